This design comes from an exercise in tuning for small area, a short achievable clock period and few clock cycles on the open sky130 flow, not from production work.
Where RTL was checked, it was by simulation tests only, not by an equivalence proof against the original.
Runs are listed by start time; runs that overlapped did not see each other's results, and the first one shown may already differ from the original design.
The series may have gaps, and a smaller design here may also do less where the tests do not look.
The RTL of run 12 was laid out without a check of its function.
No activity file was given, so power comes from the tool's default toggle rates.

<file path="design/flow/config.mk">
export PLATFORM = sky130hd
export DESIGN_NAME = canopy_fec_rx
export DESIGN_NICKNAME = canopy_fec_rx
export VERILOG_FILES = /design/flow/design.v
export SDC_FILE = /design/flow/constraint.sdc
export NUM_CORES = 4
export LEC_CHECK = 0
export CAP_MARGIN = 20
export CORE_MARGIN = 2
export CORE_UTILIZATION = 40
export SLEW_MARGIN = 20
</file>
<file path="design/flow/run.sh">
#!/bin/bash
# synth_recipe.tcl (not shown) runs the flow's synth.tcl, then flattens the netlist and writes it again
# the make line also repeats each setting of config.mk as NAME=value (left out here)
make -C /OpenROAD-flow-scripts/flow DESIGN_CONFIG=/design/flow/config.mk WORK_HOME=/design/flow/orfs CLKGATE_MAP_FILE= SYNTH_SCRIPT=/design/flow/synth_recipe.tcl finish
</file>
<file path="design/flow/design.v">
module canopy_fec_rx (
    input  wire         clk,
    input  wire         rst,         
    input  wire         start,
    input  wire [30:0]  seed,
    input  wire         in_valid,
    output wire         in_ready,
    input  wire [13:0]  in_trits,
    output reg          out_valid,
    input  wire         out_ready,
    output reg  [9:0]   out_sym,
    output reg          out_era,     
    output reg          out_last,    
    output wire [159:0] out_synd,    
    output reg  [9:0]   out_nera     
);
    localparam integer N = 544;
    reg [11:0] gval;
    integer t;
    always @(*) begin
        gval = 12'd0;
        for (t = 6; t >= 0; t = t - 1)
            gval = gval * 3 + in_trits[2*t +: 2];
    end
    wire        g_era  = (gval >= 12'd2048);
    wire [10:0] g_bits = g_era ? 11'd0 : gval[10:0];
    reg  [20:0] bit_buf;
    reg  [20:0] era_buf;
    reg  [4:0]  bit_cnt;
    wire        pop       = (bit_cnt >= 5'd10) && (!out_valid || out_ready) && !start;
    wire [4:0]  after_pop = pop ? bit_cnt - 5'd10 : bit_cnt;
    wire        room      = (after_pop <= 5'd10);
    assign      in_ready  = room && !start;
    wire        push      = in_valid && in_ready;
    reg [20:0] buf_next, era_next;
    always @(*) begin
        buf_next = pop ? {bit_buf[10:0], 10'd0} : bit_buf;
        era_next = pop ? {era_buf[10:0], 10'd0} : era_buf;
        if (push) begin
            buf_next = buf_next | ({g_bits, 10'd0} >> after_pop);
            era_next = era_next | ({{11{g_era}}, 10'd0} >> after_pop);
        end
    end
    always @(posedge clk) begin
        if (rst || start) begin
            bit_buf <= 21'd0;
            era_buf <= 21'd0;
            bit_cnt <= 5'd0;
        end else begin
            bit_buf <= buf_next;
            era_buf <= era_next;
            bit_cnt <= after_pop + (push ? 5'd11 : 5'd0);
        end
    end
    reg  [30:0] scr;
    reg  [30:0] scr_next;
    reg  [9:0]  key;
    integer b;
    always @(*) begin
        scr_next = scr;
        for (b = 9; b >= 0; b = b - 1) begin
            key[b]   = scr_next[30] ^ scr_next[27];
            scr_next = {scr_next[29:0], key[b]};
        end
    end
    always @(posedge clk) begin
        if (rst)
            scr <= 31'd0;
        else if (start)
            scr <= seed;
        else if (pop)
            scr <= scr_next;
    end
    wire [9:0] sym     = bit_buf[20:11] ^ key;
    wire       sym_era = |era_buf[20:11];
    function [9:0] gf_mul(input [9:0] a, input [9:0] c);
        integer i;
        reg [9:0] acc;
        reg [9:0] sh;
        begin
            acc = 10'd0;
            sh  = a;
            for (i = 0; i < 10; i = i + 1) begin
                if (c[i])
                    acc = acc ^ sh;
                sh = {sh[8:0], 1'b0} ^ (sh[9] ? 10'h009 : 10'h000);
            end
            gf_mul = acc;
        end
    endfunction
    function [9:0] alpha_pow(input integer j);
        integer i;
        reg [9:0] p;
        begin
            p = 10'd1;
            for (i = 0; i < j; i = i + 1)
                p = gf_mul(p, 10'd2);
            alpha_pow = p;
        end
    endfunction
    reg [9:0] synd [0:15];
    reg [9:0] pos;
    integer j;
    always @(posedge clk) begin
        if (rst || start) begin
            pos       <= 10'd0;
            out_valid <= 1'b0;
            out_sym   <= 10'd0;
            out_era   <= 1'b0;
            out_last  <= 1'b0;
            out_nera  <= 10'd0;
            for (j = 0; j < 16; j = j + 1)
                synd[j] <= 10'd0;
        end else if (pop) begin
            out_valid <= 1'b1;
            out_sym   <= sym;
            out_era   <= sym_era;
            out_last  <= (pos == N - 1);
            out_nera  <= ((pos == 10'd0) ? 10'd0 : out_nera) + {9'd0, sym_era};
            for (j = 0; j < 16; j = j + 1)
                synd[j] <= ((pos == 10'd0) ? 10'd0 : gf_mul(synd[j], alpha_pow(j))) ^ sym;
            pos <= (pos == N - 1) ? 10'd0 : pos + 10'd1;
        end else if (out_ready) begin
            out_valid <= 1'b0;
        end
    end
    genvar g;
    generate
        for (g = 0; g < 16; g = g + 1) begin : g_synd
            assign out_synd[10*g +: 10] = synd[g];
        end
    endgenerate
endmodule
</file>
<file path="design/flow/constraint.sdc">
create_clock -name core_clock -period 13.0 [get_ports {clk}]
set_input_delay 2.6000 -clock core_clock [delete_from_list [all_inputs] [get_ports {clk}]]
set_output_delay 2.6000 -clock core_clock [all_outputs]
set_load 0.01 [all_outputs]
</file>
==> run notes, run 1 <==
FMAX - 88.6 MHz
#FFs+latches synth - 271
Synth Area per Inst - 7.95 sq um
Max Transition Viols Final - 0
DP HPWL - 33300 microns
fraction of layout cells with a size suffix above 1 - 5.72%
cts bufs inserted - 31
number of global-route vias before repair - 13846
hold path endpoint - bit_buf[5]$_SDFF_PP0_
# resized after CTS - 0
Synth Cell Area - 16300 sq um
CTS tree - done
Starting DRT DRC Count - 994
Post-synth ARST share - 0%
via count - 14878
Post-synth EDFFs - 0
most frequent cells in the layout - 271 x nor2_1, 271 x dfxtp_1, 266 x nand2_1
htree depth - 1
global placer's final weighted congestion - 0.850
Detailed Routing Iterations Pass 1 - 6
Die W - 206 microns
Setup-failing EPs final - 0
most frequent CP cell - ha_1
Starting Density - 40.3%
CP Buf/Inv Count - 6
max cap viols - 0
CP arrival - 11.77 ns
core footprint - 40600 sq um
Clock Tree Root - clkbuf_16
Total Wirelength - 49600 microns
GRT overflow - 0
Die Area - 42400 sq um
slew margin rel. - 27.0%
clk slew on worst S/H paths - 0.06 ns
setup slack, reg-to-reg - 8.87 ns
reg2reg end - bit_cnt[4]$_SDFF_PP0_
Tmin final - 11.28 ns
Sink Count - 271
clock latency (worst-skew pair) - 0.58 ns
Synth cell types - 71
Tcrit/Tclk final - 86.8%
hold path cells - 2
IO buf count - 233
Rows - 74
Worst path max stage delay - 0.52 ns
Top Family by Delay on Critical Path - adder cells
initial antenna violation count - 0
total track usage - 22.9%
status - no timing/DRC/antenna violations
Setup CP Type - input port to register
CP Data Required Time - 13.48 ns
ys flop type - dfxtp_1
Antenna Cells - 0
first-pass GRT wire length - 77500 microns
Clock Skew - 0.0194 ns
Max Root-Sink Buffers - 3
Worst Path Max Fanout - 34
min-delay src - bit_buf[5]$_SDFF_PP0_
Worst Setup Start Kind - input port
worst-margin pin slew - 1.10 ns
DR DRC count - 0
Fin. Hold Viols - 0
reg2reg path depth - 14
unrepaired setup endpoints after global routing - false
synth warn - 2
Mapped Cells - 2052
area delta synth->final - 22.9%
Min-Delay Path Class - register to register
Die Height - 206 microns
post-synthesis sequential area ratio - 33.2%
Hold Buf Count CTS - 0
crit path capture type - register
vias per cell - 5.40
pin count of the biggest net entering global routing - 254
worst reg2reg path startpoint - bit_cnt[0]$_SDFF_PP0_
Nets - 2340
Post-CTS Setup Bufs - 0
CP max-delay cell - clkdlybuf4s50_1
Post-Syn Nets - 2195
total negative slack - 0 ns
# IOs - 234
antenna-violating nets left - 0
average routed wire per standard cell - 18.0 microns
sequential cells by signal, indices dropped and copies added (netlist names):
register   count
out_nera      10
out_sym       10
out_era        1
bit_buf       21
synd         160
bit_cnt        5
out_valid      1
out_last       1
pos           10
era_buf       21
scr           31
routing by layer:
metal,global-route usage (%),share of wire [%],vias to the layer above
met2,37.2,46,435
met1,31.6,45,7029
met5,0,0,-
met3,4.05,6.9,59
li1,-,-,7355
met4,5.46,2.1,0
cell type report:
type / count / area (sq um)
clock buffers: 45 / 928
clock inverters: 12 / 73.8
fillers: 3976 / 20500
inverters: 35 / 131
multi-input cells: 1599 / 10300
flip-flops and latches: 271 / 5430
well taps: 532 / 666
repair buffers: 259 / 2530
how the worst max path moves through the flow:
stage                     depth (start not counted)    startpoint                      to  slack (ns)
after floorplan                                  36  in_trits[11]  bit_buf[13]$_SDFF_PP0_        2.30
after global placement                           35  in_trits[13]  era_buf[18]$_SDFF_PP0_        1.34
after detailed placement                         38  in_trits[13]  era_buf[18]$_SDFF_PP0_        1.14
after CTS                                        38  in_trits[13]  era_buf[18]$_SDFF_PP0_        1.70
after global routing                             36  in_trits[13]  era_buf[18]$_SDFF_PP0_        1.15
final                                            38  in_trits[13]  era_buf[18]$_SDFF_PP0_        1.72
stage by stage:
step | area, sq um | utilization [%] | instances | setup slack [ns] | hold slack [ns]
6_report | 20100 | 49.5 | 2753 | 1.72 | 0.451
3_5_place_dp | 19100 | 47.0 | 2696 | 1.14 | 0.438
5_1_grt | 20100 | 49.5 | 2753 | 1.15 | 0.472
3_3_place_gp | 19100 | 47.0 | 2696 | 1.34 | 0.436
2_1_floorplan | 16300 | - | 2052 | 2.30 | 0.423
4_1_cts | 20100 | 49.5 | 2753 | 1.70 | 0.447
cells by family after synthesis:
logic type / share of synthesized area (%)
simple gates: 16.9
xor+xnor: 15.4
fa+ha+maj: 7.73
mux: 3.11
buf+inv: 4.28
flops: 33.2
compound gates: 19.3
cell usage after synthesis, drive strengths merged, types with 2 or more instances:
cell     instances  area, sq um
nand4           10         62.6
nor3            26          146
o21ai           96          484
mux2i           20          204
a22oi            4         30.0
a311oi           5         61.3
o21a             3         22.5
a221oi           3         26.3
nand3           31          155
buf             32          135
o31ai            2         15.0
nor4b            2         17.5
fa              13          260
nand2          267         1000
o22ai           22          138
xnor2          180         1580
dfxtp          271         5430
or3              7         43.8
mux2             9          101
nand2b          11         68.8
o211ai           6         45.0
o22a             2         17.5
or2              3         18.8
o2bb2ai          2         17.5
mux4             9          203
a22o             7         61.3
a211o            3         26.3
a211oi          93          703
nor2b            2         12.5
o221ai           3         26.3
nand3b           3         22.5
a32o             2         20.0
nor2           274         1030
ha              80         1000
inv             35          131
and3            11         68.8
clkbuf         115          432
a32oi            4         35.0
nor4             5         31.3
a31oi           17          106
o21bai          10         75.1
a21o            10         75.1
and2             9         56.3
xor2           104          911
a21oi          216         1080
worst min-delay path, stage by stage (launching register included):
cell     delay (ns)
dfxtp_1        0.31
nand2_1        0.05
nand2_1        0.04
Testbench counts, summed over its fixed seeds: cycles 52,240.
Power of run 1 is not shown: default switching activity piles up to over one toggle a cycle in this logic, so the estimate is an artifact.
==> inputs of run 2 (changes only) <==
==> design/flow/design.v (replaced) <==
module canopy_fec_rx (
    input  wire         clk,
    input  wire         rst,         
    input  wire         start,
    input  wire [30:0]  seed,
    input  wire         in_valid,
    output wire         in_ready,
    input  wire [13:0]  in_trits,
    output reg          out_valid,
    input  wire         out_ready,
    output reg  [9:0]   out_sym,
    output reg          out_era,     
    output reg          out_last,    
    output wire [159:0] out_synd,    
    output reg  [9:0]   out_nera     
);
    localparam integer N = 544;
    wire clr = rst | start;
    reg [13:0] ir_t;
    reg        ir_v;
    reg        rdy;
    assign in_ready = rdy;
    always @(posedge clk) begin
        ir_t <= in_trits;
        ir_v <= in_valid & rdy & ~clr;
    end
    wire [1:0] t0 = ir_t[1:0],   t1 = ir_t[3:2],   t2 = ir_t[5:4];
    wire [1:0] t3 = ir_t[7:6],   t4 = ir_t[9:8],   t5 = ir_t[11:10];
    wire [1:0] t6 = ir_t[13:12];
    wire [11:0] gval = {10'd0, t0} + 12'd3 * t1 + 12'd9 * t2 + 12'd27 * t3
                     + 12'd81 * t4 + 12'd243 * t5 + 12'd729 * t6;
    wire        g_era  = gval[11];
    wire [10:0] g_bits = g_era ? 11'd0 : gval[10:0];
    reg  [30:0] scr;
    reg  [30:0] scr_next;
    reg  [10:0] key;
    integer b;
    always @(*) begin
        scr_next = scr;
        for (b = 10; b >= 0; b = b - 1) begin
            key[b]   = scr_next[30] ^ scr_next[27];
            scr_next = {scr_next[29:0], key[b]};
        end
    end
    always @(posedge clk) begin
        if (start)
            scr <= seed;
        else if (ir_v)
            scr <= scr_next;
    end
    wire [10:0] g_desc = g_bits ^ key;
    reg [10:0] qd [0:3];
    reg [3:0]  qe;
    reg [2:0]  n;
    reg [3:0]  o;
    wire have = (n >= 3'd2) | ((n == 3'd1) & (o <= 4'd1));
    wire pop  = have & (~out_valid | out_ready);
    wire drop = pop & (o != 4'd0);
    wire [2:0] n_sh = n - {2'd0, drop};
    wire [2:0] n_nx = n_sh + {2'd0, ir_v};
    integer i;
    always @(posedge clk) begin
        for (i = 0; i < 4; i = i + 1) begin
            if (i[2:0] >= n_sh) begin
                qd[i] <= g_desc;
                qe[i] <= g_era;
            end else if (drop) begin
                qd[i] <= (i < 3) ? qd[(i + 1) % 4] : qd[i];
                qe[i] <= (i < 3) ? qe[(i + 1) % 4] : qe[i];
            end
        end
    end
    always @(posedge clk) begin
        if (clr) begin
            n   <= 3'd0;
            o   <= 4'd0;
            rdy <= 1'b1;
        end else begin
            n   <= n_nx;
            if (pop)
                o <= (o == 4'd0) ? 4'd10 : o - 4'd1;
            rdy <= ({1'b0, n_nx} + {3'd0, in_valid & rdy}) <= 4'd3;
        end
    end
    wire [21:0] win = {qd[0], qd[1]};
    wire [21:0] win_sh = win << o;
    wire [9:0]  sym = win_sh[21:12];
    wire        sym_era = qe[0] | (qe[1] & (o >= 4'd2));
    function [9:0] gf_mul(input [9:0] a, input [9:0] c);
        integer k;
        reg [9:0] acc;
        reg [9:0] sh;
        begin
            acc = 10'd0;
            sh  = a;
            for (k = 0; k < 10; k = k + 1) begin
                if (c[k])
                    acc = acc ^ sh;
                sh = {sh[8:0], 1'b0} ^ (sh[9] ? 10'h009 : 10'h000);
            end
            gf_mul = acc;
        end
    endfunction
    function [9:0] alpha_pow(input integer jj);
        integer k;
        reg [9:0] p;
        begin
            p = 10'd1;
            for (k = 0; k < jj; k = k + 1)
                p = gf_mul(p, 10'd2);
            alpha_pow = p;
        end
    endfunction
    reg [9:0] synd [0:15];
    reg [9:0] pos;
    wire      first = out_last;
    integer j;
    always @(posedge clk) begin
        if (clr) begin
            pos       <= 10'd0;
            out_valid <= 1'b0;
            out_last  <= 1'b1;
        end else if (pop) begin
            out_valid <= 1'b1;
            out_last  <= (pos == N - 1);
            pos       <= (pos == N - 1) ? 10'd0 : pos + 10'd1;
        end else if (out_ready) begin
            out_valid <= 1'b0;
        end
    end
    always @(posedge clk) begin
        if (pop) begin
            out_sym  <= sym;
            out_era  <= sym_era;
            out_nera <= (first ? 10'd0 : out_nera) + {9'd0, sym_era};
            for (j = 0; j < 16; j = j + 1)
                synd[j] <= (first ? 10'd0 : gf_mul(synd[j], alpha_pow(j))) ^ sym;
        end
    end
    genvar g;
    generate
        for (g = 0; g < 16; g = g + 1) begin : g_synd
            assign out_synd[10*g +: 10] = synd[g];
        end
    endgenerate
endmodule
==> run 2 against run 1 <==
  * Still clean on timing, DRC and antenna
  * Worst hold slack improved by 0.052 ns
  * Non-clock buffer count decreased by 18
  * Synthesized cell count decreased by 33%
  * Cell count decreased by 22%
  * Critical path depth decreased by 24
  * Sequential share of layout area increased by 14 points
  * Register-to-register slack got worse by 1.5 ns
  * Clock skew decreased by 0.0033 ns
==> run notes, run 2 <==
status - no timing/DRC/antenna violations (unchanged)
#FFs+latches synth - 295 (was 271)
Rows - 74 (unchanged)
vias per cell - 4.97 (was 5.40)
post-synth top area share - 46.9% (was 33.2%)
ys flop type - edfxtp_1 (was dfxtp_1)
via count - 10678 (was 14878)
unrepaired setup endpoints after global routing - false (unchanged)
reg2reg end - qd[0][10]$_DFFE_PP_ (was bit_cnt[4]$_SDFF_PP0_)
max cap viols - 0 (unchanged)
htree depth - 2 (was 1)
maximum vdd drop - 98.9 uV
total track usage - 18.4% (was 22.9%)
placed insts - 2084 (was 2696)
fin area - 20500 sq um (was 20100 sq um)
clock latency (worst-skew pair) - 0.55 ns (was 0.58 ns)
number of global-route vias before repair - 10773 (was 13846)
Tmin final - 6.27 ns (was 11.28 ns)
Min-Delay Path Class - register to register (unchanged)
Non-Filler Instances - 2148 (was 2753)
Top reg by flops - synd (unchanged)
Max Transition Viols Final - 0 (unchanged)
Tcrit/Tclk final - 48.2% (was 86.8%)
global placer's final weighted congestion - 0.812 (was 0.850)
Synth Cell Area - 16600 sq um (was 16300 sq um)
Clock Tree Root - clkbuf_16 (unchanged)
Die Height - 208 microns (was 206 microns)
worst-margin pin slew - 1.10 ns (about the same)
DP HPWL - 27500 microns (was 33300 microns)
Pwr Density - 182 nW/um^2
largest registers - synd: 160 flops, qd: 44 flops, scr: 31 flops (was synd: 160 flops, scr: 31 flops)
Post-Place Cell Area - 19300 sq um (was 19100 sq um)
FMAX - 160 MHz (was 88.6 MHz)
hold path cells - 2 (unchanged)
Worst Setup Start Kind - input port (unchanged)
# IOs - 234 (unchanged)
cts bufs inserted - 36 (was 31)
Commonest cells post-synth - 260 x edfxtp_1, 235 x xnor2_1, 160 x nor2_1 (was 274 x nor2_1, 271 x dfxtp_1, 266 x nand2_1)
min-delay src - pos[1]$_SDFFE_PP0P_ (was bit_buf[5]$_SDFF_PP0_)
Fin. Hold Viols - 0 (unchanged)
Sink Count - 295 (was 271)
Clock Skew - 0.0162 ns (was 0.0194 ns)
Setup CP Type - input port to register (unchanged)
pin count of the biggest net entering global routing - 93 (was 254)
CTS tree - done (unchanged)
Post-Syn Nets - 1500 (was 2195)
Die W - 208 microns (was 206 microns)
total negative slack - 0 ns (unchanged)
Synth cell types - 63 (was 71)
dominant cells by area after synthesis - edfxtp_1 47%, xnor2_1 12%, dfxtp_1 4.2% (was dfxtp_1 33%, xnor2_1 9.6%, a21oi_1 6.6%)
GRT overflow - 0 (unchanged)
crit path capture type - register (unchanged)
Starting DRT DRC Count - 783 (was 994)
Starting Density - 40.7% (was 40.3%)
# resized after CTS - 0 (unchanged)
Die Area - 43200 sq um (was 42400 sq um)
Post-CTS Setup Bufs - 0 (unchanged)
core footprint - 40900 sq um (was 40600 sq um)
clk slew on worst S/H paths - 0.06 ns (about the same)
footprint of the multi-input gates - 7430 sq um (was 10300 sq um)
total area of sequential cells - 8510 sq um (was 5430 sq um)
initial antenna violation count - 1 (was 0)
reg2reg path depth - 16 (was 14)
fraction of layout cells with a size suffix above 1 - 7.49% (was 5.72%)
cell with the most instances after synthesis - edfxtp_1 (was nor2_1)
IO buf count - 233 (unchanged)
Post-synth ARST share - 0% (unchanged)
Post-synth EDFFs - 260 (was 0)
antenna-violating nets left - 0 (unchanged)
first-pass GRT wire length - 62300 microns (was 77500 microns)
Tot Pwr - 0.00375 W
Hold Worst Slack - 0.503 ns (was 0.451 ns)
max FFs per register - 160 (unchanged)
CP arrival - 6.65 ns (was 11.77 ns)
hold path endpoint - pos[1]$_SDFFE_PP0P_ (was bit_buf[5]$_SDFF_PP0_)
most frequent cells in the layout - 260 x edfxtp_1, 235 x xnor2_1, 233 x clkdlybuf4s50_1 (was 271 x nor2_1, 271 x dfxtp_1, 266 x nand2_1)
Hold Buf Count CTS - 0 (unchanged)
Mapped Cells - 1371 (was 2052)
most common cell after layout, fill and taps aside - edfxtp_1
synth warn - 3 (was 2)
CP Data Required Time - 13.39 ns (was 13.48 ns)
area delta synth->final - 23.5% (was 22.9%)
worst reg2reg path startpoint - o[0]$_SDFFE_PP0P_ (was bit_cnt[0]$_SDFF_PP0_)
Setup-failing EPs final - 0 (unchanged)
Worst Path Max Fanout - 85 (was 34)
setup slack, reg-to-reg - 7.36 ns (was 8.87 ns)
Total Wirelength - 39500 microns (was 49600 microns)
Synth Area per Inst - 12.1 sq um (was 7.95 sq um)
leading area contributor after synthesis - edfxtp_1 (was dfxtp_1)
Nets - 1719 (was 2340)
average routed wire per standard cell - 18.4 microns (was 18.0 microns)
Max Root-Sink Buffers - 3 (unchanged)
DR DRC count - 0 (unchanged)
Detailed Routing Iterations Pass 1 - 5 (was 6)
slew margin rel. - 26.1% (was 27.0%)
post-synthesis sequential area ratio - 51.1% (was 33.2%)
FILL cells - 3634 (was 3976)
leak pwr - 7.25 nW
==> run 2: cell types whose count changed after synthesis, sizes merged, moves of 29 or more <==
cell and delta:
a21oi -197, edfxtp +260, ha -29, dfxtp -236, clkbuf -82, xnor2 +60, a211oi -90, o21ai -79
nand2 -199, nor2 -114, nor2b +43, inv +50
==> run 2: power breakdown <==
part / internal (W) / switching (W) / total (W)
combinational: 0.000564 / 0.000765 / 0.00133
sequential: 0.00130 / 0.0000795 / 0.00138
clock: 0.000651 / 0.000389 / 0.00104
==> run 2: how the worst max path moves through the flow <==
stage | start | endpoint | slack, ns | cells past startpoint
floorplan | out_ready | qd[0][0]$_DFFE_PP_ | 5.19 | 14
global placement | out_ready | qd[0][4]$_DFFE_PP_ | 6.23 | 13
detailed placement | out_ready | qd[0][7]$_DFFE_PP_ | 6.10 | 13
CTS | out_ready | qd[0][9]$_DFFE_PP_ | 6.67 | 13
global route | out_ready | qd[0][9]$_DFFE_PP_ | 6.20 | 13
finish | out_ready | qd[0][10]$_DFFE_PP_ | 6.73 | 14
==> run 2: area by class of cell <==
| type | instances | area share, % |
|---|---|---|
| antenna | 1 | 0.0122 |
| clock buffer | 46 | 4.77 |
| clock inverter | 17 | 1.15 |
| inverter | 86 | 1.60 |
| multi-input combinational | 930 | 36.2 |
| sequential | 295 | 41.4 |
| tap | 532 | 3.24 |
| timing repair buffer | 241 | 11.6 |
==> run 2: kinds of logic after synthesis <==
family | Yosys count | synth area share [%]
and+or+nand+nor | 373 | 10.8
xor gates and xnor gates | 320 | 17.1
DFF | 295 | 51.1
buffers and inverters | 146 | 4.26
AOI/OAI and AO/OA | 92 | 4.37
adders and majority gates | 79 | 7.20
muxes | 66 | 5.14
==> run 2: per-stage QoR <==
step / utilization [%] / setup slack [ns]
finish: 50.2 / 6.73
global route: 50.2 / 6.20
CTS: 50.2 / 6.67
detailed placement: 47.2 / 6.10
global placement: 47.2 / 6.23
floorplan: - / 5.19
==> run 2: metal layers <==
metal | track usage, % | vias up | routed length [microns]
li1 | - | 5119 | -
met2 | 29.6 | 301 | 18500
met4 | 6.02 | 0 | 971
met1 | 25.7 | 5208 | 17800
met3 | 2.54 | 50 | 2150
met5 | 0 | - | 0
==> run 2: worst max-delay path, stage by stage <==
cell and delay (ns):
clkdlybuf4s50_1 0.44, nand2b_1 0.17, nand2_1 0.20, inv_6 0.55, nand2_1 0.28, inv_1 0.15, ha_1 0.16, ha_1 0.16
xnor2_1 0.11, buf_4 0.26, and2_1 0.32, nand2_1 0.48, or4_1 0.65, o211ai_1 0.12
Testbench counts for the RTL of run 2, summed over its fixed seeds: cycles 52,248.
==> inputs of run 3 (changes only) <==
--- a/design/flow/design.v
+++ b/design/flow/design.v
@@ -14,15 +14,15 @@
     output wire [159:0] out_synd,    
     output reg  [9:0]   out_nera     
 );
-    localparam integer N = 544;
     wire clr = rst | start;
     reg [13:0] ir_t;
     reg        ir_v;
     reg        rdy;
     assign in_ready = rdy;
     always @(posedge clk) begin
-        ir_t <= in_trits;
-        ir_v <= in_valid & rdy & ~clr;
+        if (rdy)
+            ir_t <= in_trits;
+        ir_v <= ~clr & (in_valid | ~rdy);
     end
     wire [1:0] t0 = ir_t[1:0],   t1 = ir_t[3:2],   t2 = ir_t[5:4];
     wire [1:0] t3 = ir_t[7:6],   t4 = ir_t[9:8],   t5 = ir_t[11:10];
@@ -42,50 +42,56 @@
             scr_next = {scr_next[29:0], key[b]};
         end
     end
+    reg [10:0] qd [0:2];
+    reg [2:0]  qe;
+    reg [2:0]  wp, rp;           
+    reg [1:0]  n;                
+    reg [3:0]  o;
+    wire mv   = ir_v & (n != 2'd3);
+    wire have = n[1] | (n[0] & (o[3:1] == 3'd0));
+    wire pop  = have & (~out_valid | out_ready);
+    wire drop = pop & (o != 4'd0);
+    wire [1:0] n_nx = n + {1'b0, mv} - {1'b0, drop};
     always @(posedge clk) begin
         if (start)
             scr <= seed;
-        else if (ir_v)
+        else if (mv)
             scr <= scr_next;
     end
-    wire [10:0] g_desc = g_bits ^ key;
-    reg [10:0] qd [0:3];
-    reg [3:0]  qe;
-    reg [2:0]  n;
-    reg [3:0]  o;
-    wire have = (n >= 3'd2) | ((n == 3'd1) & (o <= 4'd1));
-    wire pop  = have & (~out_valid | out_ready);
-    wire drop = pop & (o != 4'd0);
-    wire [2:0] n_sh = n - {2'd0, drop};
-    wire [2:0] n_nx = n_sh + {2'd0, ir_v};
     integer i;
     always @(posedge clk) begin
-        for (i = 0; i < 4; i = i + 1) begin
-            if (i[2:0] >= n_sh) begin
-                qd[i] <= g_desc;
+        for (i = 0; i < 3; i = i + 1)
+            if (mv & wp[i]) begin
+                qd[i] <= g_bits ^ key;
                 qe[i] <= g_era;
-            end else if (drop) begin
-                qd[i] <= (i < 3) ? qd[(i + 1) % 4] : qd[i];
-                qe[i] <= (i < 3) ? qe[(i + 1) % 4] : qe[i];
             end
-        end
     end
     always @(posedge clk) begin
         if (clr) begin
-            n   <= 3'd0;
+            n   <= 2'd0;
             o   <= 4'd0;
+            wp  <= 3'b001;
+            rp  <= 3'b001;
             rdy <= 1'b1;
         end else begin
             n   <= n_nx;
             if (pop)
                 o <= (o == 4'd0) ? 4'd10 : o - 4'd1;
-            rdy <= ({1'b0, n_nx} + {3'd0, in_valid & rdy}) <= 4'd3;
+            if (mv)
+                wp <= {wp[1:0], wp[2]};
+            if (drop)
+                rp <= {rp[1:0], rp[2]};
+            rdy <= ~(in_valid | ~rdy) | (n_nx != 2'd3);
         end
     end
-    wire [21:0] win = {qd[0], qd[1]};
+    wire [10:0] qa = ({11{rp[0]}} & qd[0]) | ({11{rp[1]}} & qd[1]) | ({11{rp[2]}} & qd[2]);
+    wire [10:0] qb = ({11{rp[2]}} & qd[0]) | ({11{rp[0]}} & qd[1]) | ({11{rp[1]}} & qd[2]);
+    wire        ea = |(rp & qe);
+    wire        eb = |({rp[1:0], rp[2]} & qe);
+    wire [21:0] win    = {qa, qb};
     wire [21:0] win_sh = win << o;
-    wire [9:0]  sym = win_sh[21:12];
-    wire        sym_era = qe[0] | (qe[1] & (o >= 4'd2));
+    wire [9:0]  sym     = win_sh[21:12];
+    wire        sym_era = ea | (eb & (o >= 4'd2));
     function [9:0] gf_mul(input [9:0] a, input [9:0] c);
         integer k;
         reg [9:0] acc;
@@ -111,19 +117,22 @@
             alpha_pow = p;
         end
     endfunction
+    localparam [9:0] POS0 = 10'h3ff;
+    localparam [9:0] POSL = 10'h15b;
+    reg  [9:0] pos;
+    wire       is_last = (pos == POSL);
+    wire       first   = out_last;
     reg [9:0] synd [0:15];
-    reg [9:0] pos;
-    wire      first = out_last;
     integer j;
     always @(posedge clk) begin
         if (clr) begin
-            pos       <= 10'd0;
+            pos       <= POS0;
             out_valid <= 1'b0;
             out_last  <= 1'b1;
         end else if (pop) begin
             out_valid <= 1'b1;
-            out_last  <= (pos == N - 1);
-            pos       <= (pos == N - 1) ? 10'd0 : pos + 10'd1;
+            out_last  <= is_last;
+            pos       <= is_last ? POS0 : {pos[8:0], pos[9] ^ pos[6]};
         end else if (out_ready) begin
             out_valid <= 1'b0;
         end
==> run 3 against run 2 <==
  * Clock power is 14% lower
  * Cell count is 4.4% lower
  * Worst hold slack worse by 0.049 ns
  * Critical path depth is 9 lower
  * Core utilization is 0.51 points higher
  * First-iteration DRC count is 18% lower
  * Highest routed layer unchanged
  * Fmax is 26% higher
  * Sequential share of layout area is 1.2 points higher
  * Clock skew is 0.0028 ns higher
  * Total power is 25% lower
  * Critical path type unchanged
  * Sequential cell count is 7 lower
  * Synthesized cell count is 5.8% lower
==> run notes, run 3 <==
status - no timing/DRC/antenna violations (unchanged)
Rows - 72 (was 74)
clock latency (worst-skew pair) - 0.53 ns (was 0.55 ns)
crit path capture type - register (unchanged)
dominant cells by area after synthesis - edfxtp_1 50%, xnor2_1 13%, xor2_1 4.6% (was edfxtp_1 47%, xnor2_1 12%, dfxtp_1 4.2%)
core footprint - 38800 sq um (was 40900 sq um)
Clock Tree Root - clkbuf_16 (unchanged)
worst-margin pin slew - 1.02 ns (was 1.10 ns)
Antenna Cells - 0 (was 1)
CP endpoint - synd[3][8]$_DFFE_PP_ (was qd[0][10]$_DFFE_PP_)
Max Transition Viols Final - 0 (unchanged)
Net Sw Frac - 29.3% (was 32.9%)
Die Height - 203 microns (was 208 microns)
Internal Power - 0.00199 W (was 0.00251 W)
area delta synth->final - 24.3% (was 23.5%)
cell with the most instances after synthesis - edfxtp_1 (unchanged)
Starting Density - 40.8% (was 40.7%)
vias per cell - 4.97 (about the same)
Synth Cell Area - 15800 sq um (was 16600 sq um)
Worst Setup Start Kind - input port (unchanged)
Detailed Routing Iterations Pass 1 - 5 (unchanged)
total negative slack - 0 ns (unchanged)
Tmin final - 4.98 ns (was 6.27 ns)
fraction of layout cells with a size suffix above 1 - 7.49% (about the same)
Starting DRT DRC Count - 639 (was 783)
max FFs per register - 160 (unchanged)
global placer's final weighted congestion - 0.887 (was 0.812)
Core Util, Final - 50.7% (was 50.2%)
slew margin rel. - 31.7% (was 26.1%)
FILL cells - 3459 (was 3634)
CP arrival - 5.12 ns (was 6.65 ns)
CP max-delay cell - buf_4 (was or4_1)
total area of sequential cells - 8390 sq um (was 8510 sq um)
antenna-violating nets left - 0 (unchanged)
Total Wirelength - 37100 microns (was 39500 microns)
synth warn - 3 (unchanged)
Clock Skew - 0.0189 ns (was 0.0162 ns)
leading area contributor after synthesis - edfxtp_1 (unchanged)
GRT overflow - 0 (unchanged)
Comb power frac - 26.6% (was 35.5%)
htree depth - 2 (unchanged)
# resized after CTS - 0 (unchanged)
initial antenna violation count - 0 (was 1)
Net Sw Power - 0.000827 W (was 0.00123 W)
maximum vdd drop - 86.9 uV (was 98.9 uV)
FMAX - 201 MHz (was 160 MHz)
Tcrit/Tclk final - 38.3% (was 48.2%)
dpl ws - 7.27 ns (was 6.10 ns)
largest registers - synd: 160 flops, qd: 33 flops, scr: 31 flops (was synd: 160 flops, qd: 44 flops, scr: 31 flops)
Worst Path Max Fanout - 122 (was 85)
setup ws final - 8.02 ns (was 6.73 ns)
pin count of the biggest net entering global routing - 123 (was 93)
average routed wire per standard cell - 18.1 microns (was 18.4 microns)
cts bufs inserted - 34 (was 36)
reg2reg path depth - 15 (was 16)
worst reg2reg path startpoint - ir_t[10]$_DFFE_PP_ (was o[0]$_SDFFE_PP0P_)
max cap viols - 0 (unchanged)
setup slack, reg-to-reg - 8.13 ns (was 7.36 ns)
number of global-route vias before repair - 10066 (was 10773)
via count - 10206 (was 10678)
Setup-failing EPs final - 0 (unchanged)
footprint of the multi-input gates - 6870 sq um (was 7430 sq um)
most frequent cells in the layout - 262 x edfxtp_1, 233 x xnor2_1, 233 x clkdlybuf4s50_1 (was 260 x edfxtp_1, 235 x xnor2_1, 233 x clkdlybuf4s50_1)
Nets - 1638 (was 1719)
first-pass GRT wire length - 58500 microns (was 62300 microns)
Die Area - 41200 sq um (was 43200 sq um)
IO buf count - 233 (unchanged)
Post-CTS Setup Bufs - 0 (unchanged)
Commonest cells post-synth - 262 x edfxtp_1, 233 x xnor2_1, 127 x nor2_1 (was 260 x edfxtp_1, 235 x xnor2_1, 160 x nor2_1)
DR DRC count - 0 (unchanged)
Max Root-Sink Buffers - 3 (unchanged)
most common cell after layout, fill and taps aside - edfxtp_1 (unchanged)
Setup CP Type - input port to register (unchanged)
Post-Syn Nets - 1416 (was 1500)
clk slew on worst S/H paths - 0.06 ns (about the same)
Mapped Cells - 1291 (was 1371)
ys flop type - edfxtp_1 (unchanged)
Post-synth ARST share - 0% (unchanged)
Fin. Hold Viols - 0 (unchanged)
CP Data Required Time - 13.14 ns (was 13.39 ns)
CTS tree - done (unchanged)
DP HPWL - 25200 microns (was 27500 microns)
#FFs+latches synth - 288 (was 295)
Hold Buf Count CTS - 0 (unchanged)
CP cell instances - clkdlybuf4s50_1, inv_1, a21o_1, inv_8, buf_4 (was clkdlybuf4s50_1, nand2b_1, nand2_1, inv_6, nand2_1, inv_1, ha_1, ha_1, xnor2_1, buf_4, and2_1, nand2_1, or4_1, o211ai_1)
Die W - 203 microns (was 208 microns)
Top reg by flops - synd (unchanged)
clock network power share - 31.7% (was 27.8%)
reg2reg end - qd[2][10]$_DFFE_PP_ (was qd[0][10]$_DFFE_PP_)
Critical Path Start - out_ready (unchanged)
Flop pwr share - 41.7% (was 36.8%)
min-delay src - wp[0]$_SDFFE_PN1P_ (was pos[1]$_SDFFE_PP0P_)
Post-synth EDFFs - 262 (was 260)
# IOs - 234 (unchanged)
total track usage - 18.1% (was 18.4%)
Worst path max stage delay - 0.86 ns (was 0.65 ns)
unrepaired setup endpoints after global routing - false (unchanged)
Pwr Density - 143 nW/um^2 (was 182 nW/um^2)
leak pwr - 6.98 nW (was 7.25 nW)
Sink Count - 288 (was 295)
Synth Area per Inst - 12.3 sq um (was 12.1 sq um)
Synth cell types - 64 (was 63)
post-synth top area share - 49.7% (was 46.9%)
post-synthesis sequential area ratio - 53.0% (was 51.1%)
Min-Delay Path Class - register to register (unchanged)
-- run 3: cell types whose count changed after synthesis, moves of 9 or more --
cell	change
and4_1	-16
a222oi_1	+24
buf_6	-10
mux4_2	-9
nor2_1	-33
nor2b_1	-20
or4_1	-9
a221o_1	-13
nand2b_1	+14
dfxtp_1	-9
-- run 3: area by class of cell --
type / instances / area share [%]
Clock inverter: 15 / 0.635
Sequential cell: 288 / 42.6
Inverter: 82 / 1.60
Multi-Input combinational cell: 860 / 34.9
Timing Repair Buffer: 247 / 12.4
Tap cell: 518 / 3.29
Clock buffer: 44 / 4.62
-- run 3: cells by family (layout without fill, tap and decap cells) --
logic type,count (synthesis),in the layout,synth area share [%]
AOI/OAI and AO/OA,97,97,4.96
xor gates and xnor gates,317,317,17.5
adders and majority gates,75,75,7.25
buffers and inverters,143,388,3.82
DFF,288,288,53.0
muxes,62,62,4.38
and+or+nand+nor,309,309,9.11
-- run 3: through the flow --
step | instances | total power [W] | cell area [sq um] | hold slack (ns)
2_1_floorplan | 1291 | 0.00173 | 15800 | 0.428
3_3_place_gp | 1995 | 0.00194 | 18700 | 0.439
3_5_place_dp | 1995 | 0.00196 | 18700 | 0.444
4_1_cts | 2054 | 0.00286 | 19700 | 0.457
5_1_grt | 2054 | 0.00297 | 19700 | 0.479
6_report | 2054 | 0.00282 | 19700 | 0.454
-- run 3: worst min-delay path by stage --
stage	endpoint	slack (ns)	cells after the start
6_report	wp[0]$_SDFFE_PN1P_	0.45	1
5_1_grt	wp[0]$_SDFFE_PN1P_	0.48	1
4_1_cts	wp[0]$_SDFFE_PN1P_	0.46	1
3_5_place_dp	wp[0]$_SDFFE_PN1P_	0.44	1
3_3_place_gp	wp[0]$_SDFFE_PN1P_	0.44	1
2_1_floorplan	wp[0]$_SDFFE_PN1P_	0.43	1
-- run 3: power by group through the flow --
| stage | Sequential [W] | Combinational (W) | Clock, W |
|---|---|---|---|
| 2_1_floorplan | 0.00120 | 0.000536 | 0 |
| 3_3_place_gp | 0.00119 | 0.000746 | 0 |
| 3_5_place_dp | 0.00120 | 0.000763 | 0 |
| 4_1_cts | 0.00118 | 0.000768 | 0.000919 |
| 5_1_grt | 0.00118 | 0.000843 | 0.000949 |
| 6_report | 0.00118 | 0.000751 | 0.000893 |
-- run 3: metal layers --
| metal | routed length, microns | up-vias | part of all wire (%) | track usage [%] |
|---|---|---|---|---|
| met5 | 0 | - | 0 | 0 |
| met4 | 659 | 0 | 1.8 | 4.69 |
| met3 | 2260 | 44 | 6.1 | 3.23 |
| met2 | 17500 | 311 | 47 | 29.2 |
| met1 | 16700 | 4975 | 45 | 25.2 |
| li1 | - | 4876 | - | - |
-- run 3: worst max-delay path: cells and delay by family --
kind,cells,cell delay [ns]
AOI/OAI and AO/OA,1,0.39
buffers and inverters,4,2.00
Testbench counts for the RTL of run 3, summed over its fixed seeds: cycles 52,248.
==> inputs of run 4 (changes only) <==
==> design/flow/flow/run.sh (new file) <==
#!/bin/bash
# Standard ORFS layout, with plain buffers on the ports instead of the
# delay cell buffer_ports picks by default.
set -euo pipefail
bash standard.sh "BUFFER_PORTS_ARGS=-buffer_cell sky130_fd_sc_hd__buf_2" finish > standard_flow.log 2>&1
==> design/flow/standard.sh (new file) <==
#!/bin/bash
# synth_recipe.tcl (not shown) runs the flow's synth.tcl, then flattens the netlist and writes it again
# the make line also repeats each setting of config.mk as NAME=value (left out here)
make -C /OpenROAD-flow-scripts/flow DESIGN_CONFIG=/design/flow/config.mk WORK_HOME=/design/flow/orfs CLKGATE_MAP_FILE= SYNTH_SCRIPT=/design/flow/synth_recipe.tcl "${@:-finish}"
removed: design/flow/run.sh
==> run 4 against run 3 <==
  * Still clean
  * Critical path depth increased by 10
  * Sequential cell count unchanged
  * Worst hold slack got worse by 0.0014 ns
  * Count of clock-buffer cells in the layout decreased by 5
  * Cell count about the same
  * Core utilization decreased by 2.8 points
  * First-iteration DRC count increased by 9.5%
  * Synthesized cell count unchanged
  * Fmax increased by 2.7%
  * Global-route usage about the same
  * Sequential share of layout area increased by 2.5 points
  * Wire length decreased by 0.39%
  * Critical path type is now register to register
  * Largest cell class unchanged
  * Largest power group unchanged
  * Highest routed layer is now met5
==> run notes, run 4 <==
average routed wire per standard cell - 18.0 microns (was 18.1 microns)
Worst Path Max Fanout - 3 (was 122)
Hold Buf Count CTS - 0 (unchanged)
DR DRC count - 0 (unchanged)
Setup CP Type - register to register (was input port to register)
compound-cell area share of the yosys netlist - 4.96% (unchanged)
setup slack, reg-to-reg - 8.15 ns (was 8.13 ns)
Fin. Hold Viols - 0 (unchanged)
#FFs+latches synth - 288 (unchanged)
worst-margin pin slew - 1.08 ns (was 1.02 ns)
Post-synth EDFFs - 262 (unchanged)
total area of sequential cells - 8390 sq um (unchanged)
reg2reg path depth - 15 (unchanged)
clock latency (worst-skew pair) - 0.54 ns (was 0.53 ns)
Nets - 1639 (was 1638)
Setup-failing EPs final - 0 (unchanged)
unrepaired setup endpoints after global routing - false (unchanged)
area delta synth->final - 17.4% (was 24.3%)
Antenna Cells - 0 (unchanged)
post-synthesis mux area share - 4.38% (unchanged)
vias per cell - 4.97 (about the same)
dominant cells by area after synthesis - edfxtp_1 50%, xnor2_1 13%, xor2_1 4.6% (unchanged)
Top reg by flops - synd (unchanged)
main combinational cell family by area after synthesis - XOR/XNOR gates (unchanged)
Synth Area per Inst - 12.3 sq um (unchanged)
Die W - 203 microns (unchanged)
leak pwr - 7.01 nW (was 6.98 nW)
largest registers - synd: 160 flops, qd: 33 flops, scr: 31 flops (unchanged)
Starting Density - 40.8% (unchanged)
first-pass GRT wire length - 57900 microns (was 58500 microns)
core footprint - 38800 sq um (unchanged)
Critical Path Start - ir_t[2]$_DFFE_PP_ (was out_ready)
most common cell after layout, fill and taps aside - edfxtp_1 (unchanged)
CP cell instances - fa_1, inv_1, fa_1, inv_1, fa_1, fa_1, fa_1, ha_1, fa_1, a21oi_1, o211ai_1, o41ai_1, xnor2_1, nand2_1, xnor2_1 (was clkdlybuf4s50_1, inv_1, a21o_1, inv_8, buf_4)
crit path capture type - register (unchanged)
Pwr Density - 154 nW/um^2 (was 143 nW/um^2)
CTS tree - done (unchanged)
max cap viols - 0 (unchanged)
maximum vdd drop - 93.3 uV (was 86.9 uV)
post-synthesis sequential area ratio - 53.0% (unchanged)
Tcrit/Tclk final - 37.3% (was 38.3%)
via count - 10213 (was 10206)
Post-Syn Nets - 1416 (unchanged)
Detailed Routing Iterations Pass 1 - 9 (was 5)
Worst path max stage delay - 0.53 ns (was 0.86 ns)
antenna-violating nets left - 0 (unchanged)
Rows - 72 (unchanged)
worst reg2reg path startpoint - ir_t[2]$_DFFE_PP_ (was ir_t[10]$_DFFE_PP_)
Synth cell types - 64 (unchanged)
# IOs - 234 (unchanged)
placed insts - 1994 (was 1995)
Post-synth ARST share - 0% (unchanged)
CP endpoint - qd[0][10]$_DFFE_PP_ (was synd[3][8]$_DFFE_PP_)
most frequent cells in the layout - 262 x edfxtp_1, 233 x xnor2_1, 233 x buf_2 (was 262 x edfxtp_1, 233 x xnor2_1, 233 x clkdlybuf4s50_1)
Clock Skew - 0.0152 ns (was 0.0189 ns)
Starting DRT DRC Count - 700 (was 639)
post-synth top area share - 49.7% (unchanged)
Min-Delay Path Class - register to register (unchanged)
synth warn - 3 (unchanged)
Total Wirelength - 37000 microns (was 37100 microns)
CP arrival - 5.12 ns (about the same)
adder-cell area share of the yosys netlist - 7.25% (unchanged)
Top Family by Delay on Critical Path - adder cells (was buffers and inverters)
Die Height - 203 microns (unchanged)
reg2reg end - qd[0][10]$_DFFE_PP_ (was qd[2][10]$_DFFE_PP_)
Max Transition Viols Final - 0 (unchanged)
status - no timing/DRC/antenna violations (unchanged)
Mapped Cells - 1291 (unchanged)
Max Root-Sink Buffers - 3 (unchanged)
total negative slack - 0 ns (unchanged)
CP max-delay cell - fa_1 (was buf_4)
Critical Path Stages - 15 (was 5)
global placer's final weighted congestion - 0.834 (was 0.887)
clk slew on worst S/H paths - 0.06 ns (about the same)
FMAX - 206 MHz (was 201 MHz)
max FFs per register - 160 (unchanged)
initial antenna violation count - 1 (was 0)
slew margin rel. - 28.0% (was 31.7%)
Synth Cell Area - 15800 sq um (unchanged)
GRT overflow - 0 (unchanged)
CP Buf/Inv Count - 2 (was 4)
pin count of the biggest net entering global routing - 121 (was 123)
Clock Tree Root - clkbuf_16 (unchanged)
footprint of the multi-input gates - 6870 sq um (unchanged)
fraction of layout cells with a size suffix above 1 - 22.8% (was 7.49%)
simple-gate share of the synthesized area - 9.11% (unchanged)
Tmin final - 4.85 ns (was 4.98 ns)
# resized after CTS - 0 (unchanged)
CP Data Required Time - 13.27 ns (was 13.14 ns)
ys flop type - edfxtp_1 (unchanged)
xor/xnor share of the synthesized area - 17.5% (unchanged)
Post-CTS Setup Bufs - 0 (unchanged)
htree depth - 2 (unchanged)
Non-Filler Instances - 2056 (was 2054)
total track usage - 18.1% (about the same)
most frequent CP cell - fa_1
cell with the most instances after synthesis - edfxtp_1 (unchanged)
Die Area - 41200 sq um (unchanged)
Worst Setup Start Kind - register (was input port)
DP HPWL - 24900 microns (was 25200 microns)
IO buf count - 233 (unchanged)
Sink Count - 288 (unchanged)
leading area contributor after synthesis - edfxtp_1 (unchanged)
Commonest cells post-synth - 262 x edfxtp_1, 233 x xnor2_1, 127 x nor2_1 (unchanged)
FILL cells - 3558 (was 3459)
number of global-route vias before repair - 9946 (was 10066)
cts bufs inserted - 36 (was 34)
## run 4: cell counts after synthesis
No cell type changed its count.
## run 4: logic make-up after synthesis
group,Yosys count
xor gates and xnor gates,317
and+or+nand+nor,309
DFF,288
buffers and inverters,143
AOI/OAI and AO/OA,97
adders and majority gates,75
muxes,62
## run 4: report_power, final
group | total (W) | switching (W) | internal (W)
clock | 0.000955 | 0.000402 | 0.000552
sequential | 0.00117 | 0.0000259 | 0.00115
combinational | 0.000732 | 0.000424 | 0.000308
## run 4: how the worst min path moves through the flow
stage                       startpoint                 end  slack [ns]  depth (start not counted)
global route        wp[0]$_SDFFE_PN1P_  wp[0]$_SDFFE_PN1P_        0.47                          1
finish              wp[0]$_SDFFE_PN1P_  wp[0]$_SDFFE_PN1P_        0.45                          1
global placement    wp[0]$_SDFFE_PN1P_  wp[0]$_SDFFE_PN1P_        0.44                          1
CTS                 wp[0]$_SDFFE_PN1P_  wp[0]$_SDFFE_PN1P_        0.46                          1
floorplan           wp[0]$_SDFFE_PN1P_  wp[0]$_SDFFE_PN1P_        0.43                          1
detailed placement  wp[0]$_SDFFE_PN1P_  wp[0]$_SDFFE_PN1P_        0.44                          1
## run 4: layer usage
layer	share of wire, %	global-route usage [%]	vias up
met4	2.0	5.60	2
met3	5.6	3.07	41
met5	0.030	0	-
li1	-	-	4876
met2	47	29.2	304
met1	45	25.0	4990
## run 4: layout make-up
cell class	count	share of cell area (%)
sequential	288	45.1
multi-input combinational	860	36.9
timing repair buffer	246	6.79
clock buffer	39	4.90
tap	518	3.48
inverter	82	1.70
clock inverter	23	1.08
## run 4: metrics by stage
| stage | hold slack, ns | cell area [sq um] | util (%) | total power (W) | setup WS, ns |
|---|---|---|---|---|---|
| floorplan | 0.428 | 15800 | - | 0.00173 | 4.13 |
| global placement | 0.442 | 17500 | 45.0 | 0.00192 | 7.63 |
| detailed placement | 0.442 | 17500 | 45.0 | 0.00194 | 7.61 |
| CTS | 0.455 | 18600 | 47.9 | 0.00290 | 8.14 |
| global route | 0.474 | 18600 | 47.9 | 0.00302 | 7.85 |
| finish | 0.453 | 18600 | 47.9 | 0.00286 | 8.15 |
==> inputs of run 5 (changes only) <==
==> design/flow/run.sh (new file) <==
#!/bin/bash
# synth_recipe.tcl (not shown) runs the flow's synth.tcl, then flattens the netlist and writes it again
# the make line also repeats each setting of config.mk as NAME=value (left out here)
make -C /OpenROAD-flow-scripts/flow DESIGN_CONFIG=/design/flow/config.mk WORK_HOME=/design/flow/orfs CLKGATE_MAP_FILE= SYNTH_SCRIPT=/design/flow/synth_recipe.tcl finish
--- a/design/flow/config.mk
+++ b/design/flow/config.mk
@@ -5,7 +5,7 @@
 export SDC_FILE = /design/flow/constraint.sdc
 export NUM_CORES = 4
 export LEC_CHECK = 0
-export CAP_MARGIN = 20
+export CAP_MARGIN = 50
 export CORE_MARGIN = 2
 export CORE_UTILIZATION = 40
-export SLEW_MARGIN = 20
+export SLEW_MARGIN = 70
removed: design/flow/flow/run.sh
removed: design/flow/standard.sh
==> run 5 against run 4 <==
  * Largest cell class unchanged
  * Clock skew grew 0.0050 ns
  * Worst hold slack gained 0.023 ns
  * Cell count grew 1.9%
  * Non-clock buffer count grew 38
  * Synthesized area is the same
  * Global-route usage grew 0.16 points
  * Core utilization grew 4.4 points
  * Still clean on timing, DRC and antenna
  * Sequential share of layout area shrank 3.7 points
  * Critical path depth is the same
  * Total power grew 1.7%
  * Combinational power grew 6.3%
==> run notes, run 5 <==
Setup-failing EPs final - 0 (unchanged)
footprint of the multi-input gates - 6940 sq um (was 6870 sq um)
reg2reg end - qd[0][10]$_DFFE_PP_ (unchanged)
clk slew on worst S/H paths - 0.06 ns (about the same)
pin count of the biggest net entering global routing - 52 (was 121)
clock latency (worst-skew pair) - 0.53 ns (was 0.54 ns)
FILL cells - 3410 (was 3558)
Worst Setup Start Kind - register (unchanged)
hold path cells - 2 (was 1)
Die W - 203 microns (unchanged)
#FFs+latches synth - 288 (unchanged)
Die Area - 41200 sq um (unchanged)
max cap viols - 0 (unchanged)
Post-synth ARST share - 0% (unchanged)
total area of sequential cells - 8420 sq um (was 8390 sq um)
synth warn - 3 (unchanged)
maximum vdd drop - 103 uV (was 93.3 uV)
total track usage - 18.2% (was 18.1%)
Detailed Routing Iterations Pass 1 - 7 (was 9)
Non-Filler Instances - 2095 (was 2056)
GRT overflow - 0 (unchanged)
most frequent cells in the layout - 262 x edfxtp_1, 241 x clkdlybuf4s50_1, 233 x xnor2_1 (was 262 x edfxtp_1, 233 x xnor2_1, 233 x buf_2)
crit path capture type - register (unchanged)
Synth Cell Area - 15800 sq um (unchanged)
Starting DRT DRC Count - 718 (was 700)
total negative slack - 0 ns (unchanged)
Hold Buf Count CTS - 0 (unchanged)
area delta synth->final - 28.2% (was 17.4%)
ys flop type - edfxtp_1 (unchanged)
worst reg2reg path startpoint - ir_t[2]$_DFFE_PP_ (unchanged)
fraction of layout cells with a size suffix above 1 - 9.58% (was 22.8%)
via count - 10420 (was 10213)
Pwr Density - 143 nW/um^2 (was 154 nW/um^2)
status - no timing/DRC/antenna violations (unchanged)
Commonest cells post-synth - 262 x edfxtp_1, 233 x xnor2_1, 127 x nor2_1 (unchanged)
Nets - 1676 (was 1639)
core footprint - 38800 sq um (unchanged)
Clock Tree Root - clkbuf_16 (unchanged)
post-synth top area share - 49.7% (unchanged)
Synth cell types - 64 (unchanged)
Min-Delay Path Class - register to register (unchanged)
Top reg by flops - synd (unchanged)
unrepaired setup endpoints after global routing - false (unchanged)
dominant cells by area after synthesis - edfxtp_1 50%, xnor2_1 13%, xor2_1 4.6% (unchanged)
Mapped Cells - 1291 (unchanged)
Clock Skew - 0.0203 ns (was 0.0152 ns)
Die Height - 203 microns (unchanged)
leading area contributor after synthesis - edfxtp_1 (unchanged)
Starting Density - 40.8% (unchanged)
most common cell after layout, fill and taps aside - edfxtp_1 (unchanged)
CP arrival - 5.16 ns (was 5.12 ns)
IO buf count - 233 (unchanged)
initial antenna violation count - 0 (was 1)
global placer's final weighted congestion - 0.887 (was 0.834)
cell with the most instances after synthesis - edfxtp_1 (unchanged)
Tmin final - 4.91 ns (was 4.85 ns)
vias per cell - 4.97 (about the same)
first-pass GRT wire length - 59200 microns (was 57900 microns)
min-delay src - wp[1]$_SDFFE_PN0P_ (was wp[0]$_SDFFE_PN1P_)
hold path endpoint - wp[1]$_SDFFE_PN0P_ (was wp[0]$_SDFFE_PN1P_)
Tcrit/Tclk final - 37.8% (was 37.3%)
Total Wirelength - 37700 microns (was 37000 microns)
setup slack, reg-to-reg - 8.09 ns (was 8.15 ns)
number of global-route vias before repair - 10371 (was 9946)
DP HPWL - 26400 microns (was 24900 microns)
leak pwr - 7.23 nW (was 7.01 nW)
Rows - 72 (unchanged)
# IOs - 234 (unchanged)
Post-CTS Setup Bufs - 0 (unchanged)
Post-Syn Nets - 1416 (unchanged)
FMAX - 204 MHz (was 206 MHz)
CP Data Required Time - 13.25 ns (was 13.27 ns)
average routed wire per standard cell - 18.0 microns (about the same)
reg2reg path depth - 15 (unchanged)
Sink Count - 288 (unchanged)
Fin. Hold Viols - 0 (unchanged)
Worst Path Max Fanout - 3 (unchanged)
cts bufs inserted - 35 (was 36)
post-synthesis sequential area ratio - 53.0% (unchanged)
htree depth - 2 (unchanged)
DR DRC count - 0 (unchanged)
Setup CP Type - register to register (unchanged)
worst-margin pin slew - 0.471 ns (was 1.08 ns)
# resized after CTS - 0 (unchanged)
placed insts - 2032 (was 1994)
Post-synth EDFFs - 262 (unchanged)
antenna-violating nets left - 0 (unchanged)
CTS tree - done (unchanged)
slew margin rel. - 68.6% (was 28.0%)
Synth Area per Inst - 12.3 sq um (unchanged)
Max Root-Sink Buffers - 3 (unchanged)
Max Transition Viols Final - 0 (unchanged)
max FFs per register - 160 (unchanged)
largest registers - synd: 160 flops, qd: 33 flops, scr: 31 flops (unchanged)
Antenna Cells - 0 (unchanged)
run 5: cell count changes in the layout (fill, tap and decap cells not counted), moves of 3 or more:
cell / previous run / this run
buf_2: 233 / 2
dfxtp_4: 1 / 7
and3_2: 0 / 3
buf_1: 0 / 10
clkbuf_1: 3 / 7
clkdlybuf4s25_1: 0 / 4
clkdlybuf4s50_1: 0 / 241
dfxtp_1: 25 / 17
buf_8: 0 / 3
buf_12: 0 / 3
buf_6: 0 / 3
and3_1: 5 / 2
buf_16: 0 / 4
run 5: report_power, final:
part,leakage (nW),internal [W],switching [W]
sequential,2.64,0.00115,0.0000267
clock,0.548,0.000577,0.000382
combinational,4.04,0.000347,0.000431
run 5: stage by stage:
stage	total power, W	util [%]	setup slack [ns]	area [sq um]	hold WS [ns]
4_1_cts	0.00295	52.2	8.08	20300	0.473
6_report	0.00291	52.3	8.09	20300	0.475
2_1_floorplan	0.00173	-	4.13	15800	0.428
3_5_place_dp	0.00198	49.3	8.00	19100	0.460
5_1_grt	0.00307	52.3	7.91	20300	0.483
3_3_place_gp	0.00194	48.1	7.24	18700	0.439
run 5: per-layer routing:
metal	part of all wire [%]	vias up	GRT usage, %
met5	0	-	0
met4	2.0	0	4.93
met3	6.1	54	3.10
met2	48	319	30.1
met1	44	5097	24.9
li1	-	4950	-
run 5: worst max path at each step:
stage                      endpoint               start  depth (start not counted)  slack, ns
2_1_floorplan     o[1]$_SDFFE_PN0P_           out_ready                          6       4.13
4_1_cts         qd[2][10]$_DFFE_PP_   ir_t[2]$_DFFE_PP_                         15       8.08
6_report        qd[0][10]$_DFFE_PP_   ir_t[2]$_DFFE_PP_                         15       8.09
3_3_place_gp   synd[6][9]$_DFFE_PP_           out_ready                          5       7.24
3_5_place_dp   synd[0][5]$_DFFE_PP_           out_ready                          8       8.00
5_1_grt          qd[0][4]$_DFFE_PP_  ir_t[10]$_DFFE_PP_                         15       7.91
run 5: logic make-up after synthesis:
logic type,Yosys count,share of synthesized area [%]
AND/OR/NAND/NOR,309,9.11
flip-flops,288,53.0
adder cells (fa/ha/maj),75,7.25
XOR/XNOR,317,17.5
buffers and inverters,143,3.82
AO/OA/AOI/OAI,97,4.96
multiplexers,62,4.38
run 5: cell type report:
| class | instances | area share [%] |
|---|---|---|
| Clock buffer | 42 | 4.44 |
| Clock inverter | 21 | 1.09 |
| Multi-Input combinational cell | 860 | 34.2 |
| Inverter | 82 | 1.63 |
| Timing Repair Buffer | 284 | 14.1 |
| Tap cell | 518 | 3.19 |
| Sequential cell | 288 | 41.4 |
run 5: critical path, cell delays in order, from the launching register on:
cell and delay [ns]:
edfxtp_1 0.44, fa_1 0.44, inv_1 0.08, fa_1 0.41, inv_1 0.09, fa_1 0.42
fa_1 0.51, fa_1 0.42, ha_1 0.23, fa_1 0.47, a21oi_1 0.22, o211ai_1 0.16
o41ai_1 0.36, xnor2_1 0.17, nand2_1 0.08, xnor2_1 0.15
==> inputs of run 6 (changes only) <==
--- a/design/flow/design.v
+++ b/design/flow/design.v
@@ -19,16 +19,61 @@
     reg        ir_v;
     reg        rdy;
     assign in_ready = rdy;
-    always @(posedge clk) begin
-        if (rdy)
+    wire       ir_free;              
+    always @(posedge clk) begin
+        if (ir_free)
             ir_t <= in_trits;
         ir_v <= ~clr & (in_valid | ~rdy);
     end
-    wire [1:0] t0 = ir_t[1:0],   t1 = ir_t[3:2],   t2 = ir_t[5:4];
-    wire [1:0] t3 = ir_t[7:6],   t4 = ir_t[9:8],   t5 = ir_t[11:10];
-    wire [1:0] t6 = ir_t[13:12];
-    wire [11:0] gval = {10'd0, t0} + 12'd3 * t1 + 12'd9 * t2 + 12'd27 * t3
-                     + 12'd81 * t4 + 12'd243 * t5 + 12'd729 * t6;
+    wire dc_1 = ir_t[0] ^ ir_t[2] ^ ir_t[4];
+    wire dc_2 = (ir_t[0] & ir_t[2]) | (ir_t[0] & ir_t[4]) | (ir_t[2] & ir_t[4]);
+    wire dc_3 = ir_t[6] ^ ir_t[8] ^ ir_t[10];
+    wire dc_4 = (ir_t[6] & ir_t[8]) | (ir_t[6] & ir_t[10]) | (ir_t[8] & ir_t[10]);
+    wire dc_5 = ir_t[1] ^ (ir_t[2] | ir_t[3]) ^ ir_t[5];
+    wire dc_6 = (ir_t[1] & (ir_t[2] | ir_t[3])) | (ir_t[1] & ir_t[5]) | ((ir_t[2] | ir_t[3]) & ir_t[5]);
+    wire dc_7 = (ir_t[6] | ir_t[7]) ^ ir_t[9] ^ (ir_t[10] | ir_t[11]);
+    wire dc_8 = ((ir_t[6] | ir_t[7]) & ir_t[9]) | ((ir_t[6] | ir_t[7]) & (ir_t[10] | ir_t[11])) | (ir_t[9] & (ir_t[10] | ir_t[11]));
+    wire dc_9 = ir_t[3] ^ ir_t[7] ^ ir_t[11];
+    wire dc_10 = (ir_t[3] & ir_t[7]) | (ir_t[3] & ir_t[11]) | (ir_t[7] & ir_t[11]);
+    wire dc_11 = ir_t[4] ^ ir_t[6] ^ ir_t[12];
+    wire dc_12 = (ir_t[4] & ir_t[6]) | (ir_t[4] & ir_t[12]) | (ir_t[6] & ir_t[12]);
+    wire dc_13 = ir_t[5] ^ (ir_t[6] | ir_t[7]) ^ ir_t[8];
+    wire dc_14 = (ir_t[5] & (ir_t[6] | ir_t[7])) | (ir_t[5] & ir_t[8]) | ((ir_t[6] | ir_t[7]) & ir_t[8]);
+    wire dc_15 = ir_t[7] ^ ir_t[9] ^ (ir_t[10] | ir_t[11]);
+    wire dc_16 = (ir_t[7] & ir_t[9]) | (ir_t[7] & (ir_t[10] | ir_t[11])) | (ir_t[9] & (ir_t[10] | ir_t[11]));
+    wire dc_17 = ir_t[8] ^ (ir_t[10] | ir_t[11]) ^ ir_t[12];
+    wire dc_18 = (ir_t[8] & (ir_t[10] | ir_t[11])) | (ir_t[8] & ir_t[12]) | ((ir_t[10] | ir_t[11]) & ir_t[12]);
+    wire dc_19 = ir_t[9] ^ (ir_t[10] | ir_t[11]) ^ (ir_t[12] | ir_t[13]);
+    wire dc_20 = (ir_t[9] & (ir_t[10] | ir_t[11])) | (ir_t[9] & (ir_t[12] | ir_t[13])) | ((ir_t[10] | ir_t[11]) & (ir_t[12] | ir_t[13]));
+    wire dc_21 = dc_1 ^ dc_3 ^ ir_t[12];
+    wire dc_22 = (dc_1 & dc_3) | (dc_1 & ir_t[12]) | (dc_3 & ir_t[12]);
+    wire dc_23 = dc_2 ^ dc_4 ^ dc_5;
+    wire dc_24 = (dc_2 & dc_4) | (dc_2 & dc_5) | (dc_4 & dc_5);
+    wire dc_25 = dc_6 ^ dc_8 ^ dc_9;
+    wire dc_26 = (dc_6 & dc_8) | (dc_6 & dc_9) | (dc_8 & dc_9);
+    wire dc_27 = dc_12 ^ dc_13 ^ ir_t[10];
+    wire dc_28 = (dc_12 & dc_13) | (dc_12 & ir_t[10]) | (dc_13 & ir_t[10]);
+    wire dc_29 = dc_14 ^ dc_15 ^ ir_t[13];
+    wire dc_30 = (dc_14 & dc_15) | (dc_14 & ir_t[13]) | (dc_15 & ir_t[13]);
+    wire dc_31 = dc_20 ^ ir_t[11] ^ ir_t[13];
+    wire dc_32 = (dc_20 & ir_t[11]) | (dc_20 & ir_t[13]) | (ir_t[11] & ir_t[13]);
+    wire dc_33 = dc_22 ^ dc_23 ^ dc_7;
+    wire dc_34 = (dc_22 & dc_23) | (dc_22 & dc_7) | (dc_23 & dc_7);
+    wire dc_35 = dc_26 ^ dc_10 ^ dc_11;
+    wire dc_36 = (dc_26 & dc_10) | (dc_26 & dc_11) | (dc_10 & dc_11);
+    wire dc_37 = dc_30 ^ dc_16 ^ dc_17;
+    wire dc_38 = (dc_30 & dc_16) | (dc_30 & dc_17) | (dc_16 & dc_17);
+    wire dc_39 = dc_34 ^ dc_24 ^ dc_25;
+    wire dc_40 = (dc_34 & dc_24) | (dc_34 & dc_25) | (dc_24 & dc_25);
+    wire dc_41 = dc_36 ^ dc_27 ^ (ir_t[12] | ir_t[13]);
+    wire dc_42 = (dc_36 & dc_27) | (dc_36 & (ir_t[12] | ir_t[13])) | (dc_27 & (ir_t[12] | ir_t[13]));
+    wire dc_43 = dc_38 ^ dc_18 ^ dc_19;
+    wire dc_44 = (dc_38 & dc_18) | (dc_38 & dc_19) | (dc_18 & dc_19);
+    wire dc_45 = dc_42 ^ dc_28 ^ dc_29;
+    wire dc_46 = (dc_42 & dc_28) | (dc_42 & dc_29) | (dc_28 & dc_29);
+    wire [11:0] dc_ra = {1'b0, ir_t[13], dc_32, dc_44, dc_43, dc_46, dc_45, dc_41, dc_40, dc_39, dc_33, dc_21};
+    wire [11:0] dc_rb = {1'b0, 1'b0, ir_t[12], dc_31, 1'b0, dc_37, 1'b0, 1'b0, dc_35, 1'b0, ir_t[13], 1'b0};
+    wire [11:0] gval = dc_ra + dc_rb;
     wire        g_era  = gval[11];
     wire [10:0] g_bits = g_era ? 11'd0 : gval[10:0];
     reg  [30:0] scr;
@@ -48,6 +93,7 @@
     reg [1:0]  n;                
     reg [3:0]  o;
     wire mv   = ir_v & (n != 2'd3);
+    assign ir_free = ~ir_v | (n != 2'd3);
     wire have = n[1] | (n[0] & (o[3:1] == 3'd0));
     wire pop  = have & (~out_valid | out_ready);
     wire drop = pop & (o != 4'd0);
@@ -121,17 +167,19 @@
     localparam [9:0] POSL = 10'h15b;
     reg  [9:0] pos;
     wire       is_last = (pos == POSL);
-    wire       first   = out_last;
+    reg        first;                
     reg [9:0] synd [0:15];
     integer j;
     always @(posedge clk) begin
         if (clr) begin
             pos       <= POS0;
             out_valid <= 1'b0;
-            out_last  <= 1'b1;
+            out_last  <= 1'b0;
+            first     <= 1'b1;
         end else if (pop) begin
             out_valid <= 1'b1;
             out_last  <= is_last;
+            first     <= is_last;
             pos       <= is_last ? POS0 : {pos[8:0], pos[9] ^ pos[6]};
         end else if (out_ready) begin
             out_valid <= 1'b0;
==> design/flow/flow/run.sh (new file) <==
#!/bin/bash
# Standard ORFS layout, with plain buffers on the ports.
set -euo pipefail
bash standard.sh "BUFFER_PORTS_ARGS=-buffer_cell sky130_fd_sc_hd__buf_1" finish > standard_flow.log 2>&1
==> design/flow/standard.sh (new file) <==
#!/bin/bash
# synth_recipe.tcl (not shown) runs the flow's synth.tcl, then flattens the netlist and writes it again
# the make line also repeats each setting of config.mk as NAME=value (left out here)
make -C /OpenROAD-flow-scripts/flow DESIGN_CONFIG=/design/flow/config.mk WORK_HOME=/design/flow/orfs CLKGATE_MAP_FILE= SYNTH_SCRIPT=/design/flow/synth_recipe.tcl "${@:-finish}"
--- a/design/flow/config.mk
+++ b/design/flow/config.mk
@@ -5,7 +5,7 @@
 export SDC_FILE = /design/flow/constraint.sdc
 export NUM_CORES = 4
 export LEC_CHECK = 0
-export CAP_MARGIN = 50
+export CAP_MARGIN = 20
 export CORE_MARGIN = 2
 export CORE_UTILIZATION = 40
-export SLEW_MARGIN = 70
+export SLEW_MARGIN = 20
removed: design/flow/run.sh
==> run 6 against run 5 <==
  * Largest cell class unchanged
  * Count of clock-buffer cells in the layout increased by 6
  * Non-clock buffer count shrank 34
  * Die area is 2.9% lower
  * Total power decreased by 14%
  * Sequential power down 4%
  * Still clean
  * First-iteration DRC count up 25%
  * Sequential cell count is 1 higher
  * Worst hold slack worse by 0.0052 ns
==> run notes, run 6 <==
status - no timing/DRC/antenna violations (unchanged)
IO buf count - 233 (unchanged)
clk slew on worst S/H paths - 0.06 ns (about the same)
Commonest cells post-synth - 262 x edfxtp_1, 219 x xnor2_1, 131 x nor2_1 (was 262 x edfxtp_1, 233 x xnor2_1, 127 x nor2_1)
Max Root-Sink Buffers - 3 (unchanged)
cts bufs inserted - 34 (was 35)
Clock Tree Root - clkbuf_16 (unchanged)
Min-Delay Path Class - register to register (unchanged)
unrepaired setup endpoints after global routing - false (unchanged)
clock network power share - 39.4% (was 32.9%)
setup slack, reg-to-reg - 8.48 ns (was 8.09 ns)
Starting DRT DRC Count - 895 (was 718)
Fin. Hold Viols - 0 (unchanged)
simple-gate share of the synthesized area - 9.41% (was 9.11%)
CP arrival - 5.21 ns (was 5.16 ns)
antenna-violating nets left - 0 (unchanged)
footprint of the multi-input gates - 6460 sq um (was 6940 sq um)
Worst path max stage delay - 0.90 ns (was 0.51 ns)
clock latency (worst-skew pair) - 0.53 ns (about the same)
Max Transition Viols Final - 0 (unchanged)
Tcrit/Tclk final - 36.7% (was 37.8%)
Synth cell types - 65 (was 64)
total track usage - 18.3% (was 18.2%)
total negative slack - 0 ns (unchanged)
via count - 9887 (was 10420)
vias per cell - 4.98 (was 4.97)
main combinational cell family by area after synthesis - XOR/XNOR gates (unchanged)
global placer's final weighted congestion - 0.881 (was 0.887)
Net Sw Power - 0.000634 W (was 0.000840 W)
Post-synth EDFFs - 262 (unchanged)
Post-synth ARST share - 0% (unchanged)
number of global-route vias before repair - 9460 (was 10371)
htree depth - 2 (unchanged)
largest registers - synd: 160 flops, qd: 33 flops, scr: 31 flops (unchanged)
slew margin rel. - 24.6% (was 68.6%)
CP Data Required Time - 13.45 ns (was 13.25 ns)
maximum vdd drop - 170 uV (was 103 uV)
Setup-failing EPs final - 0 (unchanged)
Post-CTS Setup Bufs - 0 (unchanged)
Tmin final - 4.77 ns (was 4.91 ns)
#FFs+latches synth - 289 (was 288)
max cap viols - 0 (unchanged)
Nets - 1535 (was 1676)
Comb power frac - 15.8% (was 26.7%)
placed insts - 1924 (was 2032)
CP cell instances - buf_1, nor2b_1, or2_2, inv_8, buf_4, a21oi_1, a311oi_1 (was fa_1, inv_1, fa_1, inv_1, fa_1, fa_1, fa_1, ha_1, fa_1, a21oi_1, o211ai_1, o41ai_1, xnor2_1, nand2_1, xnor2_1)
adder-cell area share of the yosys netlist - 4.06% (was 7.25%)
max FFs per register - 160 (unchanged)
most frequent cells in the layout - 262 x edfxtp_1, 232 x buf_1, 219 x xnor2_1 (was 262 x edfxtp_1, 241 x clkdlybuf4s50_1, 233 x xnor2_1)
# resized after CTS - 0 (unchanged)
met3 wire len - 3010 microns (was 2310 microns)
Post-Syn Nets - 1315 (was 1416)
leading area contributor after synthesis - edfxtp_1 (unchanged)
total area of sequential cells - 8410 sq um (was 8420 sq um)
FMAX - 210 MHz (was 204 MHz)
FILL cells - 3451 (was 3410)
Non-Filler Instances - 1986 (was 2095)
initial antenna violation count - 0 (unchanged)
Flop pwr share - 44.9% (was 40.3%)
average routed wire per standard cell - 18.6 microns (was 18.0 microns)
xor/xnor share of the synthesized area - 18.0% (was 17.5%)
Detailed Routing Iterations Pass 1 - 6 (was 7)
CTS tree - done (unchanged)
fraction of layout cells with a size suffix above 1 - 8.61% (was 9.58%)
Internal Power - 0.00186 W (was 0.00207 W)
post-synthesis mux area share - 5.50% (was 4.38%)
pin count of the biggest net entering global routing - 120 (was 52)
CP max-delay cell - buf_4 (was fa_1)
post-synthesis sequential area ratio - 54.7% (was 53.0%)
Net Sw Frac - 25.4% (was 28.8%)
Mapped Cells - 1229 (was 1291)
Top reg by flops - synd (unchanged)
Die W - 200 microns (was 203 microns)
DR DRC count - 0 (unchanged)
Synth Area per Inst - 12.5 sq um (was 12.3 sq um)
Antenna Cells - 0 (unchanged)
Worst Path Max Fanout - 119 (was 3)
Hold Buf Count CTS - 0 (unchanged)
dominant cells by area after synthesis - edfxtp_1 51%, xnor2_1 12%, xor2_1 5.5% (was edfxtp_1 50%, xnor2_1 13%, xor2_1 4.6%)
cell with the most instances after synthesis - edfxtp_1 (unchanged)
Die Height - 200 microns (was 203 microns)
GRT overflow - 0 (unchanged)
ys flop type - edfxtp_1 (unchanged)
leak pwr - 5.97 nW (was 7.23 nW)
Sink Count - 289 (was 288)
worst-margin pin slew - 1.11 ns (was 0.471 ns)
Setup CP Type - input port to register (was register to register)
uppermost layer routed - met4 (unchanged)
crit path capture type - register (unchanged)
Synth Cell Area - 15400 sq um (was 15800 sq um)
synth warn - 3 (unchanged)
Clock Skew - 0.0129 ns (was 0.0203 ns)
DP HPWL - 24600 microns (was 26400 microns)
first-pass GRT wire length - 55700 microns (was 59200 microns)
compound-cell area share of the yosys netlist - 5.00% (was 4.96%)
post-synth top area share - 51.2% (was 49.7%)
Total Wirelength - 36900 microns (was 37700 microns)
Die Area - 40000 sq um (was 41200 sq um)
Rows - 71 (was 72)
met2 routed WL - 16500 microns (was 18000 microns)
Pwr Density - 140 nW/um^2 (was 143 nW/um^2)
M1 WL - 16600 microns (was 16700 microns)
# IOs - 234 (unchanged)
Worst Setup Start Kind - input port (was register)
most common cell after layout, fill and taps aside - edfxtp_1 (unchanged)
core footprint - 37800 sq um (was 38800 sq um)
area delta synth->final - 16.1% (was 28.2%)
Starting Density - 40.7% (was 40.8%)
-- run 6: cells by family (layout without fill, tap and decap cells) --
group,after synthesis,count (layout)
and+or+nand+nor,309,309
buffers and inverters,107,353
DFF,289,289
adders and majority gates,36,36
AOI/OAI and AO/OA,96,96
xor gates and xnor gates,315,315
muxes,77,77
-- run 6: worst max-delay path: cells and delay by family --
family                 cells  cell delay [ns]
buffers and inverters      3             1.59
AND/OR/NAND/NOR            2             0.51
AO/OA/AOI/OAI              2             0.35
-- run 6: cell type report --
type	instances	area share [%]
timing repair buffer	250	5.63
inverter	41	0.905
clock buffer	48	5.62
multi-input combinational	833	36.3
tap	511	3.59
sequential	289	47.2
clock inverter	14	0.828
-- run 6: power groups by stage --
stage	combinational (W)	sequential (W)	clock [W]
2_1_floorplan	0.000288	0.00114	0
5_1_grt	0.000436	0.00112	0.00104
3_5_place_dp	0.000395	0.00114	0
6_report	0.000394	0.00112	0.000981
3_3_place_gp	0.000389	0.00114	0
4_1_cts	0.000398	0.00112	0.00100
-- run 6: routing by layer --
metal	track usage, %	up-vias
li1	-	4693
met1	26.0	4797
met2	27.5	347
met3	4.13	50
met4	6.20	0
met5	0	-
-- run 6: final timing paths --
check / startpoint / endpoint / depth (start not counted)
min: wp[0]$_SDFFE_PN1P_ / wp[0]$_SDFFE_PN1P_ / 1
max reg2reg: ir_t[7]$_DFFE_PP_ / qd[1][6]$_DFFE_PP_ / 13
min reg2reg: wp[0]$_SDFFE_PN1P_ / wp[0]$_SDFFE_PN1P_ / 1
max: out_ready / o[3]$_SDFFE_PN0P_ / 7
-- run 6: metrics by stage --
stage / power, W / hold slack (ns) / area (sq um) / util, % / setup slack (ns)
after floorplan: 0.00143 / 0.427 / 15400 / - / 4.11
after global placement: 0.00153 / 0.438 / 16700 / 44.2 / 7.73
after detailed placement: 0.00153 / 0.454 / 16700 / 44.2 / 7.70
after CTS: 0.00252 / 0.469 / 17800 / 47.2 / 8.27
after global routing: 0.00260 / 0.492 / 17800 / 47.2 / 8.00
final: 0.00249 / 0.470 / 17800 / 47.2 / 8.23
Testbench counts for the RTL of run 6, summed over its fixed seeds: cycles 52,248.
==> inputs of run 7 (changes only) <==
==> design/flow/flow/run.sh (replaced) <==
#!/bin/bash
# Standard ORFS layout, with plain buffers on the ports and repair aiming at more slack.
set -euo pipefail
bash standard.sh "BUFFER_PORTS_ARGS=-buffer_cell sky130_fd_sc_hd__buf_1" SETUP_SLACK_MARGIN=9 finish > standard_flow.log 2>&1
==> run 7 against run 6 <==
  * Non-clock buffer count rose by 6
  * Clock skew down 0.0035 ns
  * Sequential cell count is the same
  * Via count increased by 1.0%
  * Critical path type is now register to register
  * Critical endpoint is now qd[0][1]$_DFFE_PP_
==> run notes, run 7 <==
maximum vdd drop - 111 uV (was 170 uV)
core footprint - 37800 sq um (unchanged)
clock latency (worst-skew pair) - 0.52 ns (was 0.53 ns)
CP Data Required Time - 13.24 ns (was 13.45 ns)
Critical Path Start - ir_t[3]$_DFFE_PP_ (was out_ready)
#FFs+latches synth - 289 (unchanged)
slew margin rel. - 27.8% (was 24.6%)
post-synthesis sequential area ratio - 54.7% (unchanged)
status - no timing/DRC/antenna violations (unchanged)
Fin. Hold Viols - 0 (unchanged)
clock network power share - 36.0% (was 39.4%)
worst-margin pin slew - 1.08 ns (was 1.11 ns)
Pwr Density - 137 nW/um^2 (was 140 nW/um^2)
first-pass GRT wire length - 55600 microns (was 55700 microns)
Post-synth ARST share - 0% (unchanged)
Max Root-Sink Buffers - 3 (unchanged)
Starting Density - 40.7% (unchanged)
Synth Cell Area - 15400 sq um (unchanged)
crit path capture type - register (unchanged)
Clock Tree Root - clkbuf_16 (unchanged)
Flop pwr share - 45.2% (was 44.9%)
Tcrit/Tclk final - 30.5% (was 36.7%)
post-synth top area share - 51.2% (unchanged)
Setup CP Type - register to register (was input port to register)
Post-Place Cell Area - 16700 sq um (about the same)
# IOs - 234 (unchanged)
Worst Setup Start Kind - register (was input port)
worst reg2reg path startpoint - ir_t[3]$_DFFE_PP_ (was ir_t[7]$_DFFE_PP_)
Die Height - 200 microns (unchanged)
total negative slack - 0 ns (unchanged)
Die Area - 40000 sq um (unchanged)
max FFs per register - 160 (unchanged)
CTS tree - done (unchanged)
Max Transition Viols Final - 0 (unchanged)
initial antenna violation count - 0 (unchanged)
unrepaired setup endpoints after global routing - true (was false)
most frequent cells in the layout - 262 x edfxtp_1, 232 x buf_1, 210 x xnor2_1 (was 262 x edfxtp_1, 232 x buf_1, 219 x xnor2_1)
FMAX - 252 MHz (was 210 MHz)
fin area - 18000 sq um (was 17800 sq um)
clk slew on worst S/H paths - 0.06 ns (about the same)
Internal Power - 0.00184 W (was 0.00186 W)
htree depth - 2 (unchanged)
ys flop type - edfxtp_1 (unchanged)
Setup-failing EPs final - 0 (unchanged)
CP arrival - 4.21 ns (was 5.21 ns)
Top reg by flops - synd (unchanged)
GRT overflow - 0 (unchanged)
Total Wirelength - 37000 microns (was 36900 microns)
Top Family by Delay on Critical Path - adder cells (was buffers and inverters)
Synth cell types - 65 (unchanged)
min-delay src - wp[0]$_SDFFE_PN1P_ (unchanged)
total track usage - 18.3% (about the same)
Post-Syn Nets - 1315 (unchanged)
CP cell instances - or2_4, fa_1, fa_1, inv_2, fa_2, fa_2, inv_2, ha_4, a21o_1, a21oi_2, buf_4, o21ai_4, nand2_4, nand2_1, xnor2_2 (was buf_1, nor2b_1, or2_2, inv_8, buf_4, a21oi_1, a311oi_1)
area delta synth->final - 17.4% (was 16.1%)
Synth Area per Inst - 12.5 sq um (unchanged)
Tot Pwr - 0.00248 W (was 0.00249 W)
most common cell after layout, fill and taps aside - edfxtp_1 (unchanged)
DP HPWL - 24600 microns (about the same)
Die W - 200 microns (unchanged)
Post-synth EDFFs - 262 (unchanged)
Min-Delay Path Class - register to register (unchanged)
Mapped Cells - 1229 (unchanged)
DR DRC count - 0 (unchanged)
largest registers - synd: 160 flops, qd: 33 flops, scr: 31 flops (unchanged)
global placer's final weighted congestion - 0.852 (was 0.881)
Starting DRT DRC Count - 746 (was 895)
Commonest cells post-synth - 262 x edfxtp_1, 219 x xnor2_1, 131 x nor2_1 (unchanged)
cell with the most instances after synthesis - edfxtp_1 (unchanged)
Clock Skew - 0.00944 ns (was 0.0129 ns)
leading area contributor after synthesis - edfxtp_1 (unchanged)
antenna-violating nets left - 0 (unchanged)
Worst Path Max Fanout - 5 (was 119)
CP Buf/Inv Count - 3 (unchanged)
average routed wire per standard cell - 18.6 microns (about the same)
Antenna Cells - 0 (unchanged)
Detailed Routing Iterations Pass 1 - 6 (unchanged)
CP max-delay cell - fa_2 (was buf_4)
Rows - 71 (unchanged)
max cap viols - 0 (unchanged)
vias per cell - 5.02 (was 4.98)
Tmin final - 3.97 ns (was 4.77 ns)
Sink Count - 289 (unchanged)
dominant cells by area after synthesis - edfxtp_1 51%, xnor2_1 12%, xor2_1 5.5% (unchanged)
fraction of layout cells with a size suffix above 1 - 11.5% (was 8.61%)
Worst path max stage delay - 0.56 ns (was 0.90 ns)
pin count of the biggest net entering global routing - 113 (was 120)
IO buf count - 233 (unchanged)
synth warn - 3 (unchanged)
Net Sw Power - 0.000640 W (was 0.000634 W)
number of global-route vias before repair - 9574 (was 9460)
Core Util, Final - 47.8% (was 47.2%)
Nets - 1542 (was 1535)
Comb power frac - 18.7% (was 15.8%)
Net Sw Frac - 25.9% (was 25.4%)
leak pwr - 6.02 nW (was 5.97 nW)
via count - 9987 (was 9887)
cts bufs inserted - 34 (unchanged)
## run 7: cell counts after synthesis
No cell type changed its count.
## run 7: kinds of logic (layout without fill, tap and decap cells)
group | count (synthesis) | count (layout) | synth area share, %
xor+xnor | 315 | 315 | 18.0
buf+inv | 107 | 355 | 3.36
fa+ha+maj | 36 | 36 | 4.06
simple gates | 309 | 310 | 9.41
compound gates | 96 | 96 | 5.00
flops | 289 | 289 | 54.7
mux | 77 | 77 | 5.50
## run 7: power by group through the flow
stage / combinational, W / sequential (W) / clock [W]
final: 0.000464 / 0.00112 / 0.000893
after global routing: 0.000508 / 0.00112 / 0.000948
after CTS: 0.000432 / 0.00112 / 0.000918
after detailed placement: 0.000396 / 0.00114 / 0
after global placement: 0.000387 / 0.00114 / 0
after floorplan: 0.000292 / 0.00114 / 0
## run 7: worst reg2reg max path, stage by stage (launching register included)
cell	delay, ns
edfxtp_1	0.39
or2_4	0.26
fa_1	0.45
fa_1	0.51
inv_2	0.04
fa_2	0.34
fa_2	0.56
inv_2	0.05
ha_4	0.15
a21o_1	0.19
a21oi_2	0.14
buf_4	0.14
o21ai_4	0.06
nand2_4	0.13
nand2_1	0.11
xnor2_2	0.17
## run 7: stage by stage
stage / std cells / worst slack [ns] / hold WS [ns]
4_1_cts: 1986 / 8.99 / 0.461
2_1_floorplan: 1229 / 8.72 / 0.427
3_3_place_gp: 1920 / 7.83 / 0.437
3_5_place_dp: 1920 / 7.81 / 0.446
5_1_grt: 1989 / 8.92 / 0.483
6_report: 1989 / 9.03 / 0.460
## run 7: path summary, 6_finish.rpt
| kind | endpoint | slack, ns | cells after the start |
|---|---|---|---|
| setup reg to reg | qd[0][1]$_DFFE_PP_ | 9.03 | 15 |
| setup / recovery | qd[0][1]$_DFFE_PP_ | 9.03 | 15 |
| hold reg to reg | wp[0]$_SDFFE_PN1P_ | 0.46 | 1 |
| hold / removal | wp[0]$_SDFFE_PN1P_ | 0.46 | 1 |
## run 7: final cells by class
type	count	area, sq um
tap	511	639
multi-input combinational	834	6700
sequential	289	8410
fill	3453	19700
clock buffer	50	1000
inverter	41	173
clock inverter	8	40.0
timing repair buffer	256	1070
## run 7: timing repair
action | CTS | global route
pin swaps | 15 | 9
cloned | 1 | 0
endpoints found under the setup margin | 123 | 119
hold endpoints to repair | 0 | 0
gates resized for setup | 22 | 22
hold buffers | 0 | 0
setup buffers | 7 | 3
## run 7: per-layer routing
metal / GRT usage, % / routed length, microns
met5: 0 / 0
met4: 5.82 / 717
met3: 3.19 / 2460
met2: 28.6 / 17100
met1: 25.8 / 16700
==> inputs of run 8 (changes only) <==
==> design/flow/flow/run.sh (replaced) <==
#!/bin/bash
set -euo pipefail
bash standard.sh "BUFFER_PORTS_ARGS=-buffer_cell sky130_fd_sc_hd__buf_1" SETUP_SLACK_MARGIN=9.6 finish > standard_flow.log 2>&1
==> run 8 against run 7 <==
  * Sequential cell count is the same
  * Worst setup slack gained 0.066 ns
  * Final area grew 14%
  * Clock power grew 2.4%
  * Sequential share of layout area shrank 5.8 points
  * Cell count grew 11%
  * Critical path depth shrank 3
  * Register-to-register slack gained 0.07 ns
  * Clock skew grew 0.0093 ns
  * Critical path type unchanged
  * Highest routed layer unchanged
==> run notes, run 8 <==
Synth cell types - 65 (unchanged)
cts bufs inserted - 34 (unchanged)
DP HPWL - 24200 microns (was 24600 microns)
status - no timing/DRC/antenna violations (unchanged)
Top Family by Delay on Critical Path - adder cells (unchanged)
area delta synth->final - 34.2% (was 17.4%)
vias per cell - 4.96 (was 5.02)
Worst Setup Start Kind - register (unchanged)
Sink Count - 289 (unchanged)
# IOs - 234 (unchanged)
Antenna Cells - 0 (unchanged)
unrepaired setup endpoints after global routing - true (unchanged)
post-synthesis sequential area ratio - 54.7% (unchanged)
FMAX - 256 MHz (was 252 MHz)
number of global-route vias before repair - 10671 (was 9574)
Tmin final - 3.90 ns (was 3.97 ns)
CP cell instances - or2_4, fa_1, fa_1, fa_2, fa_2, ha_4, and3_4, o21a_1, nor2_2, a211o_1, o211ai_1, xnor2_1 (was or2_4, fa_1, fa_1, inv_2, fa_2, fa_2, inv_2, ha_4, a21o_1, a21oi_2, buf_4, o21ai_4, nand2_4, nand2_1, xnor2_2)
Worst path max stage delay - 0.50 ns (was 0.56 ns)
Post-synth EDFFs - 262 (unchanged)
reg2reg path depth - 12 (was 15)
Commonest cells post-synth - 262 x edfxtp_1, 219 x xnor2_1, 131 x nor2_1 (unchanged)
core footprint - 37800 sq um (unchanged)
leak pwr - 7.89 nW (was 6.02 nW)
CP arrival - 4.15 ns (was 4.21 ns)
Starting DRT DRC Count - 832 (was 746)
Hold Buf Count CTS - 0 (unchanged)
first-pass GRT wire length - 60300 microns (was 55600 microns)
#FFs+latches synth - 289 (unchanged)
Hold Worst Slack - 0.462 ns (was 0.460 ns)
Setup-failing EPs final - 0 (unchanged)
ys flop type - edfxtp_1 (unchanged)
cell with the most instances after synthesis - edfxtp_1 (unchanged)
leading area contributor after synthesis - edfxtp_1 (unchanged)
synth warn - 3 (unchanged)
fraction of layout cells with a size suffix above 1 - 34.5% (was 11.5%)
Comb power frac - 21.4% (was 18.7%)
Core Util, Final - 54.6% (was 47.8%)
Max Root-Sink Buffers - 3 (unchanged)
Net Sw Power - 0.000681 W (was 0.000640 W)
max cap viols - 0 (unchanged)
Synth Cell Area - 15400 sq um (unchanged)
CP Data Required Time - 13.25 ns (was 13.24 ns)
Rows - 71 (unchanged)
GRT overflow - 0 (unchanged)
hold path cells - 1 (unchanged)
Setup CP Type - register to register (unchanged)
post-synth top area share - 51.2% (unchanged)
Clock Skew - 0.0187 ns (was 0.00944 ns)
global placer's final weighted congestion - 0.868 (was 0.852)
slew margin rel. - 38.3% (was 27.8%)
most common cell after layout, fill and taps aside - edfxtp_1 (unchanged)
antenna-violating nets left - 0 (unchanged)
Detailed Routing Iterations Pass 1 - 6 (unchanged)
Mapped Cells - 1229 (unchanged)
Flop pwr share - 43.2% (was 45.2%)
Die Area - 40000 sq um (unchanged)
initial antenna violation count - 0 (unchanged)
htree depth - 2 (unchanged)
Max Transition Viols Final - 0 (unchanged)
Post-Syn Nets - 1315 (unchanged)
via count - 10973 (was 9987)
Post-synth ARST share - 0% (unchanged)
most frequent cells in the layout - 262 x edfxtp_1, 224 x buf_4, 211 x xnor2_1 (was 262 x edfxtp_1, 232 x buf_1, 210 x xnor2_1)
Starting Density - 40.7% (unchanged)
Die Height - 200 microns (unchanged)
largest registers - synd: 160 flops, qd: 33 flops, scr: 31 flops (unchanged)
total track usage - 19.9% (was 18.3%)
Die W - 200 microns (unchanged)
Pwr Density - 125 nW/um^2 (was 137 nW/um^2)
Fin. Hold Viols - 0 (unchanged)
dominant cells by area after synthesis - edfxtp_1 51%, xnor2_1 12%, xor2_1 5.5% (unchanged)
max FFs per register - 160 (unchanged)
crit path capture type - register (unchanged)
DR DRC count - 0 (unchanged)
maximum vdd drop - 90.1 uV (was 111 uV)
Tcrit/Tclk final - 30.0% (was 30.5%)
pin count of the biggest net entering global routing - 97 (was 113)
Top reg by flops - synd (unchanged)
Worst Path Max Fanout - 3 (was 5)
clk slew on worst S/H paths - 0.06 ns (about the same)
clock network power share - 35.4% (was 36.0%)
CTS tree - done (unchanged)
IO buf count - 233 (unchanged)
Internal Power - 0.00190 W (was 0.00184 W)
Min-Delay Path Class - register to register (unchanged)
CP Buf/Inv Count - 0 (was 3)
Total Wirelength - 40400 microns (was 37000 microns)
Nets - 1762 (was 1542)
CP max-delay cell - fa_1 (was fa_2)
average routed wire per standard cell - 18.3 microns (was 18.6 microns)
total negative slack - 0 ns (unchanged)
clock latency (worst-skew pair) - 0.53 ns (was 0.52 ns)
Net Sw Frac - 26.4% (was 25.9%)
Clock Tree Root - clkbuf_16 (unchanged)
Critical Path Stages - 12 (was 15)
Synth Area per Inst - 12.5 sq um (unchanged)
worst-margin pin slew - 0.925 ns (was 1.08 ns)
==> run 8: per-layer routing <==
| layer | part of all wire (%) | track usage, % |
|---|---|---|
| met5 | 0 | 0 |
| met4 | 3.1 | 7.85 |
| met3 | 7.0 | 4.13 |
| met2 | 47 | 31.6 |
| met1 | 43 | 26.7 |
==> run 8: worst register-to-register path, cell delays in order, from the launching register on <==
cell and delay [ns]:
edfxtp_1 0.43, or2_4 0.26, fa_1 0.50, fa_1 0.44, fa_2 0.38, fa_2 0.39
ha_4 0.28, and3_4 0.19, o21a_1 0.16, nor2_2 0.05, a211o_1 0.25, o211ai_1 0.15
xnor2_1 0.16
==> run 8: logic make-up (layout without fill, tap and decap cells) <==
group                      after synthesis  after routing  share of synthesized area, %
muxes                                   77             77                          5.50
AOI/OAI and AO/OA                       96             96                          5.00
DFF                                    289            289                          54.7
adders and majority gates               36             36                          4.06
xor gates and xnor gates               315            315                          18.0
buffers and inverters                  107            577                          3.36
and+or+nand+nor                        309            311                          9.41
==> run 8: path summary, 6_finish.rpt <==
check                                        start                  end  slack [ns]
worst min-delay path            wp[0]$_SDFFE_PN1P_   wp[0]$_SDFFE_PN1P_        0.46
worst max-delay path             ir_t[7]$_DFFE_PP_  qd[2][10]$_DFFE_PP_        9.10
worst min register to register  wp[0]$_SDFFE_PN1P_   wp[0]$_SDFFE_PN1P_        0.46
worst max register to register   ir_t[7]$_DFFE_PP_  qd[2][10]$_DFFE_PP_        9.10
==> run 8: area by class of cell <==
type | count | area, sq um
inverters | 41 | 173
flip-flops and latches | 289 | 8420
fillers | 3204 | 17100
clock inverters | 14 | 93.8
well taps | 511 | 639
repair inverters | 3 | 33.8
clock buffers | 47 | 963
repair buffers | 472 | 3360
multi-input cells | 835 | 6930
==> run 8: power groups by stage <==
stage	registers [W]	logic, W	clock network, W
after CTS	0.00112	0.000490	0.000937
after global placement	0.00114	0.000411	0
after floorplan	0.00114	0.000313	0
final	0.00112	0.000552	0.000914
after global routing	0.00112	0.000597	0.000972
after detailed placement	0.00114	0.000421	0
==> run 8: what timing repair did <==
action / CTS / global route
pin swaps: 21 / 19
gates resized for setup: 132 / 193
cloned: 8 / 0
setup buffers: 156 / 68
endpoints found under the setup margin: 520 / 347
==> run 8: per-stage QoR <==
step	instances	power (W)	setup WS (ns)	cell area [sq um]
final	2212	0.00258	9.10	20600
after floorplan	1229	0.00145	8.74	15700
after global placement	1919	0.00155	7.82	16900
after detailed placement	1919	0.00156	8.11	16900
after global routing	2212	0.00269	8.99	20600
after CTS	2144	0.00254	9.08	19600
==> inputs of run 9 (changes only) <==
--- a/design/flow/config.mk
+++ b/design/flow/config.mk
@@ -7,5 +7,5 @@
 export LEC_CHECK = 0
 export CAP_MARGIN = 20
 export CORE_MARGIN = 2
-export CORE_UTILIZATION = 40
+export CORE_UTILIZATION = 65
 export SLEW_MARGIN = 20
==> run 9 against run 8 <==
  * Critical path depth increased by 3
  * Count of clock-buffer cells in the layout fell by 2
  * Sequential power barely moved
  * Core utilization up 34 points
  * Non-clock buffer count grew 36
  * Die area down 38%
  * Clock skew is 0.0052 ns lower
  * Global-route usage is 12 points higher
  * Sequential cell count stayed put
  * Critical endpoint is now qd[1][6]$_DFFE_PP_
  * Highest routed layer unchanged
==> run notes, run 9 <==
status - no timing/DRC/antenna violations (unchanged)
worst reg2reg path startpoint - ir_t[2]$_DFFE_PP_ (was ir_t[7]$_DFFE_PP_)
Clock Skew - 0.0135 ns (was 0.0187 ns)
Starting DRT DRC Count - 1256 (was 832)
post-synth top area share - 51.2% (unchanged)
cell with the most instances after synthesis - edfxtp_1 (unchanged)
first-pass GRT wire length - 61300 microns (was 60300 microns)
Mapped Cells - 1229 (unchanged)
Setup CP Type - register to register (unchanged)
Max Transition Viols Final - 0 (unchanged)
Starting Density - 65.9% (was 40.7%)
CP Data Required Time - 13.37 ns (was 13.25 ns)
Non-Filler Instances - 2051 (was 2212)
pin count of the biggest net entering global routing - 80 (was 97)
ys flop type - edfxtp_1 (unchanged)
number of global-route vias before repair - 11180 (was 10671)
Tot Pwr - 0.00255 W (was 0.00258 W)
Worst Path Max Fanout - 5 (was 3)
Nets - 1793 (was 1762)
area delta synth->final - 33.9% (was 34.2%)
Post-synth ARST share - 0% (unchanged)
CTS tree - done (unchanged)
clock latency (worst-skew pair) - 0.55 ns (was 0.53 ns)
Pwr Density - 124 nW/um^2 (was 125 nW/um^2)
synth warn - 3 (unchanged)
Worst Setup Start Kind - register (unchanged)
Clock Tree Root - clkbuf_16 (unchanged)
Synth Cell Area - 15400 sq um (unchanged)
Tcrit/Tclk final - 30.3% (was 30.0%)
Setup-failing EPs final - 0 (unchanged)
Commonest cells post-synth - 262 x edfxtp_1, 219 x xnor2_1, 131 x nor2_1 (unchanged)
clk slew on worst S/H paths - 0.06 ns (about the same)
setup ws final - 9.06 ns (was 9.10 ns)
leading area contributor after synthesis - edfxtp_1 (unchanged)
post-synthesis sequential area ratio - 54.7% (unchanged)
CP endpoint - qd[1][6]$_DFFE_PP_ (was qd[2][10]$_DFFE_PP_)
max cap viols - 0 (unchanged)
antenna-violating nets left - 0 (unchanged)
initial antenna violation count - 0 (unchanged)
largest registers - synd: 160 flops, qd: 33 flops, scr: 31 flops (unchanged)
Die W - 158 microns (was 200 microns)
footprint of the multi-input gates - 6950 sq um (was 6930 sq um)
DP HPWL - 23500 microns (was 24200 microns)
total track usage - 32.1% (was 19.9%)
Fin. Hold Viols - 0 (unchanged)
cts bufs inserted - 30 (was 34)
IO buf count - 233 (unchanged)
reg2reg end - qd[1][6]$_DFFE_PP_ (was qd[2][10]$_DFFE_PP_)
unrepaired setup endpoints after global routing - true (unchanged)
most frequent cells in the layout - 262 x edfxtp_1, 257 x buf_4, 206 x xnor2_1 (was 262 x edfxtp_1, 224 x buf_4, 211 x xnor2_1)
most common cell after layout, fill and taps aside - edfxtp_1 (unchanged)
worst-margin pin slew - 0.964 ns (was 0.925 ns)
Post-synth EDFFs - 262 (unchanged)
via count - 12038 (was 10973)
#FFs+latches synth - 289 (unchanged)
Post-Syn Nets - 1315 (unchanged)
Top reg by flops - synd (unchanged)
global placer's final weighted congestion - 0.923 (was 0.868)
Synth cell types - 65 (unchanged)
Core Util, Final - 88.2% (was 54.6%)
reg2reg path depth - 15 (was 12)
maximum vdd drop - 154 uV (was 90.1 uV)
Sink Count - 289 (unchanged)
fraction of layout cells with a size suffix above 1 - 35.5% (was 34.5%)
total area of sequential cells - 8420 sq um (about the same)
leak pwr - 8.05 nW (was 7.89 nW)
Total Wirelength - 46300 microns (was 40400 microns)
Synth Area per Inst - 12.5 sq um (unchanged)
Die Height - 158 microns (was 200 microns)
Detailed Routing Iterations Pass 1 - 8 (was 6)
placed insts - 1735 (was 1919)
Hold Buf Count CTS - 0 (unchanged)
core footprint - 23300 sq um (was 37800 sq um)
Max Root-Sink Buffers - 3 (unchanged)
Tmin final - 3.94 ns (was 3.90 ns)
max FFs per register - 160 (unchanged)
Rows - 56 (was 71)
slew margin rel. - 35.7% (was 38.3%)
vias per cell - 5.87 (was 4.96)
FILL cells - 1004 (was 3204)
htree depth - 1 (was 2)
Die Area - 24900 sq um (was 40000 sq um)
average routed wire per standard cell - 22.6 microns (was 18.3 microns)
setup slack, reg-to-reg - 9.06 ns (was 9.10 ns)
crit path capture type - register (unchanged)
total negative slack - 0 ns (unchanged)
DR DRC count - 0 (unchanged)
dpl ws - 7.39 ns (was 8.11 ns)
dominant cells by area after synthesis - edfxtp_1 51%, xnor2_1 12%, xor2_1 5.5% (unchanged)
Critical Path Start - ir_t[2]$_DFFE_PP_ (was ir_t[7]$_DFFE_PP_)
FMAX - 254 MHz (was 256 MHz)
CP arrival - 4.31 ns (was 4.15 ns)
GRT overflow - 0 (unchanged)
# IOs - 234 (unchanged)
Min-Delay Path Class - register to register (unchanged)
-- run 9: cell types whose count changed in the layout (fill, tap and decap cells not counted), moves of 4 or more --
cell / previous run / this run
clkbuf_2: 110 / 134
clkbuf_16: 37 / 32
clkinv_2: 5 / 0
xnor2_2: 6 / 11
buf_4: 224 / 257
buf_1: 49 / 53
xnor2_1: 211 / 206
buf_2: 28 / 16
bufbuf_16: 0 / 4
buf_6: 50 / 32
-- run 9: layout make-up --
type | instances | share of cell area, %
antenna | 1 | 0.0122
clock buffer | 45 | 4.07
clock inverter | 11 | 0.511
inverter | 41 | 0.888
multi-input combinational | 835 | 33.8
sequential | 289 | 40.9
tap | 319 | 1.94
timing repair buffer | 508 | 17.7
timing repair inverter | 2 | 0.176
-- run 9: how the worst min path moves through the flow --
stage,start,to,depth (start not counted)
CTS,out_last$_SDFFE_PN0P_,out_last$_SDFFE_PN0P_,2
global route,wp[0]$_SDFFE_PN1P_,wp[0]$_SDFFE_PN1P_,1
floorplan,wp[0]$_SDFFE_PN1P_,wp[0]$_SDFFE_PN1P_,1
detailed placement,wp[0]$_SDFFE_PN1P_,wp[0]$_SDFFE_PN1P_,1
global placement,wp[0]$_SDFFE_PN1P_,wp[0]$_SDFFE_PN1P_,1
finish,wp[0]$_SDFFE_PN1P_,wp[0]$_SDFFE_PN1P_,1
-- run 9: metrics by stage --
step / hold WS (ns) / area [sq um]
2_1_floorplan: 0.427 / 15700
3_3_place_gp: 0.439 / 16600
3_5_place_dp: 0.453 / 16600
4_1_cts: 0.468 / 19600
5_1_grt: 0.475 / 20600
6_report: 0.462 / 20600
-- run 9: layer usage --
metal	share of wire, %	vias to the layer above	GRT usage, %
met5	0	-	0
met4	5.4	0	12.4
met3	8.8	198	4.57
met2	49	746	55.5
met1	36	5868	41.2
li1	-	5226	-
-- run 9: where the power goes --
| group | internal (W) | switching, W |
|---|---|---|
| registers | 0.00110 | 0.0000201 |
| clock network | 0.000484 | 0.000361 |
| logic | 0.000270 | 0.000315 |
| total | 0.00185 | 0.000696 |
-- run 9: cell families after synthesis --
kind of cell             after synthesis  synth area share [%]
XOR/XNOR                             315                  18.0
AND/OR/NAND/NOR                      309                  9.41
adder cells (fa/ha/maj)               36                  4.06
buffers and inverters                107                  3.36
multiplexers                          77                  5.50
flip-flops                           289                  54.7
AO/OA/AOI/OAI                         96                  5.00
-- run 9: worst max-delay path: stages, from the launching register on --
cell	delay (ns)
edfxtp_1	0.38
or2_4	0.26
fa_1	0.45
fa_1	0.50
inv_1	0.05
fa_2	0.33
fa_2	0.55
inv_2	0.05
ha_4	0.15
a21o_1	0.19
a21oi_4	0.21
o21ai_4	0.10
nand2_4	0.19
inv_4	0.05
nor2_4	0.09
xor2_2	0.21
-- run 9: what timing repair did --
item,4_1_cts,5_1_grt
pin swaps,32,12
setup endpoints to repair,498,298
setup buffers,163,84
gates resized for setup,126,189
cloned,11,1
==> inputs of run 10 (changes only) <==
==> design/flow/flow/run.sh (replaced) <==
#!/bin/bash
set -euo pipefail
bash standard.sh "BUFFER_PORTS_ARGS=-buffer_cell sky130_fd_sc_hd__buf_1" SETUP_SLACK_MARGIN=9 finish > standard_flow.log 2>&1
--- a/design/flow/config.mk
+++ b/design/flow/config.mk
@@ -7,5 +7,5 @@
 export LEC_CHECK = 0
 export CAP_MARGIN = 20
 export CORE_MARGIN = 2
-export CORE_UTILIZATION = 65
+export CORE_UTILIZATION = 55
 export SLEW_MARGIN = 20
==> run 10 against run 9 <==
  * Fmax down 0.44%
  * Still clean on timing, DRC and antenna
  * Sequential cell count stayed put
  * Combinational power down 21%
  * Synthesized cell count is the same
  * Via count shrank 17%
  * Count of clock-buffer cells in the layout rose by 3
  * Sequential power hardly changed
  * Largest cell class unchanged
  * Non-clock buffer count is 249 lower
==> run notes, run 10 <==
status - no timing/DRC/antenna violations (unchanged)
Post-Syn Nets - 1315 (unchanged)
most common cell after layout, fill and taps aside - edfxtp_1 (unchanged)
Setup-failing EPs final - 0 (unchanged)
Hold Worst Slack - 0.452 ns (was 0.462 ns)
CP Data Required Time - 13.22 ns (was 13.37 ns)
CP cell instances - or2_2, fa_1, fa_1, fa_2, fa_2, ha_4, and3_4, o21a_1, nor2_2, a211o_1, o211ai_1, xnor2_1 (was or2_4, fa_1, fa_1, inv_1, fa_2, fa_2, inv_2, ha_4, a21o_1, a21oi_4, o21ai_4, nand2_4, inv_4, nor2_4, xor2_2)
Clock Tree Root - clkbuf_16 (unchanged)
Clock Skew - 0.0167 ns (was 0.0135 ns)
ys flop type - edfxtp_1 (unchanged)
number of global-route vias before repair - 9762 (was 11180)
first-pass GRT wire length - 54700 microns (was 61300 microns)
hold path endpoint - out_last$_SDFFE_PN0P_ (was wp[0]$_SDFFE_PN1P_)
reg2reg end - qd[0][10]$_DFFE_PP_ (was qd[1][6]$_DFFE_PP_)
Antenna Cells - 0 (was 1)
Post-Place Cell Area - 16600 sq um (about the same)
Tot Pwr - 0.00250 W (was 0.00255 W)
FMAX - 253 MHz (was 254 MHz)
footprint of the multi-input gates - 6670 sq um (was 6950 sq um)
crit path capture type - register (unchanged)
leading area contributor after synthesis - edfxtp_1 (unchanged)
CP max-delay cell - fa_1 (was fa_2)
fraction of layout cells with a size suffix above 1 - 10.8% (was 35.5%)
IO buf count - 233 (unchanged)
average routed wire per standard cell - 19.4 microns (was 22.6 microns)
Post-synth ARST share - 0% (unchanged)
Min-Delay Path Class - register to register (unchanged)
dominant cells by area after synthesis - edfxtp_1 51%, xnor2_1 12%, xor2_1 5.5% (unchanged)
core footprint - 27600 sq um (was 23300 sq um)
clock latency (worst-skew pair) - 0.51 ns (was 0.55 ns)
cts bufs inserted - 34 (was 30)
setup slack, reg-to-reg - 9.04 ns (was 9.06 ns)
Tcrit/Tclk final - 30.5% (was 30.3%)
DP HPWL - 23500 microns (about the same)
FILL cells - 2227 (was 1004)
Starting DRT DRC Count - 879 (was 1256)
Nets - 1545 (was 1793)
Top reg by flops - synd (unchanged)
#FFs+latches synth - 289 (unchanged)
worst reg2reg path startpoint - ir_t[7]$_DFFE_PP_ (was ir_t[2]$_DFFE_PP_)
htree depth - 2 (was 1)
Total Wirelength - 36200 microns (was 46300 microns)
Fin. Hold Viols - 0 (unchanged)
Max Root-Sink Buffers - 3 (unchanged)
initial antenna violation count - 0 (unchanged)
Detailed Routing Iterations Pass 1 - 6 (was 8)
maximum vdd drop - 123 uV (was 154 uV)
post-synthesis sequential area ratio - 54.7% (unchanged)
unrepaired setup endpoints after global routing - true (unchanged)
Max Transition Viols Final - 0 (unchanged)
GRT overflow - 0 (unchanged)
# IOs - 234 (unchanged)
Post-synth EDFFs - 262 (unchanged)
worst-margin pin slew - 1.12 ns (was 0.964 ns)
via count - 9986 (was 12038)
max FFs per register - 160 (unchanged)
Sink Count - 289 (unchanged)
CP arrival - 4.18 ns (was 4.31 ns)
hold path cells - 2 (was 1)
largest registers - synd: 160 flops, qd: 33 flops, scr: 31 flops (unchanged)
leak pwr - 6.04 nW (was 8.05 nW)
Worst Setup Start Kind - register (unchanged)
slew margin rel. - 25.2% (was 35.7%)
Commonest cells post-synth - 262 x edfxtp_1, 219 x xnor2_1, 131 x nor2_1 (unchanged)
fin area - 17900 sq um (was 20600 sq um)
max cap viols - 0 (unchanged)
global placer's final weighted congestion - 0.865 (was 0.923)
Die W - 171 microns (was 158 microns)
Synth cell types - 65 (unchanged)
total area of sequential cells - 8410 sq um (was 8420 sq um)
cell with the most instances after synthesis - edfxtp_1 (unchanged)
total track usage - 24.4% (was 32.1%)
vias per cell - 5.36 (was 5.87)
Mapped Cells - 1229 (unchanged)
total negative slack - 0 ns (unchanged)
reg2reg path depth - 12 (was 15)
Starting Density - 55.6% (was 65.9%)
DR DRC count - 0 (unchanged)
pin count of the biggest net entering global routing - 126 (was 80)
CTS tree - done (unchanged)
Setup CP Type - register to register (unchanged)
Die Area - 29300 sq um (was 24900 sq um)
Rows - 61 (was 56)
antenna-violating nets left - 0 (unchanged)
Pwr Density - 140 nW/um^2 (was 124 nW/um^2)
Die Height - 171 microns (was 158 microns)
most frequent cells in the layout - 262 x edfxtp_1, 232 x buf_1, 213 x xnor2_1 (was 262 x edfxtp_1, 257 x buf_4, 206 x xnor2_1)
min-delay src - out_last$_SDFFE_PN0P_ (was wp[0]$_SDFFE_PN1P_)
Synth Cell Area - 15400 sq um (unchanged)
Synth Area per Inst - 12.5 sq um (unchanged)
Worst Path Max Fanout - 3 (was 5)
Worst path max stage delay - 0.50 ns (was 0.55 ns)
clk slew on worst S/H paths - 0.06 ns (about the same)
synth warn - 3 (unchanged)
Tmin final - 3.96 ns (was 3.94 ns)
area delta synth->final - 16.7% (was 33.9%)
post-synth top area share - 51.2% (unchanged)
[run 10: cell counts after synthesis]
No cell type changed its count.
[run 10: worst max path at each step]
stage | start | endpoint | cells after the start
6_report | ir_t[7]$_DFFE_PP_ | qd[0][10]$_DFFE_PP_ | 12
5_1_grt | ir_t[3]$_DFFE_PP_ | qd[1][5]$_DFFE_PP_ | 15
4_1_cts | out_ready | o[3]$_SDFFE_PN0P_ | 7
3_5_place_dp | out_ready | o[3]$_SDFFE_PN0P_ | 7
3_3_place_gp | out_ready | o[3]$_SDFFE_PN0P_ | 7
2_1_floorplan | out_ready | rdy$_SDFF_PN1_ | 10
[run 10: through the flow]
stage	setup WS (ns)	utilization (%)	cells
6_report	9.04	64.9	1862
2_1_floorplan	8.72	-	1229
3_3_place_gp	7.66	59.8	1786
5_1_grt	8.87	64.9	1862
4_1_cts	8.97	64.3	1857
3_5_place_dp	7.61	59.9	1787
[run 10: layout make-up]
| type | count | area share [%] |
|---|---|---|
| inverters | 41 | 1.02 |
| well taps | 378 | 2.64 |
| multi-input cells | 834 | 37.2 |
| repair buffers | 259 | 6.22 |
| clock buffers | 48 | 5.39 |
| flip-flops and latches | 289 | 46.9 |
| clock inverters | 13 | 0.586 |
[run 10: what timing repair did]
| action | CTS | global route |
|---|---|---|
| cloned | 1 | 0 |
| pin swaps | 13 | 9 |
| gates resized for setup | 18 | 26 |
| hold buffers | 0 | 0 |
| setup buffers | 8 | 5 |
| endpoints found under the setup margin | 111 | 120 |
[run 10: kinds of logic after synthesis]
group	Yosys count	share of synthesized area, %
simple gates	309	9.41
compound gates	96	5.00
mux	77	5.50
flops	289	54.7
fa+ha+maj	36	4.06
buf+inv	107	3.36
xor+xnor	315	18.0
[run 10: power by group]
group	switching, W	internal, W
clock network	0.000365	0.000557
registers	0.0000217	0.00110
logic	0.000260	0.000202
[run 10: metal layers]
layer	up-vias	part of all wire (%)	track usage, %
met3	49	5.7	3.42
met5	-	0	0
met4	0	2.2	6.89
met2	313	50	41.7
met1	4894	42	32.7
li1	4730	-	-
[run 10: critical path, delay by kind of cell, from the launching register on]
family          cells  cell delay, ns
fa+ha+maj           5            2.01
xor+xnor            1            0.14
compound gates      3            0.55
flops               1            0.41
simple gates        3            0.57
==> inputs of run 11 (changes only) <==
==> design/flow/flow/run.sh (replaced) <==
#!/bin/bash
# The standard ORFS layout (standard.sh: standard synthesis, floorplan,
# placement, CTS, routing), with two changes:
#  - the ports get plain sky130 buf_1 buffers instead of the delay cell that
#    buffer_ports picks by default (every port still gets its buffer);
#  - the resizer's repair_timing aims for 9 ns of setup slack instead of 0, so it
#    also works on paths that already meet the 13 ns clock.
# The SDC (clock period, I/O delays, loads) is the standard flow's, unchanged.
set -euo pipefail
bash standard.sh "BUFFER_PORTS_ARGS=-buffer_cell sky130_fd_sc_hd__buf_1" SETUP_SLACK_MARGIN=9 finish > standard_flow.log 2>&1
--- a/design/flow/config.mk
+++ b/design/flow/config.mk
@@ -7,5 +7,5 @@
 export LEC_CHECK = 0
 export CAP_MARGIN = 20
 export CORE_MARGIN = 2
-export CORE_UTILIZATION = 55
+export CORE_UTILIZATION = 40
 export SLEW_MARGIN = 20
==> run 11 against run 10 <==
  * Still clean on timing, DRC and antenna
  * First-iteration DRC count down 15%
  * Critical path depth up 3
  * Worst hold slack better by 0.0079 ns
  * Critical endpoint is now qd[0][1]$_DFFE_PP_
==> run notes, run 11 <==
status - no timing/DRC/antenna violations (unchanged)
Starting Density - 40.7% (was 55.6%)
post-synthesis sequential area ratio - 54.7% (unchanged)
reg2reg path depth - 15 (was 12)
area delta synth->final - 17.4% (was 16.7%)
first-pass GRT wire length - 55600 microns (was 54700 microns)
Antenna Cells - 0 (unchanged)
setup slack, reg-to-reg - 9.03 ns (was 9.04 ns)
Synth cell types - 65 (unchanged)
Synth Area per Inst - 12.5 sq um (unchanged)
DR DRC count - 0 (unchanged)
Max Transition Viols Final - 0 (unchanged)
Sink Count - 289 (unchanged)
dominant cells by area after synthesis - edfxtp_1 51%, xnor2_1 12%, xor2_1 5.5% (unchanged)
global placer's final weighted congestion - 0.852 (was 0.865)
Starting DRT DRC Count - 746 (was 879)
max cap viols - 0 (unchanged)
Post-synth EDFFs - 262 (unchanged)
total track usage - 18.3% (was 24.4%)
Pwr Density - 137 nW/um^2 (was 140 nW/um^2)
Net Sw Power - 0.000640 W (was 0.000647 W)
largest registers - synd: 160 flops, qd: 33 flops, scr: 31 flops (unchanged)
max FFs per register - 160 (unchanged)
min-delay src - wp[0]$_SDFFE_PN1P_ (was out_last$_SDFFE_PN0P_)
Die Height - 200 microns (was 171 microns)
post-synth top area share - 51.2% (unchanged)
CTS tree - done (unchanged)
IO buf count - 233 (unchanged)
crit path capture type - register (unchanged)
worst reg2reg path startpoint - ir_t[3]$_DFFE_PP_ (was ir_t[7]$_DFFE_PP_)
Rows - 71 (was 61)
Clock Tree Root - clkbuf_16 (unchanged)
Internal Power - 0.00184 W (was 0.00186 W)
total area of sequential cells - 8410 sq um (unchanged)
Worst Path Max Fanout - 5 (was 3)
Tcrit/Tclk final - 30.5% (about the same)
CP Data Required Time - 13.24 ns (was 13.22 ns)
Detailed Routing Iterations Pass 1 - 6 (unchanged)
average routed wire per standard cell - 18.6 microns (was 19.4 microns)
Die Area - 40000 sq um (was 29300 sq um)
unrepaired setup endpoints after global routing - true (unchanged)
initial antenna violation count - 0 (unchanged)
cell with the most instances after synthesis - edfxtp_1 (unchanged)
worst-margin pin slew - 1.08 ns (was 1.12 ns)
GRT overflow - 0 (unchanged)
cts bufs inserted - 34 (unchanged)
most frequent cells in the layout - 262 x edfxtp_1, 232 x buf_1, 210 x xnor2_1 (was 262 x edfxtp_1, 232 x buf_1, 213 x xnor2_1)
clk slew on worst S/H paths - 0.06 ns (about the same)
Max Root-Sink Buffers - 3 (unchanged)
Top reg by flops - synd (unchanged)
slew margin rel. - 27.8% (was 25.2%)
footprint of the multi-input gates - 6700 sq um (was 6670 sq um)
via count - 9987 (was 9986)
number of global-route vias before repair - 9574 (was 9762)
antenna-violating nets left - 0 (unchanged)
DP HPWL - 24600 microns (was 23500 microns)
Mapped Cells - 1229 (unchanged)
FILL cells - 3453 (was 2227)
Setup CP Type - register to register (unchanged)
hold path endpoint - wp[0]$_SDFFE_PN1P_ (was out_last$_SDFFE_PN0P_)
Commonest cells post-synth - 262 x edfxtp_1, 219 x xnor2_1, 131 x nor2_1 (unchanged)
Comb power frac - 18.7% (was 18.5%)
vias per cell - 5.02 (was 5.36)
maximum vdd drop - 111 uV (was 123 uV)
# IOs - 234 (unchanged)
reg2reg end - qd[0][1]$_DFFE_PP_ (was qd[0][10]$_DFFE_PP_)
Setup-failing EPs final - 0 (unchanged)
core footprint - 37800 sq um (was 27600 sq um)
Die W - 200 microns (was 171 microns)
ys flop type - edfxtp_1 (unchanged)
fraction of layout cells with a size suffix above 1 - 11.5% (was 10.8%)
#FFs+latches synth - 289 (unchanged)
Min-Delay Path Class - register to register (unchanged)
Core Util, Final - 47.8% (was 64.9%)
Post-synth ARST share - 0% (unchanged)
FMAX - 252 MHz (was 253 MHz)
hold path cells - 1 (was 2)
clock network power share - 36.0% (was 36.8%)
Fin. Hold Viols - 0 (unchanged)
Synth Cell Area - 15400 sq um (unchanged)
Tmin final - 3.97 ns (was 3.96 ns)
Clock Skew - 0.00944 ns (was 0.0167 ns)
synth warn - 3 (unchanged)
leak pwr - 6.02 nW (was 6.04 nW)
clock latency (worst-skew pair) - 0.52 ns (was 0.51 ns)
total negative slack - 0 ns (unchanged)
pin count of the biggest net entering global routing - 113 (was 126)
most common cell after layout, fill and taps aside - edfxtp_1 (unchanged)
Post-Syn Nets - 1315 (unchanged)
CP arrival - 4.21 ns (was 4.18 ns)
Net Sw Frac - 25.9% (was 25.8%)
Total Wirelength - 37000 microns (was 36200 microns)
htree depth - 2 (unchanged)
Flop pwr share - 45.2% (was 44.7%)
Critical Path Start - ir_t[3]$_DFFE_PP_ (was ir_t[7]$_DFFE_PP_)
Nets - 1542 (was 1545)
Worst Setup Start Kind - register (unchanged)
leading area contributor after synthesis - edfxtp_1 (unchanged)
==> run 11: cell families (layout without fill, tap and decap cells) <==
kind of cell             Yosys count  count (layout)  share of synthesized area [%]
XOR/XNOR                         315             315                           18.0
AND/OR/NAND/NOR                  309             310                           9.41
flip-flops                       289             289                           54.7
buffers and inverters            107             355                           3.36
AO/OA/AOI/OAI                     96              96                           5.00
multiplexers                      77              77                           5.50
adder cells (fa/ha/maj)           36              36                           4.06
==> run 11: area by class of cell <==
cell class              count  share of cell area [%]
repair buffers            256                    5.93
flip-flops and latches    289                    46.6
inverters                  41                   0.958
multi-input cells         834                    37.2
well taps                 511                    3.55
clock buffers              50                    5.54
clock inverters             8                   0.222
==> run 11: timing repair <==
item / 4_1_cts / 5_1_grt
pin swaps: 15 / 9
setup endpoints to repair: 123 / 119
hold buffers: 0 / 0
resized for setup: 22 / 22
gates cloned: 1 / 0
setup buffers: 7 / 3
==> run 11: metal layers <==
| layer | vias up | wire length (microns) | global-route usage [%] |
|---|---|---|---|
| li1 | 4717 | - | - |
| met1 | 4900 | 16700 | 25.8 |
| met2 | 324 | 17100 | 28.6 |
| met3 | 46 | 2460 | 3.19 |
| met4 | 0 | 717 | 5.82 |
| met5 | - | 0 | 0 |
==> run 11: critical path: stages (launching register included) <==
cell and delay [ns]:
edfxtp_1 0.39, or2_4 0.26, fa_1 0.45, fa_1 0.51, inv_2 0.04, fa_2 0.34, fa_2 0.56, inv_2 0.05
ha_4 0.15, a21o_1 0.19, a21oi_2 0.14, buf_4 0.13, o21ai_4 0.06, nand2_4 0.13, nand2_1 0.11, xnor2_2 0.17
==> run 11: through the flow <==
stage / std cells / power [W] / hold slack (ns) / setup WS, ns / area, sq um
2_1_floorplan: 1229 / 0.00143 / 0.427 / 8.72 / 15400
3_3_place_gp: 1920 / 0.00153 / 0.437 / 7.83 / 16700
3_5_place_dp: 1920 / 0.00154 / 0.446 / 7.81 / 16700
4_1_cts: 1986 / 0.00247 / 0.461 / 8.99 / 17900
5_1_grt: 1989 / 0.00258 / 0.483 / 8.92 / 18000
6_report: 1989 / 0.00248 / 0.460 / 9.03 / 18000
==> run 11: power groups by stage <==
stage / logic (W) / clock network (W) / registers (W)
detailed placement: 0.000396 / 0 / 0.00114
global route: 0.000508 / 0.000948 / 0.00112
finish: 0.000464 / 0.000893 / 0.00112
CTS: 0.000432 / 0.000918 / 0.00112
global placement: 0.000387 / 0 / 0.00114
floorplan: 0.000292 / 0 / 0.00114
==> run 11: worst max path at each step <==
stage / endpoint / slack [ns]
after global placement: out_nera[4]$_DFFE_PP_ / 7.83
after global routing: qd[1][10]$_DFFE_PP_ / 8.92
final: qd[0][1]$_DFFE_PP_ / 9.03
after CTS: qd[0][6]$_DFFE_PP_ / 8.99
after detailed placement: out_nera[5]$_DFFE_PP_ / 7.81
after floorplan: rdy$_SDFF_PN1_ / 8.72
==> inputs of run 12 (changes only) <==
--- a/design/flow/design.v
+++ b/design/flow/design.v
@@ -16,13 +16,20 @@
 );
     wire clr = rst | start;
     reg [13:0] ir_t;
+    reg        ir_e;                 
     reg        ir_v;
     reg        rdy;
     assign in_ready = rdy;
     wire       ir_free;              
-    always @(posedge clk) begin
-        if (ir_free)
+    wire [1:0] it6 = in_trits[13:12], it5 = in_trits[11:10], it4 = in_trits[9:8];
+    wire [1:0] it3 = in_trits[7:6],   it2 = in_trits[5:4],   it1 = in_trits[3:2];
+    wire [1:0] it0 = in_trits[1:0];
+    wire in_era = it6[1] & it5[1] & (it4[1] | (it4[0] & ((it3 != 2'd0) | (it2[1] & (it1[1] | (it1[0] & it0[1]))))));
+    always @(posedge clk) begin
+        if (ir_free) begin
             ir_t <= in_trits;
+            ir_e <= in_era;
+        end
         ir_v <= ~clr & (in_valid | ~rdy);
     end
     wire dc_1 = ir_t[0] ^ ir_t[2] ^ ir_t[4];
@@ -74,7 +81,7 @@
     wire [11:0] dc_ra = {1'b0, ir_t[13], dc_32, dc_44, dc_43, dc_46, dc_45, dc_41, dc_40, dc_39, dc_33, dc_21};
     wire [11:0] dc_rb = {1'b0, 1'b0, ir_t[12], dc_31, 1'b0, dc_37, 1'b0, 1'b0, dc_35, 1'b0, ir_t[13], 1'b0};
     wire [11:0] gval = dc_ra + dc_rb;
-    wire        g_era  = gval[11];
+    wire        g_era  = ir_e;
     wire [10:0] g_bits = g_era ? 11'd0 : gval[10:0];
     reg  [30:0] scr;
     reg  [30:0] scr_next;
==> run 12 against run 11 <==
  * Still clean on timing, DRC and antenna
  * Worst hold slack worse by 0.00076 ns
  * Synthesized cell count up 0.41%
  * Die area up 0.89%
  * Cell count up 1.4%
  * Sequential cell count up 1
  * Worst setup slack better by 0.049 ns
  * Synthesized area up 0.91%
  * Wire length up 2.3%
  * Sequential power about the same
  * Critical path depth down 1
  * Via count up 1.6%
  * Sequential share of layout area down 0.93 points
  * Highest routed layer unchanged
==> run notes, run 12 <==
Detailed Routing Iterations Pass 1 - 9 (was 6)
average routed wire per standard cell - 18.8 microns (was 18.6 microns)
unrepaired setup endpoints after global routing - true (unchanged)
Tmin final - 3.92 ns (was 3.97 ns)
Setup CP Type - register to register (unchanged)
DP HPWL - 24600 microns (about the same)
Clock Skew - 0.0154 ns (was 0.00944 ns)
Antenna Cells - 0 (unchanged)
Tot Pwr - 0.00260 W (was 0.00248 W)
vias per cell - 5.03 (was 5.02)
Pwr Density - 141 nW/um^2 (was 137 nW/um^2)
Mapped Cells - 1234 (was 1229)
CTS tree - done (unchanged)
max FFs per register - 160 (unchanged)
Min-Delay Path Class - register to register (unchanged)
FMAX - 255 MHz (was 252 MHz)
total negative slack - 0 ns (unchanged)
Rows - 72 (was 71)
Clock Tree Root - clkbuf_16 (unchanged)
area delta synth->final - 19.1% (was 17.4%)
post-synthesis sequential area ratio - 54.4% (was 54.7%)
Setup-failing EPs final - 0 (unchanged)
GRT overflow - 0 (unchanged)
clock latency (worst-skew pair) - 0.54 ns (was 0.52 ns)
total track usage - 18.8% (was 18.3%)
worst-margin pin slew - 1.11 ns (was 1.08 ns)
cts bufs inserted - 35 (was 34)
slew margin rel. - 26.0% (was 27.8%)
dominant cells by area after synthesis - edfxtp_1 51%, xnor2_1 14%, dfxtp_1 3.5% (was edfxtp_1 51%, xnor2_1 12%, xor2_1 5.5%)
synth warn - 3 (unchanged)
via count - 10144 (was 9987)
initial antenna violation count - 0 (unchanged)
Sink Count - 290 (was 289)
most common cell after layout, fill and taps aside - edfxtp_1 (unchanged)
Critical Path Start - ir_t[2]$_DFFE_PP_ (was ir_t[3]$_DFFE_PP_)
CP Buf/Inv Count - 2 (was 3)
Commonest cells post-synth - 263 x edfxtp_1, 249 x xnor2_1, 131 x nor2_1 (was 262 x edfxtp_1, 219 x xnor2_1, 131 x nor2_1)
IO buf count - 233 (unchanged)
Die Height - 201 microns (was 200 microns)
Post-synth EDFFs - 263 (was 262)
CP arrival - 4.25 ns (was 4.21 ns)
largest registers - synd: 160 flops, qd: 33 flops, scr: 31 flops (unchanged)
crit path capture type - register (unchanged)
Worst Setup Start Kind - register (unchanged)
Synth Cell Area - 15500 sq um (was 15400 sq um)
first-pass GRT wire length - 59100 microns (was 55600 microns)
ys flop type - edfxtp_1 (unchanged)
number of global-route vias before repair - 9878 (was 9574)
min-delay src - wp[0]$_SDFFE_PN1P_ (unchanged)
Die Area - 40400 sq um (was 40000 sq um)
Top reg by flops - synd (unchanged)
Synth cell types - 69 (was 65)
Max Transition Viols Final - 0 (unchanged)
fraction of layout cells with a size suffix above 1 - 11.9% (was 11.5%)
leak pwr - 6.10 nW (was 6.02 nW)
Die W - 201 microns (was 200 microns)
Synth Area per Inst - 12.6 sq um (was 12.5 sq um)
cell with the most instances after synthesis - edfxtp_1 (unchanged)
CP max-delay cell - fa_1 (was fa_2)
Post-synth ARST share - 0% (unchanged)
worst reg2reg path startpoint - ir_t[2]$_DFFE_PP_ (was ir_t[3]$_DFFE_PP_)
post-synth top area share - 50.9% (was 51.2%)
Post-Syn Nets - 1320 (was 1315)
Tcrit/Tclk final - 30.1% (was 30.5%)
antenna-violating nets left - 0 (unchanged)
htree depth - 2 (unchanged)
Total Wirelength - 37800 microns (was 37000 microns)
Starting DRT DRC Count - 900 (was 746)
core footprint - 38500 sq um (was 37800 sq um)
Fin. Hold Viols - 0 (unchanged)
total area of sequential cells - 8440 sq um (was 8410 sq um)
clk slew on worst S/H paths - 0.06 ns (about the same)
CP Data Required Time - 13.33 ns (was 13.24 ns)
#FFs+latches synth - 290 (was 289)
Top Family by Delay on Critical Path - adder cells (unchanged)
FILL cells - 3515 (was 3453)
Worst path max stage delay - 0.50 ns (was 0.56 ns)
maximum vdd drop - 87.2 uV (was 111 uV)
DR DRC count - 0 (unchanged)
global placer's final weighted congestion - 0.869 (was 0.852)
Worst Path Max Fanout - 3 (was 5)
Max Root-Sink Buffers - 3 (unchanged)
Nets - 1562 (was 1542)
leading area contributor after synthesis - edfxtp_1 (unchanged)
# IOs - 234 (unchanged)
Starting Density - 40.3% (was 40.7%)
status - no timing/DRC/antenna violations (unchanged)
pin count of the biggest net entering global routing - 96 (was 113)
most frequent cells in the layout - 263 x edfxtp_1, 249 x xnor2_1, 232 x buf_1 (was 262 x edfxtp_1, 232 x buf_1, 210 x xnor2_1)
max cap viols - 0 (unchanged)
footprint of the multi-input gates - 6750 sq um (was 6700 sq um)
CP cell instances - or2_4, fa_1, fa_1, fa_2, inv_2, fa_2, inv_2, ha_4, a21oi_4, o31ai_4, a31oi_2, xor2_1, nor2_1, xor2_1 (was or2_4, fa_1, fa_1, inv_2, fa_2, fa_2, inv_2, ha_4, a21o_1, a21oi_2, buf_4, o21ai_4, nand2_4, nand2_1, xnor2_2)
run 12: cell types whose count changed in the layout (fill, tap and decap cells not counted), sizes merged, moves of 8 or more:
cell,before,now
a21oi,16,26
a221oi,2,10
and2,0,8
buf,255,263
mux2i,37,11
xnor2,219,258
xor2,96,57
run 12: area by class of cell:
cell class | count | area share [%]
clock buffers | 47 | 5.39
clock inverters | 12 | 1.12
inverters | 45 | 1.00
multi-input cells | 837 | 36.5
flip-flops and latches | 290 | 45.7
well taps | 518 | 3.51
repair buffers | 267 | 6.71
run 12: logic make-up (layout without fill, tap and decap cells):
logic type / Yosys count / after routing / synth area share (%)
compound gates: 119 / 119 / 5.97
simple gates: 313 / 313 / 9.63
mux: 54 / 54 / 4.49
xor+xnor: 315 / 315 / 18.2
flops: 290 / 290 / 54.4
buf+inv: 107 / 371 / 3.24
fa+ha+maj: 36 / 36 / 4.02
run 12: power by group:
part | total [W] | switching, W | leakage [nW] | internal [W]
logic | 0.000451 | 0.000252 | 2.86 | 0.000199
clock network | 0.00103 | 0.000377 | 0.588 | 0.000653
registers | 0.00112 | 0.0000224 | 2.65 | 0.00110
run 12: worst paths after layout:
check	end	slack (ns)	depth (start not counted)
setup / recovery	qd[0][9]$_DFFE_PP_	9.08	14
hold / removal	wp[0]$_SDFFE_PN1P_	0.46	1
hold reg to reg	wp[0]$_SDFFE_PN1P_	0.46	1
setup reg to reg	qd[0][9]$_DFFE_PP_	9.08	14
run 12: per-stage QoR:
step	hold WS [ns]	cells	area, sq um	utilization (%)	setup slack, ns
2_1_floorplan	0.428	1234	15500	-	8.98
3_3_place_gp	0.436	1938	16900	43.8	7.05
3_5_place_dp	0.452	1939	16900	43.9	7.05
4_1_cts	0.465	2009	18400	47.7	9.00
5_1_grt	0.483	2016	18500	48.0	8.91
6_report	0.459	2016	18500	48.0	9.08
run 12: routing by layer:
metal | vias to the layer above | track usage (%) | share of wire, %
met4 | 0 | 4.97 | 2.0
met5 | - | 0 | 0
li1 | 4794 | - | -
met1 | 4937 | 26.3 | 45
met2 | 356 | 30.0 | 47
met3 | 57 | 3.77 | 6.4
run 12: timing repair:
| action | 4_1_cts | 5_1_grt |
|---|---|---|
| pin swaps | 13 | 8 |
| hold buffers | 0 | 0 |
| gates cloned | 2 | 0 |
| setup endpoints to repair | 166 | 67 |
| gates resized for setup | 33 | 16 |
| setup buffers | 9 | 6 |
==> inputs of run 13 (changes only) <==
--- a/design/flow/design.v
+++ b/design/flow/design.v
@@ -98,12 +98,12 @@
     reg [2:0]  qe;
     reg [2:0]  wp, rp;           
     reg [1:0]  n;                
-    reg [3:0]  o;
+    reg [10:0] oh;               
     wire mv   = ir_v & (n != 2'd3);
     assign ir_free = ~ir_v | (n != 2'd3);
-    wire have = n[1] | (n[0] & (o[3:1] == 3'd0));
+    wire have = n[1] | (n[0] & (oh[0] | oh[1]));
     wire pop  = have & (~out_valid | out_ready);
-    wire drop = pop & (o != 4'd0);
+    wire drop = pop & ~oh[0];
     wire [1:0] n_nx = n + {1'b0, mv} - {1'b0, drop};
     always @(posedge clk) begin
         if (start)
@@ -122,14 +122,14 @@
     always @(posedge clk) begin
         if (clr) begin
             n   <= 2'd0;
-            o   <= 4'd0;
+            oh  <= 11'd1;
             wp  <= 3'b001;
             rp  <= 3'b001;
             rdy <= 1'b1;
         end else begin
             n   <= n_nx;
             if (pop)
-                o <= (o == 4'd0) ? 4'd10 : o - 4'd1;
+                oh <= {oh[0], oh[10:1]};
             if (mv)
                 wp <= {wp[1:0], wp[2]};
             if (drop)
@@ -142,9 +142,14 @@
     wire        ea = |(rp & qe);
     wire        eb = |({rp[1:0], rp[2]} & qe);
     wire [21:0] win    = {qa, qb};
-    wire [21:0] win_sh = win << o;
-    wire [9:0]  sym     = win_sh[21:12];
-    wire        sym_era = ea | (eb & (o >= 4'd2));
+    reg  [9:0]  sym;
+    integer m;
+    always @(*) begin
+        sym = 10'd0;
+        for (m = 0; m < 11; m = m + 1)
+            sym = sym | ({10{oh[m]}} & win[21-m -: 10]);
+    end
+    wire        sym_era = ea | (eb & ~(oh[0] | oh[1]));
     function [9:0] gf_mul(input [9:0] a, input [9:0] c);
         integer k;
         reg [9:0] acc;
==> design/flow/flow/run.sh (replaced) <==
#!/bin/bash
# The standard ORFS layout (standard.sh: standard synthesis, floorplan,
# placement, CTS, routing), with two changes:
#  - the ports get plain sky130 buf_1 buffers instead of the delay cell that
#    buffer_ports picks by default (every port still gets its buffer);
#  - the resizer's repair_timing aims for 9.25 ns of setup slack instead of 0, so it
#    also works on paths that already meet the 13 ns clock.
# The SDC (clock period, I/O delays, loads) is the standard flow's, unchanged.
set -euo pipefail
bash standard.sh "BUFFER_PORTS_ARGS=-buffer_cell sky130_fd_sc_hd__buf_1" SETUP_SLACK_MARGIN=9.25 finish > standard_flow.log 2>&1
==> run 13 against run 12 <==
  * Global-route usage about the same
  * Critical endpoint is now qd[1][10]$_DFFE_PP_
  * Synthesized cell count increased by 0.16%
  * Fmax increased by 3.3%
  * Total power decreased by 2.3%
  * Sequential power about the same
  * Largest power group unchanged
  * Critical path type unchanged
==> run notes, run 13 <==
Post-synth EDFFs - 263 (unchanged)
CP max-delay cell - fa_1 (unchanged)
leading area contributor after synthesis - edfxtp_1 (unchanged)
Max Transition Viols Final - 0 (unchanged)
worst-margin pin slew - 1.02 ns (was 1.11 ns)
dominant cells by area after synthesis - edfxtp_1 52%, xnor2_1 11%, xor2_1 6.7% (was edfxtp_1 51%, xnor2_1 14%, dfxtp_1 3.5%)
Starting Density - 40.5% (was 40.3%)
Die W - 199 microns (was 201 microns)
Die Area - 39800 sq um (was 40400 sq um)
global placer's final weighted congestion - 0.834 (was 0.869)
Top reg by flops - synd (unchanged)
status - no timing/DRC/antenna violations (unchanged)
Antenna Cells - 0 (unchanged)
Rows - 71 (was 72)
most common cell after layout, fill and taps aside - edfxtp_1 (unchanged)
CP cell instances - or2_4, fa_1, fa_1, fa_2, inv_2, fa_2, inv_2, ha_4, nand3b_1, a21oi_2, a311oi_2, xnor2_1, nor2_1, xor2_2 (was or2_4, fa_1, fa_1, fa_2, inv_2, fa_2, inv_2, ha_4, a21oi_4, o31ai_4, a31oi_2, xor2_1, nor2_1, xor2_1)
DP HPWL - 23200 microns (was 24600 microns)
maximum vdd drop - 119 uV (was 87.2 uV)
Setup-failing EPs final - 0 (unchanged)
Post-Syn Nets - 1319 (was 1320)
most frequent cells in the layout - 263 x edfxtp_1, 200 x xnor2_1, 192 x buf_1 (was 263 x edfxtp_1, 249 x xnor2_1, 232 x buf_1)
IO buf count - 233 (unchanged)
slew margin rel. - 31.7% (was 26.0%)
post-synth top area share - 51.7% (was 50.9%)
Net Sw Frac - 25.8% (was 25.0%)
Worst Path Max Fanout - 3 (unchanged)
Min-Delay Path Class - register to register (unchanged)
clk slew on worst S/H paths - 0.06 ns (about the same)
Pwr Density - 134 nW/um^2 (was 141 nW/um^2)
Non-Filler Instances - 2118 (was 2016)
Clock Tree Root - clkbuf_16 (unchanged)
Synth Area per Inst - 12.4 sq um (was 12.6 sq um)
Commonest cells post-synth - 263 x edfxtp_1, 200 x xnor2_1, 120 x nor2_1 (was 263 x edfxtp_1, 249 x xnor2_1, 131 x nor2_1)
area delta synth->final - 24.1% (was 19.1%)
max FFs per register - 160 (unchanged)
clock latency (worst-skew pair) - 0.53 ns (was 0.54 ns)
dpl ws - 7.70 ns (was 7.05 ns)
unrepaired setup endpoints after global routing - true (unchanged)
Comb power frac - 17.2% (was 17.3%)
Post-synth ARST share - 0% (unchanged)
largest registers - synd: 160 flops, qd: 33 flops, scr: 31 flops (unchanged)
placed insts - 1924 (was 1939)
vias per cell - 4.88 (was 5.03)
DR DRC count - 0 (unchanged)
Nets - 1665 (was 1562)
CP Data Required Time - 13.34 ns (was 13.33 ns)
cell with the most instances after synthesis - edfxtp_1 (unchanged)
Top Family by Delay on Critical Path - adder cells (unchanged)
Synth cell types - 52 (was 69)
CP arrival - 4.14 ns (was 4.25 ns)
Mapped Cells - 1236 (was 1234)
clock network power share - 38.1% (was 39.6%)
fraction of layout cells with a size suffix above 1 - 19.2% (was 11.9%)
GRT overflow - 0 (unchanged)
Worst Setup Start Kind - register (unchanged)
number of global-route vias before repair - 10365 (was 9878)
Clock Skew - 0.0221 ns (was 0.0154 ns)
Setup CP Type - register to register (unchanged)
cts bufs inserted - 34 (was 35)
# IOs - 234 (unchanged)
Internal Power - 0.00189 W (was 0.00195 W)
Tmin final - 3.80 ns (was 3.92 ns)
Max Root-Sink Buffers - 3 (unchanged)
total track usage - 18.8% (about the same)
FMAX - 263 MHz (was 255 MHz)
first-pass GRT wire length - 57500 microns (was 59100 microns)
Net Sw Power - 0.000656 W (was 0.000651 W)
initial antenna violation count - 0 (unchanged)
Fin. Hold Viols - 0 (unchanged)
htree depth - 2 (unchanged)
total negative slack - 0 ns (unchanged)
Worst path max stage delay - 0.50 ns (about the same)
CP Buf/Inv Count - 2 (unchanged)
antenna-violating nets left - 0 (unchanged)
synth warn - 3 (unchanged)
core footprint - 37700 sq um (was 38500 sq um)
Sink Count - 297 (was 290)
via count - 10341 (was 10144)
crit path capture type - register (unchanged)
setup ws final - 9.20 ns (was 9.08 ns)
#FFs+latches synth - 297 (was 290)
pin count of the biggest net entering global routing - 107 (was 96)
Flop pwr share - 44.8% (was 43.1%)
post-synthesis sequential area ratio - 56.2% (was 54.4%)
Total Wirelength - 37900 microns (was 37800 microns)
Die Height - 199 microns (was 201 microns)
CTS tree - done (unchanged)
Tcrit/Tclk final - 29.2% (was 30.1%)
Detailed Routing Iterations Pass 1 - 6 (was 9)
max cap viols - 0 (unchanged)
Synth Cell Area - 15300 sq um (was 15500 sq um)
leak pwr - 6.75 nW (was 6.10 nW)
average routed wire per standard cell - 17.9 microns (was 18.8 microns)
ys flop type - edfxtp_1 (unchanged)
Starting DRT DRC Count - 852 (was 900)
[run 13: per-layer routing]
metal  global-route usage, %  part of all wire, %  routed length [microns]
met4                    5.76                  2.1                      783
met3                    3.51                  7.3                     2770
met5                       0                    0                        0
met2                    31.7                   48                    18000
met1                    24.6                   43                    16300
[run 13: cell type report]
type / count / area (sq um)
repair inverters: 2 / 17.5
fillers: 3417 / 18700
clock inverters: 15 / 191
multi-input cells: 832 / 6370
inverters: 48 / 209
flip-flops and latches: 297 / 8580
repair buffers: 367 / 2010
clock buffers: 46 / 927
well taps: 511 / 639
[run 13: logic make-up after synthesis]
logic type	synth area share [%]
muxes	2.29
AOI/OAI and AO/OA	6.02
adders and majority gates	3.83
xor gates and xnor gates	18.1
and+or+nand+nor	10.1
buffers and inverters	3.43
DFF	56.2
[run 13: per-stage QoR]
step	hold slack, ns	area (sq um)	power (W)	utilization (%)
after CTS	0.466	18700	0.00256	49.5
after global routing	0.497	18900	0.00264	50.3
final	0.472	18900	0.00254	50.3
after floorplan	0.428	15400	0.00144	-
after global placement	0.441	16600	0.00153	44.0
after detailed placement	0.452	16600	0.00154	44.0
[run 13: what timing repair did]
| action | 4_1_cts | 5_1_grt |
|---|---|---|
| cloned | 4 | 0 |
| endpoints found under the hold margin | 0 | 0 |
| pin swaps | 14 | 2 |
| hold buffers | 0 | 0 |
| gates resized for setup | 62 | 23 |
| setup buffers | 97 | 32 |
| setup endpoints to repair | 206 | 84 |
[run 13: tightest hold or removal path: stages (launching register included)]
cell and delay (ns):
dfxtp_1 0.32, nand2_1 0.06, nand3_1 0.06
[run 13: power by group through the flow]
stage,registers [W],clock network [W],logic (W)
6_report,0.00114,0.000967,0.000436
5_1_grt,0.00114,0.00102,0.000484
4_1_cts,0.00114,0.000987,0.000433
3_5_place_dp,0.00116,0,0.000373
3_3_place_gp,0.00116,0,0.000366
2_1_floorplan,0.00116,0,0.000275
[run 13: worst paths after layout]
path / startpoint / to / depth (start not counted) / slack [ns]
max: ir_t[2]$_DFFE_PP_ / qd[1][10]$_DFFE_PP_ / 14 / 9.20
max reg2reg: ir_t[2]$_DFFE_PP_ / qd[1][10]$_DFFE_PP_ / 14 / 9.20
min: pos[8]$_SDFFE_PN1P_ / pos[9]$_SDFFE_PN1P_ / 2 / 0.47
min reg2reg: pos[8]$_SDFFE_PN1P_ / pos[9]$_SDFFE_PN1P_ / 2 / 0.47
Testbench counts for the RTL of run 13, summed over its fixed seeds: cycles 52,248.
==> inputs of run 14 (changes only) <==
==> design/flow/flow/run.sh (replaced) <==
#!/bin/bash
# The standard ORFS layout (standard.sh: standard synthesis, floorplan,
# placement, CTS, routing), with two changes:
#  - the ports get plain sky130 buf_1 buffers instead of the delay cell that
#    buffer_ports picks by default (every port still gets its buffer);
#  - the resizer's repair_timing aims for 9 ns of setup slack instead of 0, so it
#    also works on paths that already meet the 13 ns clock.
# The SDC (clock period, I/O delays, loads) is the standard flow's, unchanged.
set -euo pipefail
bash standard.sh "BUFFER_PORTS_ARGS=-buffer_cell sky130_fd_sc_hd__buf_1" SETUP_SLACK_MARGIN=9 finish > standard_flow.log 2>&1
==> run 14 against run 13 <==
  * Still clean
  * Clock skew is 0.0010 ns lower
  * Wire length is 4.7% lower
  * Non-clock buffer count is 117 lower
  * Global-route usage is 0.93 points lower
  * Cell count is 5.6% lower
  * Fmax is 2.7% lower
  * Via count is 3.6% lower
  * Synthesized cell count stayed put
  * Sequential share of layout area is 2.8 points higher
  * Critical path type unchanged
==> run notes, run 14 <==
leak pwr - 6.02 nW (was 6.75 nW)
Max Transition Viols Final - 0 (unchanged)
Tmin final - 3.90 ns (was 3.80 ns)
vias per cell - 4.99 (was 4.88)
Tcrit/Tclk final - 30.0% (was 29.2%)
Synth cell types - 52 (unchanged)
FMAX - 256 MHz (was 263 MHz)
FILL cells - 3470 (was 3417)
Min-Delay Path Class - register to register (unchanged)
fraction of layout cells with a size suffix above 1 - 9.68% (was 19.2%)
#FFs+latches synth - 297 (unchanged)
htree depth - 2 (unchanged)
Worst path max stage delay - 0.58 ns (was 0.50 ns)
average routed wire per standard cell - 18.1 microns (was 17.9 microns)
total negative slack - 0 ns (unchanged)
Sink Count - 297 (unchanged)
Fin. Hold Viols - 0 (unchanged)
Setup-failing EPs final - 0 (unchanged)
Total Wirelength - 36100 microns (was 37900 microns)
Net Sw Power - 0.000667 W (was 0.000656 W)
Clock Skew - 0.0211 ns (was 0.0221 ns)
Comb power frac - 16.6% (was 17.2%)
Die W - 199 microns (unchanged)
largest registers - synd: 160 flops, qd: 33 flops, scr: 31 flops (unchanged)
via count - 9969 (was 10341)
CP endpoint - qd[0][9]$_DFFE_PP_ (was qd[1][10]$_DFFE_PP_)
Antenna Cells - 0 (unchanged)
clock network power share - 37.8% (was 38.1%)
cts bufs inserted - 36 (was 34)
CP cell instances - or2_4, fa_2, fa_1, fa_2, inv_2, fa_1, inv_2, ha_4, a21oi_4, o31ai_4, a31oi_1, xor2_1, nor2_1, xor2_1 (was or2_4, fa_1, fa_1, fa_2, inv_2, fa_2, inv_2, ha_4, nand3b_1, a21oi_2, a311oi_2, xnor2_1, nor2_1, xor2_2)
Setup CP Type - register to register (unchanged)
fin area - 17900 sq um (was 18900 sq um)
max FFs per register - 160 (unchanged)
CP arrival - 4.27 ns (was 4.14 ns)
core footprint - 37700 sq um (unchanged)
Post-synth ARST share - 0% (unchanged)
reg2reg path depth - 14 (unchanged)
Post-synth EDFFs - 263 (unchanged)
status - no timing/DRC/antenna violations (unchanged)
Synth Cell Area - 15300 sq um (unchanged)
maximum vdd drop - 98.6 uV (was 119 uV)
Top Family by Delay on Critical Path - adder cells (unchanged)
Critical Path Stages - 14 (unchanged)
clock latency (worst-skew pair) - 0.56 ns (was 0.53 ns)
most common cell after layout, fill and taps aside - edfxtp_1 (unchanged)
IO buf count - 233 (unchanged)
initial antenna violation count - 0 (unchanged)
first-pass GRT wire length - 54800 microns (was 57500 microns)
Synth Area per Inst - 12.4 sq um (unchanged)
CP Data Required Time - 13.37 ns (was 13.34 ns)
Core Util, Final - 47.4% (was 50.3%)
leading area contributor after synthesis - edfxtp_1 (unchanged)
total area of sequential cells - 8580 sq um (unchanged)
Die Area - 39800 sq um (unchanged)
unrepaired setup endpoints after global routing - true (unchanged)
Rows - 71 (unchanged)
worst reg2reg path startpoint - ir_t[2]$_DFFE_PP_ (unchanged)
Die Height - 199 microns (unchanged)
synth warn - 3 (unchanged)
cell with the most instances after synthesis - edfxtp_1 (unchanged)
DP HPWL - 23200 microns (about the same)
Clock Tree Root - clkbuf_16 (unchanged)
post-synthesis sequential area ratio - 56.2% (unchanged)
CTS tree - done (unchanged)
total track usage - 17.9% (was 18.8%)
Mapped Cells - 1236 (unchanged)
reg2reg end - qd[0][9]$_DFFE_PP_ (was qd[1][10]$_DFFE_PP_)
dpl ws - 7.91 ns (was 7.70 ns)
clk slew on worst S/H paths - 0.06 ns (about the same)
antenna-violating nets left - 0 (unchanged)
DR DRC count - 0 (unchanged)
Post-Place Cell Area - 16500 sq um (was 16600 sq um)
global placer's final weighted congestion - 0.862 (was 0.834)
footprint of the multi-input gates - 6320 sq um (was 6370 sq um)
Pwr Density - 140 nW/um^2 (was 134 nW/um^2)
Nets - 1547 (was 1665)
Post-Syn Nets - 1319 (unchanged)
Starting Density - 40.5% (unchanged)
setup slack, reg-to-reg - 9.10 ns (was 9.20 ns)
most frequent cells in the layout - 263 x edfxtp_1, 232 x buf_1, 199 x xnor2_1 (was 263 x edfxtp_1, 200 x xnor2_1, 192 x buf_1)
ys flop type - edfxtp_1 (unchanged)
Detailed Routing Iterations Pass 1 - 8 (was 6)
GRT overflow - 0 (unchanged)
area delta synth->final - 16.9% (was 24.1%)
setup ws final - 9.10 ns (was 9.20 ns)
crit path capture type - register (unchanged)
Worst Setup Start Kind - register (unchanged)
worst-margin pin slew - 1.04 ns (was 1.02 ns)
Worst Path Max Fanout - 3 (unchanged)
slew margin rel. - 30.6% (was 31.7%)
Starting DRT DRC Count - 801 (was 852)
Flop pwr share - 45.6% (was 44.8%)
dominant cells by area after synthesis - edfxtp_1 52%, xnor2_1 11%, xor2_1 6.7% (unchanged)
Critical Path Start - ir_t[2]$_DFFE_PP_ (unchanged)
Net Sw Frac - 26.6% (was 25.8%)
Internal Power - 0.00184 W (was 0.00189 W)
pin count of the biggest net entering global routing - 134 (was 107)
Top reg by flops - synd (unchanged)
# IOs - 234 (unchanged)
Max Root-Sink Buffers - 3 (unchanged)
CP max-delay cell - fa_2 (was fa_1)
CP Buf/Inv Count - 2 (unchanged)
number of global-route vias before repair - 9663 (was 10365)
Commonest cells post-synth - 263 x edfxtp_1, 200 x xnor2_1, 120 x nor2_1 (unchanged)
max cap viols - 0 (unchanged)
post-synth top area share - 51.7% (unchanged)
run 14: cell count changes in the layout (fill, tap and decap cells not counted), sizes merged:
cell,previous run,this run
buf,351,249
bufbuf,1,0
bufinv,4,1
clkbuf,61,46
clkinv,10,11
inv,50,52
o21ai,10,9
run 14: area by class of cell:
class	instances	area share, %
multi-input combinational	831	35.4
clock buffer	45	5.35
inverter	48	1.10
timing repair buffer	250	5.69
clock inverter	17	0.799
sequential	297	48.1
tap	511	3.58
run 14: tightest hold or removal path, stage by stage, from the launching register on:
cell     delay (ns)
dfxtp_1        0.31
nand2_1        0.05
a21oi_1        0.05
run 14: how the worst min path moves through the flow:
stage                                     start               endpoint  slack [ns]  cells after the start
after floorplan              wp[0]$_SDFFE_PN1P_     wp[0]$_SDFFE_PN1P_        0.43                      1
after global placement       wp[0]$_SDFFE_PN1P_     wp[0]$_SDFFE_PN1P_        0.44                      1
after detailed placement     wp[0]$_SDFFE_PN1P_     wp[0]$_SDFFE_PN1P_        0.45                      1
after CTS                    wp[0]$_SDFFE_PN1P_     wp[0]$_SDFFE_PN1P_        0.47                      1
after global routing      out_last$_SDFFE_PN0P_  out_last$_SDFFE_PN0P_        0.49                      2
final                     out_last$_SDFFE_PN0P_  out_last$_SDFFE_PN0P_        0.46                      2
run 14: kinds of logic after synthesis:
group / after synthesis / share of synthesized area (%)
buffers and inverters: 108 / 3.43
XOR/XNOR: 316 / 18.1
multiplexers: 31 / 2.29
AND/OR/NAND/NOR: 329 / 10.1
adder cells (fa/ha/maj): 33 / 3.83
AO/OA/AOI/OAI: 122 / 6.02
flip-flops: 297 / 56.2
run 14: through the flow:
step | power, W | hold WS, ns | cells
2_1_floorplan | 0.00143 | 0.428 | 1236
3_3_place_gp | 0.00152 | 0.442 | 1925
3_5_place_dp | 0.00153 | 0.453 | 1925
4_1_cts | 0.00250 | 0.466 | 1988
5_1_grt | 0.00262 | 0.486 | 1999
6_report | 0.00250 | 0.464 | 1999
run 14: what timing repair did:
action / in CTS / in global routing
gates resized for setup: 14 / 23
pin swaps: 6 / 18
setup buffers: 1 / 10
cloned: 0 / 0
hold buffers: 0 / 0
endpoints found under the setup margin: 80 / 87
run 14: layer usage:
layer	wire, microns	global-route usage, %	up-vias
li1	-	-	4718
met1	15900	24.0	4849
met2	16900	28.7	340
met3	2570	3.88	62
met4	770	5.98	0
met5	0	0	-
run 14: power groups by stage:
stage / logic, W / clock network [W] / registers, W
CTS: 0.000386 / 0.000973 / 0.00114
detailed placement: 0.000364 / 0 / 0.00116
global route: 0.000462 / 0.00101 / 0.00115
floorplan: 0.000267 / 0 / 0.00116
finish: 0.000415 / 0.000947 / 0.00114
global placement: 0.000355 / 0 / 0.00116
==> inputs of run 15 (changes only) <==
--- a/design/flow/flow/run.sh
+++ b/design/flow/flow/run.sh
@@ -7,4 +7,4 @@
 #    also works on paths that already meet the 13 ns clock.
 # The SDC (clock period, I/O delays, loads) is the standard flow's, unchanged.
 set -euo pipefail
-bash standard.sh "BUFFER_PORTS_ARGS=-buffer_cell sky130_fd_sc_hd__buf_1" SETUP_SLACK_MARGIN=9 finish > standard_flow.log 2>&1
+bash standard.sh "BUFFER_PORTS_ARGS=-buffer_cell sky130_fd_sc_hd__buf_1" SETUP_SLACK_MARGIN=8.75 finish > standard_flow.log 2>&1
==> run 15 against run 14 <==
  * Core utilization decreased by 0.52 points
  * Critical path depth shrank 10
  * Worst setup slack worse by 0.13 ns
  * Global-route usage is 0.35 points lower
  * Count of clock-buffer cells in the layout fell by 4
  * Sequential power hardly changed
  * Cell count decreased by 0.55%
  * Largest cell class unchanged
  * Highest routed layer unchanged
==> run notes, run 15 <==
status - no timing/DRC/antenna violations (unchanged)
average routed wire per standard cell - 17.7 microns (was 18.1 microns)
synth warn - 3 (unchanged)
Clock Tree Root - clkbuf_16 (unchanged)
# IOs - 234 (unchanged)
Starting DRT DRC Count - 967 (was 801)
pin count of the biggest net entering global routing - 122 (was 134)
vias per cell - 4.97 (was 4.99)
FILL cells - 3547 (was 3470)
leading area contributor after synthesis - edfxtp_1 (unchanged)
Antenna Cells - 0 (unchanged)
Starting Density - 40.5% (unchanged)
most frequent cells in the layout - 263 x edfxtp_1, 232 x buf_1, 200 x xnor2_1 (was 263 x edfxtp_1, 232 x buf_1, 199 x xnor2_1)
Rows - 71 (unchanged)
Worst Setup Start Kind - input port (was register)
ys flop type - edfxtp_1 (unchanged)
Clock Skew - 0.0237 ns (was 0.0211 ns)
Synth cell types - 52 (unchanged)
DR DRC count - 0 (unchanged)
worst-margin pin slew - 1.09 ns (was 1.04 ns)
via count - 9881 (was 9969)
worst reg2reg path startpoint - ir_t[3]$_DFFE_PP_ (was ir_t[2]$_DFFE_PP_)
Tmin final - 4.03 ns (was 3.90 ns)
DP HPWL - 22800 microns (was 23200 microns)
Sink Count - 297 (unchanged)
dominant cells by area after synthesis - edfxtp_1 52%, xnor2_1 11%, xor2_1 6.7% (unchanged)
Die Area - 39800 sq um (unchanged)
hold path endpoint - pos[9]$_SDFFE_PN1P_ (was out_last$_SDFFE_PN0P_)
CP Data Required Time - 13.41 ns (was 13.37 ns)
Post-synth EDFFs - 263 (unchanged)
crit path capture type - register (unchanged)
global placer's final weighted congestion - 0.872 (was 0.862)
Worst Path Max Fanout - 34 (was 3)
Hold Worst Slack - 0.472 ns (was 0.464 ns)
initial antenna violation count - 0 (unchanged)
most common cell after layout, fill and taps aside - edfxtp_1 (unchanged)
Fin. Hold Viols - 0 (unchanged)
htree depth - 2 (unchanged)
fraction of layout cells with a size suffix above 1 - 7.72% (was 9.68%)
Commonest cells post-synth - 263 x edfxtp_1, 200 x xnor2_1, 120 x nor2_1 (unchanged)
Nets - 1535 (was 1547)
Pwr Density - 139 nW/um^2 (was 140 nW/um^2)
placed insts - 1925 (unchanged)
post-synth top area share - 51.7% (unchanged)
FMAX - 248 MHz (was 256 MHz)
Max Root-Sink Buffers - 3 (unchanged)
CP arrival - 4.44 ns (was 4.27 ns)
Max Transition Viols Final - 0 (unchanged)
core footprint - 37700 sq um (unchanged)
slew margin rel. - 27.1% (was 30.6%)
Synth Area per Inst - 12.4 sq um (unchanged)
Total Wirelength - 35300 microns (was 36100 microns)
total negative slack - 0 ns (unchanged)
Detailed Routing Iterations Pass 1 - 7 (was 8)
IO buf count - 233 (unchanged)
GRT overflow - 0 (unchanged)
Die W - 199 microns (unchanged)
clk slew on worst S/H paths - 0.06 ns (about the same)
Setup-failing EPs final - 0 (unchanged)
total track usage - 17.5% (was 17.9%)
reg2reg end - qd[0][9]$_DFFE_PP_ (unchanged)
footprint of the multi-input gates - 6240 sq um (was 6320 sq um)
cell with the most instances after synthesis - edfxtp_1 (unchanged)
maximum vdd drop - 99.0 uV (was 98.6 uV)
first-pass GRT wire length - 53800 microns (was 54800 microns)
hold path cells - 2 (unchanged)
Tcrit/Tclk final - 31.0% (was 30.0%)
setup slack, reg-to-reg - 8.98 ns (was 9.10 ns)
Die Height - 199 microns (unchanged)
reg2reg path depth - 14 (unchanged)
area delta synth->final - 15.6% (was 16.9%)
antenna-violating nets left - 0 (unchanged)
max FFs per register - 160 (unchanged)
number of global-route vias before repair - 9502 (was 9663)
total area of sequential cells - 8580 sq um (unchanged)
min-delay src - pos[8]$_SDFFE_PN1P_ (was out_last$_SDFFE_PN0P_)
CTS tree - done (unchanged)
largest registers - synd: 160 flops, qd: 33 flops, scr: 31 flops (unchanged)
Non-Filler Instances - 1988 (was 1999)
cts bufs inserted - 35 (was 36)
clock latency (worst-skew pair) - 0.54 ns (was 0.56 ns)
Setup CP Type - input port to register (was register to register)
post-synthesis sequential area ratio - 56.2% (unchanged)
leak pwr - 5.94 nW (was 6.02 nW)
Top reg by flops - synd (unchanged)
max cap viols - 0 (unchanged)
Post-synth ARST share - 0% (unchanged)
Post-Syn Nets - 1319 (unchanged)
Min-Delay Path Class - register to register (unchanged)
#FFs+latches synth - 297 (unchanged)
unrepaired setup endpoints after global routing - false (was true)
Mapped Cells - 1236 (unchanged)
Synth Cell Area - 15300 sq um (unchanged)
run 15: worst max-delay path: stages:
cell and delay [ns]:
clkbuf_2 0.47, nor2_1 1.01, and2_1 0.26, nand3_1 0.08
run 15: area by class of cell:
| class | instances | area share, % |
|---|---|---|
| flip-flops and latches | 297 | 48.6 |
| inverters | 48 | 1.09 |
| clock buffers | 41 | 5.09 |
| repair buffers | 239 | 5.28 |
| clock inverters | 21 | 0.985 |
| multi-input cells | 831 | 35.3 |
| well taps | 511 | 3.62 |
run 15: routing by layer:
layer	global-route usage (%)	part of all wire (%)	wire length, microns
met2	28.2	46	16300
met3	3.36	7.0	2480
met5	0	0	0
met4	5.51	2.5	871
met1	24.0	44	15600
run 15: what timing repair did:
action,in CTS,in global routing
cloned,0,0
hold buffers,0,0
setup buffers,0,1
pin swaps,0,1
resized for setup,2,10
endpoints found under the setup margin,83,95
run 15: per-stage QoR:
step / setup WS, ns / cell area [sq um] / utilization, % / total power (W)
2_1_floorplan: 8.78 / 15300 / - / 0.00143
3_3_place_gp: 7.85 / 16500 / 43.8 / 0.00152
3_5_place_dp: 7.87 / 16500 / 43.8 / 0.00153
4_1_cts: 8.83 / 17600 / 46.7 / 0.00247
5_1_grt: 8.81 / 17700 / 46.9 / 0.00256
6_report: 8.97 / 17700 / 46.9 / 0.00245
run 15: worst max path at each step:
stage                                  start                     to  slack (ns)  depth (start not counted)
after floorplan                    out_ready      out_era$_DFFE_PP_        8.78                          5
after global placement             out_ready  synd[11][0]$_DFFE_PP_        7.85                          7
after detailed placement           out_ready  synd[11][1]$_DFFE_PP_        7.87                          7
after CTS                          out_ready  synd[11][4]$_DFFE_PP_        8.83                          7
after global routing      ir_t[11]$_DFFE_PP_    qd[0][10]$_DFFE_PP_        8.81                         15
final                                  start         rdy$_SDFF_PN1_        8.97                          4
run 15: report_power, final:
part	internal [W]	switching, W
combinational	0.000148	0.000229
sequential	0.00112	0.0000225
clock	0.000537	0.000394
run 15: cells by family after synthesis:
group	count (synthesis)	share of synthesized area [%]
compound gates	122	6.02
xor+xnor	316	18.1
fa+ha+maj	33	3.83
buf+inv	108	3.43
flops	297	56.2
mux	31	2.29
simple gates	329	10.1
==> inputs of run 16 (changes only) <==
--- a/design/flow/flow/run.sh
+++ b/design/flow/flow/run.sh
@@ -7,4 +7,4 @@
 #    also works on paths that already meet the 13 ns clock.
 # The SDC (clock period, I/O delays, loads) is the standard flow's, unchanged.
 set -euo pipefail
-bash standard.sh "BUFFER_PORTS_ARGS=-buffer_cell sky130_fd_sc_hd__buf_1" SETUP_SLACK_MARGIN=8.75 finish > standard_flow.log 2>&1
+bash standard.sh "BUFFER_PORTS_ARGS=-buffer_cell sky130_fd_sc_hd__buf_1" SETUP_SLACK_MARGIN=9 finish > standard_flow.log 2>&1
--- a/design/flow/config.mk
+++ b/design/flow/config.mk
@@ -8,4 +8,6 @@
 export CAP_MARGIN = 20
 export CORE_MARGIN = 2
 export CORE_UTILIZATION = 40
+export CTS_BUF_LIST = sky130_fd_sc_hd__clkbuf_8
+export CTS_CLUSTER_SIZE = 24
 export SLEW_MARGIN = 20
==> run 16 against run 15 <==
  * Still clean on timing, DRC and antenna
  * Sequential cell count unchanged
  * Cell count up 2.5%
  * Combinational power up 11%
  * Worst setup slack better by 0.11 ns
  * Sequential share of layout area down 0.24 points
  * Sequential power about the same
  * Clock skew up 0.016 ns
  * Total power down 4.3%
  * Via count up 2.5%
  * Critical endpoint is now out_synd[116]
==> run notes, run 16 <==
global placer's final weighted congestion - 0.862 (was 0.872)
dpl ws - 7.91 ns (was 7.87 ns)
Synth Area per Inst - 12.4 sq um (unchanged)
Tmin final - 3.92 ns (was 4.03 ns)
Synth Cell Area - 15300 sq um (unchanged)
Pwr Density - 132 nW/um^2 (was 139 nW/um^2)
leading area contributor after synthesis - edfxtp_1 (unchanged)
synth warn - 3 (unchanged)
pin count of the biggest net entering global routing - 134 (was 122)
max cap viols - 0 (unchanged)
FILL cells - 3492 (was 3547)
fin area - 17700 sq um (about the same)
Antenna Cells - 0 (unchanged)
antenna-violating nets left - 0 (unchanged)
post-synthesis sequential area ratio - 56.2% (unchanged)
Setup-failing EPs final - 0 (unchanged)
Rows - 71 (unchanged)
unrepaired setup endpoints after global routing - true (was false)
Clock Tree Root - clkbuf_8 (was clkbuf_16)
number of global-route vias before repair - 9824 (was 9502)
largest registers - synd: 160 flops, qd: 33 flops, scr: 31 flops (unchanged)
Synth cell types - 52 (unchanged)
max FFs per register - 160 (unchanged)
# IOs - 234 (unchanged)
CP arrival - 1.32 ns (was 4.44 ns)
FMAX - 255 MHz (was 248 MHz)
ys flop type - edfxtp_1 (unchanged)
Post-Syn Nets - 1319 (unchanged)
total area of sequential cells - 8580 sq um (unchanged)
setup ws final - 9.08 ns (was 8.97 ns)
CP max-delay cell - edfxtp_1 (was nor2_1)
Mapped Cells - 1236 (unchanged)
clk slew on worst S/H paths - 0.06 ns (about the same)
Starting Density - 40.5% (unchanged)
GRT overflow - 0 (unchanged)
Worst Path Max Fanout - 4 (was 34)
Die Height - 199 microns (unchanged)
#FFs+latches synth - 297 (unchanged)
Hold Buf Count CTS - 0 (unchanged)
Post-synth EDFFs - 263 (unchanged)
worst-margin pin slew - 1.05 ns (was 1.09 ns)
CP Buf/Inv Count - 1 (unchanged)
fraction of layout cells with a size suffix above 1 - 11.0% (was 7.72%)
Hold Worst Slack - 0.448 ns (was 0.472 ns)
total track usage - 17.9% (was 17.5%)
slew margin rel. - 30.2% (was 27.1%)
DR DRC count - 0 (unchanged)
Core Util, Final - 47.1% (was 46.9%)
most frequent cells in the layout - 263 x edfxtp_1, 226 x buf_1, 199 x xnor2_1 (was 263 x edfxtp_1, 232 x buf_1, 200 x xnor2_1)
Max Transition Viols Final - 0 (unchanged)
CP cell instances - clkbuf_2 (was clkbuf_2, nor2_1, and2_1, nand3_1)
IO buf count - 233 (unchanged)
Setup CP Type - register to output pin (was input port to register)
crit path capture type - output pin (was register)
via count - 10124 (was 9881)
Worst path max stage delay - 0.48 ns (was 1.01 ns)
Worst Setup Start Kind - register (was input port)
status - no timing/DRC/antenna violations (unchanged)
Post-Place Cell Area - 16500 sq um (about the same)
leak pwr - 6.09 nW (was 5.94 nW)
clock latency (worst-skew pair) - 0.64 ns (was 0.54 ns)
CP Data Required Time - 10.40 ns (was 13.41 ns)
Max Root-Sink Buffers - 3 (unchanged)
average routed wire per standard cell - 17.9 microns (was 17.7 microns)
Die W - 199 microns (unchanged)
Top Family by Delay on Critical Path - flip-flops (was simple AND/OR/NAND/NOR gates)
cts bufs inserted - 52 (was 35)
Sink Count - 297 (unchanged)
core footprint - 37700 sq um (unchanged)
post-synth top area share - 51.7% (unchanged)
area delta synth->final - 16.2% (was 15.6%)
Top reg by flops - synd (unchanged)
Clock Skew - 0.0394 ns (was 0.0237 ns)
CTS tree - done (unchanged)
Starting DRT DRC Count - 766 (was 967)
vias per cell - 4.97 (about the same)
Min-Delay Path Class - register to register (unchanged)
dominant cells by area after synthesis - edfxtp_1 52%, xnor2_1 11%, xor2_1 6.7% (unchanged)
maximum vdd drop - 91.0 uV (was 99.0 uV)
initial antenna violation count - 0 (unchanged)
footprint of the multi-input gates - 6320 sq um (was 6240 sq um)
first-pass GRT wire length - 55000 microns (was 53800 microns)
Detailed Routing Iterations Pass 1 - 9 (was 7)
DP HPWL - 23200 microns (was 22800 microns)
Total Wirelength - 36500 microns (was 35300 microns)
Die Area - 39800 sq um (unchanged)
Nets - 1569 (was 1535)
total negative slack - 0 ns (unchanged)
Commonest cells post-synth - 263 x edfxtp_1, 200 x xnor2_1, 120 x nor2_1 (unchanged)
cell with the most instances after synthesis - edfxtp_1 (unchanged)
Tcrit/Tclk final - 30.1% (was 31.0%)
htree depth - 2 (unchanged)
Fin. Hold Viols - 0 (unchanged)
most common cell after layout, fill and taps aside - edfxtp_1 (unchanged)
Post-synth ARST share - 0% (unchanged)
## run 16: cell counts after synthesis
Identical to the previous run, type by type.
## run 16: area by class of cell
class	count	area share (%)
Clock buffer	53	4.11
Inverter	48	1.09
Sequential cell	297	48.4
Tap cell	511	3.60
Clock inverter	41	1.16
Timing Repair Buffer	256	6.02
Multi-Input combinational cell	831	35.6
## run 16: cells by family (layout without fill, tap and decap cells)
group | count (synthesis) | in the layout | share of synthesized area, %
multiplexers | 31 | 31 | 2.29
XOR/XNOR | 316 | 316 | 18.1
buffers and inverters | 108 | 398 | 3.43
adder cells (fa/ha/maj) | 33 | 33 | 3.83
AND/OR/NAND/NOR | 329 | 329 | 10.1
flip-flops | 297 | 297 | 56.2
AO/OA/AOI/OAI | 122 | 122 | 6.02
## run 16: power by group
| part | internal, W | switching (W) | total, W |
|---|---|---|---|
| registers | 0.00112 | 0.0000218 | 0.00114 |
| logic | 0.000172 | 0.000245 | 0.000417 |
| clock network | 0.000398 | 0.000387 | 0.000785 |
| total | 0.00169 | 0.000654 | 0.00234 |
## run 16: stage by stage
step	power (W)	cells
final	0.00234	2037
after detailed placement	0.00153	1925
after floorplan	0.00143	1236
after global routing	0.00246	2037
after CTS	0.00234	2021
after global placement	0.00152	1925
## run 16: final timing paths
kind,end,cells past startpoint,startpoint,slack (ns)
setup reg to reg,qd[0][9]$_DFFE_PP_,14,ir_t[2]$_DFFE_PP_,9.09
setup / recovery,out_synd[116],1,synd[11][6]$_DFFE_PP_,9.08
hold reg to reg,pos[1]$_SDFFE_PN1P_,2,pos[0]$_SDFFE_PN1P_,0.45
hold / removal,pos[1]$_SDFFE_PN1P_,2,pos[0]$_SDFFE_PN1P_,0.45
## run 16: timing repair
action | CTS | global route
setup buffers | 2 | 16
hold endpoints to repair | 0 | 0
gates resized for setup | 14 | 29
endpoints found under the setup margin | 81 | 98
pin swaps | 6 | 18
## run 16: metal layers
metal | vias up | global-route usage (%) | share of wire [%]
met1 | 4886 | 23.6 | 43
met2 | 375 | 28.9 | 46
li1 | 4786 | - | -
met4 | 0 | 5.51 | 2.3
met5 | - | 0 | 0
met3 | 77 | 4.78 | 8.4
==> inputs of run 17 (changes only) <==
--- a/design/flow/config.mk
+++ b/design/flow/config.mk
@@ -8,6 +8,6 @@
 export CAP_MARGIN = 20
 export CORE_MARGIN = 2
 export CORE_UTILIZATION = 40
-export CTS_BUF_LIST = sky130_fd_sc_hd__clkbuf_8
-export CTS_CLUSTER_SIZE = 24
+export CTS_BUF_LIST = sky130_fd_sc_hd__clkbuf_4
+export CTS_CLUSTER_SIZE = 16
 export SLEW_MARGIN = 20
==> run 17 against run 16 <==
  * First-iteration DRC count grew 5.2%
  * Via count grew 7.1%
  * Register-to-register slack better by 0.05 ns
  * Sequential cell count is the same
  * Highest routed layer unchanged
  * Sequential power barely moved
  * Final area grew 7.1%
  * Synthesized area stayed put
  * Count of clock-buffer cells in the layout rose by 71
  * Clock skew grew 0.034 ns
  * Critical path type unchanged
  * Clock power rose by 7.6%
==> run notes, run 17 <==
status - no timing/DRC/antenna violations (unchanged)
max FFs per register - 160 (unchanged)
post-synthesis mux area share - 2.29% (unchanged)
Comb power frac - 17.8% (about the same)
Flop pwr share - 47.1% (was 48.7%)
Setup CP Type - register to output pin (unchanged)
Net Sw Frac - 27.4% (was 27.9%)
DP HPWL - 23200 microns (unchanged)
Top Family by Delay on Critical Path - flip-flops (unchanged)
reg2reg path depth - 14 (unchanged)
core footprint - 37700 sq um (unchanged)
vias per cell - 4.89 (was 4.97)
crit path capture type - output pin (unchanged)
Top reg by flops - synd (unchanged)
first-pass GRT wire length - 57300 microns (was 55000 microns)
CP cell instances - buf_6 (was clkbuf_2)
Post-Place Cell Area - 16500 sq um (unchanged)
Total Wirelength - 38100 microns (was 36500 microns)
number of global-route vias before repair - 10697 (was 9824)
hold path cells - 2 (unchanged)
# IOs - 234 (unchanged)
Starting DRT DRC Count - 806 (was 766)
post-synth top area share - 51.7% (unchanged)
#FFs+latches synth - 297 (unchanged)
met1 Track Usage GR - 24.0% (was 23.6%)
leak pwr - 7.01 nW (was 6.09 nW)
cell with the most instances after synthesis - edfxtp_1 (unchanged)
initial antenna violation count - 1 (was 0)
CP Buf/Inv Count - 1 (unchanged)
htree depth - 3 (was 2)
layer carrying the most global-route usage - met2 (unchanged)
synth warn - 3 (unchanged)
dominant cells by area after synthesis - edfxtp_1 52%, xnor2_1 11%, xor2_1 6.7% (unchanged)
average routed wire per standard cell - 17.2 microns (was 17.9 microns)
global placer's final weighted congestion - 0.862 (unchanged)
hold path endpoint - pos[1]$_SDFFE_PN1P_ (unchanged)
FMAX - 255 MHz (about the same)
Post-synth EDFFs - 263 (unchanged)
Pwr Density - 127 nW/um^2 (was 132 nW/um^2)
Starting Density - 40.5% (unchanged)
worst-margin pin slew - 1.04 ns (was 1.05 ns)
GRT overflow - 0 (unchanged)
clock network power share - 35.0% (was 33.5%)
Critical Path Start - synd[12][5]$_DFFE_PP_ (was synd[11][6]$_DFFE_PP_)
Core Util, Final - 50.4% (was 47.1%)
Die W - 199 microns (unchanged)
Tot Pwr - 0.00241 W (was 0.00234 W)
simple-gate share of the synthesized area - 10.1% (unchanged)
CTS tree - done (unchanged)
Hold Buf Count CTS - 0 (unchanged)
CP max-delay cell - edfxtp_1 (unchanged)
Clock Skew - 0.0734 ns (was 0.0394 ns)
Worst Path Max Fanout - 2 (was 4)
Clock Tree Root - clkbuf_4 (was clkbuf_8)
Internal Power - 0.00175 W (was 0.00169 W)
grt met2 use - 30.2% (was 28.9%)
Tmin final - 3.93 ns (was 3.92 ns)
clk slew on worst S/H paths - 0.07 ns (was 0.06 ns)
Max Transition Viols Final - 0 (unchanged)
max cap viols - 0 (unchanged)
CP arrival - 1.33 ns (was 1.32 ns)
leading area contributor after synthesis - edfxtp_1 (unchanged)
M3 GR Usage - 5.10% (was 4.78%)
post-synthesis sequential area ratio - 56.2% (unchanged)
Max Root-Sink Buffers - 3 (unchanged)
Rows - 71 (unchanged)
main combinational cell family by area after synthesis - XOR/XNOR gates (unchanged)
Tcrit/Tclk final - 30.2% (was 30.1%)
via count - 10844 (was 10124)
total track usage - 18.6% (was 17.9%)
Min-Delay Path Class - register to register (unchanged)
reg2reg end - qd[0][9]$_DFFE_PP_ (unchanged)
placed insts - 1925 (unchanged)
Detailed Routing Iterations Pass 1 - 6 (was 9)
xor/xnor share of the synthesized area - 18.1% (unchanged)
worst reg2reg path startpoint - ir_t[2]$_DFFE_PP_ (unchanged)
Die Area - 39800 sq um (unchanged)
Sink Count - 297 (unchanged)
fin area - 19000 sq um (was 17700 sq um)
Net Sw Power - 0.000661 W (was 0.000654 W)
cts bufs inserted - 82 (was 52)
Commonest cells post-synth - 263 x edfxtp_1, 200 x xnor2_1, 120 x nor2_1 (unchanged)
slew margin rel. - 30.3% (was 30.2%)
Worst path max stage delay - 0.44 ns (was 0.48 ns)
largest registers - synd: 160 flops, qd: 33 flops, scr: 31 flops (unchanged)
ys flop type - edfxtp_1 (unchanged)
total negative slack - 0 ns (unchanged)
most frequent cells in the layout - 263 x edfxtp_1, 200 x xnor2_1, 157 x buf_4 (was 263 x edfxtp_1, 226 x buf_1, 199 x xnor2_1)
setup slack, reg-to-reg - 9.14 ns (was 9.09 ns)
fraction of layout cells with a size suffix above 1 - 25.9% (was 11.0%)
Mapped Cells - 1236 (unchanged)
Setup-failing EPs final - 0 (unchanged)
Post-Syn Nets - 1319 (unchanged)
Die Height - 199 microns (unchanged)
antenna-violating nets left - 0 (unchanged)
adder-cell area share of the yosys netlist - 3.83% (unchanged)
pin count of the biggest net entering global routing - 134 (unchanged)
min-delay src - pos[0]$_SDFFE_PN1P_ (unchanged)
IO buf count - 233 (unchanged)
Fin. Hold Viols - 0 (unchanged)
Synth Area per Inst - 12.4 sq um (unchanged)
DR DRC count - 0 (unchanged)
Synth cell types - 52 (unchanged)
Post-synth ARST share - 0% (unchanged)
unrepaired setup endpoints after global routing - true (unchanged)
area delta synth->final - 24.4% (was 16.2%)
most common cell after layout, fill and taps aside - edfxtp_1 (unchanged)
Synth Cell Area - 15300 sq um (unchanged)
Nets - 1734 (was 1569)
Non-Filler Instances - 2216 (was 2037)
clock latency (worst-skew pair) - 0.75 ns (was 0.64 ns)
compound-cell area share of the yosys netlist - 6.02% (unchanged)
Worst Setup Start Kind - register (unchanged)
maximum vdd drop - 70.0 uV (was 91.0 uV)
CP Data Required Time - 10.40 ns (about the same)
run 17: cell counts after synthesis:
No cell type changed its count.
run 17: how the worst max path moves through the flow:
stage / end / slack [ns] / cells past startpoint
after detailed placement: synd[9][3]$_DFFE_PP_ / 7.91 / 7
final: out_synd[125] / 9.07 / 1
after global placement: out_sym[5]$_DFFE_PP_ / 7.90 / 7
after CTS: out_synd[122] / 8.97 / 1
after floorplan: out_era$_DFFE_PP_ / 9.06 / 5
after global routing: qd[0][9]$_DFFE_PP_ / 8.94 / 14
run 17: tightest hold or removal path, stage by stage (launching register included):
cell and delay (ns):
dfxtp_1 0.31, nand2_1 0.05, nand3_1 0.06
run 17: power groups by stage:
stage / clock network (W) / logic (W) / registers, W
6_report: 0.000845 / 0.000431 / 0.00114
5_1_grt: 0.000921 / 0.000478 / 0.00114
4_1_cts: 0.000873 / 0.000406 / 0.00114
3_5_place_dp: 0 / 0.000364 / 0.00116
3_3_place_gp: 0 / 0.000355 / 0.00116
2_1_floorplan: 0 / 0.000267 / 0.00116
run 17: cell families after synthesis:
group / Yosys count
mux: 31
compound gates: 122
simple gates: 329
buf+inv: 108
flops: 297
xor+xnor: 316
fa+ha+maj: 33
run 17: routing by layer:
layer  vias up  share of wire, %  wire length (microns)
li1       5143                 -                      -
met1      5190                43                  16200
met2       433                47                  17900
met3        78               8.1                   3080
met4         0               2.2                    845
met5         -                 0                      0
run 17: through the flow:
step                hold WS, ns  setup WS [ns]
finish                    0.438           9.07
global route              0.454           8.94
CTS                       0.425           8.97
detailed placement        0.453           7.91
global placement          0.442           7.90
floorplan                 0.428           9.06
run 17: what timing repair did:
action / 4_1_cts / 5_1_grt
setup buffers: 110 / 42
pin swaps: 12 / 13
endpoints found under the setup margin: 195 / 102
resized for setup: 61 / 78
run 17: layout make-up:
class | count | area, sq um
diodes | 1 | 2.50
clock inverters | 13 | 88.8
fillers | 3436 | 18700
flip-flops and latches | 297 | 8580
multi-input cells | 831 | 6310
clock buffers | 124 | 931
inverters | 48 | 193
well taps | 511 | 639
repair buffers | 391 | 2250
==> inputs of run 18 (changes only) <==
--- a/design/flow/config.mk
+++ b/design/flow/config.mk
@@ -8,6 +8,5 @@
 export CAP_MARGIN = 20
 export CORE_MARGIN = 2
 export CORE_UTILIZATION = 40
-export CTS_BUF_LIST = sky130_fd_sc_hd__clkbuf_4
-export CTS_CLUSTER_SIZE = 16
+export CTS_BUF_LIST = sky130_fd_sc_hd__clkbuf_8
 export SLEW_MARGIN = 20
==> run 18 against run 17 <==
  * Still clean
  * Synthesized cell count stayed put
  * Sequential power about the same
  * Final area shrank 6.6%
  * Sequential cell count did not move
  * Clock skew shrank 0.034 ns
  * Fmax up 0.25%
  * Clock power decreased by 7.1%
  * Via count down 6.6%
  * Count of clock-buffer cells in the layout is 71 lower
  * First-iteration DRC count down 5.0%
  * Combinational power down 3%
  * Wire length shrank 4.3%
==> run notes, run 18 <==
Setup CP Type - register to output pin (unchanged)
Worst Path Max Fanout - 4 (was 2)
core footprint - 37700 sq um (unchanged)
CTS tree - done (unchanged)
Setup-failing EPs final - 0 (unchanged)
Post-synth ARST share - 0% (unchanged)
Die Height - 199 microns (unchanged)
Clock Tree Root - clkbuf_8 (was clkbuf_4)
Detailed Routing Iterations Pass 1 - 9 (was 6)
cell with the most instances after synthesis - edfxtp_1 (unchanged)
Fin. Hold Viols - 0 (unchanged)
unrepaired setup endpoints after global routing - true (unchanged)
clock latency (worst-skew pair) - 0.64 ns (was 0.75 ns)
max cap viols - 0 (unchanged)
footprint of the multi-input gates - 6320 sq um (was 6310 sq um)
total track usage - 17.9% (was 18.6%)
Synth Area per Inst - 12.4 sq um (unchanged)
GRT overflow - 0 (unchanged)
Max Transition Viols Final - 0 (unchanged)
via count - 10124 (was 10844)
Synth cell types - 52 (unchanged)
vias per cell - 4.97 (was 4.89)
Tot Pwr - 0.00234 W (was 0.00241 W)
Max Root-Sink Buffers - 3 (unchanged)
CP max-delay cell - edfxtp_1 (unchanged)
post-synthesis sequential area ratio - 56.2% (unchanged)
slew margin rel. - 30.2% (was 30.3%)
dominant cells by area after synthesis - edfxtp_1 52%, xnor2_1 11%, xor2_1 6.7% (unchanged)
CP arrival - 1.32 ns (was 1.33 ns)
worst-margin pin slew - 1.05 ns (was 1.04 ns)
clk slew on worst S/H paths - 0.06 ns (was 0.07 ns)
Hold Buf Count CTS - 0 (unchanged)
status - no timing/DRC/antenna violations (unchanged)
max FFs per register - 160 (unchanged)
most frequent cells in the layout - 263 x edfxtp_1, 226 x buf_1, 199 x xnor2_1 (was 263 x edfxtp_1, 200 x xnor2_1, 157 x buf_4)
antenna-violating nets left - 0 (unchanged)
IO buf count - 233 (unchanged)
CP Buf/Inv Count - 1 (unchanged)
total negative slack - 0 ns (unchanged)
htree depth - 2 (was 3)
Post-synth EDFFs - 263 (unchanged)
FILL cells - 3492 (was 3436)
crit path capture type - output pin (unchanged)
synth warn - 3 (unchanged)
Worst path max stage delay - 0.48 ns (was 0.44 ns)
Sink Count - 297 (unchanged)
Pwr Density - 132 nW/um^2 (was 127 nW/um^2)
Starting Density - 40.5% (unchanged)
Commonest cells post-synth - 263 x edfxtp_1, 200 x xnor2_1, 120 x nor2_1 (unchanged)
Rows - 71 (unchanged)
Min-Delay Path Class - register to register (unchanged)
#FFs+latches synth - 297 (unchanged)
Top Family by Delay on Critical Path - flip-flops (unchanged)
number of global-route vias before repair - 9824 (was 10697)
Mapped Cells - 1236 (unchanged)
Core Util, Final - 47.1% (was 50.4%)
average routed wire per standard cell - 17.9 microns (was 17.2 microns)
maximum vdd drop - 91.0 uV (was 70.0 uV)
Tcrit/Tclk final - 30.1% (was 30.2%)
Post-Syn Nets - 1319 (unchanged)
CP cell instances - clkbuf_2 (was buf_6)
cts bufs inserted - 52 (was 82)
Total Wirelength - 36500 microns (was 38100 microns)
Starting DRT DRC Count - 766 (was 806)
ys flop type - edfxtp_1 (unchanged)
Top reg by flops - synd (unchanged)
Tmin final - 3.92 ns (was 3.93 ns)
# IOs - 234 (unchanged)
Antenna Cells - 0 (was 1)
Synth Cell Area - 15300 sq um (unchanged)
largest registers - synd: 160 flops, qd: 33 flops, scr: 31 flops (unchanged)
most common cell after layout, fill and taps aside - edfxtp_1 (unchanged)
DP HPWL - 23200 microns (unchanged)
area delta synth->final - 16.2% (was 24.4%)
first-pass GRT wire length - 55000 microns (was 57300 microns)
leak pwr - 6.09 nW (was 7.01 nW)
FMAX - 255 MHz (about the same)
Die W - 199 microns (unchanged)
total area of sequential cells - 8580 sq um (unchanged)
CP Data Required Time - 10.40 ns (about the same)
Nets - 1569 (was 1734)
Clock Skew - 0.0394 ns (was 0.0734 ns)
Worst Setup Start Kind - register (unchanged)
global placer's final weighted congestion - 0.862 (unchanged)
pin count of the biggest net entering global routing - 134 (unchanged)
leading area contributor after synthesis - edfxtp_1 (unchanged)
fraction of layout cells with a size suffix above 1 - 11.0% (was 25.9%)
post-synth top area share - 51.7% (unchanged)
initial antenna violation count - 0 (was 1)
DR DRC count - 0 (unchanged)
Die Area - 39800 sq um (unchanged)
run 18: changes by cell type in the layout (fill, tap and decap cells not counted), moves of 2 or more:
cell	change
inv_2	-2
clkbuf_8	+53
clkinv_1	+2
buf_4	-135
clkbuf_2	-36
buf_6	-13
inv_1	+25
buf_2	-23
clkinv_2	+4
buf_1	+72
clkbuf_4	-124
run 18: timing repair:
action,in CTS,in global routing
cloned,0,0
setup buffers,2,16
endpoints found under the setup margin,81,98
pin swaps,6,18
gates resized for setup,14,29
run 18: kinds of logic (layout without fill, tap and decap cells):
family	count (synthesis)	after routing	share of synthesized area [%]
AO/OA/AOI/OAI	122	122	6.02
XOR/XNOR	316	316	18.1
adder cells (fa/ha/maj)	33	33	3.83
buffers and inverters	108	398	3.43
flip-flops	297	297	56.2
multiplexers	31	31	2.29
AND/OR/NAND/NOR	329	329	10.1
run 18: worst paths after layout:
kind / from / to / slack [ns] / cells after the start
hold / removal: pos[0]$_SDFFE_PN1P_ / pos[1]$_SDFFE_PN1P_ / 0.45 / 2
setup reg to reg: ir_t[2]$_DFFE_PP_ / qd[0][9]$_DFFE_PP_ / 9.09 / 14
hold reg to reg: pos[0]$_SDFFE_PN1P_ / pos[1]$_SDFFE_PN1P_ / 0.45 / 2
setup / recovery: synd[11][6]$_DFFE_PP_ / out_synd[116] / 9.08 / 1
run 18: per-layer routing:
layer	routed length (microns)	vias to the layer above	track usage, %
met3	3060	77	4.78
met4	840	0	5.51
li1	-	4786	-
met1	15700	4886	23.6
met2	16800	375	28.9
met5	0	-	0
run 18: through the flow:
stage | setup slack (ns) | instances | cell area [sq um] | hold slack, ns
2_1_floorplan | 9.06 | 1236 | 15300 | 0.428
3_3_place_gp | 7.90 | 1925 | 16500 | 0.442
3_5_place_dp | 7.91 | 1925 | 16500 | 0.453
4_1_cts | 9.01 | 2021 | 17500 | 0.447
5_1_grt | 8.88 | 2037 | 17700 | 0.470
6_report | 9.08 | 2037 | 17700 | 0.448
run 18: final cells by class:
cell class,count,area share [%]
Clock buffer,53,4.11
Clock inverter,41,1.16
Inverter,48,1.09
Multi-Input combinational cell,831,35.6
Sequential cell,297,48.4
Tap cell,511,3.60
Timing Repair Buffer,256,6.02
run 18: power breakdown:
| group | switching [W] | internal [W] |
|---|---|---|
| Clock | 0.000387 | 0.000398 |
| Sequential | 0.0000218 | 0.00112 |
| Combinational | 0.000245 | 0.000172 |
run 18: worst register-to-register path, stage by stage (launching register included):
cell      delay (ns)
edfxtp_1        0.39
or2_4           0.27
fa_2            0.58
fa_1            0.41
fa_2            0.35
inv_2           0.06
fa_1            0.44
inv_2           0.09
ha_4            0.14
a21oi_4         0.07
o31ai_4         0.26
a31oi_1         0.14
xor2_1          0.18
nor2_1          0.16
xor2_1          0.22
==> inputs of run 19 (changes only) <==
--- a/design/flow/config.mk
+++ b/design/flow/config.mk
@@ -9,4 +9,6 @@
 export CORE_MARGIN = 2
 export CORE_UTILIZATION = 40
 export CTS_BUF_LIST = sky130_fd_sc_hd__clkbuf_8
+export CTS_CLUSTER_DIAMETER = 80
+export CTS_CLUSTER_SIZE = 16
 export SLEW_MARGIN = 20
==> run 19 against run 18 <==
  * Combinational power fell by 1%
  * Cell count down 2.7%
  * Sequential power is essentially flat
  * Synthesized area is the same
  * Count of clock-buffer cells in the layout fell by 27
  * Die area did not move
  * Worst hold slack better by 0.0046 ns
  * Synthesized cell count stayed put
  * Final area shrank 2.7%
  * Sequential cell count stayed put
  * Clock skew up 0.016 ns
  * Total power decreased by 10%
  * Critical endpoint is now synd[0][4]$_DFFE_PP_
==> run notes, run 19 <==
IO buf count - 233 (unchanged)
synth warn - 3 (unchanged)
FMAX - 253 MHz (was 255 MHz)
Top reg by flops - synd (unchanged)
status - no timing/DRC/antenna violations (unchanged)
leak pwr - 5.78 nW (was 6.09 nW)
GRT overflow - 0 (unchanged)
Die Area - 39800 sq um (unchanged)
clock latency (worst-skew pair) - 0.62 ns (was 0.64 ns)
cts bufs inserted - 24 (was 52)
Max Transition Viols Final - 0 (unchanged)
Synth Cell Area - 15300 sq um (unchanged)
DR DRC count - 0 (unchanged)
Total Wirelength - 35600 microns (was 36500 microns)
fin area - 17300 sq um (was 17700 sq um)
ys flop type - edfxtp_1 (unchanged)
average routed wire per standard cell - 17.9 microns (about the same)
Sink Count - 297 (unchanged)
maximum vdd drop - 77.5 uV (was 91.0 uV)
M3 GR Usage - 3.36% (was 4.78%)
core footprint - 37700 sq um (unchanged)
Worst Path Max Fanout - 133 (was 4)
Rows - 71 (unchanged)
layer carrying the most global-route usage - met2 (unchanged)
Post-Syn Nets - 1319 (unchanged)
leading area contributor after synthesis - edfxtp_1 (unchanged)
Setup CP Type - input port to register (was register to output pin)
Fin. Hold Viols - 0 (unchanged)
most common cell after layout, fill and taps aside - edfxtp_1 (unchanged)
Die W - 199 microns (unchanged)
Clock Skew - 0.0559 ns (was 0.0394 ns)
via count - 9868 (was 10124)
CP Data Required Time - 13.21 ns (was 10.40 ns)
Detailed Routing Iterations Pass 1 - 6 (was 9)
DP HPWL - 23200 microns (unchanged)
Hold Buf Count CTS - 0 (unchanged)
Post-Place Cell Area - 16500 sq um (unchanged)
setup ws final - 9.05 ns (was 9.08 ns)
crit path capture type - register (was output pin)
# IOs - 234 (unchanged)
Setup-failing EPs final - 0 (unchanged)
Starting Density - 40.5% (unchanged)
CP arrival - 4.16 ns (was 1.32 ns)
max cap viols - 0 (unchanged)
global placer's final weighted congestion - 0.862 (unchanged)
Tot Pwr - 0.00211 W (was 0.00234 W)
Nets - 1536 (was 1569)
post-synth top area share - 51.7% (unchanged)
Synth cell types - 52 (unchanged)
cell with the most instances after synthesis - edfxtp_1 (unchanged)
Mapped Cells - 1236 (unchanged)
clk slew on worst S/H paths - 0.10 ns (was 0.06 ns)
Worst Setup Start Kind - input port (was register)
Min-Delay Path Class - register to register (unchanged)
htree depth - 1 (was 2)
max FFs per register - 160 (unchanged)
vias per cell - 4.98 (was 4.97)
total track usage - 17.3% (was 17.9%)
largest registers - synd: 160 flops, qd: 33 flops, scr: 31 flops (unchanged)
antenna-violating nets left - 0 (unchanged)
Antenna Cells - 0 (unchanged)
Starting DRT DRC Count - 734 (was 766)
dominant cells by area after synthesis - edfxtp_1 52%, xnor2_1 11%, xor2_1 6.7% (unchanged)
dpl ws - 7.91 ns (unchanged)
Synth Area per Inst - 12.4 sq um (unchanged)
initial antenna violation count - 0 (unchanged)
Tcrit/Tclk final - 30.4% (was 30.1%)
Post-synth EDFFs - 263 (unchanged)
CTS tree - done (unchanged)
Commonest cells post-synth - 263 x edfxtp_1, 200 x xnor2_1, 120 x nor2_1 (unchanged)
grt met2 use - 28.5% (was 28.9%)
total negative slack - 0 ns (unchanged)
#FFs+latches synth - 297 (unchanged)
fraction of layout cells with a size suffix above 1 - 8.84% (was 11.0%)
Die Height - 199 microns (unchanged)
number of global-route vias before repair - 9531 (was 9824)
worst-margin pin slew - 1.06 ns (was 1.05 ns)
met1 Track Usage GR - 23.8% (was 23.6%)
pin count of the biggest net entering global routing - 134 (unchanged)
Post-synth ARST share - 0% (unchanged)
Max Root-Sink Buffers - 3 (unchanged)
Tmin final - 3.95 ns (was 3.92 ns)
slew margin rel. - 29.2% (was 30.2%)
most frequent cells in the layout - 263 x edfxtp_1, 232 x buf_1, 199 x xnor2_1 (was 263 x edfxtp_1, 226 x buf_1, 199 x xnor2_1)
Clock Tree Root - clkbuf_8 (unchanged)
first-pass GRT wire length - 53800 microns (was 55000 microns)
post-synthesis sequential area ratio - 56.2% (unchanged)
area delta synth->final - 13.1% (was 16.2%)
Pwr Density - 122 nW/um^2 (was 132 nW/um^2)
unrepaired setup endpoints after global routing - true (unchanged)
[run 19: cell counts after synthesis]
No cell type changed its count.
[run 19: layer usage]
layer,part of all wire (%),wire [microns]
met1,45,16000
met2,46,16500
met3,6.7,2370
met4,2.0,702
met5,0,0
[run 19: worst max-delay path: stages]
cell	delay, ns
buf_1	0.07
inv_1	0.04
nand2_1	0.09
o21ai_2	0.06
buf_4	0.24
inv_16	0.39
buf_8	0.52
[run 19: per-stage QoR]
stage	std cells	hold WS [ns]	util, %
4_1_cts	1970	0.462	45.3
5_1_grt	1982	0.481	45.8
6_report	1982	0.452	45.8
3_3_place_gp	1925	0.442	43.8
3_5_place_dp	1925	0.453	43.8
2_1_floorplan	1236	0.428	-
[run 19: cell type report]
type	instances	area (sq um)
inverters	48	196
flip-flops and latches	297	8580
clock buffers	26	358
multi-input cells	831	6330
repair buffers	251	1020
well taps	511	639
fillers	3528	20400
clock inverters	18	141
[run 19: worst paths after layout]
kind                        from                    to  slack, ns  cells past startpoint
max                    out_ready  synd[0][4]$_DFFE_PP_       9.05                      7
min          pos[0]$_SDFFE_PN1P_   pos[1]$_SDFFE_PN1P_       0.45                      2
max reg2reg    ir_t[2]$_DFFE_PP_    qd[2][9]$_DFFE_PP_       9.13                     14
min reg2reg  pos[0]$_SDFFE_PN1P_   pos[1]$_SDFFE_PN1P_       0.45                      2
[run 19: cell families after synthesis]
logic type / synth area share (%)
buffers and inverters: 3.43
DFF: 56.2
AOI/OAI and AO/OA: 6.02
adders and majority gates: 3.83
xor gates and xnor gates: 18.1
muxes: 2.29
and+or+nand+nor: 10.1
[run 19: report_power, final]
part           internal (W)  total (W)  switching, W  leakage (nW)
Combinational      0.000171   0.000413      0.000242          2.77
Sequential          0.00112    0.00114     0.0000222          2.71
Clock              0.000231   0.000553      0.000322         0.297
Total               0.00152    0.00211      0.000586          5.78
[run 19: repair_timing]
item,CTS,global route
setup buffers,1,11
hold endpoints to repair,0,0
resized for setup,11,27
endpoints found under the setup margin,80,90
pin swaps,3,20
==> inputs of run 20 (changes only) <==
--- a/design/flow/config.mk
+++ b/design/flow/config.mk
@@ -8,7 +8,7 @@
 export CAP_MARGIN = 20
 export CORE_MARGIN = 2
 export CORE_UTILIZATION = 40
-export CTS_BUF_LIST = sky130_fd_sc_hd__clkbuf_8
-export CTS_CLUSTER_DIAMETER = 80
-export CTS_CLUSTER_SIZE = 16
+export CTS_BUF_LIST = sky130_fd_sc_hd__clkbuf_16
+export CTS_CLUSTER_DIAMETER = 100
+export CTS_CLUSTER_SIZE = 25
 export SLEW_MARGIN = 20
==> run 20 against run 19 <==
  * Still clean on timing, DRC and antenna
  * Sequential power about the same
  * Total power increased by 0.12%
  * Worst hold slack improved by 0.016 ns
  * Clock skew decreased by 0.033 ns
  * Synthesized area unchanged
  * Fmax increased by 1.5%
  * First-iteration DRC count increased by 9.5%
  * Core utilization decreased by 0.14 points
==> run notes, run 20 <==
Die Height - 199 microns (unchanged)
CP arrival - 4.08 ns (was 4.16 ns)
slew margin rel. - 30.9% (was 29.2%)
DR DRC count - 0 (unchanged)
Post-Syn Nets - 1319 (unchanged)
#FFs+latches synth - 297 (unchanged)
worst-margin pin slew - 1.04 ns (was 1.06 ns)
Die W - 199 microns (unchanged)
post-synth top area share - 51.7% (unchanged)
post-synthesis sequential area ratio - 56.2% (unchanged)
pin count of the biggest net entering global routing - 134 (unchanged)
average routed wire per standard cell - 18.1 microns (was 17.9 microns)
global placer's final weighted congestion - 0.862 (unchanged)
largest registers - synd: 160 flops, qd: 33 flops, scr: 31 flops (unchanged)
Detailed Routing Iterations Pass 1 - 8 (was 6)
core footprint - 37700 sq um (unchanged)
clock latency (worst-skew pair) - 0.52 ns (was 0.62 ns)
setup slack, reg-to-reg - 9.12 ns (was 9.13 ns)
Critical Path Stages - 7 (unchanged)
Post-synth EDFFs - 263 (unchanged)
synth warn - 3 (unchanged)
Fin. Hold Viols - 0 (unchanged)
CP Data Required Time - 13.19 ns (was 13.21 ns)
dominant cells by area after synthesis - edfxtp_1 52%, xnor2_1 11%, xor2_1 6.7% (unchanged)
Die Area - 39800 sq um (unchanged)
antenna-violating nets left - 0 (unchanged)
Synth Area per Inst - 12.4 sq um (unchanged)
unrepaired setup endpoints after global routing - true (unchanged)
Worst path max stage delay - 0.43 ns (was 0.52 ns)
Hold Buf Count CTS - 0 (unchanged)
total track usage - 17.2% (was 17.3%)
CP max-delay cell - buf_12 (was buf_8)
status - no timing/DRC/antenna violations (unchanged)
DP HPWL - 23200 microns (unchanged)
CTS tree - done (unchanged)
max FFs per register - 160 (unchanged)
most common cell after layout, fill and taps aside - edfxtp_1 (unchanged)
Core Util, Final - 45.7% (was 45.8%)
Top reg by flops - synd (unchanged)
Clock Skew - 0.0233 ns (was 0.0559 ns)
Sink Count - 297 (unchanged)
Pwr Density - 122 nW/um^2 (about the same)
most frequent cells in the layout - 263 x edfxtp_1, 232 x buf_1, 200 x xnor2_1 (was 263 x edfxtp_1, 232 x buf_1, 199 x xnor2_1)
leak pwr - 5.72 nW (was 5.78 nW)
FILL cells - 3542 (was 3528)
clk slew on worst S/H paths - 0.11 ns (was 0.10 ns)
worst reg2reg path startpoint - ir_t[2]$_DFFE_PP_ (unchanged)
max cap viols - 0 (unchanged)
IO buf count - 233 (unchanged)
number of global-route vias before repair - 9452 (was 9531)
Setup-failing EPs final - 0 (unchanged)
total negative slack - 0 ns (unchanged)
footprint of the multi-input gates - 6320 sq um (was 6330 sq um)
Synth Cell Area - 15300 sq um (unchanged)
reg2reg end - qd[0][9]$_DFFE_PP_ (was qd[2][9]$_DFFE_PP_)
Worst Setup Start Kind - input port (unchanged)
Max Transition Viols Final - 0 (unchanged)
Critical Path Start - out_ready (unchanged)
ys flop type - edfxtp_1 (unchanged)
Synth cell types - 52 (unchanged)
Tmin final - 3.89 ns (was 3.95 ns)
total area of sequential cells - 8580 sq um (unchanged)
reg2reg path depth - 14 (unchanged)
Antenna Cells - 0 (unchanged)
Commonest cells post-synth - 263 x edfxtp_1, 200 x xnor2_1, 120 x nor2_1 (unchanged)
FMAX - 257 MHz (was 253 MHz)
crit path capture type - register (unchanged)
Min-Delay Path Class - register to register (unchanged)
Post-synth ARST share - 0% (unchanged)
CP Buf/Inv Count - 5 (unchanged)
Top Family by Delay on Critical Path - buffers and inverters (unchanged)
Worst Path Max Fanout - 133 (unchanged)
Total Wirelength - 35400 microns (was 35600 microns)
fraction of layout cells with a size suffix above 1 - 7.59% (was 8.84%)
first-pass GRT wire length - 53700 microns (was 53800 microns)
Nets - 1523 (was 1536)
Tcrit/Tclk final - 29.9% (was 30.4%)
Rows - 71 (unchanged)
Max Root-Sink Buffers - 3 (unchanged)
Starting DRT DRC Count - 804 (was 734)
leading area contributor after synthesis - edfxtp_1 (unchanged)
maximum vdd drop - 112 uV (was 77.5 uV)
Starting Density - 40.5% (unchanged)
initial antenna violation count - 0 (unchanged)
htree depth - 1 (unchanged)
Mapped Cells - 1236 (unchanged)
area delta synth->final - 12.7% (was 13.1%)
cts bufs inserted - 16 (was 24)
Clock Tree Root - clkbuf_16 (was clkbuf_8)
cell with the most instances after synthesis - edfxtp_1 (unchanged)
vias per cell - 5.02 (was 4.98)
GRT overflow - 0 (unchanged)
Setup CP Type - input port to register (unchanged)
CP cell instances - buf_1, inv_1, nand2_1, o21ai_2, buf_4, inv_16, buf_12 (was buf_1, inv_1, nand2_1, o21ai_2, buf_4, inv_16, buf_8)
# IOs - 234 (unchanged)
CP endpoint - synd[6][9]$_DFFE_PP_ (was synd[0][4]$_DFFE_PP_)
via count - 9849 (was 9868)
[run 20: cell counts after synthesis]
Identical to the previous run, type by type.
[run 20: timing repair]
item / in CTS / in global routing
pin swaps: 4 / 18
endpoints found under the setup margin: 83 / 89
resized for setup: 13 / 23
setup buffers: 1 / 7
[run 20: logic make-up (layout without fill, tap and decap cells)]
group	Yosys count	count (layout)	synth area share, %
flip-flops	297	297	56.2
adder cells (fa/ha/maj)	33	33	3.83
XOR/XNOR	316	316	18.1
buffers and inverters	108	322	3.43
multiplexers	31	31	2.29
AO/OA/AOI/OAI	122	122	6.02
AND/OR/NAND/NOR	329	329	10.1
[run 20: final cells by class]
class / instances / area share, %
Inverter: 48 / 1.14
Tap cell: 511 / 3.71
Multi-Input combinational cell: 831 / 36.7
Clock buffer: 17 / 2.47
Timing Repair Buffer: 246 / 5.73
Clock inverter: 11 / 0.363
Sequential cell: 297 / 49.9
[run 20: through the flow]
stage	total power [W]	instance area, sq um	hold slack (ns)	std cells	worst slack [ns]
after detailed placement	0.00153	16500	0.453	1925	7.91
after floorplan	0.00143	15300	0.428	1236	9.06
after global routing	0.00220	17200	0.493	1961	8.88
final	0.00211	17200	0.468	1961	9.11
after CTS	0.00210	17100	0.466	1954	8.99
after global placement	0.00152	16500	0.442	1925	7.90
[run 20: worst min-delay path, delay by kind of cell, from the launching register on]
family / cells / cell delay, ns
AO/OA/AOI/OAI: 1 / 0.05
flip-flops: 1 / 0.33
AND/OR/NAND/NOR: 1 / 0.05
[run 20: how the worst min path moves through the flow]
| stage | from | cells after the start | slack (ns) | to |
|---|---|---|---|---|
| after global routing | out_last$_SDFFE_PN0P_ | 2 | 0.49 | out_last$_SDFFE_PN0P_ |
| after floorplan | wp[0]$_SDFFE_PN1P_ | 1 | 0.43 | wp[0]$_SDFFE_PN1P_ |
| after detailed placement | wp[0]$_SDFFE_PN1P_ | 1 | 0.45 | wp[0]$_SDFFE_PN1P_ |
| after CTS | pos[0]$_SDFFE_PN1P_ | 2 | 0.47 | pos[1]$_SDFFE_PN1P_ |
| final | out_last$_SDFFE_PN0P_ | 2 | 0.47 | out_last$_SDFFE_PN0P_ |
| after global placement | wp[0]$_SDFFE_PN1P_ | 1 | 0.44 | wp[0]$_SDFFE_PN1P_ |
[run 20: routing by layer]
layer	vias to the layer above	global-route usage (%)	routed length [microns]	part of all wire, %
li1	4659	-	-	-
met1	4809	23.8	16000	45
met2	342	28.5	16600	47
met3	39	2.82	2180	6.2
met4	0	3.62	648	1.8
met5	-	0	0	0
[run 20: report_power, final]
group | internal, W | leakage (nW) | switching, W
Clock | 0.000244 | 0.264 | 0.000317
Combinational | 0.000168 | 2.75 | 0.000240
Sequential | 0.00112 | 2.71 | 0.0000221
Total | 0.00153 | 5.72 | 0.000579
==> inputs of run 21 (changes only) <==
--- a/design/flow/config.mk
+++ b/design/flow/config.mk
@@ -7,7 +7,7 @@
 export LEC_CHECK = 0
 export CAP_MARGIN = 20
 export CORE_MARGIN = 2
-export CORE_UTILIZATION = 40
+export CORE_UTILIZATION = 60
 export CTS_BUF_LIST = sky130_fd_sc_hd__clkbuf_16
 export CTS_CLUSTER_DIAMETER = 100
 export CTS_CLUSTER_SIZE = 25
==> run 21 against run 20 <==
  * Cell count shrank 9.1%
  * Global-route usage is 7.4 points higher
  * Core utilization rose by 22 points
  * Total power decreased by 2.0%
  * Worst setup slack got worse by 0.082 ns
  * Die area decreased by 33%
  * Count of clock-buffer cells in the layout down 2
  * Non-clock buffer count rose by 6
  * Sequential cell count stayed put
  * Final area fell by 1.3%
  * Largest cell class unchanged
  * Largest power group unchanged
  * Highest routed layer unchanged
==> run notes, run 21 <==
status - no timing/DRC/antenna violations (unchanged)
Max Root-Sink Buffers - 3 (unchanged)
dominant cells by area after synthesis - edfxtp_1 52%, xnor2_1 11%, xor2_1 6.7% (unchanged)
Tmin final - 3.97 ns (was 3.89 ns)
slew margin rel. - 28.9% (was 30.9%)
CTS tree - done (unchanged)
first-pass GRT wire length - 51200 microns (was 53700 microns)
CP cell instances - or2_4, fa_1, fa_1, fa_2, inv_2, fa_2, inv_2, ha_4, nand3b_1, a21oi_2, a311oi_2, xnor2_1, nor2_1, xor2_1 (was buf_1, inv_1, nand2_1, o21ai_2, buf_4, inv_16, buf_12)
cell with the most instances after synthesis - edfxtp_1 (unchanged)
most common cell after layout, fill and taps aside - edfxtp_1 (unchanged)
Synth Area per Inst - 12.4 sq um (unchanged)
Starting DRT DRC Count - 1186 (was 804)
crit path capture type - register (unchanged)
Clock Tree Root - clkbuf_16 (unchanged)
Rows - 58 (was 71)
number of global-route vias before repair - 9099 (was 9452)
Clock Skew - 0.0164 ns (was 0.0233 ns)
CP arrival - 4.29 ns (was 4.08 ns)
Total Wirelength - 33900 microns (was 35400 microns)
min-delay src - wp[0]$_SDFFE_PN1P_ (was out_last$_SDFFE_PN0P_)
total track usage - 24.6% (was 17.2%)
Hold Worst Slack - 0.472 ns (was 0.468 ns)
#FFs+latches synth - 297 (unchanged)
clock latency (worst-skew pair) - 0.50 ns (was 0.52 ns)
Max Transition Viols Final - 0 (unchanged)
Synth cell types - 52 (unchanged)
FMAX - 252 MHz (was 257 MHz)
Antenna Cells - 0 (unchanged)
Mapped Cells - 1236 (unchanged)
Die W - 164 microns (was 199 microns)
Worst Setup Start Kind - register (was input port)
area delta synth->final - 11.2% (was 12.7%)
max FFs per register - 160 (unchanged)
leading area contributor after synthesis - edfxtp_1 (unchanged)
Detailed Routing Iterations Pass 1 - 9 (was 8)
CP Data Required Time - 13.32 ns (was 13.19 ns)
Setup CP Type - register to register (was input port to register)
GRT overflow - 0 (unchanged)
antenna-violating nets left - 0 (unchanged)
largest registers - synd: 160 flops, qd: 33 flops, scr: 31 flops (unchanged)
DR DRC count - 0 (unchanged)
maximum vdd drop - 146 uV (was 112 uV)
via count - 9905 (was 9849)
Die Area - 26700 sq um (was 39800 sq um)
hold path cells - 1 (was 2)
htree depth - 1 (unchanged)
IO buf count - 233 (unchanged)
core footprint - 25100 sq um (was 37700 sq um)
Pwr Density - 122 nW/um^2 (about the same)
Hold Buf Count CTS - 0 (unchanged)
vias per cell - 5.56 (was 5.02)
Synth Cell Area - 15300 sq um (unchanged)
Nets - 1528 (was 1523)
synth warn - 3 (unchanged)
Top reg by flops - synd (unchanged)
Worst path max stage delay - 0.60 ns (was 0.43 ns)
leak pwr - 5.73 nW (was 5.72 nW)
DP HPWL - 22000 microns (was 23200 microns)
Post-synth EDFFs - 263 (unchanged)
Commonest cells post-synth - 263 x edfxtp_1, 200 x xnor2_1, 120 x nor2_1 (unchanged)
Worst Path Max Fanout - 3 (was 133)
total negative slack - 0 ns (unchanged)
setup slack, reg-to-reg - 9.03 ns (was 9.12 ns)
Tcrit/Tclk final - 30.6% (was 29.9%)
clk slew on worst S/H paths - 0.10 ns (was 0.11 ns)
Setup-failing EPs final - 0 (unchanged)
pin count of the biggest net entering global routing - 91 (was 134)
initial antenna violation count - 0 (unchanged)
reg2reg path depth - 14 (unchanged)
# IOs - 234 (unchanged)
worst reg2reg path startpoint - ir_t[3]$_DFFE_PP_ (was ir_t[2]$_DFFE_PP_)
hold path endpoint - wp[0]$_SDFFE_PN1P_ (was out_last$_SDFFE_PN0P_)
placed insts - 1747 (was 1925)
reg2reg end - qd[0][10]$_DFFE_PP_ (was qd[0][9]$_DFFE_PP_)
most frequent cells in the layout - 263 x edfxtp_1, 232 x buf_1, 199 x xnor2_1 (was 263 x edfxtp_1, 232 x buf_1, 200 x xnor2_1)
Fin. Hold Viols - 0 (unchanged)
fraction of layout cells with a size suffix above 1 - 7.78% (was 7.59%)
post-synth top area share - 51.7% (unchanged)
cts bufs inserted - 15 (was 16)
post-synthesis sequential area ratio - 56.2% (unchanged)
Critical Path Start - ir_t[3]$_DFFE_PP_ (was out_ready)
Starting Density - 60.8% (was 40.5%)
Post-synth ARST share - 0% (unchanged)
global placer's final weighted congestion - 0.912 (was 0.862)
average routed wire per standard cell - 19.0 microns (was 18.1 microns)
max cap viols - 0 (unchanged)
Post-Syn Nets - 1319 (unchanged)
worst-margin pin slew - 1.07 ns (was 1.04 ns)
Min-Delay Path Class - register to register (unchanged)
Die Height - 164 microns (was 199 microns)
CP max-delay cell - fa_1 (was buf_12)
Non-Filler Instances - 1783 (was 1961)
ys flop type - edfxtp_1 (unchanged)
Sink Count - 297 (unchanged)
unrepaired setup endpoints after global routing - true (unchanged)
run 21: changes by cell type in the layout (fill, tap and decap cells not counted), moves of 2 or more:
cell,delta
xor2_2,-2
nor2_1,+2
clkbuf_16,-2
nor2_2,-2
inv_2,+2
buf_4,+4
xor2_1,+2
run 21: metal layers:
metal  vias up  GRT usage (%)  part of all wire [%]
li1       4663              -                     -
met1      4791           35.0                    42
met2       401           41.4                    49
met3        50           3.12                   6.9
met4         0           4.63                   2.0
met5         -              0                     0
run 21: kinds of logic (layout without fill, tap and decap cells):
kind of cell               Yosys count  count (layout)  share of synthesized area (%)
AOI/OAI and AO/OA                  122             122                           6.02
xor gates and xnor gates           316             316                           18.1
adders and majority gates           33              33                           3.83
buffers and inverters              108             325                           3.43
DFF                                297             297                           56.2
muxes                               31              31                           2.29
and+or+nand+nor                    329             329                           10.1
run 21: worst max-delay path by stage:
stage / to / cells after the start
final: qd[0][10]$_DFFE_PP_ / 14
after global routing: qd[0][10]$_DFFE_PP_ / 14
after CTS: qd[0][10]$_DFFE_PP_ / 14
after detailed placement: out_sym[4]$_DFFE_PP_ / 8
after global placement: out_sym[4]$_DFFE_PP_ / 8
after floorplan: out_era$_DFFE_PP_ / 5
run 21: where the power goes:
| group | leakage [nW] | switching, W | internal (W) |
|---|---|---|---|
| Combinational | 2.79 | 0.000243 | 0.000174 |
| Sequential | 2.71 | 0.0000225 | 0.00112 |
| Clock | 0.237 | 0.000295 | 0.000213 |
| Total | 5.73 | 0.000561 | 0.00150 |
run 21: layout make-up:
type,instances,area [sq um]
Timing Repair Buffer,252,1080
Inverter,48,193
Tap cell,330,413
Clock buffer,15,375
Fill cell,2002,8120
Multi-Input combinational cell,831,6310
Sequential cell,297,8580
Clock inverter,10,38.8
run 21: critical path, delay by kind of cell (launching register included):
kind            cells  cell delay [ns]
fa+ha+maj           5             1.85
simple gates        3             0.60
compound gates      2             0.42
flops               1             0.40
buf+inv             2             0.12
xor+xnor            2             0.39
run 21: metrics by stage:
step                      power, W  area [sq um]  worst slack (ns)  utilization, %
after floorplan            0.00143         15300              9.06               -
after detailed placement   0.00152         16300              7.39            64.9
after global routing       0.00215         17000              8.86            67.7
final                      0.00207         17000              9.03            67.7
after global placement     0.00152         16300              7.40            64.9
after CTS                  0.00204         16800              9.00            67.0
run 21: repair_timing:
action / 4_1_cts / 5_1_grt
setup buffers: 1 / 8
pin swaps: 2 / 19
cloned: 1 / 0
resized for setup: 14 / 27
endpoints found under the setup margin: 156 / 81
==> inputs of run 22 (changes only) <==
--- a/design/flow/flow/run.sh
+++ b/design/flow/flow/run.sh
@@ -7,4 +7,4 @@
 #    also works on paths that already meet the 13 ns clock.
 # The SDC (clock period, I/O delays, loads) is the standard flow's, unchanged.
 set -euo pipefail
-bash standard.sh "BUFFER_PORTS_ARGS=-buffer_cell sky130_fd_sc_hd__buf_1" SETUP_SLACK_MARGIN=9 finish > standard_flow.log 2>&1
+bash standard.sh "BUFFER_PORTS_ARGS=-buffer_cell sky130_fd_sc_hd__buf_1" SETUP_SLACK_MARGIN=8.9 finish > standard_flow.log 2>&1
--- a/design/flow/config.mk
+++ b/design/flow/config.mk
@@ -7,7 +7,7 @@
 export LEC_CHECK = 0
 export CAP_MARGIN = 20
 export CORE_MARGIN = 2
-export CORE_UTILIZATION = 60
+export CORE_UTILIZATION = 40
 export CTS_BUF_LIST = sky130_fd_sc_hd__clkbuf_16
 export CTS_CLUSTER_DIAMETER = 100
 export CTS_CLUSTER_SIZE = 25
==> run 22 against run 21 <==
  * Still clean
  * Sequential power is essentially flat
  * Critical path depth unchanged
  * Synthesized cell count unchanged
  * Combinational power decreased by 6.7%
  * Worst setup slack improved by 0.053 ns
  * Final area grew 0.84%
==> run notes, run 22 <==
status - no timing/DRC/antenna violations (unchanged)
leading area contributor after synthesis - edfxtp_1 (unchanged)
Post-Syn Nets - 1319 (unchanged)
maximum vdd drop - 145 uV (was 146 uV)
DP HPWL - 23000 microns (was 22000 microns)
IO buf count - 233 (unchanged)
Net Sw Power - 0.000572 W (was 0.000561 W)
Hold Worst Slack - 0.473 ns (was 0.472 ns)
Synth Cell Area - 15300 sq um (unchanged)
Tmin final - 3.92 ns (was 3.97 ns)
GRT overflow - 0 (unchanged)
FMAX - 255 MHz (was 252 MHz)
Setup CP Type - register to register (unchanged)
Non-Filler Instances - 1955 (was 1783)
Worst Path Max Fanout - 3 (unchanged)
crit path capture type - register (unchanged)
total area of sequential cells - 8580 sq um (unchanged)
max FFs per register - 160 (unchanged)
unrepaired setup endpoints after global routing - false (was true)
initial antenna violation count - 0 (unchanged)
CP Data Required Time - 13.25 ns (was 13.32 ns)
Commonest cells post-synth - 263 x edfxtp_1, 200 x xnor2_1, 120 x nor2_1 (unchanged)
global placer's final weighted congestion - 0.868 (was 0.912)
#FFs+latches synth - 297 (unchanged)
Tcrit/Tclk final - 30.1% (was 30.6%)
Total Wirelength - 35000 microns (was 33900 microns)
Max Root-Sink Buffers - 3 (unchanged)
Sink Count - 297 (unchanged)
Clock Skew - 0.0169 ns (was 0.0164 ns)
CP arrival - 4.17 ns (was 4.29 ns)
most frequent cells in the layout - 263 x edfxtp_1, 232 x buf_1, 200 x xnor2_1 (was 263 x edfxtp_1, 232 x buf_1, 199 x xnor2_1)
Detailed Routing Iterations Pass 1 - 6 (was 9)
Post-synth EDFFs - 263 (unchanged)
Fin. Hold Viols - 0 (unchanged)
dominant cells by area after synthesis - edfxtp_1 52%, xnor2_1 11%, xor2_1 6.7% (unchanged)
core footprint - 37700 sq um (was 25100 sq um)
Net Sw Frac - 27.1% (was 27.2%)
clk slew on worst S/H paths - 0.09 ns (was 0.10 ns)
vias per cell - 4.96 (was 5.56)
Starting DRT DRC Count - 917 (was 1186)
footprint of the multi-input gates - 6260 sq um (was 6310 sq um)
Core Util, Final - 45.5% (was 67.7%)
clock network power share - 27.4% (was 24.6%)
FILL cells - 3500 (was 2002)
slew margin rel. - 27.9% (was 28.9%)
Pwr Density - 123 nW/um^2 (was 122 nW/um^2)
pin count of the biggest net entering global routing - 132 (was 91)
Setup-failing EPs final - 0 (unchanged)
# IOs - 234 (unchanged)
Internal Power - 0.00153 W (was 0.00150 W)
Nets - 1518 (was 1528)
Rows - 71 (was 58)
first-pass GRT wire length - 52800 microns (was 51200 microns)
area delta synth->final - 12.2% (was 11.2%)
average routed wire per standard cell - 17.9 microns (was 19.0 microns)
number of global-route vias before repair - 9128 (was 9099)
Max Transition Viols Final - 0 (unchanged)
Clock Tree Root - clkbuf_16 (unchanged)
placed insts - 1927 (was 1747)
ys flop type - edfxtp_1 (unchanged)
most common cell after layout, fill and taps aside - edfxtp_1 (unchanged)
Starting Density - 40.5% (was 60.8%)
post-synthesis sequential area ratio - 56.2% (unchanged)
leak pwr - 5.68 nW (was 5.73 nW)
Post-synth ARST share - 0% (unchanged)
fraction of layout cells with a size suffix above 1 - 6.72% (was 7.78%)
cell with the most instances after synthesis - edfxtp_1 (unchanged)
CTS tree - done (unchanged)
Min-Delay Path Class - register to register (unchanged)
Flop pwr share - 54.2% (was 55.2%)
Synth cell types - 52 (unchanged)
synth warn - 3 (unchanged)
Top reg by flops - synd (unchanged)
post-synth top area share - 51.7% (unchanged)
clock latency (worst-skew pair) - 0.52 ns (was 0.50 ns)
Die Height - 199 microns (was 164 microns)
total track usage - 17.1% (was 24.6%)
DR DRC count - 0 (unchanged)
htree depth - 1 (unchanged)
Synth Area per Inst - 12.4 sq um (unchanged)
total negative slack - 0 ns (unchanged)
Hold Buf Count CTS - 0 (unchanged)
Antenna Cells - 0 (unchanged)
largest registers - synd: 160 flops, qd: 33 flops, scr: 31 flops (unchanged)
Mapped Cells - 1236 (unchanged)
Worst Setup Start Kind - register (unchanged)
via count - 9694 (was 9905)
cts bufs inserted - 16 (was 15)
Die W - 199 microns (was 164 microns)
antenna-violating nets left - 0 (unchanged)
Comb power frac - 18.4% (was 20.2%)
Die Area - 39800 sq um (was 26700 sq um)
worst-margin pin slew - 1.08 ns (was 1.07 ns)
max cap viols - 0 (unchanged)
[run 22: worst paths after layout]
kind	slack [ns]	from	depth (start not counted)	endpoint
min reg2reg	0.47	wp[0]$_SDFFE_PN1P_	1	wp[0]$_SDFFE_PN1P_
max	9.08	ir_t[3]$_DFFE_PP_	14	qd[0][10]$_DFFE_PP_
min	0.47	wp[0]$_SDFFE_PN1P_	1	wp[0]$_SDFFE_PN1P_
max reg2reg	9.08	ir_t[3]$_DFFE_PP_	14	qd[0][10]$_DFFE_PP_
[run 22: cell type report]
type                       count  share of cell area [%]
multi-input combinational    831                    36.6
sequential                   297                    50.1
tap                          511                    3.73
inverter                      48                    1.12
clock buffer                  17                    2.48
timing repair buffer         241                    5.54
clock inverter                10                   0.475
[run 22: power by group through the flow]
stage	registers (W)	clock network, W	logic (W)
after floorplan	0.00116	0	0.000266
after global placement	0.00116	0	0.000357
after detailed placement	0.00116	0	0.000367
after CTS	0.00114	0.000599	0.000370
after global routing	0.00115	0.000628	0.000434
final	0.00114	0.000577	0.000389
[run 22: metal layers]
metal	up-vias	global-route usage (%)	routed length (microns)
met5	-	0	0
met2	314	27.6	16200
met3	38	3.53	2510
met1	4699	23.9	15700
li1	4643	-	-
met4	0	3.62	656
[run 22: cells by family after synthesis]
family                     Yosys count  synth area share, %
buffers and inverters              108                 3.43
muxes                               31                 2.29
DFF                                297                 56.2
and+or+nand+nor                    329                 10.1
AOI/OAI and AO/OA                  122                 6.02
xor gates and xnor gates           316                 18.1
adders and majority gates           33                 3.83
[run 22: through the flow]
stage | area (sq um) | power, W | worst slack, ns
after floorplan | 15300 | 0.00143 | 8.93
after global placement | 16500 | 0.00152 | 7.89
after detailed placement | 16500 | 0.00153 | 7.91
after CTS | 17000 | 0.00211 | 8.94
after global routing | 17100 | 0.00221 | 8.86
final | 17100 | 0.00211 | 9.08
[run 22: repair_timing]
item | in CTS | in global routing
setup endpoints to repair | 76 | 92
resized for setup | 4 | 20
setup buffers | 0 | 1
pin swaps | 0 | 12
[run 22: worst max-delay path, cell delays in order, from the launching register on]
cell and delay, ns:
edfxtp_1 0.39, or2_4 0.26, fa_1 0.50, fa_1 0.57, fa_2 0.19, inv_2 0.04, fa_1 0.41, inv_2 0.08
ha_4 0.20, nand3b_1 0.19, a21oi_2 0.10, a311oi_2 0.31, xnor2_1 0.16, nor2_1 0.08, xor2_1 0.18
==> inputs of run 23 (changes only) <==
--- a/design/flow/flow/run.sh
+++ b/design/flow/flow/run.sh
@@ -7,4 +7,4 @@
 #    also works on paths that already meet the 13 ns clock.
 # The SDC (clock period, I/O delays, loads) is the standard flow's, unchanged.
 set -euo pipefail
-bash standard.sh "BUFFER_PORTS_ARGS=-buffer_cell sky130_fd_sc_hd__buf_1" SETUP_SLACK_MARGIN=8.9 finish > standard_flow.log 2>&1
+bash standard.sh "BUFFER_PORTS_ARGS=-buffer_cell sky130_fd_sc_hd__buf_1" SETUP_SLACK_MARGIN=9.1 finish > standard_flow.log 2>&1
==> run 23 against run 22 <==
  * Synthesized cell count is the same
  * Clock power is 3% lower
  * Worst setup slack gained 0.059 ns
  * Highest routed layer unchanged
  * Largest cell class unchanged
  * Total power is essentially flat
  * Sequential cell count is the same
  * Critical path type unchanged
  * Sequential power about the same
==> run notes, run 23 <==
CTS tree - done (unchanged)
Die Area - 39800 sq um (unchanged)
synth warn - 3 (unchanged)
Min-Delay Path Class - register to register (unchanged)
post-synthesis mux area share - 2.29% (unchanged)
pin count of the biggest net entering global routing - 138 (was 132)
Starting DRT DRC Count - 875 (was 917)
Total Wirelength - 35800 microns (was 35000 microns)
Post-synth EDFFs - 263 (unchanged)
area delta synth->final - 13.0% (was 12.2%)
most common cell after layout, fill and taps aside - edfxtp_1 (unchanged)
Comb power frac - 19.3% (was 18.4%)
Net Sw Power - 0.000579 W (was 0.000572 W)
largest registers - synd: 160 flops, qd: 33 flops, scr: 31 flops (unchanged)
main combinational cell family by area after synthesis - XOR/XNOR gates (unchanged)
Rows - 71 (unchanged)
Internal Power - 0.00153 W (about the same)
clock network power share - 26.6% (was 27.4%)
#FFs+latches synth - 297 (unchanged)
htree depth - 1 (unchanged)
leak pwr - 5.74 nW (was 5.68 nW)
max FFs per register - 160 (unchanged)
Nets - 1526 (was 1518)
Post-synth ARST share - 0% (unchanged)
crit path capture type - register (unchanged)
clk slew on worst S/H paths - 0.09 ns (about the same)
Post-Syn Nets - 1319 (unchanged)
Commonest cells post-synth - 263 x edfxtp_1, 200 x xnor2_1, 120 x nor2_1 (unchanged)
Die W - 199 microns (unchanged)
leading area contributor after synthesis - edfxtp_1 (unchanged)
Antenna Cells - 0 (unchanged)
Die Height - 199 microns (unchanged)
DR DRC count - 0 (unchanged)
Clock Tree Root - clkbuf_16 (unchanged)
Worst Path Max Fanout - 3 (unchanged)
total track usage - 17.5% (was 17.1%)
post-synth top area share - 51.7% (unchanged)
most frequent cells in the layout - 263 x edfxtp_1, 231 x buf_1, 200 x xnor2_1 (was 263 x edfxtp_1, 232 x buf_1, 200 x xnor2_1)
Max Root-Sink Buffers - 3 (unchanged)
maximum vdd drop - 117 uV (was 145 uV)
number of global-route vias before repair - 9429 (was 9128)
Fin. Hold Viols - 0 (unchanged)
initial antenna violation count - 0 (unchanged)
core footprint - 37700 sq um (unchanged)
clock latency (worst-skew pair) - 0.52 ns (about the same)
global placer's final weighted congestion - 0.867 (was 0.868)
Synth Area per Inst - 12.4 sq um (unchanged)
worst-margin pin slew - 0.992 ns (was 1.08 ns)
via count - 9791 (was 9694)
max cap viols - 0 (unchanged)
Clock Skew - 0.0246 ns (was 0.0169 ns)
slew margin rel. - 33.8% (was 27.9%)
CP arrival - 4.21 ns (was 4.17 ns)
antenna-violating nets left - 0 (unchanged)
CP Buf/Inv Count - 2 (unchanged)
FILL cells - 3573 (was 3500)
CP Data Required Time - 13.35 ns (was 13.25 ns)
ys flop type - edfxtp_1 (unchanged)
Flop pwr share - 54.1% (was 54.2%)
# IOs - 234 (unchanged)
Setup-failing EPs final - 0 (unchanged)
Tcrit/Tclk final - 29.7% (was 30.1%)
vias per cell - 4.99 (was 4.96)
Starting Density - 40.5% (unchanged)
first-pass GRT wire length - 54200 microns (was 52800 microns)
Net Sw Frac - 27.5% (was 27.1%)
total negative slack - 0 ns (unchanged)
IO buf count - 233 (unchanged)
GRT overflow - 0 (unchanged)
Synth Cell Area - 15300 sq um (unchanged)
adder-cell area share of the yosys netlist - 3.83% (unchanged)
Setup CP Type - register to register (unchanged)
Synth cell types - 52 (unchanged)
fraction of layout cells with a size suffix above 1 - 8.05% (was 6.72%)
Top reg by flops - synd (unchanged)
unrepaired setup endpoints after global routing - true (was false)
Worst Setup Start Kind - register (unchanged)
Pwr Density - 122 nW/um^2 (was 123 nW/um^2)
Mapped Cells - 1236 (unchanged)
Detailed Routing Iterations Pass 1 - 7 (was 6)
CP max-delay cell - fa_2 (was fa_1)
compound-cell area share of the yosys netlist - 6.02% (unchanged)
FMAX - 259 MHz (was 255 MHz)
cts bufs inserted - 16 (unchanged)
cell with the most instances after synthesis - edfxtp_1 (unchanged)
Max Transition Viols Final - 0 (unchanged)
Worst path max stage delay - 0.53 ns (was 0.57 ns)
xor/xnor share of the synthesized area - 18.1% (unchanged)
DP HPWL - 23300 microns (was 23000 microns)
CP cell instances - or2_4, fa_2, fa_1, fa_2, inv_2, fa_1, inv_1, ha_2, a21oi_4, o31ai_4, a31oi_1, xor2_1, nor2_1, xor2_1 (was or2_4, fa_1, fa_1, fa_2, inv_2, fa_1, inv_2, ha_4, nand3b_1, a21oi_2, a311oi_2, xnor2_1, nor2_1, xor2_1)
status - no timing/DRC/antenna violations (unchanged)
Core Util, Final - 45.8% (was 45.5%)
Top Family by Delay on Critical Path - adder cells (unchanged)
post-synthesis sequential area ratio - 56.2% (unchanged)
simple-gate share of the synthesized area - 10.1% (unchanged)
Sink Count - 297 (unchanged)
average routed wire per standard cell - 18.2 microns (was 17.9 microns)
Tmin final - 3.86 ns (was 3.92 ns)
dominant cells by area after synthesis - edfxtp_1 52%, xnor2_1 11%, xor2_1 6.7% (unchanged)
## run 23: path summary, 6_finish.rpt
path / start / endpoint / slack (ns) / cells after the start
max: ir_t[3]$_DFFE_PP_ / qd[0][9]$_DFFE_PP_ / 9.14 / 14
min: out_last$_SDFFE_PN0P_ / out_last$_SDFFE_PN0P_ / 0.47 / 2
max reg2reg: ir_t[3]$_DFFE_PP_ / qd[0][9]$_DFFE_PP_ / 9.14 / 14
min reg2reg: out_last$_SDFFE_PN0P_ / out_last$_SDFFE_PN0P_ / 0.47 / 2
## run 23: final cells by class
class                      count  area (sq um)  area share (%)
clock buffer                  17           425            2.47
clock inverter                11          65.1           0.377
inverter                      48           206            1.20
timing repair buffer         248          1010            5.83
tap                          511           639            3.71
multi-input combinational    831          6320            36.6
sequential                   297          8580            49.7
timing repair inverter         1          11.3          0.0653
## run 23: routing by layer
layer / GRT usage [%] / vias to the layer above / wire length (microns)
li1: - / 4655 / -
met2: 28.7 / 335 / 16600
met5: 0 / - / 0
met4: 3.98 / 0 / 822
met3: 3.39 / 49 / 2450
met1: 24.1 / 4752 / 16000
## run 23: cell families after synthesis
group | after synthesis
AOI/OAI and AO/OA | 122
xor gates and xnor gates | 316
adders and majority gates | 33
buffers and inverters | 108
DFF | 297
muxes | 31
and+or+nand+nor | 329
## run 23: metrics by stage
stage / cells / setup slack (ns) / hold slack [ns] / area [sq um] / power [W]
floorplan: 1236 / 9.09 / 0.428 / 15300 / 0.00143
global placement: 1924 / 7.90 / 0.441 / 16500 / 0.00152
detailed placement: 1924 / 7.91 / 0.451 / 16500 / 0.00153
CTS: 1958 / 9.11 / 0.467 / 17100 / 0.00211
global route: 1964 / 8.93 / 0.488 / 17300 / 0.00220
finish: 1964 / 9.14 / 0.470 / 17300 / 0.00211
## run 23: worst min-delay path, stage by stage (launching register included)
cell	delay, ns
dfxtp_1	0.32
nand2_1	0.05
a21oi_1	0.05
## run 23: power by group through the flow
| stage | logic [W] | registers, W | clock network, W |
|---|---|---|---|
| after detailed placement | 0.000363 | 0.00116 | 0 |
| after CTS | 0.000390 | 0.00114 | 0.000579 |
| final | 0.000407 | 0.00114 | 0.000560 |
| after global placement | 0.000355 | 0.00116 | 0 |
| after global routing | 0.000449 | 0.00115 | 0.000606 |
| after floorplan | 0.000267 | 0.00116 | 0 |
## run 23: timing repair
item / in CTS / in global routing
hold buffers: 0 / 0
setup buffers: 6 / 5
cloned: 0 / 1
resized for setup: 24 / 18
setup endpoints to repair: 86 / 84
pin swaps: 11 / 14
==> inputs of run 24 (changes only) <==
--- a/design/flow/flow/run.sh
+++ b/design/flow/flow/run.sh
@@ -3,7 +3,7 @@
 # placement, CTS, routing), with two changes:
 #  - the ports get plain sky130 buf_1 buffers instead of the delay cell that
 #    buffer_ports picks by default (every port still gets its buffer);
-#  - the resizer's repair_timing aims for 9 ns of setup slack instead of 0, so it
+#  - the resizer's repair_timing aims for 9.1 ns of setup slack instead of 0, so it
 #    also works on paths that already meet the 13 ns clock.
 # The SDC (clock period, I/O delays, loads) is the standard flow's, unchanged.
 set -euo pipefail
==> run 24 against run 23 <==
  * Total power stayed put
  * Clock skew unchanged
  * Global-route usage is the same
  * Cell count did not move
  * Fmax stayed put
  * Critical path type unchanged
==> run notes, run 24 <==
Rows - 71 (unchanged)
unrepaired setup endpoints after global routing - true (unchanged)
IO buf count - 233 (unchanged)
Clock Skew - 0.0246 ns (unchanged)
post-synth top area share - 51.7% (unchanged)
Max Root-Sink Buffers - 3 (unchanged)
Mapped Cells - 1236 (unchanged)
CP arrival - 4.21 ns (about the same)
clk slew on worst S/H paths - 0.09 ns (about the same)
Starting DRT DRC Count - 875 (unchanged)
leading area contributor after synthesis - edfxtp_1 (unchanged)
average routed wire per standard cell - 18.2 microns (unchanged)
antenna-violating nets left - 0 (unchanged)
#FFs+latches synth - 297 (unchanged)
initial antenna violation count - 0 (unchanged)
pin count of the biggest net entering global routing - 138 (unchanged)
cts bufs inserted - 16 (unchanged)
Post-synth ARST share - 0% (unchanged)
leak pwr - 5.74 nW (unchanged)
FMAX - 259 MHz (unchanged)
Non-Filler Instances - 1964 (unchanged)
post-synthesis sequential area ratio - 56.2% (unchanged)
Commonest cells post-synth - 263 x edfxtp_1, 200 x xnor2_1, 120 x nor2_1 (unchanged)
footprint of the multi-input gates - 6320 sq um (unchanged)
Sink Count - 297 (unchanged)
Fin. Hold Viols - 0 (unchanged)
CP Data Required Time - 13.35 ns (about the same)
worst-margin pin slew - 0.992 ns (unchanged)
clock network power share - 26.6% (about the same)
Hold Worst Slack - 0.470 ns (unchanged)
Net Sw Power - 0.000579 W (unchanged)
FILL cells - 3573 (unchanged)
Die Area - 39800 sq um (unchanged)
Tmin final - 3.86 ns (unchanged)
Post-synth EDFFs - 263 (unchanged)
slew margin rel. - 33.8% (unchanged)
Setup CP Type - register to register (unchanged)
fraction of layout cells with a size suffix above 1 - 8.05% (unchanged)
vias per cell - 4.99 (unchanged)
Synth cell types - 52 (unchanged)
Pwr Density - 122 nW/um^2 (unchanged)
status - no timing/DRC/antenna violations (unchanged)
DP HPWL - 23300 microns (unchanged)
area delta synth->final - 13.0% (unchanged)
clock latency (worst-skew pair) - 0.52 ns (about the same)
# IOs - 234 (unchanged)
max FFs per register - 160 (unchanged)
most frequent cells in the layout - 263 x edfxtp_1, 231 x buf_1, 200 x xnor2_1 (unchanged)
total track usage - 17.5% (unchanged)
GRT overflow - 0 (unchanged)
Min-Delay Path Class - register to register (unchanged)
Comb power frac - 19.3% (about the same)
Worst Setup Start Kind - register (unchanged)
Clock Tree Root - clkbuf_16 (unchanged)
crit path capture type - register (unchanged)
dominant cells by area after synthesis - edfxtp_1 52%, xnor2_1 11%, xor2_1 6.7% (unchanged)
synth warn - 3 (unchanged)
Worst Path Max Fanout - 3 (unchanged)
Antenna Cells - 0 (unchanged)
Synth Area per Inst - 12.4 sq um (unchanged)
Detailed Routing Iterations Pass 1 - 7 (unchanged)
placed insts - 1924 (unchanged)
via count - 9791 (unchanged)
Nets - 1526 (unchanged)
DR DRC count - 0 (unchanged)
core footprint - 37700 sq um (unchanged)
largest registers - synd: 160 flops, qd: 33 flops, scr: 31 flops (unchanged)
total negative slack - 0 ns (unchanged)
Setup-failing EPs final - 0 (unchanged)
max cap viols - 0 (unchanged)
Top reg by flops - synd (unchanged)
Die W - 199 microns (unchanged)
CTS tree - done (unchanged)
global placer's final weighted congestion - 0.867 (unchanged)
Die Height - 199 microns (unchanged)
Post-Syn Nets - 1319 (unchanged)
most common cell after layout, fill and taps aside - edfxtp_1 (unchanged)
Total Wirelength - 35800 microns (unchanged)
maximum vdd drop - 117 uV (unchanged)
cell with the most instances after synthesis - edfxtp_1 (unchanged)
number of global-route vias before repair - 9429 (unchanged)
hold path cells - 2 (unchanged)
htree depth - 1 (unchanged)
Tcrit/Tclk final - 29.7% (unchanged)
total area of sequential cells - 8580 sq um (unchanged)
Max Transition Viols Final - 0 (unchanged)
Internal Power - 0.00153 W (unchanged)
min-delay src - out_last$_SDFFE_PN0P_ (unchanged)
ys flop type - edfxtp_1 (unchanged)
reg2reg path depth - 14 (unchanged)
worst reg2reg path startpoint - ir_t[3]$_DFFE_PP_ (unchanged)
Synth Cell Area - 15300 sq um (unchanged)
Starting Density - 40.5% (unchanged)
Net Sw Frac - 27.5% (unchanged)
reg2reg end - qd[0][9]$_DFFE_PP_ (unchanged)
hold path endpoint - out_last$_SDFFE_PN0P_ (unchanged)
setup slack, reg-to-reg - 9.14 ns (about the same)
Flop pwr share - 54.1% (about the same)
first-pass GRT wire length - 54200 microns (unchanged)
run 24: area by class of cell:
class,count,area share [%]
clock buffers,17,2.47
clock inverters,11,0.377
inverters,48,1.20
multi-input cells,831,36.6
flip-flops and latches,297,49.7
well taps,511,3.71
repair buffers,248,5.83
repair inverters,1,0.0653
run 24: power by group through the flow:
stage	registers (W)	logic, W	clock network (W)
final	0.00114	0.000407	0.000560
after global routing	0.00115	0.000449	0.000606
after CTS	0.00114	0.000390	0.000579
after detailed placement	0.00116	0.000363	0
after global placement	0.00116	0.000355	0
after floorplan	0.00116	0.000267	0
run 24: timing repair:
item	in CTS	in global routing
setup buffers	6	5
setup endpoints to repair	86	84
hold buffers	0	0
pin swaps	11	14
cloned	0	1
gates resized for setup	24	18
run 24: worst max-delay path: stages, from the launching register on:
cell and delay, ns:
edfxtp_1 0.39, or2_4 0.26, fa_2 0.53, fa_1 0.43, fa_2 0.35, inv_2 0.06
fa_1 0.42, inv_1 0.08, ha_2 0.21, a21oi_4 0.08, o31ai_4 0.25, a31oi_1 0.13
xor2_1 0.15, nor2_1 0.16, xor2_1 0.21
run 24: cells by family after synthesis:
group | synth area share (%)
buf+inv | 3.43
flops | 56.2
xor+xnor | 18.1
simple gates | 10.1
compound gates | 6.02
mux | 2.29
fa+ha+maj | 3.83
run 24: how the worst max path moves through the flow:
| stage | start | to | slack, ns |
|---|---|---|---|
| global route | ir_t[3]$_DFFE_PP_ | qd[0][9]$_DFFE_PP_ | 8.93 |
| global placement | out_ready | synd[11][4]$_DFFE_PP_ | 7.90 |
| finish | ir_t[3]$_DFFE_PP_ | qd[0][9]$_DFFE_PP_ | 9.14 |
| floorplan | out_ready | n[1]$_SDFF_PN0_ | 9.09 |
| detailed placement | out_ready | synd[8][8]$_DFFE_PP_ | 7.91 |
| CTS | synd[12][6]$_DFFE_PP_ | out_synd[126] | 9.11 |
run 24: stage by stage:
step / power, W / cell area (sq um) / setup WS [ns] / util [%]
3_3_place_gp: 0.00152 / 16500 / 7.90 / 43.8
3_5_place_dp: 0.00153 / 16500 / 7.91 / 43.8
2_1_floorplan: 0.00143 / 15300 / 9.09 / -
6_report: 0.00211 / 17300 / 9.14 / 45.8
4_1_cts: 0.00211 / 17100 / 9.11 / 45.5
5_1_grt: 0.00220 / 17300 / 8.93 / 45.8
run 24: per-layer routing:
layer / GRT usage (%) / vias up / part of all wire [%]
met4: 3.98 / 0 / 2.3
met3: 3.39 / 49 / 6.8
li1: - / 4655 / -
met1: 24.1 / 4752 / 45
met2: 28.7 / 335 / 46
met5: 0 / - / 0

-- what the ideal ports hide --
The results above use ideal ports. As a check the final layouts listed here were re-extracted and re-timed, cells and wires unchanged. Step 1: set_driving_cell puts a clkbuf_16 on clk and a buf_2 on each other input, an assumption about the parent block. Step 2 times the ports against the registers' clock, not the clock port: input delays grow and output delays shrink by t, the midpoint of the rising clock arrivals with the driver on. a / b / c = ideal ports / drivers / drivers and shift; a / b = the first two.
run | t, ns | setup WS [ns] | latest minus earliest clock arrival (ns) | worst slew at a driven data input, ns | cell pins on the clock port's net
run 1 | 0.621 | 1.716 / 1.744 / 1.122 | 0.021 / 0.021 | 0.06 | 1
run 2 | 0.591 | 6.735 / 6.737 / 6.147 | 0.018 / 0.017 | 0.08 | 1
run 3 | 0.573 | 8.021 / 8.040 / 7.468 | 0.019 / 0.019 | 0.05 | 1
run 4 | 0.585 | 8.154 / 8.154 / 7.780 | 0.017 / 0.017 | 0.05 | 1
run 5 | 0.570 | 8.090 / 8.090 / 8.090 | 0.021 / 0.021 | 0.05 | 1
run 6 | 0.581 | 8.234 / 8.265 / 7.684 | 0.013 / 0.014 | 0.04 | 1
run 7 | 0.569 | 9.033 / 9.033 / 8.534 | 0.011 / 0.011 | 0.04 | 1
run 8 | 0.575 | 9.099 / 9.099 / 8.819 | 0.019 / 0.019 | 0.04 | 1
run 9 | 0.593 | 9.058 / 9.058 / 8.781 | 0.015 / 0.015 | 0.09 | 1
run 10 | 0.554 | 9.040 / 9.040 / 8.591 | 0.016 / 0.017 | 0.05 | 1
run 11 | 0.569 | 9.033 / 9.033 / 8.534 | 0.011 / 0.011 | 0.04 | 1
run 12 | 0.580 | 9.081 / 9.079 / 8.666 | 0.016 / 0.016 | 0.04 | 1
run 13 | 0.571 | 9.205 / 9.192 / 8.863 | 0.022 / 0.023 | 0.05 | 1
run 14 | 0.595 | 9.099 / 9.083 / 8.599 | 0.022 / 0.021 | 0.05 | 1
run 15 | 0.577 | 8.971 / 8.980 / 8.422 | 0.025 / 0.025 | 0.05 | 1
run 16 | 0.668 | 9.082 / 9.038 / 8.460 | 0.041 / 0.040 | 0.05 | 1
run 17 | 0.756 | 9.072 / 9.028 / 8.343 | 0.075 / 0.075 | 0.05 | 1
run 18 | 0.668 | 9.082 / 9.038 / 8.460 | 0.041 / 0.040 | 0.05 | 1
run 19 | 0.633 | 9.052 / 9.036 / 8.440 | 0.056 / 0.057 | 0.05 | 1
run 20 | 0.557 | 9.110 / 9.094 / 8.578 | 0.033 / 0.033 | 0.04 | 1
run 21 | 0.546 | 9.028 / 9.028 / 8.633 | 0.021 / 0.021 | 0.05 | 1
run 22 | 0.560 | 9.081 / 9.081 / 8.567 | 0.028 / 0.028 | 0.05 | 1
run 23 | 0.564 | 9.140 / 9.096 / 8.618 | 0.032 / 0.033 | 0.04 | 1
run 24 | 0.564 | 9.140 / 9.096 / 8.618 | 0.032 / 0.033 | 0.04 | 1
After both steps setup and hold are still met in every run listed. The setup slack of run 17, which loses most, moves by -0.044 ns with the drivers and by -0.729 ns with both steps.
